Context: an optimization exercise on an open-source flow, tuned for small area, a short achievable clock period and few clock cycles per item. The choices shown serve that exercise and are no tape-out recipe.
Only simulation tests tie the RTL to the original design; equivalence was not proved.
Order is by start time. A run may have started before the one above it ended, and the first run may already hold edits.
Some runs may be left out. An edit can pass the tests and still lose a function that they never use.
The clock port is modelled as an ideal driver; clocking choices that lean on that would not hold on a real chip.
Power is estimated from default activity; no workload was simulated.

$ cat flow/config.mk
export PLATFORM = sky130hd
export DESIGN_NAME = sage_enc
export DESIGN_NICKNAME = sage_enc
export VERILOG_FILES = /design/flow/design.v
export SDC_FILE = /design/flow/constraint.sdc
export NUM_CORES = 4
export LEC_CHECK = 0
export CAP_MARGIN = 20
export CORE_MARGIN = 2
export CORE_UTILIZATION = 25
export GPL_ROUTABILITY_DRIVEN = 1
export PLACE_DENSITY = 0.4
export SLEW_MARGIN = 20
$ cat flow/constraint.sdc
create_clock -name core_clock -period 15.0 [get_ports {clk}]
set_input_delay 3.0000 -clock core_clock [delete_from_list [all_inputs] [get_ports {clk}]]
set_output_delay 3.0000 -clock core_clock [all_outputs]
set_load 0.01 [all_outputs]
$ cat flow/design.v
module sage_enc (
    input  wire        clk,
    input  wire        rst,
    input  wire        in_valid,
    output wire        in_ready,
    input  wire [11:0] in_sample,
    input  wire [3:0]  in_mode,
    input  wire [3:0]  in_range,
    input  wire [7:0]  in_flags,
    input  wire [5:0]  in_chg_index,
    output wire        out_valid,
    input  wire        out_ready,
    output wire [31:0] out_data,
    output wire        out_last
);
    localparam [3:0] MODE_L_RICE = 4'h8;
    localparam [3:0] MODE_L_RAW  = 4'h9;
    function signed [12:0] rhe_shift(input signed [11:0] x, input [3:0] e);
        reg signed [12:0] fl;
        reg        [11:0] mask;
        reg        [11:0] rem;
        reg        [11:0] half;
        reg               up;
        begin
            fl   = $signed({x[11], x}) >>> e;
            mask = (12'd1 << e) - 12'd1;
            rem  = x & mask;
            half = (e == 4'd0) ? 12'd0 : (12'd1 << (e - 4'd1));
            up   = (e != 4'd0) && ((rem > half) || ((rem == half) && fl[0]));
            rhe_shift = fl + {12'd0, up};
        end
    endfunction
    function [3:0] sample_exp(input signed [11:0] x, input [2:0] m);
        integer           e;
        reg signed [12:0] q;
        reg signed [12:0] qmin;
        reg signed [12:0] qmax;
        begin
            qmax = (13'sd1 <<< (m - 3'd1)) - 13'sd1;
            qmin = -qmax - 13'sd1;
            sample_exp = 4'd11;
            for (e = 11; e >= 0; e = e - 1) begin
                q = rhe_shift(x, e[3:0]);
                if (q >= qmin && q <= qmax)
                    sample_exp = e[3:0];
            end
        end
    endfunction
    function [12:0] zigzag(input signed [11:0] a, input signed [11:0] b);
        reg signed [12:0] d;
        begin
            d = {a[11], a} - {b[11], b};
            zigzag = d[12] ? (~d << 1) | 13'd1 : (d << 1);
        end
    endfunction
    localparam [1:0] ST_LOAD = 2'd0;    
    localparam [1:0] ST_PICK = 2'd1;    
    localparam [1:0] ST_EMIT = 2'd2;    
    reg [1:0]  state;
    reg [5:0]  ld_idx;
    reg [11:0] mem [0:63];
    reg [11:0] prev_x;
    reg [3:0]  mode_r;
    reg [3:0]  range_r;
    reg [7:0]  flags_r;
    reg [5:0]  chg_r;
    reg [3:0]  exp_r;           
    reg [19:0] size_r [0:13];   
    assign in_ready = (state == ST_LOAD);
    wire in_fire = in_valid && in_ready;
    wire [2:0]  cur_mode = (ld_idx == 6'd0) ? in_mode[2:0] : mode_r[2:0];
    wire [3:0]  in_exp   = sample_exp(in_sample, cur_mode);
    wire [12:0] in_u     = zigzag(in_sample, prev_x);
    wire        load_done;     
    assign load_done = in_fire && (ld_idx == 6'd63);
    integer k;
    always @(posedge clk) begin
        if (in_fire) begin
            mem[ld_idx] <= in_sample;
            prev_x      <= in_sample;
            if (ld_idx == 6'd0) begin
                mode_r  <= in_mode;
                range_r <= in_range;
                flags_r <= in_flags;
                chg_r   <= in_chg_index;
                exp_r   <= in_exp;
                for (k = 0; k < 14; k = k + 1)
                    size_r[k] <= 20'd12;
            end else begin
                if (in_exp > exp_r)
                    exp_r <= in_exp;
                for (k = 0; k < 14; k = k + 1)
                    size_r[k] <= size_r[k] + {7'd0, in_u >> k} + 20'd1 + k[19:0];
            end
        end
    end
    reg [3:0]  best_k;
    reg [19:0] best_size;
    reg [319:0] t_size;         
    reg [63:0]  t_k;            
    integer     lvl, n;
    always @(*) begin
        for (k = 0; k < 16; k = k + 1) begin
            t_size[20*k +: 20] = (k < 14) ? size_r[k] : 20'hFFFFF;
            t_k[4*k +: 4]      = k[3:0];
        end
        n = 16;
        for (lvl = 0; lvl < 4; lvl = lvl + 1) begin
            n = n / 2;
            for (k = 0; k < 8; k = k + 1) begin
                if (k < n) begin
                    if (t_size[20*(2*k+1) +: 20] < t_size[20*(2*k) +: 20]) begin
                        t_size[20*k +: 20] = t_size[20*(2*k+1) +: 20];
                        t_k[4*k +: 4]      = t_k[4*(2*k+1) +: 4];
                    end else begin
                        t_size[20*k +: 20] = t_size[20*(2*k) +: 20];
                        t_k[4*k +: 4]      = t_k[4*(2*k) +: 4];
                    end
                end
            end
        end
        best_k    = t_k[3:0];
        best_size = t_size[19:0];
    end
    reg        use_rice;       
    reg [3:0]  k_r;            
    wire       is_l     = mode_r[3];
    wire [3:0] out_mode = !is_l ? mode_r : (use_rice ? MODE_L_RICE : MODE_L_RAW);
    wire [3:0] out_exp  = !is_l ? exp_r : (use_rice ? k_r : 4'd0);
    wire [31:0] header  = {out_mode, out_exp, range_r, flags_r, chg_r, 6'd0};
    localparam [1:0] G_HDR  = 2'd0;
    localparam [1:0] G_BODY = 2'd1;
    localparam [1:0] G_DONE = 2'd2;
    reg [1:0]  gen;
    reg [5:0]  em_idx;
    reg        unary_on;        
    reg [12:0] ones_left;       
    wire [11:0] cur_x  = mem[em_idx];
    wire [11:0] prv_x  = mem[em_idx - 6'd1];
    wire [12:0] cur_u  = zigzag(cur_x, prv_x);
    wire [12:0] cur_q  = cur_u >> k_r;
    wire signed [12:0] cur_s = rhe_shift(cur_x, exp_r);
    reg [31:0] fld;             
    reg [5:0]  fld_n;           
    reg        fld_last;        
    reg        fld_tail;        
    reg [12:0] fld_left;        
    always @(*) begin
        fld      = 32'd0;
        fld_n    = 6'd32;
        fld_last = 1'b0;
        fld_tail = 1'b0;
        fld_left = 13'd0;
        if (gen == G_HDR) begin
            fld   = header;
            fld_n = 6'd32;
        end else if (!is_l) begin
            fld      = {19'd0, cur_s} & ((32'd1 << mode_r[2:0]) - 32'd1);
            fld_n    = {3'd0, mode_r[2:0]};
            fld_last = (em_idx == 6'd63);
        end else if (!use_rice || em_idx == 6'd0) begin
            fld      = {20'd0, cur_x};
            fld_n    = 6'd12;
            fld_last = (em_idx == 6'd63);
        end else begin
            if (!unary_on && cur_q != 13'd0) begin
                if (cur_q > 13'd32) begin
                    fld      = 32'hFFFF_FFFF;
                    fld_n    = 6'd32;
                    fld_left = cur_q - 13'd32;
                end else begin
                    fld      = ~(32'hFFFF_FFFF << cur_q[5:0]);
                    fld_n    = cur_q[5:0];
                    fld_left = 13'd0;
                end
            end else if (unary_on && ones_left != 13'd0) begin
                if (ones_left > 13'd32) begin
                    fld      = 32'hFFFF_FFFF;
                    fld_n    = 6'd32;
                    fld_left = ones_left - 13'd32;
                end else begin
                    fld      = ~(32'hFFFF_FFFF << ones_left[5:0]);
                    fld_n    = ones_left[5:0];
                    fld_left = 13'd0;
                end
            end else begin
                fld      = {19'd0, cur_u} & ((32'd1 << k_r) - 32'd1);
                fld_n    = {2'd0, k_r} + 6'd1;
                fld_tail = 1'b1;
                fld_last = (em_idx == 6'd63);
            end
        end
    end
    reg [63:0] pk_buf;
    reg [6:0]  pk_cnt;
    wire gen_done = (gen == G_DONE);
    assign out_valid = (state == ST_EMIT) &&
                       ((pk_cnt >= 7'd32) || (gen_done && pk_cnt != 7'd0));
    assign out_data  = pk_buf[63:32];
    assign out_last  = out_valid && gen_done && (pk_cnt <= 7'd32);
    wire        pop    = out_valid && out_ready;
    wire [63:0] buf1   = pop ? {pk_buf[31:0], 32'd0} : pk_buf;
    wire [6:0]  cnt1   = pop ? ((pk_cnt > 7'd32) ? pk_cnt - 7'd32 : 7'd0) : pk_cnt;
    wire        take   = (state == ST_EMIT) && !gen_done && (cnt1 < 7'd32);
    wire [63:0] fld_al = ({32'd0, fld} << (7'd64 - {1'b0, fld_n})) >> cnt1;
    always @(posedge clk) begin
        if (rst) begin
            state     <= ST_LOAD;
            ld_idx    <= 6'd0;
            gen       <= G_HDR;
            em_idx    <= 6'd0;
            unary_on  <= 1'b0;
            ones_left <= 13'd0;
            pk_buf    <= 64'd0;
            pk_cnt    <= 7'd0;
        end else if (state == ST_LOAD) begin
            if (in_fire)
                ld_idx <= ld_idx + 6'd1;
            if (load_done)
                state <= ST_PICK;
        end else if (state == ST_PICK) begin
            k_r      <= best_k;
            use_rice <= is_l && (best_size <= 20'd768);
            state    <= ST_EMIT;
        end else begin
            pk_buf <= take ? (buf1 | fld_al) : buf1;
            pk_cnt <= take ? (cnt1 + {1'b0, fld_n}) : cnt1;
            if (take) begin
                if (gen == G_HDR) begin
                    gen <= G_BODY;
                end else if (fld_last) begin
                    gen <= G_DONE;
                end else if (!is_l || !use_rice || em_idx == 6'd0 || fld_tail) begin
                    em_idx   <= em_idx + 6'd1;
                    unary_on <= 1'b0;
                end else begin
                    unary_on  <= 1'b1;
                    ones_left <= fld_left;
                end
            end
            if (pop && out_last) begin
                state    <= ST_LOAD;
                gen      <= G_HDR;
                em_idx   <= 6'd0;
                unary_on <= 1'b0;
                pk_buf   <= 64'd0;
                pk_cnt   <= 7'd0;
            end
        end
    end
endmodule
$ cat flow/run.sh
#!/bin/bash
# synth_recipe.tcl (not shown) runs the flow's synth.tcl, then flattens the netlist and writes it again
# the make line also repeats each setting of config.mk as NAME=value (left out here)
make -C /OpenROAD-flow-scripts/flow DESIGN_CONFIG=/design/flow/config.mk WORK_HOME=/design/flow/orfs CLKGATE_MAP_FILE= SYNTH_SCRIPT=/design/flow/synth_recipe.tcl finish
==> impl_metrics.toml, run 1 <==
[critical_path]
arrival_ns = 14.36
required_ns = 15.66
crit_path_end_kind = "register"
cp_top_family = "simple AND/OR/NAND/NOR gates"
worstSetupStartpointType = "register"
cp_max_fo = 69
critPathBufInv = 4
max_stage_delay_ns = 0.88
slowest_stage = "o21ai_0"
critical_path_class = "register to register"

[yosys]
async_flop_share_pct = 0
synth-edff-count = 1090
synth_cell_type_count = 117
synth_area_um2 = 87700
yosysTopAreaCellShare_pct = 37.3
synth_flop_cell = "edfxtp_1"
synth_compound_area_share_pct = 14.0
muxShareOfSynthArea_pct = 15.1
synth_comb_area_leader = "multiplexers"
ys_ff_latch = 1197
synth_warnings = 2
synth.area.top_cells = "edfxtp_1, ha_1, mux4_2"
syn-instance-count = 8136
synthAdderAreaFrac_pct = 11.3
postSynthAreaPerCell_um2 = 10.8
synthXorXnorAreaFrac_pct = 3.10
yosys.area_share.simple_pct = 12.7
ys_seq_area_share_pct = 39.8
synth_area_leader_cell = "edfxtp_1"

[sta]
hold_viol_final = 0
fmax_ghz = 0.0730
fin_crit_sh_pct = 91.3
tns_ns = 0
slew_headroom_pct = 22.2
min_period_ns = 13.70
hold_ws_ns = 0.455
setup_viol = 0
clock_skew_ns = 0.107
rsz0062_at_grt = "false"
final.setup.worst_slack_ns = 1.30
slew_violations = 0
worst_slew_pin_slew_ns = 1.17

[clock_network]
cts_root_buffer = "clkbuf_16"
path_clk_slew_ns = 0.06
cts_buffers = 157
hold_buffers = 0
post_cts_resized = 0
htreeDepth = 4
cts.sinks = 1197
cts_setup_buffers = 0
cts_tree = "done"
cts_buffer_depth = 4
worstSkewPairLatency_ns = 0.86

[drt]
wl_per_cell_um = 26.7
drt-initial-drc-count = 6397
postRouteAntennaNets = 0
route.detailed.drc = 0
finalWirelength_um = 344000
via_per_inst = 5.31
vias = 68300
drtPass1Iterations = 8

[pwr]
p_leak_uw = 0.0363
ir_worst_vdd_uv = 104
p_per_area_nw_per_um2 = 127
power_uw = 12600

[grt]
grt_usage_pct = 18.8
grt-ovfl-total = 0
antenna_found_initial = 17
grt_pass1_wl_um = 494000
grt_max_degree = 160
grt_pass1_vias = 67500

[run_status]
outcome = "no timing/DRC/antenna violations"

[run]
maxCapViolations = 0

[die]
die_w_um = 596
coreArea_um2 = 349000
ioPinCount = 73
initial_core_util_pct = 25.1
die_h_um = 596
rows = 217
dieArea_um2 = 356000

[cells_and_area]
post-route-util_pct = 28.5
area_growth_pct = 13.3
nets = 8980
layout_common_cells = "edfxtp_1, nor2_1, ha_1"
layout_commonest_cell = "edfxtp_1"
drive_above_1_share_pct = 13.1

[worst_hold_path]
hold_path.class = "register to register"

[placement]
place_congestion = 0.918
post-place-ws_ns = 1.71
dp_hpwl_um = 249000
numPortBuffers = 72
stage by stage:
step	instances	cell area (µm²)
2_1_floorplan	8136	87700
3_3_place_gp	12600	94300
3_5_place_dp	12600	94400
4_1_cts	12900	99300
5_1_grt	12900	99300
6_report	12900	99300
routing by layer:
layer | global-route usage [%] | wire length (µm) | up-vias
met2 | 29.9 | 156000 | 2271
met5 | 0 | 46 | -
li1 | - | - | 31100
met3 | 3.04 | 21500 | 406
met4 | 4.95 | 9560 | 8
met1 | 26.3 | 157000 | 34600
area by class of cell:
class / count / area (µm²)
Inverter: 437 / 1650
Clock inverter: 75 / 836
Antenna cell: 7 / 17.5
Timing Repair Buffer: 310 / 2620
Fill cell: 36100 / 250000
Clock buffer: 194 / 4140
Sequential cell: 1197 / 34900
Tap cell: 4599 / 5750
Multi-Input combinational cell: 6060 / 49400
kinds of logic after synthesis:
| logic type | after synthesis |
|---|---|
| compound gates | 1825 |
| xor+xnor | 310 |
| fa+ha+maj | 780 |
| buf+inv | 879 |
| flops | 1197 |
| mux | 791 |
| simple gates | 2354 |
power by group:
group / internal, µW / switching, µW
logic: 1890 / 2950
registers: 3860 / 158
clock network: 2230 / 1540
total: 7980 / 4650
worst reg2reg max path, delay by kind of cell, from the launching register on:
kind            cells  cell delay [ns]
compound gates     11             3.65
simple gates       14             4.26
buf+inv             4             1.44
xor+xnor            1             0.14
flops               1             0.72
fa+ha+maj           3             1.10
mux                 4             2.22
final timing paths:
check | from | to | slack [ns] | cells after the start
max | register | pk_buf[18] | 1.30 | 37
min | pk_buf[61] | pk_buf[61] | 0.46 | 2
max reg2reg | register | pk_buf[18] | 1.30 | 37
min reg2reg | pk_buf[61] | pk_buf[61] | 0.46 | 2
state kept, by name (all words and copies together) (netlist names), named ones only:
| name | flops |
|---|---|
| pk_buf | 64 |
| gen | 2 |
| mode_r | 4 |
| ld_idx | 6 |
| k_r | 4 |
| chg_r | 6 |
| ones_left | 13 |
| size_r | 279 |
| prev_x | 12 |
| state | 2 |
| em_idx | 6 |
| range_r | 4 |
| exp_r | 4 |
| unary_on | 1 |
| mem | 768 |
| pk_cnt | 7 |
| flags_r | 8 |
| use_rice | 1 |
cells in the mapped netlist, drive strengths merged (169+ instances only):
master and n:
nand2 534, nand3 212, buf 169, inv 431, nor2 801, a21oi 465, edfxtp 1090, nor3 172
clkbuf 273, mux2i 322, a21o 171, mux4 417, xnor2 218, o21ai 351, ha 764
Testbench counts, summed over its fixed seeds: cycles 147,450, blocks 1,024.
==> run 2: changes to the inputs <==
==> flow/design.v (replaced) <==
module sage_enc (
    input  wire        clk,
    input  wire        rst,
    input  wire        in_valid,
    output wire        in_ready,
    input  wire [11:0] in_sample,
    input  wire [3:0]  in_mode,
    input  wire [3:0]  in_range,
    input  wire [7:0]  in_flags,
    input  wire [5:0]  in_chg_index,
    output wire        out_valid,
    input  wire        out_ready,
    output wire [31:0] out_data,
    output wire        out_last
);
    localparam integer D = 68;           
    function [12:0] zigzag(input [11:0] a, input [11:0] b);
        reg [12:0] d;
        begin
            d = {a[11], a} - {b[11], b};
            zigzag = d[12] ? ~{d[11:0], 1'b0} : {d[11:0], 1'b0};
        end
    endfunction
    function fits_e(input [11:0] x, input [3:0] e, input [2:0] m);
        reg signed [11:0] s;
        reg signed [11:0] hi;
        reg signed [11:0] lo;
        begin
            s  = $signed(x) >>> (e - 4'd1);
            hi = $signed(12'd1 << m) - 12'sd2;
            lo = -$signed(12'd1 << m) - 12'sd1;
            fits_e = (s <= hi) && (s >= lo);
        end
    endfunction
    reg        in_rdy_r;
    reg  [6:0] occ;             
    wire       fire = in_valid & in_rdy_r;
    reg        iv;
    reg [11:0] ix;
    reg  [5:0] iidx;
    reg        ifirst, ilast;
    reg  [3:0] imode;
    reg [17:0] imeta;
    assign in_ready = in_rdy_r;
    always @(posedge clk) begin
        ix     <= in_sample;
        ifirst <= (iidx == 6'd0);
        ilast  <= (iidx == 6'd63);
        if (fire && iidx == 6'd0) begin
            imode <= in_mode;
            imeta <= {in_range, in_flags, in_chg_index};
        end
        if (rst) begin
            iv   <= 1'b0;
            iidx <= 6'd0;
        end else begin
            iv <= fire;
            if (fire)
                iidx <= iidx + 6'd1;
        end
    end
    reg [11:0] mem [0:D-1];
    reg  [6:0] wptr;
    always @(posedge clk) begin
        if (iv)
            mem[wptr] <= ix;
        if (rst)
            wptr <= 7'd0;
        else if (iv)
            wptr <= (wptr == D - 1) ? 7'd0 : wptr + 7'd1;
    end
    reg  [11:0] px;
    wire [12:0] wu = zigzag(ix, px);
    reg  [9:0] s0, s1, s2;
    reg  [8:0] s3, s4, s5, s6;
    reg  [7:0] s7, s8;
    reg  [6:0] s9, s10;
    reg        nz11;
    reg [10:0] vf;              
    function [9:0] sat10(input [9:0] s, input [12:0] t);
        reg [10:0] sum;
        begin
            sum   = {1'b0, s} + ((t[12:10] != 3'd0) ? 11'd1023 : {1'b0, t[9:0]});
            sat10 = sum[10] ? 10'h3FF : sum[9:0];
        end
    endfunction
    function [8:0] sat9(input [8:0] s, input [9:0] t);
        reg [9:0] sum;
        begin
            sum  = {1'b0, s} + (t[9] ? 10'd511 : {1'b0, t[8:0]});
            sat9 = sum[9] ? 9'h1FF : sum[8:0];
        end
    endfunction
    function [7:0] sat8(input [7:0] s, input [7:0] t);
        reg [8:0] sum;
        begin
            sum  = {1'b0, s} + {1'b0, t};
            sat8 = sum[8] ? 8'hFF : sum[7:0];
        end
    endfunction
    function [6:0] sat7(input [6:0] s, input [6:0] t);
        reg [7:0] sum;
        begin
            sum  = {1'b0, s} + {1'b0, t};
            sat7 = sum[7] ? 7'h7F : sum[6:0];
        end
    endfunction
    wire [2:0]  im = imode[2:0];
    reg  [10:0] xv;             
    integer e;
    always @(*) begin
        xv[0] = !(($signed(ix) <= $signed((12'd1 << (im - 3'd1)) - 12'd1)) &&
                  ($signed(ix) >= -$signed(12'd1 << (im - 3'd1))));
        for (e = 1; e < 11; e = e + 1)
            xv[e] = !fits_e(ix, e[3:0], im);
    end
    always @(posedge clk) begin
        if (iv) begin
            px <= ix;
            if (ifirst) begin
                vf   <= xv;
                s0   <= 10'd0; s1 <= 10'd0; s2 <= 10'd0;
                s3   <= 9'd0;  s4 <= 9'd0;  s5 <= 9'd0;  s6 <= 9'd0;
                s7   <= 8'd0;  s8 <= 8'd0;
                s9   <= 7'd0;  s10 <= 7'd0;
                nz11 <= 1'b0;
            end else begin
                vf   <= vf | xv;
                s0   <= sat10(s0, wu);
                s1   <= sat10(s1, {1'b0, wu[12:1]});
                s2   <= sat10(s2, {2'b0, wu[12:2]});
                s3   <= sat9(s3, wu[12:3]);
                s4   <= sat9(s4, {1'b0, wu[12:4]});
                s5   <= sat9(s5, {2'b0, wu[12:5]});
                s6   <= sat9(s6, {3'b0, wu[12:6]});
                s7   <= sat8(s7, {2'b0, wu[12:7]});
                s8   <= sat8(s8, {3'b0, wu[12:8]});
                s9   <= sat7(s9, {3'b0, wu[12:9]});
                s10  <= sat7(s10, {4'b0, wu[12:10]});
                nz11 <= nz11 | (wu[12:11] != 2'd0);
            end
        end
    end
    reg        dec;
    reg        p_new;           
    reg  [3:0] p_mode, p_exp;
    reg [17:0] p_meta;
    wire [10:0] cmp;
    assign cmp[0]  = (s0 != 10'h3FF) && ({1'b0, s0} <= {1'b0, s1} + 11'd63);
    assign cmp[1]  = (s1 != 10'h3FF) && ({1'b0, s1} <= {1'b0, s2} + 11'd63);
    assign cmp[2]  = (s2 != 10'h3FF) && ({1'b0, s2} <= {2'b0, s3} + 11'd63);
    assign cmp[3]  = (s3 != 9'h1FF)  && ({1'b0, s3} <= {1'b0, s4} + 10'd63);
    assign cmp[4]  = (s4 != 9'h1FF)  && ({1'b0, s4} <= {1'b0, s5} + 10'd63);
    assign cmp[5]  = (s5 != 9'h1FF)  && ({1'b0, s5} <= {1'b0, s6} + 10'd63);
    assign cmp[6]  = (s6 != 9'h1FF)  && ({1'b0, s6} <= {2'b0, s7} + 10'd63);
    assign cmp[7]  = (s7 != 8'hFF)   && ({1'b0, s7} <= {1'b0, s8} + 9'd63);
    assign cmp[8]  = (s8 != 8'hFF)   && ({1'b0, s8} <= {2'b0, s9} + 9'd63);
    assign cmp[9]  = (s9 != 7'h7F)   && ({1'b0, s9} <= {1'b0, s10} + 8'd63);
    assign cmp[10] = (s10 != 7'h7F)  && ((s10 <= 7'd63) || nz11);
    wire fit_any = (s0 <= 10'd693) || (s1 <= 10'd630) || (s2 <= 10'd567) ||
                   (s3 <= 9'd504) || (s4 <= 9'd441) || (s5 <= 9'd378) ||
                   (s6 <= 9'd315) || (s7 <= 8'd252) || (s8 <= 8'd189) ||
                   (s9 <= 7'd126) || (s10 <= 7'd63) || !nz11;
    reg [3:0] kstar;
    integer kk;
    always @(*) begin
        kstar = 4'd11;
        for (kk = 10; kk >= 0; kk = kk - 1)
            if (cmp[kk])
                kstar = kk[3:0];
    end
    reg [3:0] e_blk;
    integer ee;
    always @(*) begin
        e_blk = 4'd0;
        for (ee = 0; ee < 11; ee = ee + 1)
            if (vf[ee])
                e_blk = ee[3:0] + 4'd1;
    end
    wire w_last = iv && ilast;
    wire p_is_l = p_mode[3];
    reg  [6:0] rptr;
    reg  [5:0] ridx;
    reg        r_v;
    reg [11:0] r_x;
    reg [12:0] r_u;
    reg        r_first, r_last;
    reg  [3:0] a_mode, a_exp;
    wire       r_cons;
    reg        rem_act;
    wire       r_free   = !r_v || r_cons;
    wire       readable = (ridx != 6'd0) || p_new;
    wire       rd       = r_free && readable;
    wire       r_start  = rd && (ridx == 6'd0);
    always @(posedge clk) begin
        if (w_last) begin
            p_mode <= imode;
            p_meta <= imeta;
        end
        if (dec) begin
            if (p_is_l) begin
                p_mode <= fit_any ? 4'h8 : 4'h9;
                p_exp  <= fit_any ? kstar : 4'd0;
            end else begin
                p_exp  <= e_blk;
            end
        end
        if (rst) begin
            dec   <= 1'b0;
            p_new <= 1'b0;
        end else begin
            dec <= w_last;
            if (dec)
                p_new <= 1'b1;
            else if (r_start)
                p_new <= 1'b0;
        end
    end
    wire [11:0] rdata = mem[rptr];
    always @(posedge clk) begin
        if (rd) begin
            r_x     <= rdata;
            r_u     <= zigzag(rdata, r_x);
            r_first <= (ridx == 6'd0);
            r_last  <= (ridx == 6'd63);
        end
        if (r_start) begin
            a_mode <= p_mode;
            a_exp  <= p_exp;
        end
        if (rst) begin
            rptr <= 7'd0;
            ridx <= 6'd0;
            r_v  <= 1'b0;
        end else begin
            if (rd) begin
                rptr <= (rptr == D - 1) ? 7'd0 : rptr + 7'd1;
                ridx <= ridx + 6'd1;
            end
            if (rd)
                r_v <= 1'b1;
            else if (r_cons)
                r_v <= 1'b0;
        end
    end
    wire [6:0] occ_nf = occ - {6'd0, rd};
    wire [6:0] occ_f  = occ_nf + 7'd1;
    always @(posedge clk) begin
        if (rst) begin
            occ      <= 7'd0;
            in_rdy_r <= 1'b1;
        end else begin
            occ      <= fire ? occ_f : occ_nf;
            in_rdy_r <= fire ? (occ_f < D) : (occ_nf < D);
        end
    end
    reg        f_v;
    reg [31:0] f_val;
    reg  [5:0] f_len;
    reg        f_first, f_last;
    reg [12:0] rem_q;
    reg [10:0] rem_r;
    reg        rem_last;
    reg  [3:0] rem_k;
    wire       p_cons;
    wire       f_ld = (!f_v || p_cons) && (rem_act || r_v);
    assign     r_cons = f_ld && !rem_act;
    wire [3:0] k   = rem_act ? rem_k : a_exp;
    wire [2:0] m   = a_mode[2:0];
    wire [11:0] sfl    = $signed(r_x) >>> a_exp;
    wire [11:0] smask  = (12'd1 << a_exp) - 12'd1;
    wire [11:0] shalf  = (12'd1 << a_exp) >> 1;
    wire        sguard = |(r_x & shalf);
    wire        ssticky = |(r_x & (smask >> 1));
    wire        sup    = sguard && (ssticky || sfl[0]);
    wire [4:0]  sq     = sfl[4:0] + {4'd0, sup};
    wire [31:0] sval   = {sq, 27'd0} << (3'd5 - m);
    wire [12:0] qf   = r_u >> k;
    wire [10:0] rrf  = r_u[10:0] & ((11'd1 << k) - 11'd1);
    wire [12:0] qq   = rem_act ? rem_q : qf;
    wire [10:0] rr   = rem_act ? rem_r : rrf;
    wire        rfit = (qq <= (13'd31 - {9'd0, k}));
    wire [31:0] ral  = {21'd0, rr} << (6'd32 - {2'd0, k});
    wire [63:0] rsrc = {32'hFFFF_FFFF, rfit ? {1'b0, ral[31:1]} : 32'd0};
    wire [63:0] rsh  = rsrc >> qq[4:0];
    wire        rbig = (qq[12:5] != 8'd0);
    wire [31:0] rval = (!rfit && rbig) ? 32'hFFFF_FFFF : rsh[31:0];
    wire [5:0]  rlen = rfit ? (qq[5:0] + 6'd1 + {2'd0, k}) : (rbig ? 6'd32 : qq[5:0]);
    wire        s_mode = !a_mode[3];
    wire        rice   = !a_mode[3] ? 1'b0 : (a_mode[0] == 1'b0);
    wire        use_r  = rem_act || (rice && !r_first);
    always @(posedge clk) begin
        if (f_ld) begin
            f_first <= !rem_act && r_first;
            if (use_r) begin
                f_val  <= rval;
                f_len  <= rlen;
                f_last <= rfit && (rem_act ? rem_last : r_last);
            end else if (s_mode) begin
                f_val  <= sval;
                f_len  <= {3'd0, m};
                f_last <= r_last;
            end else begin
                f_val  <= {r_x, 20'd0};
                f_len  <= 6'd12;
                f_last <= r_last;
            end
            if (use_r && !rfit) begin
                rem_q <= qq - (rbig ? 13'd32 : qq);
                rem_r <= rr;
                rem_k <= k;
                if (!rem_act)
                    rem_last <= r_last;
            end
        end
        if (rst) begin
            f_v     <= 1'b0;
            rem_act <= 1'b0;
        end else begin
            if (f_ld)
                f_v <= 1'b1;
            else if (p_cons)
                f_v <= 1'b0;
            if (f_ld)
                rem_act <= use_r && !rfit;
        end
    end
    reg [63:0] pk;
    reg  [6:0] pc;
    reg        hdr_done;
    reg        lh, ll;          
    reg [32:0] q0, q1;
    reg  [1:0] qn;
    reg        ov;
    wire [31:0] header = {p_mode, p_exp, p_meta, 6'd0};
    wire       push   = (pc >= 7'd32) && (qn != 2'd2);
    wire [6:0] pc1    = push ? pc - 7'd32 : pc;
    wire       need_h = f_first && !hdr_done;
    wire       t_norm = f_v && !need_h && (pc1 <= 7'd32);
    wire       t_merg = f_v && need_h && (pc1 == 7'd0);
    wire       t_hdr  = f_v && need_h && (pc1 == 7'd32);
    assign     p_cons = t_norm || t_merg;
    wire [63:0] fshift = {f_val, 32'd0} >> pc1[4:0];
    wire [63:0] ins = t_merg ? {header, f_val} :
                      t_hdr  ? {32'd0, header} :
                      t_norm ? (pc1[5] ? {32'd0, f_val} : fshift) : 64'd0;
    wire [6:0]  ilen = t_merg ? 7'd32 + {1'b0, f_len} :
                       t_hdr  ? 7'd32 :
                       t_norm ? {1'b0, f_len} : 7'd0;
    wire [6:0]  craw = pc1 + ilen;
    wire        endb = p_cons && f_last;
    wire        pop  = ov && out_ready;
    wire [32:0] pw   = {lh, pk[63:32]};
    always @(posedge clk) begin
        if (rst) begin
            pk       <= 64'd0;
            pc       <= 7'd0;
            hdr_done <= 1'b0;
            lh       <= 1'b0;
            ll       <= 1'b0;
            qn       <= 2'd0;
            ov       <= 1'b0;
        end else begin
            pk <= (push ? {pk[31:0], 32'd0} : pk) | ins;
            pc <= endb ? ((craw <= 7'd32) ? 7'd32 : 7'd64) : craw;
            if (t_hdr)
                hdr_done <= 1'b1;
            else if (p_cons)
                hdr_done <= 1'b0;
            lh <= (endb && craw <= 7'd32) ? 1'b1 : (push ? ll : lh);
            ll <= (endb && craw > 7'd32) ? 1'b1 : (push ? 1'b0 : ll);
            qn <= qn + {1'b0, push} - {1'b0, pop};
            ov <= (qn + {1'b0, push} - {1'b0, pop}) != 2'd0;
        end
        if (qn == 2'd2 && pop)
            q0 <= q1;
        else if (push && (qn == 2'd0 || pop))
            q0 <= pw;
        if (push && qn == 2'd1 && !pop)
            q1 <= pw;
    end
    assign out_valid = ov;
    assign out_data  = q0[31:0];
    assign out_last  = q0[32];
endmodule
==> impl_metrics.toml, run 2 <==
[die]
coreArea_um2 = 273000
initial_core_util_pct = 25.1
dieArea_um2 = 278000
die_h_um = 527
ioPinCount = 73
die_w_um = 527
rows = 192

[yosys]
synth_area_um2 = 68400
synth_cell_type_count = 107
async_flop_share_pct = 0
postSynthAreaPerCell_um2 = 12.8
synth_common_cells = "edfxtp_1, nand2_1, ha_1, nor2_1, a21oi_1"
synth_area_leader_cell = "edfxtp_1"
synth-edff-count = 1150
synth_most_common_cell = "edfxtp_1"
synth_flop_cell = "edfxtp_1"
synth.area.top_cells = "edfxtp_1, mux4_2, ha_1"
syn-instance-count = 5335
ys_ff_latch = 1292
ys_seq_area_share_pct = 54.6
synth_warnings = 1
yosysTopAreaCellShare_pct = 50.5

[placement]
place_congestion = 0.832
dp_hpwl_um = 139000
dpl.cell_count = 8863
post-place-ws_ns = 7.32
numPortBuffers = 72

[sta]
slew_headroom_pct = 27.4
tns_ns = 0
fmax_ghz = 0.129
slew_violations = 0
final.setup.worst_slack_ns = 7.26
setup_viol = 0
clock_skew_ns = 0.0861
worst_slew_pin_slew_ns = 1.09
fin_crit_sh_pct = 51.6
hold_viol_final = 0
rsz0062_at_grt = "false"
min_period_ns = 7.74

[pwr]
power_uw = 10400
p_per_area_nw_per_um2 = 132
ir_worst_vdd_uv = 87.8
p_leak_uw = 0.0266

[run_status]
outcome = "no timing/DRC/antenna violations"

[critical_path]
worstSetupStartpointType = "register"
rr_startpoint = "ix[0]"
cp_max_fo = 70
slowest_stage = "a21oi_1"
critical_path_class = "register to register"
crit_top_cell = "a21oi_1"
required_ns = 15.47
max_stage_delay_ns = 0.62
cp_top_family = "compound AO/OA/AOI/OAI gates"
arrival_ns = 8.21
critPathBufInv = 5
critPathLaunch = "ix[0]"
crit_path_end_kind = "register"

[clock_network]
cts.sinks = 1292
cts_buffers = 160
path_clk_slew_ns = 0.06
cts_buffer_depth = 4
htreeDepth = 4
post_cts_resized = 0
cts_root_buffer = "clkbuf_16"
worstSkewPairLatency_ns = 0.85
hold_buffers = 0
cts_tree = "done"
cts_setup_buffers = 0

[drt]
wl_per_cell_um = 22.7
finalWirelength_um = 208000
drt-initial-drc-count = 3354
postRouteAntennaNets = 0
route.detailed.drc = 0
vias = 44500
via_per_inst = 4.87
drtPass1Iterations = 10

[worst_hold_path]
min_from = "imeta[10]"
hold_path.class = "register to register"

[cells_and_area]
regMostFlops = "mem"
largest_register_ffs = 816
area_growth_pct = 14.9
finalNonFillerCells = 9144
reg_top3 = "mem: 816 flops, pk: 64 flops"
nets = 5892
layout_common_cells = "edfxtp_1, nand2_1, ha_1"
drive_above_1_share_pct = 14.5
layout_commonest_cell = "edfxtp_1"

[grt]
grt-ovfl-total = 0
grt_pass1_wl_um = 311000
grt_pass1_vias = 45200
grt_usage_pct = 14.7
antenna_found_initial = 9
grt_max_degree = 101

[run]
maxCapViolations = 0
run 2: cell types whose count changed in the layout (fill, tap and decap cells not counted), sizes merged, moves of 115 or more:
cell / previous run / this run
a21oi: 465 / 333
inv: 438 / 222
ha: 764 / 401
buf: 251 / 111
mux4: 417 / 278
mux2i: 322 / 118
nand3: 212 / 97
nor2: 801 / 341
o21ai: 351 / 216
run 2: metal layers:
metal	share of wire, %	GRT usage [%]
met3	3.8	1.82
met1	47	20.8
met5	0.021	0
met4	2.2	3.45
met2	47	23.9
run 2: stage by stage:
step / instance area (µm²) / hold slack, ns / utilization [%]
floorplan: 68400 / 0.400 / -
global placement: 73800 / 0.405 / 27.0
detailed placement: 73800 / 0.405 / 27.0
CTS: 78600 / 0.424 / 28.8
global route: 78600 / 0.438 / 28.8
finish: 78600 / 0.420 / 28.8
run 2: report_power, final:
group | internal, µW | total, µW | switching [µW] | leakage [µW]
registers | 4150 | 4380 | 223 | 0.0116
clock network | 2090 | 3660 | 1570 | 0.00235
logic | 1010 | 2360 | 1350 | 0.0126
run 2: logic make-up after synthesis:
logic type / count (synthesis) / synth area share, %
fa+ha+maj: 417 / 7.79
mux: 465 / 12.0
xor+xnor: 213 / 2.73
flops: 1292 / 54.6
other cells: 2 / 0.0110
simple gates: 1402 / 9.93
compound gates: 1086 / 10.3
buf+inv: 458 / 2.58
run 2: path summary, 6_finish.rpt:
check	to	slack [ns]	cells past startpoint
max	s0[1]	7.26	28
max reg2reg	s0[1]	7.26	28
min reg2reg	p_meta[10]	0.42	0
min	p_meta[10]	0.42	0
run 2: cell type report:
cell class	count	area (µm²)
clock inverter	82	633
inverter	215	807
clock buffer	194	4180
sequential	1292	37400
timing repair buffer	182	1580
antenna	3	7.51
multi-input combinational	3587	29500
tap	3589	4490
fill	27700	194000
Testbench counts for the RTL of run 2, summed over its fixed seeds: cycles 66,268, blocks 1,024.
==> run 3: changes to the inputs <==
--- a/flow/design.v
+++ b/flow/design.v
@@ -13,7 +13,7 @@
     output wire [31:0] out_data,
     output wire        out_last
 );
-    localparam integer D = 68;           
+    localparam integer D = 67;           
     function [12:0] zigzag(input [11:0] a, input [11:0] b);
         reg [12:0] d;
         begin
@@ -21,17 +21,6 @@
             zigzag = d[12] ? ~{d[11:0], 1'b0} : {d[11:0], 1'b0};
         end
     endfunction
-    function fits_e(input [11:0] x, input [3:0] e, input [2:0] m);
-        reg signed [11:0] s;
-        reg signed [11:0] hi;
-        reg signed [11:0] lo;
-        begin
-            s  = $signed(x) >>> (e - 4'd1);
-            hi = $signed(12'd1 << m) - 12'sd2;
-            lo = -$signed(12'd1 << m) - 12'sd1;
-            fits_e = (s <= hi) && (s >= lo);
-        end
-    endfunction
     reg        in_rdy_r;
     reg  [6:0] occ;             
     wire       fire = in_valid & in_rdy_r;
@@ -106,42 +95,57 @@
         end
     endfunction
     wire [2:0]  im = imode[2:0];
-    reg  [10:0] xv;             
+    wire [10:0] iy = ix[11] ? ~ix[10:0] : ix[10:0];
+    reg  [10:0] xv;
+    reg  [14:0] xc;
     integer e;
     always @(*) begin
-        xv[0] = !(($signed(ix) <= $signed((12'd1 << (im - 3'd1)) - 12'd1)) &&
-                  ($signed(ix) >= -$signed(12'd1 << (im - 3'd1))));
-        for (e = 1; e < 11; e = e + 1)
-            xv[e] = !fits_e(ix, e[3:0], im);
+        xv[0] = iy >= (11'd1 << (im - 3'd1));
+        for (e = 1; e < 11; e = e + 1) begin
+            xc    = ix[11] ? (((15'd1 << im) + 15'd1) << (e - 1))
+                           : (((15'd1 << im) - 15'd1) << (e - 1));
+            xv[e] = {4'd0, iy} >= xc;
+        end
     end
+    wire [10:0] gxv = iv ? xv : 11'd0;
+    wire        clr = iv && ifirst;
+    reg  [12:0] gu;
+    reg         clr_r;
     always @(posedge clk) begin
-        if (iv) begin
+        if (iv)
             px <= ix;
-            if (ifirst) begin
-                vf   <= xv;
+        gu    <= iv ? wu : 13'd0;
+        clr_r <= clr;
+        if (clr)
+            vf <= xv;
+        else
+            vf <= vf | gxv;
+    end
+    always @(posedge clk) begin
+        begin
+            if (clr_r) begin
                 s0   <= 10'd0; s1 <= 10'd0; s2 <= 10'd0;
                 s3   <= 9'd0;  s4 <= 9'd0;  s5 <= 9'd0;  s6 <= 9'd0;
                 s7   <= 8'd0;  s8 <= 8'd0;
                 s9   <= 7'd0;  s10 <= 7'd0;
                 nz11 <= 1'b0;
             end else begin
-                vf   <= vf | xv;
-                s0   <= sat10(s0, wu);
-                s1   <= sat10(s1, {1'b0, wu[12:1]});
-                s2   <= sat10(s2, {2'b0, wu[12:2]});
-                s3   <= sat9(s3, wu[12:3]);
-                s4   <= sat9(s4, {1'b0, wu[12:4]});
-                s5   <= sat9(s5, {2'b0, wu[12:5]});
-                s6   <= sat9(s6, {3'b0, wu[12:6]});
-                s7   <= sat8(s7, {2'b0, wu[12:7]});
-                s8   <= sat8(s8, {3'b0, wu[12:8]});
-                s9   <= sat7(s9, {3'b0, wu[12:9]});
-                s10  <= sat7(s10, {4'b0, wu[12:10]});
-                nz11 <= nz11 | (wu[12:11] != 2'd0);
+                s0   <= sat10(s0, gu);
+                s1   <= sat10(s1, {1'b0, gu[12:1]});
+                s2   <= sat10(s2, {2'b0, gu[12:2]});
+                s3   <= sat9(s3, gu[12:3]);
+                s4   <= sat9(s4, {1'b0, gu[12:4]});
+                s5   <= sat9(s5, {2'b0, gu[12:5]});
+                s6   <= sat9(s6, {3'b0, gu[12:6]});
+                s7   <= sat8(s7, {2'b0, gu[12:7]});
+                s8   <= sat8(s8, {3'b0, gu[12:8]});
+                s9   <= sat7(s9, {3'b0, gu[12:9]});
+                s10  <= sat7(s10, {4'b0, gu[12:10]});
+                nz11 <= nz11 | (gu[12:11] != 2'd0);
             end
         end
     end
-    reg        dec;
+    reg        dec1, dec2;
     reg        p_new;           
     reg  [3:0] p_mode, p_exp;
     reg [17:0] p_meta;
@@ -189,34 +193,42 @@
     wire       r_cons;
     reg        rem_act;
     wire       r_free   = !r_v || r_cons;
-    wire       readable = (ridx != 6'd0) || p_new;
+    wire       readable = (ridx != 6'd0) || p_new || dec2;
     wire       rd       = r_free && readable;
     wire       r_start  = rd && (ridx == 6'd0);
+    wire [3:0] d_mode = !p_is_l ? p_mode : (fit_any ? 4'h8 : 4'h9);
+    wire [3:0] d_exp  = !p_is_l ? p_exp  : (fit_any ? kstar : 4'd0);
     always @(posedge clk) begin
         if (w_last) begin
             p_mode <= imode;
             p_meta <= imeta;
         end
-        if (dec) begin
-            if (p_is_l) begin
-                p_mode <= fit_any ? 4'h8 : 4'h9;
-                p_exp  <= fit_any ? kstar : 4'd0;
-            end else begin
-                p_exp  <= e_blk;
-            end
+        if (dec1)
+            p_exp <= e_blk;
+        if (dec2) begin
+            p_mode <= d_mode;
+            p_exp  <= d_exp;
         end
         if (rst) begin
-            dec   <= 1'b0;
+            dec1  <= 1'b0;
+            dec2  <= 1'b0;
             p_new <= 1'b0;
         end else begin
-            dec <= w_last;
-            if (dec)
+            dec1 <= w_last;
+            dec2 <= dec1;
+            if (dec2 && !r_start)
                 p_new <= 1'b1;
             else if (r_start)
                 p_new <= 1'b0;
         end
     end
-    wire [11:0] rdata = mem[rptr];
+    reg  [11:0] rdata;
+    integer ri;
+    always @(*) begin
+        rdata = 12'd0;
+        for (ri = 0; ri < D; ri = ri + 1)
+            rdata = rdata | (mem[ri] & {12{rptr == ri}});
+    end
     always @(posedge clk) begin
         if (rd) begin
             r_x     <= rdata;
@@ -225,8 +237,8 @@
             r_last  <= (ridx == 6'd63);
         end
         if (r_start) begin
-            a_mode <= p_mode;
-            a_exp  <= p_exp;
+            a_mode <= dec2 ? d_mode : p_mode;
+            a_exp  <= dec2 ? d_exp : p_exp;
         end
         if (rst) begin
             rptr <= 7'd0;
@@ -305,13 +317,11 @@
                 f_len  <= 6'd12;
                 f_last <= r_last;
             end
-            if (use_r && !rfit) begin
-                rem_q <= qq - (rbig ? 13'd32 : qq);
-                rem_r <= rr;
-                rem_k <= k;
-                if (!rem_act)
-                    rem_last <= r_last;
-            end
+            rem_q <= qq - (rbig ? 13'd32 : qq);
+            rem_r <= rr;
+            rem_k <= k;
+            if (!rem_act)
+                rem_last <= r_last;
         end
         if (rst) begin
             f_v     <= 1'b0;
==> impl_metrics.toml, run 3 <==
[yosys]
synth_area_um2 = 64200
ys_ff_latch = 1288
synth_area_leader_cell = "edfxtp_1"
synth.area.top_cells = "edfxtp_1, dfxtp_1, ha_1"
synth_cell_type_count = 104
synth_flop_cell = "edfxtp_1"
yosysTopAreaCellShare_pct = 48.4
ys_seq_area_share_pct = 56.3
synth_compound_area_share_pct = 16.0
syn-instance-count = 5533
synthAdderAreaFrac_pct = 6.92
synth_most_common_cell = "edfxtp_1"
async_flop_share_pct = 0
synth-edff-count = 1034
synth_common_cells = "edfxtp_1, nand2_1, nor2_1, ha_1, a21oi_1"
synth_warnings = 1
synth_comb_area_leader = "compound AO/OA/AOI/OAI gates"
synthXorXnorAreaFrac_pct = 2.93
muxShareOfSynthArea_pct = 3.18
postSynthAreaPerCell_um2 = 11.6
yosys.area_share.simple_pct = 11.7

[cells_and_area]
nets = 6093
regMostFlops = "mem"
layout_commonest_cell = "edfxtp_1"
largest_register_ffs = 804
drive_above_1_share_pct = 11.0
multiInputGateArea_um2 = 26400
finalNonFillerCells = 9220
layout_common_cells = "edfxtp_1, nand2_1, nor2_1"
area_growth_pct = 16.9
fill_cells = 26300
final-seq-area_um2 = 36200
reg_top3 = "mem: 804 flops, pk: 64 flops"

[clock_network]
path_clk_slew_ns = 0.06
cts_setup_buffers = 0
cts_buffers = 150
htreeDepth = 4
cts_root_buffer = "clkbuf_16"
worstSkewPairLatency_ns = 0.83
cts_tree = "done"
cts_buffer_depth = 3
post_cts_resized = 0
cts.sinks = 1288
hold_buffers = 0

[grt]
grt-ovfl-total = 0
grt_pass1_vias = 47200
grt_max_degree = 70
grt_usage_pct = 19.8
antenna_found_initial = 8
grt_pass1_wl_um = 372000

[worst_hold_path]
hold_path.class = "register to register"

[critical_path]
arrival_ns = 7.06
crit_end = "f_val[11]"
crit_path_end_kind = "register"
critPathLaunch = "a_exp[0]"
critical_path_class = "register to register"
required_ns = 15.55
rr_startpoint = "a_exp[0]"
ff2ff_path_depth = 19
regToRegSetupSlack_ns = 8.49
worstSetupStartpointType = "register"
cp_max_fo = 35
crit-reg2reg-capture = "f_val[11]"

[die]
ioPinCount = 73
initial_core_util_pct = 25.1
rows = 186
die_h_um = 511
coreArea_um2 = 256000
die_w_um = 511
dieArea_um2 = 261000

[sta]
rsz0062_at_grt = "false"
tns_ns = 0
fmax_ghz = 0.154
min_period_ns = 6.51
setup_viol = 0
hold_viol_final = 0
clock_skew_ns = 0.0575
worst_slew_pin_slew_ns = 1.22
slew_headroom_pct = 18.1
slew_violations = 0
fin_crit_sh_pct = 43.4

[drt]
wl_per_cell_um = 28.8
finalWirelength_um = 266000
drtPass1Iterations = 8
vias = 48500
drt-initial-drc-count = 4970
postRouteAntennaNets = 0
route.detailed.drc = 0
via_per_inst = 5.26

[pwr]
p_per_area_nw_per_um2 = 161
ir_worst_vdd_uv = 135
p_leak_uw = 0.0262

[run_status]
outcome = "no timing/DRC/antenna violations"

[placement]
dp_hpwl_um = 182000
place_congestion = 0.932
dpl.cell_count = 8941
numPortBuffers = 72

[run]
maxCapViolations = 0
[run 3: cell count changes after synthesis, moves of 32 or more]
cell,delta
a221oi_1,+105
a22o_1,+115
a22oi_1,+169
clkbuf_1,+46
dfxtp_1,+112
edfxtp_1,-116
ha_1,-70
mux2i_1,-44
mux4_2,-246
nand3_1,+40
nand4_1,+39
nor2_1,+112
nor2b_1,-32
[run 3: power by group]
part	switching, µW	internal, µW
logic	2210	1510
clock network	1600	2170
registers	416	4180
total	4230	7850
[run 3: critical path, stage by stage, from the launching register on]
cell and delay [ns]:
edfxtp_1 0.32, buf_4 0.40, mux2i_4 0.13, inv_2 0.47
mux4_2 0.62, and2_1 0.19, a31o_2 0.23, a221o_1 0.31
buf_4 0.25, ha_1 0.33, nor2b_1 0.13, o21ai_0 0.23
a21boi_0 0.19, o221a_2 0.40, nor3_4 0.21, nand2_2 0.18
o41ai_1 0.86, o21ba_2 0.29, a211oi_1 0.10, a2111oi_1 0.38
[run 3: cells by family after synthesis]
family / count (synthesis)
and+or+nand+nor: 1583
AOI/OAI and AO/OA: 1450
DFF: 1288
buffers and inverters: 494
adders and majority gates: 346
xor gates and xnor gates: 215
muxes: 156
other: 1
[run 3: final cells by class]
| type | count | area share (%) |
|---|---|---|
| Antenna cell | 3 | 0.0100 |
| Clock buffer | 193 | 5.51 |
| Clock inverter | 83 | 1.14 |
| Inverter | 224 | 1.12 |
| Multi-Input combinational cell | 3754 | 35.2 |
| Sequential cell | 1288 | 48.2 |
| Tap cell | 3384 | 5.64 |
| Timing Repair Buffer | 291 | 3.17 |
[run 3: worst min-delay path by stage]
stage | start | end | slack (ns) | cells past startpoint
after global placement | imeta[16] | p_meta[16] | 0.40 | 0
after CTS | imeta[12] | p_meta[12] | 0.42 | 0
after global routing | imeta[0] | p_meta[0] | 0.43 | 0
after floorplan | imeta[0] | p_meta[0] | 0.40 | 0
final | imeta[12] | p_meta[12] | 0.42 | 0
after detailed placement | imeta[1] | p_meta[1] | 0.41 | 0
[run 3: stage by stage]
| stage | hold WS [ns] | area, µm² | util [%] | power (µW) | setup WS [ns] |
|---|---|---|---|---|---|
| global route | 0.428 | 75000 | 29.3 | 12800 | 7.93 |
| floorplan | 0.400 | 64200 | - | 7190 | 8.08 |
| global placement | 0.403 | 70000 | 27.3 | 8340 | 8.61 |
| finish | 0.420 | 75000 | 29.3 | 12100 | 8.49 |
| detailed placement | 0.405 | 70000 | 27.4 | 8380 | 8.61 |
| CTS | 0.422 | 75000 | 29.3 | 12200 | 8.56 |
[run 3: per-layer routing]
metal | wire (µm) | GRT usage [%] | share of wire (%) | vias to the layer above
li1 | - | - | - | 21500
met1 | 116000 | 26.6 | 44 | 24700
met2 | 122000 | 31.7 | 46 | 1871
met3 | 16300 | 2.91 | 6.1 | 409
met4 | 12200 | 8.38 | 4.6 | 2
met5 | 13 | 0 | 0.0049 | -
Testbench counts for the RTL of run 3, summed over its fixed seeds: cycles 66,268, blocks 1,024.
==> run 4: changes to the inputs <==
--- a/flow/design.v
+++ b/flow/design.v
@@ -187,9 +187,8 @@
     reg  [5:0] ridx;
     reg        r_v;
     reg [11:0] r_x;
-    reg [12:0] r_u;
     reg        r_first, r_last;
-    reg  [3:0] a_mode, a_exp;
+    reg  [3:0] a_mode, a_exp;   
     wire       r_cons;
     reg        rem_act;
     wire       r_free   = !r_v || r_cons;
@@ -232,7 +231,6 @@
     always @(posedge clk) begin
         if (rd) begin
             r_x     <= rdata;
-            r_u     <= zigzag(rdata, r_x);
             r_first <= (ridx == 6'd0);
             r_last  <= (ridx == 6'd63);
         end
@@ -266,6 +264,46 @@
             in_rdy_r <= fire ? (occ_f < D) : (occ_nf < D);
         end
     end
+    reg        u_v;
+    reg [12:0] u_qf;
+    reg [10:0] u_rr;
+    reg [11:0] u_v12;           
+    reg        u_first, u_last;
+    reg  [3:0] u_mode, u_exp;
+    reg  [4:0] u_lim;           
+    reg  [3:0] u_k1;            
+    wire       u_cons;
+    wire       u_ld = (!u_v || u_cons) && r_v;
+    assign     r_cons = u_ld;
+    wire [12:0] ru  = zigzag(r_x, u_v12);
+    wire [12:0] rqf = ru >> a_exp;
+    wire [10:0] rrr = ru[10:0] & ((11'd1 << a_exp) - 11'd1);
+    wire [11:0] sfl    = $signed(r_x) >>> a_exp;
+    wire [11:0] smask  = (12'd1 << a_exp) - 12'd1;
+    wire [11:0] shalf  = (12'd1 << a_exp) >> 1;
+    wire        sguard = |(r_x & shalf);
+    wire        ssticky = |(r_x & (smask >> 1));
+    wire        sup    = sguard && (ssticky || sfl[0]);
+    wire [4:0]  sq     = sfl[4:0] + {4'd0, sup};
+    always @(posedge clk) begin
+        if (u_ld) begin
+            u_qf    <= rqf;
+            u_rr    <= rrr;
+            u_v12   <= a_mode[3] ? r_x : {7'd0, sq};
+            u_first <= r_first;
+            u_last  <= r_last;
+            u_mode  <= a_mode;
+            u_exp   <= a_exp;
+            u_lim   <= 5'd31 - {1'b0, a_exp};
+            u_k1    <= a_exp + 4'd1;
+        end
+        if (rst)
+            u_v <= 1'b0;
+        else if (u_ld)
+            u_v <= 1'b1;
+        else if (u_cons)
+            u_v <= 1'b0;
+    end
     reg        f_v;
     reg [31:0] f_val;
     reg  [5:0] f_len;
@@ -273,55 +311,48 @@
     reg [12:0] rem_q;
     reg [10:0] rem_r;
     reg        rem_last;
-    reg  [3:0] rem_k;
+    reg  [4:0] rem_lim;
+    reg  [3:0] rem_k1;
     wire       p_cons;
-    wire       f_ld = (!f_v || p_cons) && (rem_act || r_v);
-    assign     r_cons = f_ld && !rem_act;
-    wire [3:0] k   = rem_act ? rem_k : a_exp;
-    wire [2:0] m   = a_mode[2:0];
-    wire [11:0] sfl    = $signed(r_x) >>> a_exp;
-    wire [11:0] smask  = (12'd1 << a_exp) - 12'd1;
-    wire [11:0] shalf  = (12'd1 << a_exp) >> 1;
-    wire        sguard = |(r_x & shalf);
-    wire        ssticky = |(r_x & (smask >> 1));
-    wire        sup    = sguard && (ssticky || sfl[0]);
-    wire [4:0]  sq     = sfl[4:0] + {4'd0, sup};
-    wire [31:0] sval   = {sq, 27'd0} << (3'd5 - m);
-    wire [12:0] qf   = r_u >> k;
-    wire [10:0] rrf  = r_u[10:0] & ((11'd1 << k) - 11'd1);
-    wire [12:0] qq   = rem_act ? rem_q : qf;
-    wire [10:0] rr   = rem_act ? rem_r : rrf;
-    wire        rfit = (qq <= (13'd31 - {9'd0, k}));
-    wire [31:0] ral  = {21'd0, rr} << (6'd32 - {2'd0, k});
-    wire [63:0] rsrc = {32'hFFFF_FFFF, rfit ? {1'b0, ral[31:1]} : 32'd0};
-    wire [63:0] rsh  = rsrc >> qq[4:0];
+    wire       f_ld = (!f_v || p_cons) && (rem_act || u_v);
+    assign     u_cons = f_ld && !rem_act;
+    wire [2:0] m   = u_mode[2:0];
+    wire [31:0] sval   = {u_v12[4:0], 27'd0} << (3'd5 - m);
+    wire [12:0] qq   = rem_act ? rem_q : u_qf;
+    wire [10:0] rr   = rem_act ? rem_r : u_rr;
+    wire [4:0]  lim  = rem_act ? rem_lim : u_lim;
+    wire [3:0]  k1   = rem_act ? rem_k1 : u_k1;
     wire        rbig = (qq[12:5] != 8'd0);
-    wire [31:0] rval = (!rfit && rbig) ? 32'hFFFF_FFFF : rsh[31:0];
-    wire [5:0]  rlen = rfit ? (qq[5:0] + 6'd1 + {2'd0, k}) : (rbig ? 6'd32 : qq[5:0]);
-    wire        s_mode = !a_mode[3];
-    wire        rice   = !a_mode[3] ? 1'b0 : (a_mode[0] == 1'b0);
-    wire        use_r  = rem_act || (rice && !r_first);
+    wire        rfit = !rbig && (qq[4:0] <= lim);
+    wire [31:0] ones = ~(32'hFFFF_FFFF >> qq[4:0]);
+    wire [31:0] rpos = {21'd0, rr} << (lim - qq[4:0]);
+    wire [31:0] rval = rfit ? (ones | rpos) : (rbig ? 32'hFFFF_FFFF : ones);
+    wire [5:0]  rlen = rfit ? (qq[5:0] + {2'd0, k1}) : (rbig ? 6'd32 : qq[5:0]);
+    wire        s_mode = !u_mode[3];
+    wire        rice   = !u_mode[3] ? 1'b0 : (u_mode[0] == 1'b0);
+    wire        use_r  = rem_act || (rice && !u_first);
     always @(posedge clk) begin
         if (f_ld) begin
-            f_first <= !rem_act && r_first;
+            f_first <= !rem_act && u_first;
             if (use_r) begin
                 f_val  <= rval;
                 f_len  <= rlen;
-                f_last <= rfit && (rem_act ? rem_last : r_last);
+                f_last <= rfit && (rem_act ? rem_last : u_last);
             end else if (s_mode) begin
                 f_val  <= sval;
                 f_len  <= {3'd0, m};
-                f_last <= r_last;
+                f_last <= u_last;
             end else begin
-                f_val  <= {r_x, 20'd0};
+                f_val  <= {u_v12, 20'd0};
                 f_len  <= 6'd12;
-                f_last <= r_last;
+                f_last <= u_last;
             end
             rem_q <= qq - (rbig ? 13'd32 : qq);
             rem_r <= rr;
-            rem_k <= k;
+            rem_lim <= lim;
+            rem_k1  <= k1;
             if (!rem_act)
-                rem_last <= r_last;
+                rem_last <= u_last;
         end
         if (rst) begin
             f_v     <= 1'b0;
==> impl_metrics.toml, run 4 <==
[run_status]
outcome = "no timing/DRC/antenna violations"

[grt]
grt_usage_pct = 18.6
grt_pass1_vias = 45100
antenna_found_initial = 13
grt_pass1_wl_um = 349000
grt_max_degree = 67
grt-ovfl-total = 0

[yosys]
yosysTopAreaCellShare_pct = 50.3
synth-edff-count = 1075
syn-instance-count = 5299
synth_common_cells = "edfxtp_1, nor2_1, nand2_1, ha_1, a21oi_1"
synth_warnings = 1
synth_flop_cell = "edfxtp_1"
ys_seq_area_share_pct = 58.2
synth_cell_type_count = 94
synth.area.top_cells = "edfxtp_1, dfxtp_1, ha_1"
ys_ff_latch = 1330
synth_area_um2 = 64200
postSynthAreaPerCell_um2 = 12.1
async_flop_share_pct = 0
synth_area_leader_cell = "edfxtp_1"
synth_most_common_cell = "edfxtp_1"

[critical_path]
required_ns = 12.00
crit_path_end_kind = "output port"
worstSetupStartpointType = "register"
critPathBufInv = 1
arrival_ns = 1.85
crit_chain = "clkdlybuf4s50_1"
regToRegSetupSlack_ns = 10.35
cp_top_family = "buffers and inverters"
cp_max_fo = 1
ff2ff_path_depth = 11
slowest_stage = "clkdlybuf4s50_1"
critical_path_class = "register to output port"
max_stage_delay_ns = 0.58
worstSetupPathDepth = 1

[drt]
vias = 46400
wl_per_cell_um = 27.6
route.detailed.drc = 0
finalWirelength_um = 249000
drtPass1Iterations = 7
drt-initial-drc-count = 4842
postRouteAntennaNets = 0
via_per_inst = 5.15

[pwr]
ir_worst_vdd_uv = 115
p_per_area_nw_per_um2 = 153
pwr-share-clk_pct = 33.4
p_comb_share_pct = 26.3
power_frac_seq_pct = 40.3
swShare_pct = 32.9
p_leak_uw = 0.0257
switching_power_uw = 3790
p_int_uw = 7730

[sta]
fin_crit_sh_pct = 32.3
tns_ns = 0
clock_skew_ns = 0.0648
fmax_ghz = 0.206
setup_viol = 0
hold_viol_final = 0
min_period_ns = 4.85
slew_headroom_pct = 19.4
slew_violations = 0
worst_slew_pin_slew_ns = 1.20
hold_ws_ns = 0.417
rsz0062_at_grt = "false"

[clock_network]
cts_buffers = 160
cts_root_buffer = "clkbuf_16"
path_clk_slew_ns = 0.06
htreeDepth = 4
cts.sinks = 1330
cts_tree = "done"
worstSkewPairLatency_ns = 0.83
cts_buffer_depth = 3
post_cts_resized = 0
hold_buffers = 0
cts_setup_buffers = 0

[run]
maxCapViolations = 0

[die]
die_h_um = 511
ioPinCount = 73
dieArea_um2 = 261000
rows = 186
coreArea_um2 = 256000
initial_core_util_pct = 25.1
die_w_um = 511

[cells_and_area]
regMostFlops = "mem"
area_growth_pct = 17.2
fill_cells = 26100
drive_above_1_share_pct = 11.6
post-route-util_pct = 29.4
layout_common_cells = "edfxtp_1, nand2_1, nor2_1"
reg_top3 = "mem: 804 flops, pk: 64 flops"
nets = 5884
largest_register_ffs = 804
finalNonFillerCells = 9015
layout_commonest_cell = "edfxtp_1"

[placement]
dpl.cell_count = 8713
numPortBuffers = 72
dp_hpwl_um = 170000
place_congestion = 0.915

[worst_hold_path]
hold_path.class = "register to register"
whs_path_depth = 0
-- run 4: worst register-to-register path, stage by stage, from the launching register on --
cell       delay, ns
dfxtp_2         0.40
buf_4           0.63
mux2i_1         0.35
inv_1           0.17
ha_1            0.18
inv_1           0.07
fa_1            0.96
mux2_2          0.47
o21ai_0         0.36
mux2i_1         0.23
a2111oi_0       0.46
a21oi_1         0.09
-- run 4: through the flow --
stage	cell area (µm²)	total power, µW	setup WS (ns)
final	75200	11500	10.15
after global routing	75200	12200	9.98
after CTS	75200	11600	10.08
after detailed placement	70000	7740	9.76
after global placement	70000	7700	9.83
after floorplan	64200	6810	7.76
-- run 4: final timing paths --
kind                                    end     start
worst max-delay path            out_data[2]     q0[2]
worst min-delay path              p_meta[0]  imeta[0]
worst max register to register    f_val[31]   rem_act
worst min register to register    p_meta[0]  imeta[0]
-- run 4: area by class of cell --
type | instances | area (µm²) | share of cell area (%)
Antenna cell | 3 | 7.51 | 0.00998
Tap cell | 3384 | 4230 | 5.63
Timing Repair Buffer | 273 | 2240 | 2.97
Multi-Input combinational cell | 3532 | 25400 | 33.8
Clock inverter | 100 | 983 | 1.31
Inverter | 196 | 736 | 0.978
Sequential cell | 1330 | 37400 | 49.8
Clock buffer | 197 | 4180 | 5.56
-- run 4: routing by layer --
metal | vias to the layer above | share of wire [%] | GRT usage (%)
li1 | 20800 | - | -
met1 | 23500 | 43 | 24.9
met2 | 1721 | 46 | 29.9
met3 | 392 | 6.6 | 3.20
met4 | 2 | 3.9 | 6.85
met5 | - | 0.0052 | 0
-- run 4: power by group through the flow --
stage | Combinational (µW) | Clock [µW] | Sequential (µW)
after global routing | 3430 | 4080 | 4690
after CTS | 3040 | 3940 | 4650
after detailed placement | 3010 | 0 | 4720
after global placement | 2980 | 0 | 4720
final | 3030 | 3850 | 4640
after floorplan | 2250 | 0 | 4560
-- run 4: cells by family (layout without fill, tap and decap cells) --
kind of cell / Yosys count / count (layout) / share of synthesized area [%]
compound gates: 1294 / 1294 / 14.1
xor+xnor: 242 / 242 / 3.30
fa+ha+maj: 353 / 353 / 7.07
buf+inv: 437 / 766 / 2.59
flops: 1330 / 1330 / 58.2
mux: 212 / 212 / 4.07
other cells: 0 / 3 / 0
simple gates: 1431 / 1431 / 10.6
Testbench counts for the RTL of run 4, summed over its fixed seeds: cycles 66,276, blocks 1,024.
==> run 5: changes to the inputs <==
--- a/flow/design.v
+++ b/flow/design.v
@@ -13,7 +13,7 @@
     output wire [31:0] out_data,
     output wire        out_last
 );
-    localparam integer D = 67;           
+    localparam integer D = 68;           
     function [12:0] zigzag(input [11:0] a, input [11:0] b);
         reg [12:0] d;
         begin
@@ -29,6 +29,7 @@
     reg  [5:0] iidx;
     reg        ifirst, ilast;
     reg  [3:0] imode;
+    reg  [3:0] im1h;            
     reg [17:0] imeta;
     assign in_ready = in_rdy_r;
     always @(posedge clk) begin
@@ -37,6 +38,7 @@
         ilast  <= (iidx == 6'd63);
         if (fire && iidx == 6'd0) begin
             imode <= in_mode;
+            im1h  <= {in_mode == 4'h5, in_mode == 4'h4, in_mode == 4'h3, in_mode == 4'h2};
             imeta <= {in_range, in_flags, in_chg_index};
         end
         if (rst) begin
@@ -94,17 +96,18 @@
             sat7 = sum[7] ? 7'h7F : sum[6:0];
         end
     endfunction
-    wire [2:0]  im = imode[2:0];
     wire [10:0] iy = ix[11] ? ~ix[10:0] : ix[10:0];
     reg  [10:0] xv;
-    reg  [14:0] xc;
-    integer e;
+    integer e, mm;
     always @(*) begin
-        xv[0] = iy >= (11'd1 << (im - 3'd1));
-        for (e = 1; e < 11; e = e + 1) begin
-            xc    = ix[11] ? (((15'd1 << im) + 15'd1) << (e - 1))
-                           : (((15'd1 << im) - 15'd1) << (e - 1));
-            xv[e] = {4'd0, iy} >= xc;
+        xv = 11'd0;
+        for (mm = 2; mm < 6; mm = mm + 1) begin
+            if (im1h[mm - 2]) begin
+                xv[0] = xv[0] | ({4'd0, iy} >= (15'd1 << (mm - 1)));
+                for (e = 1; e < 11; e = e + 1)
+                    xv[e] = xv[e] | (ix[11] ? ({4'd0, iy} >= (((15'd1 << mm) + 15'd1) << (e - 1)))
+                                            : ({4'd0, iy} >= (((15'd1 << mm) - 15'd1) << (e - 1))));
+            end
         end
     end
     wire [10:0] gxv = iv ? xv : 11'd0;
@@ -190,7 +193,6 @@
     reg        r_first, r_last;
     reg  [3:0] a_mode, a_exp;   
     wire       r_cons;
-    reg        rem_act;
     wire       r_free   = !r_v || r_cons;
     wire       readable = (ridx != 6'd0) || p_new || dec2;
     wire       rd       = r_free && readable;
@@ -253,15 +255,19 @@
                 r_v <= 1'b0;
         end
     end
-    wire [6:0] occ_nf = occ - {6'd0, rd};
-    wire [6:0] occ_f  = occ_nf + 7'd1;
+    reg        rd_d;
+    wire [6:0] occ_n  = occ + {6'd0, iv} - {6'd0, rd_d};
+    wire       n_lt   = (occ_n < D);
+    wire       n_lt1  = (occ_n < D - 1);
     always @(posedge clk) begin
         if (rst) begin
             occ      <= 7'd0;
+            rd_d     <= 1'b0;
             in_rdy_r <= 1'b1;
         end else begin
-            occ      <= fire ? occ_f : occ_nf;
-            in_rdy_r <= fire ? (occ_f < D) : (occ_nf < D);
+            occ      <= occ_n;
+            rd_d     <= rd;
+            in_rdy_r <= fire ? n_lt1 : n_lt;
         end
     end
     reg        u_v;
@@ -272,12 +278,18 @@
     reg  [3:0] u_mode, u_exp;
     reg  [4:0] u_lim;           
     reg  [3:0] u_k1;            
+    reg        u_fit;           
     wire       u_cons;
+    wire       u_chunk;         
+    wire [12:0] u_qrest;
+    wire       u_fit_n;
     wire       u_ld = (!u_v || u_cons) && r_v;
     assign     r_cons = u_ld;
     wire [12:0] ru  = zigzag(r_x, u_v12);
     wire [12:0] rqf = ru >> a_exp;
     wire [10:0] rrr = ru[10:0] & ((11'd1 << a_exp) - 11'd1);
+    wire [17:0] rthr = {12'd0, 6'd32 - {2'b0, a_exp}} << a_exp;
+    wire        rfit0 = ({5'd0, ru} < rthr);
     wire [11:0] sfl    = $signed(r_x) >>> a_exp;
     wire [11:0] smask  = (12'd1 << a_exp) - 12'd1;
     wire [11:0] shalf  = (12'd1 << a_exp) >> 1;
@@ -286,8 +298,13 @@
     wire        sup    = sguard && (ssticky || sfl[0]);
     wire [4:0]  sq     = sfl[4:0] + {4'd0, sup};
     always @(posedge clk) begin
+        if (u_chunk) begin
+            u_qf    <= u_qrest;
+            u_fit   <= u_fit_n;
+        end
         if (u_ld) begin
             u_qf    <= rqf;
+            u_fit   <= rfit0;
             u_rr    <= rrr;
             u_v12   <= a_mode[3] ? r_x : {7'd0, sq};
             u_first <= r_first;
@@ -308,36 +325,36 @@
     reg [31:0] f_val;
     reg  [5:0] f_len;
     reg        f_first, f_last;
-    reg [12:0] rem_q;
-    reg [10:0] rem_r;
-    reg        rem_last;
-    reg  [4:0] rem_lim;
-    reg  [3:0] rem_k1;
     wire       p_cons;
-    wire       f_ld = (!f_v || p_cons) && (rem_act || u_v);
-    assign     u_cons = f_ld && !rem_act;
+    wire       f_fin;           
+    wire       f_ld = (!f_v || p_cons) && u_v;
+    assign     u_cons  = f_ld && f_fin;
+    assign     u_chunk = f_ld && !f_fin;
     wire [2:0] m   = u_mode[2:0];
     wire [31:0] sval   = {u_v12[4:0], 27'd0} << (3'd5 - m);
-    wire [12:0] qq   = rem_act ? rem_q : u_qf;
-    wire [10:0] rr   = rem_act ? rem_r : u_rr;
-    wire [4:0]  lim  = rem_act ? rem_lim : u_lim;
-    wire [3:0]  k1   = rem_act ? rem_k1 : u_k1;
+    wire [12:0] qq   = u_qf;
+    wire [10:0] rr   = u_rr;
+    wire [4:0]  lim  = u_lim;
+    wire [3:0]  k1   = u_k1;
     wire        rbig = (qq[12:5] != 8'd0);
-    wire        rfit = !rbig && (qq[4:0] <= lim);
+    wire        rfit = u_fit;
     wire [31:0] ones = ~(32'hFFFF_FFFF >> qq[4:0]);
     wire [31:0] rpos = {21'd0, rr} << (lim - qq[4:0]);
     wire [31:0] rval = rfit ? (ones | rpos) : (rbig ? 32'hFFFF_FFFF : ones);
     wire [5:0]  rlen = rfit ? (qq[5:0] + {2'd0, k1}) : (rbig ? 6'd32 : qq[5:0]);
     wire        s_mode = !u_mode[3];
     wire        rice   = !u_mode[3] ? 1'b0 : (u_mode[0] == 1'b0);
-    wire        use_r  = rem_act || (rice && !u_first);
+    wire        use_r  = rice && !u_first;
+    assign      f_fin  = !use_r || rfit;
+    assign      u_qrest = qq - (rbig ? 13'd32 : qq);
+    assign      u_fit_n = !rbig || (qq[12:6] == 7'd0 && qq[4:0] <= lim);
     always @(posedge clk) begin
         if (f_ld) begin
-            f_first <= !rem_act && u_first;
+            f_first <= u_first;
             if (use_r) begin
                 f_val  <= rval;
                 f_len  <= rlen;
-                f_last <= rfit && (rem_act ? rem_last : u_last);
+                f_last <= rfit && u_last;
             end else if (s_mode) begin
                 f_val  <= sval;
                 f_len  <= {3'd0, m};
@@ -347,23 +364,14 @@
                 f_len  <= 6'd12;
                 f_last <= u_last;
             end
-            rem_q <= qq - (rbig ? 13'd32 : qq);
-            rem_r <= rr;
-            rem_lim <= lim;
-            rem_k1  <= k1;
-            if (!rem_act)
-                rem_last <= u_last;
         end
         if (rst) begin
-            f_v     <= 1'b0;
-            rem_act <= 1'b0;
+            f_v <= 1'b0;
         end else begin
             if (f_ld)
                 f_v <= 1'b1;
             else if (p_cons)
                 f_v <= 1'b0;
-            if (f_ld)
-                rem_act <= use_r && !rfit;
         end
     end
     reg [63:0] pk;
==> flow/flow/run.sh (new file) <==
#!/bin/bash
# The standard layout (standard.sh, unchanged synthesis and steps),
# with one hook: right after global placement, flow/ports.tcl sizes the
# buffers that buffer_ports put on the input and output ports to buf_4.
# make's full output goes to standard_flow.log; each ORFS step keeps its own
# log under orfs/logs/.
set -euo pipefail
export POST_GLOBAL_PLACE_TCL="$PWD/flow/ports.tcl"
bash standard.sh > standard_flow.log 2>&1
==> flow/flow/ports.tcl (new file) <==
# Size the buffers that buffer_ports put on the input and output ports
# (everything but the clock) to a plain buf_4.
set block [ord::get_db_block]
set nswap 0
foreach bterm [$block getBTerms] {
  set net [$bterm getNet]
  if {$net == "NULL"} { continue }
  if {[$net getSigType] == "CLOCK" || [$bterm getName] == "clk"} { continue }
  foreach iterm [$net getITerms] {
    set inst [$iterm getInst]
    set mname [[$inst getMaster] getName]
    if {[string match "sky130_fd_sc_hd__*buf*" $mname] && $mname != "sky130_fd_sc_hd__buf_4"} {
      replace_cell [get_cells [$inst getName]] sky130_fd_sc_hd__buf_4
      incr nswap
    }
  }
}
puts "ports.tcl: resized $nswap port buffers"
==> flow/standard.sh (new file) <==
#!/bin/bash
# synth_recipe.tcl (not shown) runs the flow's synth.tcl, then flattens the netlist and writes it again
# the make line also repeats each setting of config.mk as NAME=value (left out here)
make -C /OpenROAD-flow-scripts/flow DESIGN_CONFIG=/design/flow/config.mk WORK_HOME=/design/flow/orfs CLKGATE_MAP_FILE= SYNTH_SCRIPT=/design/flow/synth_recipe.tcl "${@:-finish}"
removed: flow/run.sh
==> impl_metrics.toml, run 5 <==
[run_status]
outcome = "no timing/DRC/antenna violations"

[clock_network]
cts_root_buffer = "clkbuf_16"
cts_tree = "done"
cts.sinks = 1313
htreeDepth = 4
cts_setup_buffers = 0
worstSkewPairLatency_ns = 0.83
post_cts_resized = 0
hold_buffers = 0
path_clk_slew_ns = 0.06
cts_buffer_depth = 3
cts_buffers = 149

[sta]
setup_viol = 0
fmax_ghz = 0.221
final.setup.worst_slack_ns = 10.48
tns_ns = 0
clock_skew_ns = 0.0697
rsz0062_at_grt = "false"
hold_viol_final = 0
slew_violations = 0
min_period_ns = 4.52
fin_crit_sh_pct = 30.2
worst_slew_pin_slew_ns = 1.25
slew_headroom_pct = 16.6

[cells_and_area]
layout_commonest_cell = "edfxtp_1"
regMostFlops = "mem"
fill_cells = 25800
reg_top3 = "mem: 816 flops, pk: 64 flops"
largest_register_ffs = 816
area_growth_pct = 16.2
layout_common_cells = "edfxtp_1, nand2_1, nor2_1"
nets = 5793
drive_above_1_share_pct = 12.4

[pwr]
switching_power_uw = 3730
p_int_uw = 7520
swShare_pct = 33.2
p_comb_share_pct = 26.2
p_leak_uw = 0.0251
power_frac_seq_pct = 40.9
ir_worst_vdd_uv = 109
p_per_area_nw_per_um2 = 153
pwr-share-clk_pct = 32.8

[drt]
wl_per_cell_um = 28.1
route.detailed.drc = 0
finalWirelength_um = 252000
via_per_inst = 5.22
vias = 46700
postRouteAntennaNets = 0
drtPass1Iterations = 5
drt-initial-drc-count = 5083

[critical_path]
crit_chain = "inv_1 -> ha_1 -> inv_1 -> fa_1 -> a211oi_1 -> o21ai_1 -> a211o_1 -> xnor2_1 -> ha_1 -> a21o_1 -> a221oi_1 -> a21oi_1 -> o21ai_0"
cp_top_family = "compound AO/OA/AOI/OAI gates"
slowest_stage = "a211o_1"
arrival_ns = 5.15
required_ns = 15.63
crit_path_end_kind = "register"
crit-reg2reg-capture = "u_fit"
critPathBufInv = 2
max_stage_delay_ns = 0.62
worstSetupStartpointType = "register"
cp_max_fo = 16
rr_startpoint = "r_x[0]"
regToRegSetupSlack_ns = 10.48
critical_path_class = "register to register"
ff2ff_path_depth = 13

[die]
die_h_um = 507
dieArea_um2 = 257000
coreArea_um2 = 252000
ioPinCount = 73
rows = 184
initial_core_util_pct = 25.2
die_w_um = 507

[worst_hold_path]
min_to = "p_meta[16]"
min_from = "imeta[16]"
whs_path_depth = 0
hold_path.class = "register to register"

[yosys]
synth_common_cells = "edfxtp_1, nor2_1, nand2_1, a21oi_1, ha_1"
synth-edff-count = 1058
postSynthAreaPerCell_um2 = 11.9
synth_most_common_cell = "edfxtp_1"
synth_area_um2 = 63300
syn-instance-count = 5323
synth_warnings = 1
ys_seq_area_share_pct = 58.3
ys_ff_latch = 1313
yosysTopAreaCellShare_pct = 50.2
synth_area_leader_cell = "edfxtp_1"
synth_flop_cell = "edfxtp_1"
async_flop_share_pct = 0
synth_cell_type_count = 90
synth.area.top_cells = "edfxtp_1, dfxtp_1, ha_1"

[placement]
dp_hpwl_um = 169000
numPortBuffers = 72
post-place-ws_ns = 9.97

[grt]
grt_usage_pct = 19.1
grt_pass1_wl_um = 354000
antenna_found_initial = 19
grt_pass1_vias = 45100
grt_max_degree = 84
grt-ovfl-total = 0

[run]
maxCapViolations = 0
## run 5: cell types whose count changed after synthesis, sizes merged, moves of 19 or more
cell / delta
nand2: +19
a22oi: -50
a22o: +37
clkbuf: +31
a222oi: -26
a221oi: +51
ha: -62
a21oi: +58
## run 5: power by group through the flow
stage	Combinational (µW)	Clock [µW]	Sequential (µW)
2_1_floorplan	2190	0	4520
3_3_place_gp	2920	0	4690
3_5_place_dp	2960	0	4690
4_1_cts	2980	3770	4610
5_1_grt	3350	3910	4650
6_report	2950	3690	4610
## run 5: cell families (layout without fill, tap and decap cells)
| family | after synthesis | in the layout | synth area share, % |
|---|---|---|---|
| AO/OA/AOI/OAI | 1382 | 1382 | 15.2 |
| flip-flops | 1313 | 1313 | 58.3 |
| adder cells (fa/ha/maj) | 293 | 293 | 5.99 |
| multiplexers | 188 | 188 | 3.78 |
| AND/OR/NAND/NOR | 1448 | 1448 | 10.8 |
| XOR/XNOR | 222 | 222 | 3.07 |
| other | 1 | 5 | 0.00592 |
| buffers and inverters | 476 | 740 | 2.88 |
## run 5: routing by layer
| metal | vias up | global-route usage, % | share of wire [%] |
|---|---|---|---|
| met3 | 389 | 3.55 | 7.2 |
| met2 | 1754 | 29.5 | 44 |
| met5 | - | 0 | 0.031 |
| met4 | 12 | 6.45 | 3.6 |
| li1 | 20700 | - | - |
| met1 | 23800 | 26.8 | 45 |
## run 5: stage by stage
stage	power, µW	instances	cell area, µm²	utilization (%)	hold slack (ns)
2_1_floorplan	6710	5323	63300	-	0.400
3_3_place_gp	7610	8658	68800	27.3	0.402
3_5_place_dp	7650	8659	68600	27.3	0.405
4_1_cts	11400	8934	73500	29.2	0.421
5_1_grt	11900	8935	73500	29.2	0.424
6_report	11300	8939	73500	29.2	0.417
## run 5: worst max-delay path by stage
stage                         start  endpoint  slack, ns  depth (start not counted)
after floorplan           out_ready     q0[0]       9.69                          4
after detailed placement        rst   wptr[6]       9.97                          5
after CTS                     pc[5]     pc[6]      10.45                         15
final                        r_x[0]     u_fit      10.48                         13
after global routing          pc[5]     pc[6]      10.05                         15
after global placement    out_ready        ov       9.92                         10
## run 5: final cells by class
| type | count | area, µm² | share of cell area (%) |
|---|---|---|---|
| tap | 3348 | 4190 | 5.70 |
| multi-input combinational | 3534 | 24800 | 33.7 |
| clock buffer | 201 | 4120 | 5.60 |
| clock inverter | 74 | 763 | 1.04 |
| inverter | 199 | 747 | 1.02 |
| antenna | 4 | 10.0 | 0.0136 |
| sequential | 1313 | 36900 | 50.2 |
| timing repair buffer | 266 | 2000 | 2.72 |
Testbench counts for the RTL of run 5, summed over its fixed seeds: cycles 66,276, blocks 1,024.
==> run 6: changes to the inputs <==
==> flow/run.sh (new file) <==
#!/bin/bash
# synth_recipe.tcl (not shown) runs the flow's synth.tcl, then flattens the netlist and writes it again
# the make line also repeats each setting of config.mk as NAME=value (left out here)
make -C /OpenROAD-flow-scripts/flow DESIGN_CONFIG=/design/flow/config.mk WORK_HOME=/design/flow/orfs CLKGATE_MAP_FILE= SYNTH_SCRIPT=/design/flow/synth_recipe.tcl finish
removed: flow/flow/run.sh
removed: flow/flow/ports.tcl
removed: flow/standard.sh
==> impl_metrics.toml, run 6 <==
[die]
die_h_um = 507
rows = 184
initial_core_util_pct = 25.2
dieArea_um2 = 257000
die_w_um = 507
coreArea_um2 = 252000
ioPinCount = 73

[clock_network]
cts_tree = "done"
worstSkewPairLatency_ns = 0.84
post_cts_resized = 0
cts.sinks = 1313
path_clk_slew_ns = 0.06
hold_buffers = 0
cts_setup_buffers = 0
htreeDepth = 4
cts_root_buffer = "clkbuf_16"
cts_buffer_depth = 3
cts_buffers = 147

[grt]
grt_pass1_wl_um = 354000
met2_usage_pct = 29.6
grt-ovfl-total = 0
gr-usage-met3_pct = 3.54
grt_max_degree = 84
antenna_found_initial = 17
grt.met1_usage_pct = 26.9
grt_pass1_vias = 45200
grt_usage_pct = 19.2
top_usage_layer = "met2"

[yosys]
synth_area_um2 = 63300
yosysTopAreaCellShare_pct = 50.2
synth_area_leader_cell = "edfxtp_1"
syn-instance-count = 5323
synth_flop_cell = "edfxtp_1"
ys_ff_latch = 1313
synth_warnings = 1
synth-edff-count = 1058
async_flop_share_pct = 0
synth.area.top_cells = "edfxtp_1, dfxtp_1, ha_1"
postSynthAreaPerCell_um2 = 11.9
synth_most_common_cell = "edfxtp_1"
ys_seq_area_share_pct = 58.3
synth_cell_type_count = 90
synth_common_cells = "edfxtp_1, nor2_1, nand2_1, a21oi_1, ha_1"

[drt]
drtPass1Iterations = 6
drt-initial-drc-count = 5190
route.detailed.drc = 0
wl_per_cell_um = 28.2
postRouteAntennaNets = 0
finalWirelength_um = 252000
via_per_inst = 5.22
vias = 46700

[run]
maxCapViolations = 0

[critical_path]
crit_chain = "clkdlybuf4s50_1"
arrival_ns = 1.76
cp_max_fo = 1
rr_startpoint = "pc[5]"
critical_path_class = "register to output port"
cp_top_family = "buffers and inverters"
max_stage_delay_ns = 0.57
critPathLaunch = "q0[22]"
slowest_stage = "clkdlybuf4s50_1"
required_ns = 12.00
crit_path_end_kind = "output port"
worstSetupStartpointType = "register"
critPathBufInv = 1

[sta]
setup_viol = 0
fmax_ghz = 0.210
rsz0062_at_grt = "false"
hold_viol_final = 0
slew_violations = 0
clock_skew_ns = 0.0731
slew_headroom_pct = 22.7
tns_ns = 0
min_period_ns = 4.76
fin_crit_sh_pct = 31.8
worst_slew_pin_slew_ns = 1.15

[cells_and_area]
area_growth_pct = 16.4
reg_top3 = "mem: 816 flops, pk: 64 flops"
largest_register_ffs = 816
regMostFlops = "mem"
nets = 5790
layout_common_cells = "edfxtp_1, nand2_1, nor2_1"
layout_commonest_cell = "edfxtp_1"
drive_above_1_share_pct = 11.1

[pwr]
p_per_area_nw_per_um2 = 153
power_uw = 11300
ir_worst_vdd_uv = 82.3
p_leak_uw = 0.0250

[worst_hold_path]
hold_path.class = "register to register"
min_from = "imeta[7]"

[placement]
numPortBuffers = 72
dp_hpwl_um = 168000
place_congestion = 0.895

[run_status]
outcome = "no timing/DRC/antenna violations"
run 6: changes by cell type in the layout (fill, tap and decap cells not counted), sizes merged, moves of 2 or more:
cell           before  now
buf               266  194
clkdlybuf4s50       0   71
clkbuf            201  182
clkinv             60   70
bufinv              6   11
inv               205  203
run 6: area by class of cell:
| cell class | count | area, µm² |
|---|---|---|
| Antenna cell | 4 | 10.0 |
| Clock buffer | 182 | 3930 |
| Clock inverter | 88 | 943 |
| Fill cell | 25700 | 178000 |
| Inverter | 199 | 747 |
| Multi-Input combinational cell | 3534 | 24800 |
| Sequential cell | 1313 | 36900 |
| Tap cell | 3348 | 4190 |
| Timing Repair Buffer | 265 | 2160 |
run 6: routing by layer:
layer | wire [µm] | vias up
met5 | 70 | -
met4 | 9290 | 10
met3 | 18200 | 393
met2 | 111000 | 1788
met1 | 113000 | 23800
li1 | - | 20700
run 6: cells by family after synthesis:
group	synth area share, %
compound gates	15.2
xor+xnor	3.07
fa+ha+maj	5.99
buf+inv	2.88
flops	58.3
mux	3.78
other cells	0.00592
simple gates	10.8
run 6: path summary, 6_finish.rpt:
check	cells after the start	slack [ns]	endpoint
worst max register to register	15	10.52	pc[6]
worst min-delay path	0	0.42	p_meta[7]
worst max-delay path	1	10.24	out_data[22]
worst min register to register	0	0.42	p_meta[7]
run 6: where the power goes:
group	leakage [µW]	switching, µW	total, µW	internal (µW)
Combinational	0.0109	1710	2960	1260
Clock	0.00236	1640	3720	2080
Sequential	0.0117	393	4610	4210
run 6: stage by stage:
stage | cells | utilization (%) | setup slack, ns | area [µm²] | hold WS [ns]
2_1_floorplan | 5323 | - | 9.69 | 63300 | 0.400
3_3_place_gp | 8658 | 27.3 | 9.92 | 68800 | 0.402
3_5_place_dp | 8659 | 27.3 | 9.96 | 68800 | 0.405
4_1_cts | 8929 | 29.3 | 10.17 | 73700 | 0.420
5_1_grt | 8930 | 29.3 | 9.99 | 73700 | 0.424
6_report | 8933 | 29.3 | 10.24 | 73700 | 0.418
==> run 7: changes to the inputs <==
==> flow/flow/run.sh (new file) <==
#!/bin/bash
# The standard layout (standard.sh, unchanged synthesis and steps),
# with one hook: right after global placement, flow/ports.tcl sizes the
# buffers that buffer_ports put on the input and output ports to buf_4.
# make's full output goes to standard_flow.log; each ORFS step keeps its own
# log under orfs/logs/.
set -euo pipefail
export POST_GLOBAL_PLACE_TCL="$PWD/flow/ports.tcl"
bash standard.sh > standard_flow.log 2>&1
==> flow/flow/ports.tcl (new file) <==
# Size the buffers that buffer_ports put on the input and output ports
# (everything but the clock) to a plain buf_4.
set block [ord::get_db_block]
set nswap 0
foreach bterm [$block getBTerms] {
  set net [$bterm getNet]
  if {$net == "NULL"} { continue }
  if {[$net getSigType] == "CLOCK" || [$bterm getName] == "clk"} { continue }
  foreach iterm [$net getITerms] {
    set inst [$iterm getInst]
    set mname [[$inst getMaster] getName]
    if {[string match "sky130_fd_sc_hd__*buf*" $mname] && $mname != "sky130_fd_sc_hd__buf_4"} {
      replace_cell [get_cells [$inst getName]] sky130_fd_sc_hd__buf_4
      incr nswap
    }
  }
}
puts "ports.tcl: resized $nswap port buffers"
==> flow/standard.sh (new file) <==
#!/bin/bash
# synth_recipe.tcl (not shown) runs the flow's synth.tcl, then flattens the netlist and writes it again
# the make line also repeats each setting of config.mk as NAME=value (left out here)
make -C /OpenROAD-flow-scripts/flow DESIGN_CONFIG=/design/flow/config.mk WORK_HOME=/design/flow/orfs CLKGATE_MAP_FILE= SYNTH_SCRIPT=/design/flow/synth_recipe.tcl "${@:-finish}"
--- a/flow/config.mk
+++ b/flow/config.mk
@@ -8,6 +8,9 @@
 export CAP_MARGIN = 20
 export CORE_MARGIN = 2
 export CORE_UTILIZATION = 25
+export CTS_BUF_LIST = sky130_fd_sc_hd__clkbuf_16
+export CTS_CLUSTER_DIAMETER = 80
+export CTS_CLUSTER_SIZE = 20
 export GPL_ROUTABILITY_DRIVEN = 1
 export PLACE_DENSITY = 0.4
 export SLEW_MARGIN = 20
removed: flow/run.sh
==> impl_metrics.toml, run 7 <==
[run_status]
outcome = "no timing/DRC/antenna violations"

[clock_network]
hold_buffers = 0
cts.sinks = 1313
cts_tree = "done"
cts_root_buffer = "clkbuf_16"
cts_buffers = 94
cts_buffer_depth = 3
cts_setup_buffers = 0
path_clk_slew_ns = 0.08
htreeDepth = 3
post_cts_resized = 0
worstSkewPairLatency_ns = 0.80

[drt]
wl_per_cell_um = 28.3
via_per_inst = 5.24
drtPass1Iterations = 5
route.detailed.drc = 0
vias = 46300
drt-initial-drc-count = 5093
postRouteAntennaNets = 0
finalWirelength_um = 250000

[sta]
clock_skew_ns = 0.0808
setup_viol = 0
tns_ns = 0
slew_headroom_pct = 15.9
min_period_ns = 4.50
slew_violations = 0
worst_slew_pin_slew_ns = 1.26
fmax_ghz = 0.222
hold_viol_final = 0
fin_crit_sh_pct = 30.0
rsz0062_at_grt = "false"

[critical_path]
max_stage_delay_ns = 0.61
cp_top_family = "compound AO/OA/AOI/OAI gates"
required_ns = 15.60
arrival_ns = 5.09
critPathBufInv = 2
crit_chain = "inv_1 -> ha_1 -> inv_1 -> fa_1 -> a211oi_1 -> o21ai_1 -> a211o_1 -> xnor2_1 -> ha_1 -> a21o_1 -> a221oi_1 -> a21oi_1 -> o21ai_0"
worstSetupStartpointType = "register"
crit_path_end_kind = "register"
critical_path_class = "register to register"
cp_max_fo = 16
slowest_stage = "a211o_1"

[grt]
grt-ovfl-total = 0
grt_pass1_vias = 44500
grt_usage_pct = 18.9
antenna_found_initial = 19
grt_pass1_wl_um = 350000
grt_max_degree = 84

[yosys]
synth_flop_cell = "edfxtp_1"
synth.area.top_cells = "edfxtp_1, dfxtp_1, ha_1"
ys_seq_area_share_pct = 58.3
synth_cell_type_count = 90
synth_area_leader_cell = "edfxtp_1"
synth_warnings = 1
synth_common_cells = "edfxtp_1, nor2_1, nand2_1, a21oi_1, ha_1"
synth-edff-count = 1058
synth_most_common_cell = "edfxtp_1"
async_flop_share_pct = 0
syn-instance-count = 5323
synth_area_um2 = 63300
yosysTopAreaCellShare_pct = 50.2
ys_ff_latch = 1313
postSynthAreaPerCell_um2 = 11.9

[cells_and_area]
largest_register_ffs = 816
fill_cells = 25900
regMostFlops = "mem"
layout_common_cells = "edfxtp_1, nand2_1, nor2_1"
drive_above_1_share_pct = 11.3
layout_commonest_cell = "edfxtp_1"
area_growth_pct = 13.4
reg_top3 = "mem: 816 flops, pk: 64 flops"
nets = 5738

[die]
die_h_um = 507
initial_core_util_pct = 25.2
ioPinCount = 73
rows = 184
dieArea_um2 = 257000
coreArea_um2 = 252000
die_w_um = 507

[placement]
numPortBuffers = 72
dp_hpwl_um = 169000

[pwr]
power_uw = 10300
p_per_area_nw_per_um2 = 143
ir_worst_vdd_uv = 85.4
p_leak_uw = 0.0243

[run]
maxCapViolations = 0

[worst_hold_path]
hold_path.class = "register to register"
[run 7: area by class of cell]
class | instances | area, µm² | share of cell area, %
sequential | 1313 | 36900 | 51.5
tap | 3348 | 4190 | 5.84
multi-input combinational | 3534 | 24800 | 34.5
antenna | 2 | 5.00 | 0.00698
timing repair buffer | 266 | 2010 | 2.80
clock buffer | 95 | 2380 | 3.31
clock inverter | 72 | 707 | 0.985
inverter | 199 | 747 | 1.04
[run 7: stage by stage]
| stage | util (%) | hold WS [ns] | setup WS [ns] | cells | cell area, µm² |
|---|---|---|---|---|---|
| after floorplan | - | 0.400 | 9.69 | 5323 | 63300 |
| after global placement | 27.3 | 0.402 | 9.92 | 8658 | 68800 |
| after CTS | 28.5 | 0.424 | 10.45 | 8826 | 71700 |
| after detailed placement | 27.3 | 0.405 | 9.97 | 8659 | 68600 |
| final | 28.5 | 0.422 | 10.50 | 8829 | 71700 |
| after global routing | 28.5 | 0.435 | 10.04 | 8827 | 71700 |
[run 7: layer usage]
layer  vias to the layer above  share of wire (%)  global-route usage (%)
met5                         -              0.044                       0
met4                        16                3.4                    5.66
met3                       333                7.0                    3.41
met2                      1687                 44                    29.5
met1                     23700                 45                    26.7
li1                      20500                  -                       -
[run 7: final timing paths]
kind | end | slack (ns) | start | cells after the start
setup / recovery | u_fit | 10.50 | r_x[0] | 13
setup reg to reg | u_fit | 10.50 | r_x[0] | 13
hold reg to reg | p_meta[8] | 0.42 | imeta[8] | 0
hold / removal | p_meta[8] | 0.42 | imeta[8] | 0
[run 7: report_power, final]
part	internal, µW	leakage (µW)	switching [µW]	total, µW
Sequential	4210	0.0117	390	4600
Combinational	1240	0.0110	1710	2950
Clock	1280	0.00160	1450	2730
[run 7: cells by family after synthesis]
group / share of synthesized area (%)
AOI/OAI and AO/OA: 15.2
xor gates and xnor gates: 3.07
adders and majority gates: 5.99
buffers and inverters: 2.88
DFF: 58.3
muxes: 3.78
other: 0.00592
and+or+nand+nor: 10.8
==> run 8: changes to the inputs <==
--- a/flow/config.mk
+++ b/flow/config.mk
@@ -9,8 +9,8 @@
 export CORE_MARGIN = 2
 export CORE_UTILIZATION = 25
 export CTS_BUF_LIST = sky130_fd_sc_hd__clkbuf_16
-export CTS_CLUSTER_DIAMETER = 80
-export CTS_CLUSTER_SIZE = 20
+export CTS_CLUSTER_DIAMETER = 100
+export CTS_CLUSTER_SIZE = 25
 export GPL_ROUTABILITY_DRIVEN = 1
 export PLACE_DENSITY = 0.4
 export SLEW_MARGIN = 20
==> impl_metrics.toml, run 8 <==
[grt]
grt.met1_usage_pct = 26.7
gr-usage-met3_pct = 3.01
grt_pass1_vias = 44200
grt_usage_pct = 18.9
met2_usage_pct = 29.5
antenna_found_initial = 19
grt_pass1_wl_um = 349000
top_usage_layer = "met2"
grt-ovfl-total = 0
grt_max_degree = 84

[sta]
tns_ns = 0
final.setup.worst_slack_ns = 10.48
slew_headroom_pct = 8.58
hold_viol_final = 0
setup_viol = 0
min_period_ns = 4.52
fmax_ghz = 0.221
fin_crit_sh_pct = 30.1
worst_slew_pin_slew_ns = 1.37
clock_skew_ns = 0.0511
slew_violations = 0
rsz0062_at_grt = "false"

[critical_path]
crit_chain = "nor2b_1 -> or3_1 -> and2_1 -> maj3_1 -> nor2b_1 -> and2_1 -> ha_1 -> a21o_1 -> a21oi_1 -> o21bai_1 -> a21oi_1 -> xor2_1 -> o21a_1 -> a211oi_1"
cp_max_fo = 22
critPathBufInv = 0
slowest_stage = "and2_1"
required_ns = 15.63
arrival_ns = 5.15
crit_path_end_kind = "register"
critical_path_class = "register to register"
max_stage_delay_ns = 0.77
worstSetupStartpointType = "register"
cp_top_family = "simple AND/OR/NAND/NOR gates"

[clock_network]
cts_setup_buffers = 0
htreeDepth = 3
post_cts_resized = 0
cts_buffers = 68
cts_root_buffer = "clkbuf_16"
path_clk_slew_ns = 0.10
cts.sinks = 1313
worstSkewPairLatency_ns = 0.76
cts_tree = "done"
cts_buffer_depth = 3
hold_buffers = 0

[die]
rows = 184
die_w_um = 507
initial_core_util_pct = 25.2
coreArea_um2 = 252000
ioPinCount = 73
dieArea_um2 = 257000
die_h_um = 507

[run_status]
outcome = "no timing/DRC/antenna violations"

[pwr]
p_leak_uw = 0.0239
p_per_area_nw_per_um2 = 138
ir_worst_vdd_uv = 68.6

[run]
maxCapViolations = 0

[cells_and_area]
drive_above_1_share_pct = 10.5
largest_register_ffs = 816
multiInputGateArea_um2 = 24800
fill_cells = 26000
finalNonFillerCells = 8793
layout_common_cells = "edfxtp_1, nand2_1, nor2_1"
layout_commonest_cell = "edfxtp_1"
post-route-util_pct = 28.2
final-seq-area_um2 = 36900
stdcell_area_um2 = 70900
nets = 5713
regMostFlops = "mem"
reg_top3 = "mem: 816 flops, pk: 64 flops"
area_growth_pct = 12.0

[yosys]
ys_seq_area_share_pct = 58.3
synth_flop_cell = "edfxtp_1"
yosysTopAreaCellShare_pct = 50.2
ys_ff_latch = 1313
postSynthAreaPerCell_um2 = 11.9
synth_most_common_cell = "edfxtp_1"
synth_area_leader_cell = "edfxtp_1"
syn-instance-count = 5323
synth_warnings = 1
synth.area.top_cells = "edfxtp_1, dfxtp_1, ha_1"
synth_area_um2 = 63300
synth_common_cells = "edfxtp_1, nor2_1, nand2_1, a21oi_1, ha_1"
async_flop_share_pct = 0
synth_cell_type_count = 90
synth-edff-count = 1058

[placement]
numPortBuffers = 72
placed_cell_area_um2 = 68600
post-place-ws_ns = 9.97
dp_hpwl_um = 169000
dpl.cell_count = 8659

[drt]
route.detailed.drc = 0
drt-initial-drc-count = 5001
vias = 46100
postRouteAntennaNets = 0
wl_per_cell_um = 28.4
via_per_inst = 5.25
drtPass1Iterations = 5
finalWirelength_um = 250000

[worst_hold_path]
hold_path.class = "register to register"
[run 8: cell counts after synthesis]
Identical to the previous run, type by type.
[run 8: final timing paths]
path / depth (start not counted) / slack, ns / to / start
worst max-delay path: 14 / 10.48 / pc[6] / qn[1]
worst min-delay path: 0 / 0.43 / p_meta[0] / imeta[0]
worst max register to register: 14 / 10.48 / pc[6] / qn[1]
worst min register to register: 0 / 0.43 / p_meta[0] / imeta[0]
[run 8: logic make-up (layout without fill, tap and decap cells)]
| logic type | after synthesis | count (layout) | share of synthesized area, % |
|---|---|---|---|
| compound gates | 1382 | 1382 | 15.2 |
| xor+xnor | 222 | 222 | 3.07 |
| fa+ha+maj | 293 | 293 | 5.99 |
| buf+inv | 476 | 589 | 2.88 |
| flops | 1313 | 1313 | 58.3 |
| mux | 188 | 188 | 3.78 |
| other cells | 1 | 10 | 0.00592 |
| simple gates | 1448 | 1448 | 10.8 |
[run 8: area by class of cell]
class / count / share of cell area [%]
multi-input cells: 3534 / 34.9
flip-flops and latches: 1313 / 52.1
well taps: 3348 / 5.91
clock buffers: 70 / 2.47
diodes: 9 / 0.0318
inverters: 199 / 1.05
clock inverters: 53 / 0.655
repair buffers: 267 / 2.84
[run 8: layer usage]
metal	share of wire [%]	up-vias	wire length (µm)
met1	45	23600	113000
li1	-	20400	-
met5	0.033	-	82
met4	3.4	12	8570
met3	7.0	331	17400
met2	44	1715	111000
[run 8: where the power goes]
group          internal [µW]  total [µW]  switching, µW
logic                   1240        2950           1710
clock network            903        2250           1350
registers               4210        4600            392
total                   6350        9800           3450
[run 8: through the flow]
step / hold WS (ns) / total power, µW
floorplan: 0.400 / 6710
global route: 0.436 / 10400
finish: 0.429 / 9800
CTS: 0.429 / 9890
detailed placement: 0.405 / 7650
global placement: 0.402 / 7610
==> run 9: changes to the inputs <==
--- a/flow/design.v
+++ b/flow/design.v
@@ -276,7 +276,7 @@
     reg [11:0] u_v12;           
     reg        u_first, u_last;
     reg  [3:0] u_mode, u_exp;
-    reg  [4:0] u_lim;           
+    reg  [3:0] u_lim;           
     reg  [3:0] u_k1;            
     reg        u_fit;           
     wire       u_cons;
@@ -288,7 +288,7 @@
     wire [12:0] ru  = zigzag(r_x, u_v12);
     wire [12:0] rqf = ru >> a_exp;
     wire [10:0] rrr = ru[10:0] & ((11'd1 << a_exp) - 11'd1);
-    wire [17:0] rthr = {12'd0, 6'd32 - {2'b0, a_exp}} << a_exp;
+    wire [17:0] rthr = {13'd0, 5'd16 - {1'b0, a_exp}} << a_exp;
     wire        rfit0 = ({5'd0, ru} < rthr);
     wire [11:0] sfl    = $signed(r_x) >>> a_exp;
     wire [11:0] smask  = (12'd1 << a_exp) - 12'd1;
@@ -311,7 +311,7 @@
             u_last  <= r_last;
             u_mode  <= a_mode;
             u_exp   <= a_exp;
-            u_lim   <= 5'd31 - {1'b0, a_exp};
+            u_lim   <= 4'd15 - a_exp;
             u_k1    <= a_exp + 4'd1;
         end
         if (rst)
@@ -322,8 +322,8 @@
             u_v <= 1'b0;
     end
     reg        f_v;
-    reg [31:0] f_val;
-    reg  [5:0] f_len;
+    reg [15:0] f_val;
+    reg  [4:0] f_len;
     reg        f_first, f_last;
     wire       p_cons;
     wire       f_fin;           
@@ -331,23 +331,23 @@
     assign     u_cons  = f_ld && f_fin;
     assign     u_chunk = f_ld && !f_fin;
     wire [2:0] m   = u_mode[2:0];
-    wire [31:0] sval   = {u_v12[4:0], 27'd0} << (3'd5 - m);
+    wire [15:0] sval   = {u_v12[4:0], 11'd0} << (3'd5 - m);
     wire [12:0] qq   = u_qf;
     wire [10:0] rr   = u_rr;
-    wire [4:0]  lim  = u_lim;
+    wire [3:0]  lim  = u_lim;
     wire [3:0]  k1   = u_k1;
-    wire        rbig = (qq[12:5] != 8'd0);
+    wire        rbig = (qq[12:4] != 9'd0);
     wire        rfit = u_fit;
-    wire [31:0] ones = ~(32'hFFFF_FFFF >> qq[4:0]);
-    wire [31:0] rpos = {21'd0, rr} << (lim - qq[4:0]);
-    wire [31:0] rval = rfit ? (ones | rpos) : (rbig ? 32'hFFFF_FFFF : ones);
-    wire [5:0]  rlen = rfit ? (qq[5:0] + {2'd0, k1}) : (rbig ? 6'd32 : qq[5:0]);
+    wire [15:0] ones = ~(16'hFFFF >> qq[3:0]);
+    wire [15:0] rpos = {5'd0, rr} << (lim - qq[3:0]);
+    wire [15:0] rval = rfit ? (ones | rpos) : (rbig ? 16'hFFFF : ones);
+    wire [4:0]  rlen = rfit ? (qq[4:0] + {1'b0, k1}) : (rbig ? 5'd16 : qq[4:0]);
     wire        s_mode = !u_mode[3];
     wire        rice   = !u_mode[3] ? 1'b0 : (u_mode[0] == 1'b0);
     wire        use_r  = rice && !u_first;
     assign      f_fin  = !use_r || rfit;
-    assign      u_qrest = qq - (rbig ? 13'd32 : qq);
-    assign      u_fit_n = !rbig || (qq[12:6] == 7'd0 && qq[4:0] <= lim);
+    assign      u_qrest = qq - (rbig ? 13'd16 : qq);
+    assign      u_fit_n = !rbig || (qq[12:5] == 8'd0 && qq[3:0] <= lim);
     always @(posedge clk) begin
         if (f_ld) begin
             f_first <= u_first;
@@ -357,11 +357,11 @@
                 f_last <= rfit && u_last;
             end else if (s_mode) begin
                 f_val  <= sval;
-                f_len  <= {3'd0, m};
+                f_len  <= {2'd0, m};
                 f_last <= u_last;
             end else begin
-                f_val  <= {u_v12, 20'd0};
-                f_len  <= 6'd12;
+                f_val  <= {u_v12, 4'd0};
+                f_len  <= 5'd12;
                 f_last <= u_last;
             end
         end
@@ -374,61 +374,51 @@
                 f_v <= 1'b0;
         end
     end
-    reg [63:0] pk;
-    reg  [6:0] pc;
-    reg        hdr_done;
+    reg [79:0] pk;
+    reg  [6:0] pc;              
+    reg        hdr_done;        
     reg        lh, ll;          
-    reg [32:0] q0, q1;
-    reg  [1:0] qn;
     reg        ov;
     wire [31:0] header = {p_mode, p_exp, p_meta, 6'd0};
-    wire       push   = (pc >= 7'd32) && (qn != 2'd2);
-    wire [6:0] pc1    = push ? pc - 7'd32 : pc;
     wire       need_h = f_first && !hdr_done;
-    wire       t_norm = f_v && !need_h && (pc1 <= 7'd32);
-    wire       t_merg = f_v && need_h && (pc1 == 7'd0);
-    wire       t_hdr  = f_v && need_h && (pc1 == 7'd32);
+    wire       t_norm = f_v && !need_h && (pc <= 7'd48);
+    wire       t_merg = f_v && need_h && (pc == 7'd0 || pc == 7'd32);
+    wire       t_hdr  = 1'b0;
     assign     p_cons = t_norm || t_merg;
-    wire [63:0] fshift = {f_val, 32'd0} >> pc1[4:0];
-    wire [63:0] ins = t_merg ? {header, f_val} :
-                      t_hdr  ? {32'd0, header} :
-                      t_norm ? (pc1[5] ? {32'd0, f_val} : fshift) : 64'd0;
-    wire [6:0]  ilen = t_merg ? 7'd32 + {1'b0, f_len} :
-                       t_hdr  ? 7'd32 :
-                       t_norm ? {1'b0, f_len} : 7'd0;
-    wire [6:0]  craw = pc1 + ilen;
+    wire [79:0] fshift = {f_val, 64'd0} >> pc[5:0];
+    wire [79:0] ins = t_merg ? (pc[5] ? {32'd0, header, f_val} : {header, f_val, 32'd0}) :
+                      t_norm ? fshift : 80'd0;
+    wire [6:0]  ilen = t_merg ? 7'd32 + {2'b0, f_len} :
+                       t_norm ? {2'b0, f_len} : 7'd0;
+    wire [6:0]  craw = pc + ilen;
     wire        endb = p_cons && f_last;
+    wire [6:0]  cnew = endb ? ((craw <= 7'd32) ? 7'd32 : 7'd64) : craw;
+    wire [79:0] pnew = pk | ins;
+    wire        lnew = (endb && craw <= 7'd32) ? 1'b1 : lh;
+    wire        lnew2 = (endb && craw > 7'd32) ? 1'b1 : ll;
     wire        pop  = ov && out_ready;
-    wire [32:0] pw   = {lh, pk[63:32]};
+    wire [6:0]  cpop = cnew - 7'd32;
     always @(posedge clk) begin
         if (rst) begin
-            pk       <= 64'd0;
+            pk       <= 80'd0;
             pc       <= 7'd0;
             hdr_done <= 1'b0;
             lh       <= 1'b0;
             ll       <= 1'b0;
-            qn       <= 2'd0;
             ov       <= 1'b0;
         end else begin
-            pk <= (push ? {pk[31:0], 32'd0} : pk) | ins;
-            pc <= endb ? ((craw <= 7'd32) ? 7'd32 : 7'd64) : craw;
+            pk <= pop ? {pnew[47:0], 32'd0} : pnew;
+            pc <= pop ? cpop : cnew;
+            ov <= pop ? (cpop >= 7'd32) : (cnew >= 7'd32);
+            lh <= pop ? lnew2 : lnew;
+            ll <= pop ? 1'b0 : lnew2;
             if (t_hdr)
                 hdr_done <= 1'b1;
             else if (p_cons)
                 hdr_done <= 1'b0;
-            lh <= (endb && craw <= 7'd32) ? 1'b1 : (push ? ll : lh);
-            ll <= (endb && craw > 7'd32) ? 1'b1 : (push ? 1'b0 : ll);
-            qn <= qn + {1'b0, push} - {1'b0, pop};
-            ov <= (qn + {1'b0, push} - {1'b0, pop}) != 2'd0;
         end
-        if (qn == 2'd2 && pop)
-            q0 <= q1;
-        else if (push && (qn == 2'd0 || pop))
-            q0 <= pw;
-        if (push && qn == 2'd1 && !pop)
-            q1 <= pw;
     end
     assign out_valid = ov;
-    assign out_data  = q0[31:0];
-    assign out_last  = q0[32];
+    assign out_data  = pk[79:48];
+    assign out_last  = lh;
 endmodule
==> flow/flow/run.sh (replaced) <==
#!/bin/bash
# The standard layout (standard.sh: unchanged synthesis and steps)
# with two hooks:
#  - after global placement, flow/ports.tcl sizes the buffers that
#    buffer_ports put on the input and output ports to buf_4;
#  - after clock tree synthesis, flow/rt.tcl runs a setup repair with a
#    margin, then legalises the placement again.
# make's full output goes to standard_flow.log; each ORFS step keeps its own
# log under orfs/logs/.
set -euo pipefail
export POST_GLOBAL_PLACE_TCL="$PWD/flow/ports.tcl"
export POST_CTS_TCL="$PWD/flow/rt.tcl"
bash standard.sh > standard_flow.log 2>&1
==> flow/flow/rt.tcl (new file) <==
# After clock tree synthesis: repair setup timing with a setup margin, so
# that paths longer than the clock period less the margin get resized or
# buffered (the constraints themselves are unchanged), then legalise again.
estimate_parasitics -placement
repair_timing -setup -setup_margin 10.7 -verbose
detailed_placement
check_placement -verbose
--- a/flow/config.mk
+++ b/flow/config.mk
@@ -9,8 +9,8 @@
 export CORE_MARGIN = 2
 export CORE_UTILIZATION = 25
 export CTS_BUF_LIST = sky130_fd_sc_hd__clkbuf_16
-export CTS_CLUSTER_DIAMETER = 100
-export CTS_CLUSTER_SIZE = 25
+export CTS_CLUSTER_DIAMETER = 80
+export CTS_CLUSTER_SIZE = 20
 export GPL_ROUTABILITY_DRIVEN = 1
 export PLACE_DENSITY = 0.4
 export SLEW_MARGIN = 20
==> impl_metrics.toml, run 9 <==
[run_status]
outcome = "no timing/DRC/antenna violations"

[die]
die_w_um = 491
die_h_um = 491
initial_core_util_pct = 25.2
ioPinCount = 73
dieArea_um2 = 241000
coreArea_um2 = 236000
rows = 178

[yosys]
synth.area.top_cells = "edfxtp_1, dfxtp_1, ha_1"
syn-instance-count = 4977
ys_seq_area_share_pct = 58.4
synth-edff-count = 975
postSynthAreaPerCell_um2 = 11.9
async_flop_share_pct = 0
ys_ff_latch = 1243
synth_common_cells = "edfxtp_1, nor2_1, a21oi_1, ha_1, dfxtp_1"
yosysTopAreaCellShare_pct = 49.4
synth_flop_cell = "edfxtp_1"
synth_warnings = 1
synth_most_common_cell = "edfxtp_1"
synth_area_leader_cell = "edfxtp_1"
synth_area_um2 = 59300
synth_cell_type_count = 103

[pwr]
ir_worst_vdd_uv = 107
switching_power_uw = 3360
power_frac_seq_pct = 44.3
p_comb_share_pct = 27.3
p_per_area_nw_per_um2 = 145
pwr-share-clk_pct = 28.4
swShare_pct = 34.3
p_int_uw = 6450
p_leak_uw = 0.0233

[placement]
post-place-ws_ns = 10.37
numPortBuffers = 72
dp_hpwl_um = 157000

[cells_and_area]
largest_register_ffs = 816
multiInputGateArea_um2 = 22900
fill_cells = 24300
layout_commonest_cell = "edfxtp_1"
regMostFlops = "mem"
layout_common_cells = "edfxtp_1, nor2_1, a21oi_1"
final-seq-area_um2 = 34700
drive_above_1_share_pct = 11.2
reg_top3 = "mem: 816 flops, pk: 80 flops"
nets = 5393
area_growth_pct = 13.9

[grt]
antenna_found_initial = 13
grt-ovfl-total = 0
grt_max_degree = 73
grt_usage_pct = 18.7
grt_pass1_wl_um = 324000
grt_pass1_vias = 40700

[sta]
slew_headroom_pct = 19.4
fmax_ghz = 0.228
min_period_ns = 4.39
final.setup.worst_slack_ns = 10.61
clock_skew_ns = 0.0850
worst_slew_pin_slew_ns = 1.21
slew_violations = 0
hold_viol_final = 0
tns_ns = 0
fin_crit_sh_pct = 29.3
setup_viol = 0
rsz0062_at_grt = "false"

[drt]
via_per_inst = 5.18
drtPass1Iterations = 6
vias = 43000
route.detailed.drc = 0
wl_per_cell_um = 28.1
postRouteAntennaNets = 0
finalWirelength_um = 233000
drt-initial-drc-count = 4326

[worst_hold_path]
hold_path.class = "register to register"
min_from = "imeta[10]"
min_to = "p_meta[10]"
whs_path_depth = 0

[critical_path]
cp_top_family = "flip-flops"
regToRegSetupSlack_ns = 10.67
crit-reg2reg-capture = "r_x[11]"
max_stage_delay_ns = 0.43
critPathBufInv = 1
worstSetupStartpointType = "register"
rr_startpoint = "rptr[4]"
critical_path_class = "register to output port"
arrival_ns = 1.39
ff2ff_path_depth = 8
required_ns = 12.00
crit_path_end_kind = "output port"
cp_max_fo = 3
crit_chain = "buf_4"
slowest_stage = "dfxtp_2"

[clock_network]
cts_tree = "done"
cts.sinks = 1243
worstSkewPairLatency_ns = 0.81
path_clk_slew_ns = 0.09

[run]
maxCapViolations = 0
==> run 9: worst max path at each step <==
stage / start / to / slack [ns] / depth (start not counted)
floorplan: in_valid / im1h[0] / 10.72 / 2
global placement: out_ready / pc[5] / 10.07 / 6
detailed placement: rst / pc[5] / 10.37 / 4
global route: pc[0] / ov / 10.42 / 18
finish: in_rdy_r / in_ready / 10.61 / 1
==> run 9: final cells by class <==
class	count	share of cell area (%)
diodes	3	0.0111
clock inverters	73	1.29
flip-flops and latches	1243	51.4
clock buffers	96	3.56
well taps	3150	5.84
inverters	189	1.05
repair buffers	269	3.00
multi-input cells	3265	33.9
==> run 9: cell families (layout without fill, tap and decap cells) <==
| group | count (synthesis) | after routing | share of synthesized area (%) |
|---|---|---|---|
| compound gates | 1346 | 1346 | 16.1 |
| simple gates | 1313 | 1313 | 10.7 |
| flops | 1243 | 1243 | 58.4 |
| buf+inv | 469 | 627 | 3.26 |
| fa+ha+maj | 291 | 291 | 6.36 |
| xor+xnor | 212 | 212 | 3.13 |
| mux | 102 | 102 | 2.00 |
| other cells | 1 | 4 | 0.00632 |
==> run 9: through the flow <==
step	hold WS [ns]	utilization [%]	cells	area, µm²	total power, µW
after floorplan	0.400	-	4977	59300	6330
after global placement	0.401	27.3	8113	64300	7060
after detailed placement	0.405	27.2	8113	64200	7100
after global routing	0.401	28.7	8286	67500	10400
final	0.398	28.7	8288	67500	9810
==> run 9: power by group through the flow <==
stage | sequential, µW | clock (µW) | combinational, µW
after global placement | 4420 | 0 | 2630
after global routing | 4390 | 2960 | 3050
after floorplan | 4250 | 0 | 2090
final | 4350 | 2780 | 2680
after detailed placement | 4420 | 0 | 2670
==> run 9: layer usage <==
| metal | global-route usage (%) | up-vias | routed length (µm) |
|---|---|---|---|
| met5 | 0 | - | 56 |
| met2 | 29.5 | 1594 | 105000 |
| met1 | 26.1 | 21800 | 105000 |
| met3 | 2.89 | 309 | 15000 |
| met4 | 6.01 | 8 | 8370 |
| li1 | - | 19200 | - |
Testbench counts for the RTL of run 9, summed over its fixed seeds: cycles 66,408, blocks 1,024.
==> run 10: changes to the inputs <==
--- a/flow/config.mk
+++ b/flow/config.mk
@@ -7,10 +7,10 @@
 export LEC_CHECK = 0
 export CAP_MARGIN = 20
 export CORE_MARGIN = 2
-export CORE_UTILIZATION = 25
+export CORE_UTILIZATION = 50
 export CTS_BUF_LIST = sky130_fd_sc_hd__clkbuf_16
 export CTS_CLUSTER_DIAMETER = 80
 export CTS_CLUSTER_SIZE = 20
 export GPL_ROUTABILITY_DRIVEN = 1
-export PLACE_DENSITY = 0.4
+export PLACE_DENSITY = 0.65
 export SLEW_MARGIN = 20
==> impl_metrics.toml, run 10 <==
[cells_and_area]
largest_register_ffs = 816
post-route-util_pct = 54.9
nets = 5358
drive_above_1_share_pct = 10.3
reg_top3 = "mem: 816 flops, pk: 80 flops"
layout_common_cells = "edfxtp_1, nor2_1, a21oi_1"
layout_commonest_cell = "edfxtp_1"
area_growth_pct = 9.06
finalNonFillerCells = 6635
regMostFlops = "mem"

[critical_path]
critPathBufInv = 2
crit_top_cell = "nand4_1"
ff2ff_path_depth = 10
cp_max_fo = 12
crit-reg2reg-capture = "r_x[7]"
crit_chain = "inv_1 -> ha_1 -> nand2_1 -> nor2_2 -> buf_4 -> a22o_1 -> a221oi_1 -> nand4_1 -> nor4_1 -> nand4_1"
critPathLaunch = "rptr[1]"
rr_startpoint = "rptr[1]"
regToRegSetupSlack_ns = 10.34
arrival_ns = 4.93
crit_end = "r_x[7]"
cp_top_family = "simple AND/OR/NAND/NOR gates"
max_stage_delay_ns = 1.01
required_ns = 15.27
slowest_stage = "nor4_1"
worstSetupStartpointType = "register"
worstSetupPathDepth = 10
crit_path_end_kind = "register"
critical_path_class = "register to register"

[drt]
finalWirelength_um = 200000
wl_per_cell_um = 30.1
via_per_inst = 6.62
postRouteAntennaNets = 0
route.detailed.drc = 0
drt-initial-drc-count = 6789
vias = 43900
drtPass1Iterations = 6

[grt]
grt-ovfl-total = 0
grt_usage_pct = 32.4
grt_pass1_wl_um = 285000
grt_pass1_vias = 40600
grt_max_degree = 78
antenna_found_initial = 13

[yosys]
synth_flop_cell = "edfxtp_1"
synth_common_cells = "edfxtp_1, nor2_1, a21oi_1, ha_1, dfxtp_1"
synth-edff-count = 975
synth_most_common_cell = "edfxtp_1"
yosysTopAreaCellShare_pct = 49.4
ys_ff_latch = 1243
synth_area_leader_cell = "edfxtp_1"
synth_cell_type_count = 103
syn-instance-count = 4977
synth.area.top_cells = "edfxtp_1, dfxtp_1, ha_1"
synth_area_um2 = 59300
postSynthAreaPerCell_um2 = 11.9
async_flop_share_pct = 0
synth_warnings = 1
ys_seq_area_share_pct = 58.4

[sta]
slew_headroom_pct = 17.6
slew_violations = 0
min_period_ns = 4.66
tns_ns = 0
fmax_ghz = 0.215
clock_skew_ns = 0.0467
setup_viol = 0
fin_crit_sh_pct = 31.0
rsz0062_at_grt = "false"
final.setup.worst_slack_ns = 10.34
worst_slew_pin_slew_ns = 1.23
hold_viol_final = 0

[clock_network]
path_clk_slew_ns = 0.08
cts.sinks = 1243
cts_tree = "done"
worstSkewPairLatency_ns = 0.71

[die]
die_h_um = 348
initial_core_util_pct = 50.4
dieArea_um2 = 121000
ioPinCount = 73
die_w_um = 348
coreArea_um2 = 118000
rows = 126

[pwr]
p_comb_share_pct = 28.4
swShare_pct = 33.3
pwr-share-clk_pct = 25.0
power_frac_seq_pct = 46.6
ir_worst_vdd_uv = 116
p_leak_uw = 0.0230
switching_power_uw = 3090
power_uw = 9290
p_int_uw = 6200
p_per_area_nw_per_um2 = 144

[placement]
dpl.cell_count = 6479
numPortBuffers = 72
post-place-ws_ns = 10.43
dp_hpwl_um = 134000

[run]
maxCapViolations = 0

[worst_hold_path]
hold_path.class = "register to register"

[run_status]
outcome = "no timing/DRC/antenna violations"
-- run 10: cell types whose count changed in the layout (fill, tap and decap cells not counted), moves of 7 or more --
cell	previous run	this run
buf_4	267	249
clkbuf_16	96	81
clkinv_8	13	4
dfxtp_1	236	251
dfxtp_2	18	5
inv_1	195	220
nor2_1	412	381
nor2_2	16	54
nor2_4	8	1
-- run 10: cell type report --
type	count	area, µm²
clock buffer	81	2030
tap	1536	1920
clock inverter	67	532
timing repair buffer	249	1870
antenna	5	12.5
inverter	189	709
fill	9830	53100
sequential	1243	34700
multi-input combinational	3265	22900
-- run 10: cell families (layout without fill, tap and decap cells) --
kind of cell | count (synthesis) | after routing | share of synthesized area [%]
AOI/OAI and AO/OA | 1346 | 1346 | 16.1
buffers and inverters | 469 | 586 | 3.26
muxes | 102 | 102 | 2.00
adders and majority gates | 291 | 291 | 6.36
DFF | 1243 | 1243 | 58.4
xor gates and xnor gates | 212 | 212 | 3.13
and+or+nand+nor | 1313 | 1313 | 10.7
other | 1 | 6 | 0.00632
-- run 10: worst reg2reg max path, stage by stage, from the launching register on --
cell and delay, ns:
dfxtp_1 0.39, inv_1 0.11, ha_1 0.24, nand2_1 0.34, nor2_2 0.07, buf_4 0.27, a22o_1 0.28, a221oi_1 0.67
nand4_1 0.22, nor4_1 1.01, nand4_1 0.60
-- run 10: worst min-delay path by stage --
stage / startpoint / end / slack, ns / cells after the start
floorplan: imeta[0] / p_meta[0] / 0.40 / 0
global placement: a_mode[2] / u_mode[2] / 0.40 / 0
detailed placement: imeta[14] / p_meta[14] / 0.40 / 0
global route: imeta[6] / p_meta[6] / 0.43 / 0
finish: imeta[14] / p_meta[14] / 0.42 / 0
-- run 10: stage by stage --
stage / cell area, µm² / hold WS, ns
final: 64700 / 0.423
after global placement: 62200 / 0.400
after floorplan: 59300 / 0.400
after detailed placement: 62100 / 0.405
after global routing: 64700 / 0.431
-- run 10: power groups by stage --
stage                     Combinational, µW  Clock, µW  Sequential [µW]
after floorplan                        2090          0             4250
after global placement                 2550          0             4400
after global routing                   3010       2450             4370
final                                  2640       2320             4330
after detailed placement               2610          0             4400
-- run 10: routing by layer --
metal  GRT usage [%]  part of all wire, %
met4            17.5                  6.3
met5               0                0.067
met1            43.0                   38
met2            48.7                   43
met3            8.34                   13
==> run 11: changes to the inputs <==
--- a/flow/design.v
+++ b/flow/design.v
@@ -13,7 +13,7 @@
     output wire [31:0] out_data,
     output wire        out_last
 );
-    localparam integer D = 68;           
+    localparam integer D = 66;           
     function [12:0] zigzag(input [11:0] a, input [11:0] b);
         reg [12:0] d;
         begin
@@ -149,6 +149,7 @@
         end
     end
     reg        dec1, dec2;
+    reg        r_early;         
     reg        p_new;           
     reg  [3:0] p_mode, p_exp;
     reg [17:0] p_meta;
@@ -194,7 +195,7 @@
     reg  [3:0] a_mode, a_exp;   
     wire       r_cons;
     wire       r_free   = !r_v || r_cons;
-    wire       readable = (ridx != 6'd0) || p_new || dec2;
+    wire       readable = (ridx != 6'd0) || p_new || dec1;
     wire       rd       = r_free && readable;
     wire       r_start  = rd && (ridx == 6'd0);
     wire [3:0] d_mode = !p_is_l ? p_mode : (fit_any ? 4'h8 : 4'h9);
@@ -213,14 +214,16 @@
         if (rst) begin
             dec1  <= 1'b0;
             dec2  <= 1'b0;
+            r_early <= 1'b0;
             p_new <= 1'b0;
         end else begin
             dec1 <= w_last;
             dec2 <= dec1;
-            if (dec2 && !r_start)
+            if (dec1 && !r_start)
                 p_new <= 1'b1;
             else if (r_start)
                 p_new <= 1'b0;
+            r_early <= r_start && dec1;
         end
     end
     reg  [11:0] rdata;
@@ -236,9 +239,9 @@
             r_first <= (ridx == 6'd0);
             r_last  <= (ridx == 6'd63);
         end
-        if (r_start) begin
-            a_mode <= dec2 ? d_mode : p_mode;
-            a_exp  <= dec2 ? d_exp : p_exp;
+        if (r_start || r_early) begin
+            a_mode <= (dec2 || r_early) ? d_mode : p_mode;
+            a_exp  <= (dec2 || r_early) ? d_exp : (dec1 ? e_blk : p_exp);
         end
         if (rst) begin
             rptr <= 7'd0;
@@ -255,18 +258,16 @@
                 r_v <= 1'b0;
         end
     end
-    reg        rd_d;
-    wire [6:0] occ_n  = occ + {6'd0, iv} - {6'd0, rd_d};
-    wire       n_lt   = (occ_n < D);
-    wire       n_lt1  = (occ_n < D - 1);
+    wire [6:0] occ_i  = occ + {6'd0, iv};
+    wire [6:0] occ_n  = rd ? occ_i - 7'd1 : occ_i;
+    wire       n_lt   = rd ? (occ_i < D + 1) : (occ_i < D);
+    wire       n_lt1  = rd ? (occ_i < D) : (occ_i < D - 1);
     always @(posedge clk) begin
         if (rst) begin
             occ      <= 7'd0;
-            rd_d     <= 1'b0;
             in_rdy_r <= 1'b1;
         end else begin
             occ      <= occ_n;
-            rd_d     <= rd;
             in_rdy_r <= fire ? n_lt1 : n_lt;
         end
     end
==> flow/flow/rt.tcl (replaced) <==
# After clock tree synthesis: repair setup timing with a setup margin, so
# that paths longer than the clock period less the margin get resized or
# buffered (the constraints themselves are unchanged), then legalise again.
estimate_parasitics -placement
repair_timing -setup -setup_margin 11.0 -verbose
detailed_placement
check_placement -verbose
==> impl_metrics.toml, run 11 <==
[critical_path]
crit-reg2reg-capture = "r_x[10]"
crit_chain = "nand3b_1 -> nor2_1 -> buf_4 -> a22o_1 -> a221oi_1 -> nand4_1 -> nor3_1 -> nand4_1"
required_ns = 15.36
cp_top_family = "simple AND/OR/NAND/NOR gates"
ff2ff_path_depth = 8
regToRegSetupSlack_ns = 10.54
cp_max_fo = 16
max_stage_delay_ns = 1.07
crit_path_end_kind = "register"
crit_top_cell = "nand4_1"
critPathBufInv = 1
worstSetupStartpointType = "register"
critical_path_class = "register to register"
rr_startpoint = "rptr[6]"
slowest_stage = "nor3_1"
arrival_ns = 4.82

[yosys]
synth_area_leader_cell = "edfxtp_1"
async_flop_share_pct = 0
ys_ff_latch = 1219
synth_warnings = 1
synth_cell_type_count = 105
synth_common_cells = "edfxtp_1, nor2_1, dfxtp_1, ha_1, a21oi_1"
postSynthAreaPerCell_um2 = 11.8
yosysTopAreaCellShare_pct = 48.0
ys_seq_area_share_pct = 57.2
synth_area_um2 = 59200
synth-edff-count = 947
synth_flop_cell = "edfxtp_1"
synth_most_common_cell = "edfxtp_1"
synth.area.top_cells = "edfxtp_1, dfxtp_1, ha_1"
syn-instance-count = 5032

[grt]
antenna_found_initial = 11
grt_pass1_vias = 41700
grt_pass1_wl_um = 292000
grt-ovfl-total = 0
grt_usage_pct = 33.0
grt_max_degree = 83

[placement]
dp_hpwl_um = 139000
dpl.cell_count = 6534
post-place-ws_ns = 10.35
numPortBuffers = 72

[sta]
fin_crit_sh_pct = 29.8
clock_skew_ns = 0.0672
fmax_ghz = 0.224
worst_slew_pin_slew_ns = 1.30
rsz0062_at_grt = "false"
hold_viol_final = 0
setup_viol = 0
final.setup.worst_slack_ns = 10.54
min_period_ns = 4.46
tns_ns = 0
slew_headroom_pct = 12.8
slew_violations = 0

[drt]
postRouteAntennaNets = 0
drtPass1Iterations = 6
vias = 44800
drt-initial-drc-count = 6481
via_per_inst = 6.69
wl_per_cell_um = 30.4
route.detailed.drc = 0
finalWirelength_um = 204000

[cells_and_area]
layout_commonest_cell = "edfxtp_1"
regMostFlops = "mem"
final-seq-area_um2 = 34000
drive_above_1_share_pct = 11.5
largest_register_ffs = 792
fill_cells = 9835
post-route-util_pct = 55.0
area_growth_pct = 9.46
multiInputGateArea_um2 = 23600
layout_common_cells = "edfxtp_1, nor2_1, ha_1"
finalNonFillerCells = 6699
nets = 5420
reg_top3 = "mem: 792 flops, pk: 80 flops"

[worst_hold_path]
hold_path.class = "register to register"
min_from = "imeta[2]"
whs_path_depth = 0
min_to = "p_meta[2]"

[run]
maxCapViolations = 0

[die]
die_h_um = 348
die_w_um = 348
dieArea_um2 = 121000
ioPinCount = 73
coreArea_um2 = 118000
initial_core_util_pct = 50.3
rows = 126

[clock_network]
path_clk_slew_ns = 0.08
worstSkewPairLatency_ns = 0.72
cts.sinks = 1219
cts_tree = "done"

[pwr]
p_per_area_nw_per_um2 = 140
power_uw = 9100
ir_worst_vdd_uv = 127
p_leak_uw = 0.0230

[run_status]
outcome = "no timing/DRC/antenna violations"
[run 11: changes by cell type after synthesis, sizes merged, moves of 12 or more]
cell,change
a211oi,+14
a21oi,-31
a221oi,-20
a22o,-12
a22oi,+39
and3,+14
edfxtp,-28
mux2i,+14
nor2b,-20
o21ai,-21
or2,+16
[run 11: worst max path at each step]
stage,depth (start not counted),end,from
3_5_place_dp,6,pc[5],rst
3_3_place_gp,6,ov,out_ready
6_report,8,r_x[10],rptr[6]
2_1_floorplan,3,im1h[0],in_valid
5_1_grt,15,u_fit,r_x[9]
[run 11: area by class of cell]
| type | count | area share (%) |
|---|---|---|
| Inverter | 193 | 1.13 |
| Clock inverter | 61 | 0.714 |
| Timing Repair Buffer | 266 | 3.31 |
| Multi-Input combinational cell | 3336 | 36.3 |
| Antenna cell | 9 | 0.0347 |
| Tap cell | 1536 | 2.97 |
| Sequential cell | 1219 | 52.5 |
| Timing Repair inverter | 1 | 0.00772 |
| Clock buffer | 78 | 3.01 |
[run 11: power by group]
group | switching [µW] | leakage (µW) | internal (µW)
logic | 1490 | 0.0109 | 1170
clock network | 1230 | 0.00130 | 987
registers | 363 | 0.0108 | 3860
[run 11: logic make-up (layout without fill, tap and decap cells)]
kind of cell,Yosys count,in the layout,share of synthesized area (%)
and+or+nand+nor,1352,1352,11.1
AOI/OAI and AO/OA,1348,1348,16.3
DFF,1219,1219,57.2
buffers and inverters,477,599,3.34
adders and majority gates,287,287,6.27
xor gates and xnor gates,224,224,3.31
muxes,124,124,2.44
other,1,10,0.00633
[run 11: through the flow]
step           hold WS [ns]  instance area, µm²
2_1_floorplan         0.400               59200
3_3_place_gp          0.401               62100
3_5_place_dp          0.405               62000
5_1_grt               0.426               64800
6_report              0.409               64800
[run 11: layer usage]
layer  track usage, %  part of all wire, %  routed length [µm]  up-vias
met2             49.2                   43               87500     2839
met4             15.1                  5.7               11600       18
li1                 -                    -                   -    19400
met5             1.48                 0.31                 630        -
met3             10.2                   13               25800      611
met1             44.2                   38               78400    22000
Testbench counts for the RTL of run 11, summed over its fixed seeds: cycles 66,400, blocks 1,024.
==> run 12: changes to the inputs <==
==> flow/flow/run.sh (replaced) <==
#!/bin/bash
# The standard layout (standard.sh: unchanged synthesis and steps)
# with three hooks:
#  - after global placement, flow/ports.tcl sizes the buffers that
#    buffer_ports put on the input and output ports to buf_4;
#  - after clock tree synthesis, flow/rt.tcl runs a setup repair with a
#    margin, then legalises the placement again;
#  - after global routing, flow/grt.tcl repeats that repair with global-route
#    parasitics and re-routes the changed nets incrementally.
# make's full output goes to standard_flow.log; each ORFS step keeps its own
# log under orfs/logs/.
set -euo pipefail
export POST_GLOBAL_PLACE_TCL="$PWD/flow/ports.tcl"
export POST_CTS_TCL="$PWD/flow/rt.tcl"
export POST_GLOBAL_ROUTE_TCL="$PWD/flow/grt.tcl"
bash standard.sh > standard_flow.log 2>&1
==> flow/flow/grt.tcl (new file) <==
# After global routing: repair setup timing again, now with global-route
# parasitics and the same margin, then legalise and re-route the changed
# nets incrementally, as ORFS's own global-route repair does.
estimate_parasitics -global_routing
repair_timing -setup -setup_margin 11.0 -verbose
global_route -start_incremental
detailed_placement
global_route -end_incremental
check_placement -verbose
estimate_parasitics -global_routing
write_guides $::env(RESULTS_DIR)/route.guide
==> impl_metrics.toml, run 12 <==
[run_status]
outcome = "no timing/DRC/antenna violations"

[pwr]
switching_power_uw = 3090
power_uw = 9120
power_frac_seq_pct = 46.3
pwr-share-clk_pct = 24.3
p_per_area_nw_per_um2 = 140
p_comb_share_pct = 29.4
swShare_pct = 33.9
p_leak_uw = 0.0231
p_int_uw = 6030
ir_worst_vdd_uv = 126

[yosys]
synth_most_common_cell = "edfxtp_1"
synth.area.top_cells = "edfxtp_1, dfxtp_1, ha_1"
synth_flop_cell = "edfxtp_1"
syn-instance-count = 5032
yosysTopAreaCellShare_pct = 48.0
synth_cell_type_count = 105
synth-edff-count = 947
synth_area_leader_cell = "edfxtp_1"
synth_common_cells = "edfxtp_1, nor2_1, dfxtp_1, ha_1, a21oi_1"
synth_warnings = 1
async_flop_share_pct = 0
postSynthAreaPerCell_um2 = 11.8
synth_area_um2 = 59200
ys_seq_area_share_pct = 57.2
ys_ff_latch = 1219

[grt]
antenna_found_initial = 11
grt_max_degree = 83
grt_pass1_wl_um = 292000
grt_usage_pct = 33.0
grt_pass1_vias = 41700
grt-ovfl-total = 0

[critical_path]
ff2ff_path_depth = 9
rr_startpoint = "rptr[4]"
regToRegSetupSlack_ns = 10.76
required_ns = 15.36
arrival_ns = 4.60
crit-reg2reg-capture = "r_x[11]"
slowest_stage = "nand2_1"
critical_path_class = "register to register"
crit_chain = "nor2_1 -> nand2_1 -> nor2_1 -> buf_4 -> a22o_1 -> a221oi_1 -> nand4_1 -> nor4_1 -> nand4_1"
cp_max_fo = 16
worstSetupStartpointType = "register"
crit_path_end_kind = "register"
max_stage_delay_ns = 0.61

[sta]
clock_skew_ns = 0.0689
hold_viol_final = 0
fin_crit_sh_pct = 28.3
worst_slew_pin_slew_ns = 1.28
slew_headroom_pct = 14.1
fmax_ghz = 0.236
hold_ws_ns = 0.410
min_period_ns = 4.24
setup_viol = 0
slew_violations = 0
tns_ns = 0

[clock_network]
cts_tree = "done"
path_clk_slew_ns = 0.08
worstSkewPairLatency_ns = 0.73
cts.sinks = 1219

[drt]
route.detailed.drc = 0
vias = 44900
finalWirelength_um = 204000
postRouteAntennaNets = 0
drtPass1Iterations = 7
drt-initial-drc-count = 6218
wl_per_cell_um = 30.5
via_per_inst = 6.68

[die]
die_w_um = 348
initial_core_util_pct = 50.3
ioPinCount = 73
die_h_um = 348
coreArea_um2 = 118000
dieArea_um2 = 121000
rows = 126

[cells_and_area]
reg_top3 = "mem: 792 flops, pk: 80 flops"
largest_register_ffs = 792
nets = 5438
fill_cells = 9811
regMostFlops = "mem"
layout_commonest_cell = "edfxtp_1"
layout_common_cells = "edfxtp_1, nor2_1, ha_1"
drive_above_1_share_pct = 12.1
area_growth_pct = 9.98

[worst_hold_path]
min_from = "imeta[2]"
min_to = "p_meta[2]"
hold_path.class = "register to register"
whs_path_depth = 0

[placement]
numPortBuffers = 72
dp_hpwl_um = 139000

[run]
maxCapViolations = 0
[run 12: cell counts after synthesis]
Identical to the previous run, type by type.
[run 12: worst max-delay path by stage]
| stage | endpoint | slack, ns | from | cells past startpoint |
|---|---|---|---|---|
| 3_3_place_gp | ov | 10.21 | out_ready | 6 |
| 2_1_floorplan | im1h[0] | 10.58 | in_valid | 3 |
| 3_5_place_dp | pc[5] | 10.35 | rst | 6 |
| 6_report | r_x[11] | 10.76 | rptr[4] | 9 |
[run 12: area by class of cell]
class | instances | area, µm² | area share [%]
repair inverters | 1 | 5.00 | 0.00769
multi-input cells | 3336 | 23700 | 36.3
inverters | 193 | 737 | 1.13
flip-flops and latches | 1219 | 34000 | 52.2
clock inverters | 61 | 463 | 0.711
well taps | 1536 | 1920 | 2.95
clock buffers | 78 | 1950 | 3.00
repair buffers | 284 | 2340 | 3.59
diodes | 6 | 15.0 | 0.0231
[run 12: stage by stage]
stage	std cells	area (µm²)	util, %	setup WS, ns
6_report	6714	65100	55.3	10.76
3_5_place_dp	6534	62000	52.6	10.35
3_3_place_gp	6534	62100	52.8	10.21
2_1_floorplan	5032	59200	-	10.58
[run 12: logic make-up after synthesis]
kind of cell,after synthesis,share of synthesized area [%]
fa+ha+maj,287,6.27
mux,124,2.44
compound gates,1348,16.3
other cells,1,0.00633
flops,1219,57.2
xor+xnor,224,3.31
simple gates,1352,11.1
buf+inv,477,3.34
[run 12: power by group through the flow]
stage / clock network [µW] / logic [µW] / registers (µW)
6_report: 2220 / 2680 / 4220
3_5_place_dp: 0 / 2590 / 4280
3_3_place_gp: 0 / 2530 / 4280
2_1_floorplan: 0 / 2020 / 4130
[run 12: metal layers]
layer,vias up,global-route usage [%],wire length [µm]
met4,12,15.1,11600
met3,593,10.2,26100
met5,-,1.48,329
met1,22000,44.2,78900
li1,19400,-,-
met2,2856,49.2,87500
[run 12: critical path, delay by kind of cell, from the launching register on]
family	cells	cell delay, ns
AOI/OAI and AO/OA	2	0.81
and+or+nand+nor	6	2.26
buffers and inverters	1	0.32
DFF	1	0.46
==> run 13: changes to the inputs <==
--- a/flow/config.mk
+++ b/flow/config.mk
@@ -7,10 +7,10 @@
 export LEC_CHECK = 0
 export CAP_MARGIN = 20
 export CORE_MARGIN = 2
-export CORE_UTILIZATION = 50
+export CORE_UTILIZATION = 25
 export CTS_BUF_LIST = sky130_fd_sc_hd__clkbuf_16
 export CTS_CLUSTER_DIAMETER = 80
 export CTS_CLUSTER_SIZE = 20
 export GPL_ROUTABILITY_DRIVEN = 1
-export PLACE_DENSITY = 0.65
+export PLACE_DENSITY = 0.4
 export SLEW_MARGIN = 20
==> impl_metrics.toml, run 13 <==
[run_status]
outcome = "no timing/DRC/antenna violations"

[die]
ioPinCount = 73
coreArea_um2 = 235000
die_h_um = 491
die_w_um = 491
initial_core_util_pct = 25.2
rows = 178
dieArea_um2 = 241000

[yosys]
synth_flop_cell = "edfxtp_1"
syn-instance-count = 5032
synth_area_um2 = 59200
synth_area_leader_cell = "edfxtp_1"
ys_ff_latch = 1219
synth_common_cells = "edfxtp_1, nor2_1, dfxtp_1, ha_1, a21oi_1"
async_flop_share_pct = 0
synth.area.top_cells = "edfxtp_1, dfxtp_1, ha_1"
yosysTopAreaCellShare_pct = 48.0
synth_most_common_cell = "edfxtp_1"
postSynthAreaPerCell_um2 = 11.8
synth-edff-count = 947
synth_warnings = 1
ys_seq_area_share_pct = 57.2
synth_cell_type_count = 105

[cells_and_area]
layout_common_cells = "edfxtp_1, nor2_1, buf_4"
reg_top3 = "mem: 792 flops, pk: 80 flops"
post-route-util_pct = 29.1
largest_register_ffs = 792
layout_commonest_cell = "edfxtp_1"
nets = 5484
drive_above_1_share_pct = 14.0
area_growth_pct = 15.6
regMostFlops = "mem"

[grt]
gr-usage-met3_pct = 3.92
met2_usage_pct = 33.2
grt-ovfl-total = 0
grt_usage_pct = 20.0
grt.met1_usage_pct = 25.8
antenna_found_initial = 12
grt_max_degree = 71
grt_pass1_vias = 42400
top_usage_layer = "met2"
grt_pass1_wl_um = 344000

[worst_hold_path]
hold_path.class = "register to register"
min_from = "a_mode[0]"

[drt]
route.detailed.drc = 0
drt-initial-drc-count = 4062
drtPass1Iterations = 7
vias = 44200
finalWirelength_um = 249000
wl_per_cell_um = 29.7
postRouteAntennaNets = 0
via_per_inst = 5.27

[pwr]
ir_worst_vdd_uv = 88.3
power_frac_seq_pct = 44.2
p_leak_uw = 0.0236
p_comb_share_pct = 28.8
swShare_pct = 34.6
power_uw = 9620
p_int_uw = 6290
pwr-share-clk_pct = 27.0
switching_power_uw = 3320
p_per_area_nw_per_um2 = 141

[clock_network]
cts.sinks = 1219
worstSkewPairLatency_ns = 0.79
cts_tree = "done"
path_clk_slew_ns = 0.07

[sta]
slew_violations = 0
min_period_ns = 4.32
fin_crit_sh_pct = 28.8
fmax_ghz = 0.231
worst_slew_pin_slew_ns = 1.35
setup_viol = 0
slew_headroom_pct = 9.38
hold_viol_final = 0
tns_ns = 0
clock_skew_ns = 0.0705

[critical_path]
critPathBufInv = 1
required_ns = 12.00
max_stage_delay_ns = 0.43
critPathLaunch = "ov"
worstSetupStartpointType = "register"
crit_chain = "buf_6"
critical_path_class = "register to output port"
arrival_ns = 1.32
rr_startpoint = "rptr[0]"
slowest_stage = "dfxtp_4"
crit_path_end_kind = "output port"
cp_max_fo = 3
cp_top_family = "flip-flops"

[run]
maxCapViolations = 0

[placement]
dp_hpwl_um = 170000
numPortBuffers = 72
run 13: worst paths after layout:
check / endpoint / slack, ns / cells past startpoint
setup / recovery: out_valid / 10.68 / 1
hold / removal: u_mode[0] / 0.42 / 0
setup reg to reg: r_x[10] / 10.97 / 10
hold reg to reg: u_mode[0] / 0.42 / 0
run 13: final cells by class:
class,count,area (µm²)
Antenna cell,3,7.51
Clock buffer,90,2250
Clock inverter,67,741
Fill cell,24100,167000
Inverter,193,737
Multi-Input combinational cell,3336,24000
Sequential cell,1219,34000
Tap cell,3150,3940
Timing Repair Buffer,321,2730
Timing Repair inverter,1,5.00
run 13: cells by family after synthesis:
kind of cell	after synthesis	synth area share [%]
and+or+nand+nor	1352	11.1
AOI/OAI and AO/OA	1348	16.3
DFF	1219	57.2
buffers and inverters	477	3.34
adders and majority gates	287	6.27
xor gates and xnor gates	224	3.31
muxes	124	2.44
other	1	0.00633
run 13: per-layer routing:
| layer | vias up | wire length (µm) |
|---|---|---|
| met5 | - | 80 |
| met2 | 1544 | 118000 |
| met4 | 12 | 9380 |
| met1 | 22700 | 104000 |
| met3 | 362 | 16900 |
| li1 | 19600 | - |
run 13: power groups by stage:
stage / Combinational, µW / Sequential, µW / Clock [µW]
3_5_place_dp: 2640 / 4330 / 0
2_1_floorplan: 2020 / 4130 / 0
3_3_place_gp: 2640 / 4330 / 0
6_report: 2770 / 4250 / 2600
run 13: stage by stage:
step           setup slack, ns  area, µm²  hold slack, ns  instances
6_report                 10.68      68400           0.421       8380
3_5_place_dp             10.22      64100           0.405       8153
3_3_place_gp             10.08      64200           0.404       8152
2_1_floorplan            10.58      59200           0.400       5032
==> run 14: changes to the inputs <==
--- a/flow/design.v
+++ b/flow/design.v
@@ -187,7 +187,9 @@
     end
     wire w_last = iv && ilast;
     wire p_is_l = p_mode[3];
-    reg  [6:0] rptr;
+    localparam integer NROW = (D + 7) / 8;
+    reg  [NROW-1:0] rrow;
+    reg  [7:0] rcol;
     reg  [5:0] ridx;
     reg        r_v;
     reg [11:0] r_x;
@@ -231,7 +233,7 @@
     always @(*) begin
         rdata = 12'd0;
         for (ri = 0; ri < D; ri = ri + 1)
-            rdata = rdata | (mem[ri] & {12{rptr == ri}});
+            rdata = rdata | (mem[ri] & {12{rrow[ri / 8] & rcol[ri % 8]}});
     end
     always @(posedge clk) begin
         if (rd) begin
@@ -244,12 +246,20 @@
             a_exp  <= (dec2 || r_early) ? d_exp : (dec1 ? e_blk : p_exp);
         end
         if (rst) begin
-            rptr <= 7'd0;
+            rrow <= {{(NROW-1){1'b0}}, 1'b1};
+            rcol <= 8'd1;
             ridx <= 6'd0;
             r_v  <= 1'b0;
         end else begin
             if (rd) begin
-                rptr <= (rptr == D - 1) ? 7'd0 : rptr + 7'd1;
+                if (rrow[(D - 1) / 8] && rcol[(D - 1) % 8]) begin
+                    rrow <= {{(NROW-1){1'b0}}, 1'b1};
+                    rcol <= 8'd1;
+                end else begin
+                    rcol <= {rcol[6:0], rcol[7]};
+                    if (rcol[7])
+                        rrow <= {rrow[NROW-2:0], rrow[NROW-1]};
+                end
                 ridx <= ridx + 6'd1;
             end
             if (rd)
--- a/flow/config.mk
+++ b/flow/config.mk
@@ -7,10 +7,10 @@
 export LEC_CHECK = 0
 export CAP_MARGIN = 20
 export CORE_MARGIN = 2
-export CORE_UTILIZATION = 25
+export CORE_UTILIZATION = 50
 export CTS_BUF_LIST = sky130_fd_sc_hd__clkbuf_16
 export CTS_CLUSTER_DIAMETER = 80
 export CTS_CLUSTER_SIZE = 20
 export GPL_ROUTABILITY_DRIVEN = 1
-export PLACE_DENSITY = 0.4
+export PLACE_DENSITY = 0.65
 export SLEW_MARGIN = 20
==> impl_metrics.toml, run 14 <==
[yosys]
async_flop_share_pct = 0
postSynthAreaPerCell_um2 = 11.8
syn-instance-count = 5016
synth_most_common_cell = "edfxtp_1"
synth_area_leader_cell = "edfxtp_1"
yosysTopAreaCellShare_pct = 48.1
synth_common_cells = "edfxtp_1, nor2_1, a21oi_1, dfxtp_1, ha_1"
synth_cell_type_count = 106
ys_ff_latch = 1229
synth_area_um2 = 59100
ys_seq_area_share_pct = 57.7
synth_flop_cell = "edfxtp_1"
synth.area.top_cells = "edfxtp_1, dfxtp_1, ha_1"
synth_warnings = 1
synth-edff-count = 947

[grt]
grt_max_degree = 89
antenna_found_initial = 13
grt_usage_pct = 31.7
grt_pass1_wl_um = 281000
grt_pass1_vias = 40400
grt-ovfl-total = 0

[pwr]
ir_worst_vdd_uv = 114
power_uw = 9090
p_per_area_nw_per_um2 = 140
p_leak_uw = 0.0231

[worst_hold_path]
hold_path.class = "register to register"

[critical_path]
crit_path_end_kind = "output port"
critPathBufInv = 1
max_stage_delay_ns = 0.41
critical_path_class = "register to output port"
cp_max_fo = 3
crit_chain = "buf_6"
crit-reg2reg-capture = "r_x[11]"
crit_end = "out_valid"
slowest_stage = "dfxtp_4"
cp_top_family = "flip-flops"
worstSetupStartpointType = "register"
worstSetupPathDepth = 1
regToRegSetupSlack_ns = 10.89
ff2ff_path_depth = 9
rr_startpoint = "rrow[6]"
required_ns = 12.00
critPathLaunch = "ov"
arrival_ns = 1.23

[clock_network]
path_clk_slew_ns = 0.08
cts.sinks = 1229
worstSkewPairLatency_ns = 0.72
cts_tree = "done"

[cells_and_area]
nets = 5400
layout_commonest_cell = "edfxtp_1"
reg_top3 = "mem: 792 flops, pk: 80 flops"
largest_register_ffs = 792
drive_above_1_share_pct = 11.6
regMostFlops = "mem"
layout_common_cells = "edfxtp_1, nor2_1, a21oi_1"
area_growth_pct = 9.94

[sta]
tns_ns = 0
clock_skew_ns = 0.0439
slew_headroom_pct = 15.1
setup_viol = 0
hold_viol_final = 0
fin_crit_sh_pct = 28.2
worst_slew_pin_slew_ns = 1.27
min_period_ns = 4.23
fmax_ghz = 0.237
slew_violations = 0

[run]
maxCapViolations = 0

[drt]
route.detailed.drc = 0
wl_per_cell_um = 29.2
postRouteAntennaNets = 0
drtPass1Iterations = 6
vias = 43800
via_per_inst = 6.56
finalWirelength_um = 195000
drt-initial-drc-count = 6118

[die]
dieArea_um2 = 121000
coreArea_um2 = 118000
ioPinCount = 73
die_w_um = 348
die_h_um = 348
initial_core_util_pct = 50.2
rows = 126

[placement]
numPortBuffers = 72
dp_hpwl_um = 129000

[run_status]
outcome = "no timing/DRC/antenna violations"
-- run 14: worst min path at each step --
stage | startpoint | endpoint | slack, ns | cells after the start
after detailed placement | imeta[17] | p_meta[17] | 0.41 | 0
after floorplan | imeta[0] | p_meta[0] | 0.40 | 0
final | imeta[7] | p_meta[7] | 0.42 | 0
after global placement | imeta[1] | p_meta[1] | 0.40 | 0
-- run 14: per-layer routing --
layer	part of all wire, %	global-route usage, %
met5	0.048	0.440
met4	5.7	14.3
met3	12	7.64
met2	44	48.5
met1	38	42.7
-- run 14: kinds of logic after synthesis --
logic type	Yosys count	synth area share [%]
other	1	0.00635
XOR/XNOR	215	3.19
AND/OR/NAND/NOR	1326	11.1
multiplexers	104	2.09
buffers and inverters	487	3.40
AO/OA/AOI/OAI	1371	16.3
adder cells (fa/ha/maj)	283	6.20
flip-flops	1229	57.7
-- run 14: cell type report --
type | count | area [µm²]
multi-input cells | 3300 | 23200
repair buffers | 272 | 2250
clock inverters | 68 | 518
fillers | 9836 | 52700
clock buffers | 83 | 2080
flip-flops and latches | 1229 | 34200
diodes | 3 | 7.51
inverters | 195 | 741
well taps | 1536 | 1920
-- run 14: through the flow --
stage | hold slack, ns | instances | instance area [µm²] | setup WS [ns] | utilization (%)
after global placement | 0.400 | 6491 | 61800 | 9.96 | 52.5
after detailed placement | 0.405 | 6492 | 61600 | 10.39 | 52.4
final | 0.415 | 6686 | 64900 | 10.77 | 55.2
after floorplan | 0.400 | 5016 | 59100 | 10.66 | -
-- run 14: power by group --
| part | internal, µW | total, µW | switching [µW] |
|---|---|---|---|
| combinational | 1140 | 2540 | 1400 |
| sequential | 3890 | 4240 | 355 |
| clock | 1070 | 2310 | 1240 |
Testbench counts for the RTL of run 14, summed over its fixed seeds: cycles 66,400, blocks 1,024.
==> run 15: changes to the inputs <==
--- a/flow/config.mk
+++ b/flow/config.mk
@@ -7,10 +7,10 @@
 export LEC_CHECK = 0
 export CAP_MARGIN = 20
 export CORE_MARGIN = 2
-export CORE_UTILIZATION = 50
+export CORE_UTILIZATION = 38
 export CTS_BUF_LIST = sky130_fd_sc_hd__clkbuf_16
 export CTS_CLUSTER_DIAMETER = 80
 export CTS_CLUSTER_SIZE = 20
 export GPL_ROUTABILITY_DRIVEN = 1
-export PLACE_DENSITY = 0.65
+export PLACE_DENSITY = 0.55
 export SLEW_MARGIN = 20
==> impl_metrics.toml, run 15 <==
[drt]
postRouteAntennaNets = 0
via_per_inst = 6.08
drtPass1Iterations = 6
vias = 43700
route.detailed.drc = 0
finalWirelength_um = 208000
wl_per_cell_um = 29.0
drt-initial-drc-count = 5808

[yosys]
synth_compound_area_share_pct = 16.3
ys_seq_area_share_pct = 57.7
yosys.area_share.simple_pct = 11.1
syn-instance-count = 5016
synth-edff-count = 947
synth_flop_cell = "edfxtp_1"
synth_cell_type_count = 106
synthAdderAreaFrac_pct = 6.20
async_flop_share_pct = 0
synth_most_common_cell = "edfxtp_1"
yosysTopAreaCellShare_pct = 48.1
synth_area_leader_cell = "edfxtp_1"
ys_ff_latch = 1229
synth_comb_area_leader = "compound AO/OA/AOI/OAI gates"
synth_common_cells = "edfxtp_1, nor2_1, a21oi_1, dfxtp_1, ha_1"
synthXorXnorAreaFrac_pct = 3.19
synth.area.top_cells = "edfxtp_1, dfxtp_1, ha_1"
synth_warnings = 1
synth_area_um2 = 59100
muxShareOfSynthArea_pct = 2.09
postSynthAreaPerCell_um2 = 11.8

[clock_network]
path_clk_slew_ns = 0.09
worstSkewPairLatency_ns = 0.75
cts.sinks = 1229
cts_tree = "done"

[critical_path]
cp_top_family = "flip-flops"
rr_startpoint = "r_x[5]"
crit-reg2reg-capture = "u_fit"
critPathBufInv = 1
required_ns = 12.00
worstSetupPathDepth = 1
worstSetupStartpointType = "register"
critical_path_class = "register to output port"
cp_max_fo = 3
ff2ff_path_depth = 14
max_stage_delay_ns = 0.40
regToRegSetupSlack_ns = 10.96
crit_path_end_kind = "output port"
arrival_ns = 1.24
crit_chain = "buf_6"
slowest_stage = "dfxtp_4"

[sta]
hold_viol_final = 0
tns_ns = 0
fin_crit_sh_pct = 28.3
worst_slew_pin_slew_ns = 1.33
fmax_ghz = 0.236
setup_viol = 0
slew_headroom_pct = 11.4
min_period_ns = 4.24
clock_skew_ns = 0.0478
slew_violations = 0

[grt]
grt_pass1_wl_um = 295000
grt-ovfl-total = 0
antenna_found_initial = 11
grt_usage_pct = 25.6
grt_pass1_vias = 41000
grt_max_degree = 88

[die]
ioPinCount = 73
coreArea_um2 = 154000
die_w_um = 398
dieArea_um2 = 159000
rows = 144
die_h_um = 398
initial_core_util_pct = 38.3

[placement]
numPortBuffers = 72
dp_hpwl_um = 137000

[cells_and_area]
largest_register_ffs = 792
area_growth_pct = 11.2
layout_common_cells = "edfxtp_1, nor2_1, a21oi_1"
reg_top3 = "mem: 792 flops, pk: 80 flops"
post-route-util_pct = 42.6
regMostFlops = "mem"
drive_above_1_share_pct = 11.8
nets = 5408
layout_commonest_cell = "edfxtp_1"

[worst_hold_path]
min_to = "p_meta[5]"
whs_path_depth = 0
min_from = "imeta[5]"
hold_path.class = "register to register"

[pwr]
p_leak_uw = 0.0230
p_per_area_nw_per_um2 = 140
ir_worst_vdd_uv = 106

[run]
maxCapViolations = 0

[run_status]
outcome = "no timing/DRC/antenna violations"
run 15: worst max path at each step:
stage                            to      from
after floorplan             im1h[0]  in_valid
after global placement    imeta[15]  in_valid
after detailed placement  imeta[12]  in_valid
final                     out_valid        ov
run 15: report_power, final:
part / switching, µW / internal, µW / total [µW] / leakage (µW)
logic: 1410 / 1140 / 2560 / 0.0108
registers: 354 / 3890 / 4240 / 0.0109
clock network: 1310 / 1100 / 2400 / 0.00137
run 15: kinds of logic (layout without fill, tap and decap cells):
group,after synthesis,in the layout
compound gates,1371,1371
xor+xnor,215,215
fa+ha+maj,283,283
buf+inv,487,613
flops,1229,1229
mux,104,104
other cells,1,3
simple gates,1326,1326
run 15: final cells by class:
type	count	area, µm²
flip-flops and latches	1229	34200
clock inverters	56	546
well taps	2044	2560
inverters	195	741
repair buffers	277	2260
diodes	2	5.00
clock buffers	85	2130
fillers	14600	88600
multi-input cells	3300	23200
run 15: layer usage:
metal | track usage [%] | routed length, µm | vias to the layer above
li1 | - | - | 19300
met2 | 40.0 | 93100 | 2262
met1 | 35.2 | 84400 | 21700
met3 | 4.63 | 20700 | 420
met4 | 10.5 | 10000 | 8
met5 | 0 | 49 | -
run 15: per-stage QoR:
step	area [µm²]	setup WS, ns	hold WS [ns]	power [µW]	cells
3_5_place_dp	62300	10.17	0.405	6780	7002
2_1_floorplan	59100	10.66	0.400	6100	5016
3_3_place_gp	62400	9.69	0.401	6730	7001
6_report	65700	10.76	0.405	9200	7188
==> run 16: changes to the inputs <==
--- a/flow/flow/grt.tcl
+++ b/flow/flow/grt.tcl
@@ -2,7 +2,7 @@
 # parasitics and the same margin, then legalise and re-route the changed
 # nets incrementally, as ORFS's own global-route repair does.
 estimate_parasitics -global_routing
-repair_timing -setup -setup_margin 11.0 -verbose
+repair_timing -setup -setup_margin 11.3 -verbose
 global_route -start_incremental
 detailed_placement
 global_route -end_incremental
==> flow/flow/rt.tcl (replaced) <==
# After clock tree synthesis: repair setup timing with a setup margin, so
# that paths longer than the clock period less the margin get resized or
# buffered (the constraints themselves are unchanged), then legalise again.
estimate_parasitics -placement
repair_timing -setup -setup_margin 11.3 -verbose
detailed_placement
check_placement -verbose
--- a/flow/config.mk
+++ b/flow/config.mk
@@ -7,10 +7,10 @@
 export LEC_CHECK = 0
 export CAP_MARGIN = 20
 export CORE_MARGIN = 2
-export CORE_UTILIZATION = 38
+export CORE_UTILIZATION = 50
 export CTS_BUF_LIST = sky130_fd_sc_hd__clkbuf_16
 export CTS_CLUSTER_DIAMETER = 80
 export CTS_CLUSTER_SIZE = 20
 export GPL_ROUTABILITY_DRIVEN = 1
-export PLACE_DENSITY = 0.55
+export PLACE_DENSITY = 0.65
 export SLEW_MARGIN = 20
==> impl_metrics.toml, run 16 <==
[sta]
setup_viol = 0
fin_crit_sh_pct = 28.2
worst_slew_pin_slew_ns = 1.31
slew_headroom_pct = 12.0
slew_violations = 0
hold_viol_final = 0
clock_skew_ns = 0.0437
fmax_ghz = 0.236
final.setup.worst_slack_ns = 10.77
tns_ns = 0
min_period_ns = 4.23

[yosys]
syn-instance-count = 5016
synth.area.top_cells = "edfxtp_1, dfxtp_1, ha_1"
postSynthAreaPerCell_um2 = 11.8
synth_most_common_cell = "edfxtp_1"
synth_flop_cell = "edfxtp_1"
synth_area_um2 = 59100
ys_ff_latch = 1229
yosysTopAreaCellShare_pct = 48.1
synth_warnings = 1
synth_common_cells = "edfxtp_1, nor2_1, a21oi_1, dfxtp_1, ha_1"
synth-edff-count = 947
async_flop_share_pct = 0
ys_seq_area_share_pct = 57.7
synth_area_leader_cell = "edfxtp_1"
synth_cell_type_count = 106

[cells_and_area]
nets = 5419
drive_above_1_share_pct = 12.7
layout_common_cells = "edfxtp_1, nor2_1, a21oi_1"
stdcell_area_um2 = 65300
reg_top3 = "mem: 792 flops, pk: 80 flops"
area_growth_pct = 10.6
layout_commonest_cell = "edfxtp_1"
regMostFlops = "mem"
finalNonFillerCells = 6703
largest_register_ffs = 792
post-route-util_pct = 55.6
fill_cells = 9805

[critical_path]
ff2ff_path_depth = 18
required_ns = 12.00
cp_max_fo = 3
crit_path_end_kind = "output port"
worstSetupStartpointType = "register"
arrival_ns = 1.23
critPathBufInv = 1
max_stage_delay_ns = 0.42
critPathLaunch = "ov"
cp_top_family = "flip-flops"
crit_chain = "buf_6"
slowest_stage = "dfxtp_4"
worstSetupPathDepth = 1
critical_path_class = "register to output port"
rr_startpoint = "r_x[0]"

[grt]
grt_pass1_wl_um = 282000
antenna_found_initial = 14
grt_max_degree = 89
grt_pass1_vias = 40600
grt_usage_pct = 31.8
grt-ovfl-total = 0

[die]
initial_core_util_pct = 50.2
die_w_um = 348
rows = 126
dieArea_um2 = 121000
coreArea_um2 = 118000
ioPinCount = 73
die_h_um = 348

[clock_network]
worstSkewPairLatency_ns = 0.73
cts.sinks = 1229
path_clk_slew_ns = 0.08
cts_tree = "done"

[worst_hold_path]
whs_path_depth = 0
min_from = "imeta[7]"
hold_path.class = "register to register"

[pwr]
ir_worst_vdd_uv = 114
p_leak_uw = 0.0232
p_per_area_nw_per_um2 = 140

[drt]
route.detailed.drc = 0
drtPass1Iterations = 7
vias = 44100
postRouteAntennaNets = 0
wl_per_cell_um = 29.2
via_per_inst = 6.57
finalWirelength_um = 196000
drt-initial-drc-count = 6082

[placement]
placed_cell_area_um2 = 61600
dp_hpwl_um = 129000
dpl.cell_count = 6492
numPortBuffers = 72
post-place-ws_ns = 10.39

[run]
maxCapViolations = 0

[run_status]
outcome = "no timing/DRC/antenna violations"
-- run 16: cell counts after synthesis --
Identical to the previous run, type by type.
-- run 16: per-stage QoR --
stage	hold WS, ns	power (µW)
floorplan	0.400	6100
global placement	0.400	6700
detailed placement	0.405	6760
finish	0.418	9180
-- run 16: power breakdown --
group          leakage [µW]  internal [µW]  switching (µW)
logic                0.0109           1180            1450
registers            0.0109           3890             354
clock network       0.00141           1070            1240
total                0.0232           6130            3050
-- run 16: metal layers --
layer,up-vias,routed length (µm),GRT usage [%]
met5,-,113,0
met3,598,22500,7.79
met2,2653,86000,48.6
li1,19300,-,-
met1,21500,76000,42.9
met4,18,11400,14.3
-- run 16: final timing paths --
kind / end / slack (ns)
worst min-delay path: p_meta[7] / 0.42
worst max-delay path: out_valid / 10.77
worst max register to register: u_fit / 11.02
worst min register to register: p_meta[7] / 0.42
-- run 16: final cells by class --
cell class,instances,area [µm²],area share [%]
diodes,1,2.50,0.00383
clock buffers,83,2080,3.18
clock inverters,68,518,0.793
inverters,195,741,1.13
multi-input cells,3302,23400,35.9
flip-flops and latches,1229,34200,52.4
well taps,1536,1920,2.94
repair buffers,289,2430,3.72
-- run 16: cells by family (layout without fill, tap and decap cells) --
| logic type | after synthesis | after routing | share of synthesized area (%) |
|---|---|---|---|
| DFF | 1229 | 1229 | 57.7 |
| and+or+nand+nor | 1326 | 1326 | 11.1 |
| other | 1 | 2 | 0.00635 |
| xor gates and xnor gates | 215 | 215 | 3.19 |
| AOI/OAI and AO/OA | 1371 | 1373 | 16.3 |
| adders and majority gates | 283 | 283 | 6.20 |
| buffers and inverters | 487 | 635 | 3.40 |
| muxes | 104 | 104 | 2.09 |

==> port drivers added, routing unchanged <==
Ports are ideal in the flow. The routed layouts listed here were re-timed in OpenROAD. Step 1: set_driving_cell puts a clkbuf_16 on clk and a buf_2 on each other input, an assumption about the parent block. Step 2, shift: input delay + t, output delay - t, t = (earliest + latest rising clock arrival at the registers) / 2. This alone moves slack from input paths to output paths. Slacks: ideal ports / drivers / drivers and shift; pairs: ideal ports / drivers.
| run | shift t [ns] | setup slack, ns | worst setup path after step 2 | cell pins on the clock port's net |
|---|---|---|---|---|
| run 1 | 0.906 | 1.301 / 1.301 / 1.301 | register to register | 1 |
| run 2 | 0.893 | 7.261 / 7.261 / 7.261 | register to register | 1 |
| run 3 | 0.895 | 8.489 / 8.489 / 8.489 | register to register | 1 |
| run 4 | 0.901 | 10.149 / 10.048 / 9.938 | input to register | 1 |
| run 5 | 0.884 | 10.476 / 10.476 / 10.010 | input to register | 1 |
| run 6 | 0.885 | 10.236 / 10.156 / 9.935 | input to register | 1 |
| run 7 | 0.839 | 10.504 / 10.504 / 9.946 | input to register | 1 |
| run 8 | 0.818 | 10.478 / 10.478 / 10.014 | input to register | 1 |
| run 9 | 0.859 | 10.609 / 10.519 / 10.245 | input to register | 1 |
| run 10 | 0.777 | 10.343 / 10.343 / 10.343 | register to register | 1 |
| run 11 | 0.772 | 10.536 / 10.536 / 10.364 | input to register | 1 |
| run 12 | 0.772 | 10.758 / 10.697 / 10.500 | input to register | 1 |
| run 13 | 0.842 | 10.677 / 10.590 / 10.408 | input to register | 1 |
| run 14 | 0.778 | 10.775 / 10.694 / 10.400 | input to register | 1 |
| run 15 | 0.806 | 10.760 / 10.680 / 10.422 | input to register | 1 |
| run 16 | 0.779 | 10.768 / 10.687 / 10.663 | input to register | 1 |
After both steps every run listed still meets setup and hold. For run 7, which loses most, drivers alone change the setup slack by 0.000 ns; drivers and shift together by -0.558 ns.
